This is an optimization exercise on Yosys and OpenROAD, whose aim is small area, not a production implementation. At most, simulation tests tie the RTL to the original design; equivalence was not proved. The runs stand in the order in which they began. Some may have run side by side, so a run need not build on the results above it, and the first need not be the original design. The series may have gaps, and a smaller design here may also do less where the tests do not look. For runs 2, 3 and 12, only the layout was checked, not whether the RTL still works. No activity file was given, so power comes from the tool's default toggle rates.

<file path="flow/run.sh">
#!/bin/bash
# synth_recipe.tcl (not shown) runs the flow's synth.tcl, then flattens the netlist and writes it again
# the make line also repeats each setting of config.mk as NAME=value (left out here)
make -C /OpenROAD-flow-scripts/flow DESIGN_CONFIG=/design/flow/config.mk WORK_HOME=/design/flow/orfs CLKGATE_MAP_FILE= SYNTH_SCRIPT=/design/flow/synth_recipe.tcl finish
</file>
<file path="flow/config.mk">
export PLATFORM = sky130hd
export DESIGN_NAME = stitch_decode
export DESIGN_NICKNAME = stitch_decode
export VERILOG_FILES = /design/flow/design.v
export SDC_FILE = /design/flow/constraint.sdc
export NUM_CORES = 4
export LEC_CHECK = 0
export CAP_MARGIN = 20
export CORE_MARGIN = 2
export CORE_UTILIZATION = 40
export SLEW_MARGIN = 20
</file>
<file path="flow/constraint.sdc">
create_clock -name core_clock -period 25.0 [get_ports {clk}]
set_input_delay 5.0000 -clock core_clock [delete_from_list [all_inputs] [get_ports {clk}]]
set_output_delay 5.0000 -clock core_clock [all_outputs]
set_load 0.01 [all_outputs]
</file>
<file path="flow/design.v">
module stitch_decode (
    input  wire        clk,
    input  wire        rst,
    input  wire [63:0] cfg_desc_a,
    input  wire [63:0] cfg_desc_b,
    input  wire [23:0] cfg_tcorr,
    input  wire [11:0] cfg_phase,
    input  wire [8:0]  cfg_port,
    input  wire [55:0] frame_start,
    input  wire [28:0] frame_len,
    input  wire        cast_on,
    input  wire        in_valid,
    input  wire [1:0]  in_sync,
    input  wire [63:0] in_payload,
    input  wire [51:0] in_arrival,
    input  wire        in_skip1,
    output reg         out_hit1_valid,
    output reg  [63:0] out_hit1_word,
    output reg         out_hit2_valid,
    output reg  [63:0] out_hit2_word,
    output reg  [28:0] out_ptime,
    output reg         out_close,
    output reg         out_close_hit2,
    output reg         out_sync_err,
    output reg         out_crc_err,
    output reg         out_unknown,
    output reg  [1:0]  out_order,
    output reg  [1:0]  out_gap,
    output reg  [1:0]  out_badchan,
    output reg         out_desc_invalid
);
    wire [1:0]  d_mode       = cfg_desc_a[63:62];
    wire        d_hpb        = cfg_desc_a[61];
    wire        d_check      = cfg_desc_a[60];
    wire [7:0]  d_chan_count = cfg_desc_a[59:52];
    wire [5:0]  d_chan_pos   = cfg_desc_a[51:46];
    wire [2:0]  d_chan_w     = cfg_desc_a[45:43];
    wire [5:0]  d_val_pos    = cfg_desc_a[42:37];
    wire [3:0]  d_val_w      = cfg_desc_a[36:33];
    wire [2:0]  d_val_rsh    = cfg_desc_a[32:30];
    wire [5:0]  d_time_pos   = cfg_desc_a[29:24];
    wire [4:0]  d_time_w     = cfg_desc_a[23:19];
    wire [3:0]  d_time_unit  = cfg_desc_a[18:15];
    wire [23:0] d_time_ofs   = cfg_desc_b[63:40];
    wire [5:0]  d_stride     = cfg_desc_b[39:34];
    wire [6:0]  d_valid_pos  = cfg_desc_b[33:27];
    function field_bad;
        input [5:0] pos;
        input [4:0] w;
        input       hpb;
        input       check;
        input [5:0] stride;
        reg   [7:0] top;
        reg   [7:0] lsb2;
        begin
            top  = {2'b00, pos} + {3'b000, w} - 8'd1;
            lsb2 = {2'b00, pos} - {2'b00, stride};
            field_bad = 1'b0;
            if (w != 5'd0) begin
                if (top > 8'd63)
                    field_bad = 1'b1;
                if (check && pos < 6'd8)
                    field_bad = 1'b1;
                if (hpb && stride > pos)
                    field_bad = 1'b1;
                if (hpb && check && stride <= pos && lsb2 < 8'd8)
                    field_bad = 1'b1;
            end
        end
    endfunction
    wire desc_invalid =
        field_bad(d_chan_pos, {2'b00, d_chan_w}, d_hpb, d_check, d_stride) |
        field_bad(d_val_pos,  {1'b0, d_val_w},   d_hpb, d_check, d_stride) |
        field_bad(d_time_pos, d_time_w,          d_hpb, d_check, d_stride) |
        (d_valid_pos != 7'd127 && d_valid_pos >= 7'd64) |
        ({1'b0, d_time_w} + {2'b00, d_time_unit} > 6'd28) |
        (d_time_w < 5'd8) |
        (d_chan_count == 8'd0) | (d_chan_count > 8'd128) |
        (d_mode == 2'd3);
    function [7:0] crc8;
        input [55:0] data;
        integer i;
        reg [7:0] c;
        reg       fb;
        begin
            c = 8'h00;
            for (i = 55; i >= 0; i = i - 1) begin
                fb = c[7] ^ data[i];
                c  = {c[6:0], 1'b0};
                if (fb)
                    c = c ^ 8'h07;
            end
            crc8 = c;
        end
    endfunction
    localparam [7:0] T_IDLE    = 8'h0F;
    localparam [7:0] T_TRAIN   = 8'h1B;
    localparam [7:0] T_TICK    = 8'h2D;
    localparam [7:0] T_ECHO    = 8'h4E;
    localparam [7:0] T_STATUS  = 8'h55;
    localparam [7:0] T_SCREPLY = 8'h63;
    wire        is_data = (in_sync == 2'b01);
    wire        is_ctl  = (in_sync == 2'b10);
    wire        crc_ok  = (crc8(in_payload[63:8]) == in_payload[7:0]);
    wire [7:0]  c_type  = in_payload[63:56];
    reg         ctl_known;
    always @(*) begin
        case (c_type)
            T_IDLE:    ctl_known = (in_payload[55:8] == 48'd0);
            T_TRAIN:   ctl_known = (in_payload[15:9] == 7'd0);
            T_TICK:    ctl_known = (in_payload[27:8] == 20'd0);
            T_ECHO:    ctl_known = (in_payload[23:8] == 16'd0);
            T_STATUS:  ctl_known = (in_payload[52:40] == 13'd0);
            T_SCREPLY: ctl_known = 1'b1;
            default:   ctl_known = 1'b0;
        endcase
    end
    wire ev_sync = !is_data && !is_ctl;
    wire ev_crc  = (is_data && d_check && !crc_ok) || (is_ctl && !crc_ok);
    wire ev_unk  = is_ctl && crc_ok && !ctl_known;
    wire is_tick = is_ctl && crc_ok && ctl_known && (c_type == T_TICK);
    wire is_hits = is_data && (crc_ok || !d_check);
    function [27:0] get_field;
        input [63:0] p;
        input [5:0]  pos;
        input [4:0]  w;
        reg   [63:0] sh;
        reg   [27:0] mask;
        begin
            sh   = p >> pos;
            mask = (28'd1 << w) - 28'd1;
            if (w >= 5'd28)
                mask = 28'hFFF_FFFF;
            get_field = sh[27:0] & mask;
        end
    endfunction
    wire [5:0] pos2_chan = d_chan_pos - d_stride;
    wire [5:0] pos2_val  = d_val_pos  - d_stride;
    wire [5:0] pos2_time = d_time_pos - d_stride;
    wire [27:0] h1_chan_f = get_field(in_payload, d_chan_pos, {2'b00, d_chan_w});
    wire [27:0] h1_val_f  = get_field(in_payload, d_val_pos,  {1'b0, d_val_w});
    wire [27:0] h1_time_f = get_field(in_payload, d_time_pos, d_time_w);
    wire [27:0] h2_chan_f = get_field(in_payload, pos2_chan,  {2'b00, d_chan_w});
    wire [27:0] h2_val_f  = get_field(in_payload, pos2_val,   {1'b0, d_val_w});
    wire [27:0] h2_time_f = get_field(in_payload, pos2_time,  d_time_w);
    wire [27:0] h1_val_sh = h1_val_f >> d_val_rsh;
    wire [27:0] h2_val_sh = h2_val_f >> d_val_rsh;
    wire h2_marked = (d_valid_pos == 7'd127) || in_payload[d_valid_pos[5:0]];
    wire        ph_neg = cfg_phase[11];
    wire [11:0] ph_abs = ph_neg ? (12'd0 - cfg_phase) : cfg_phase;
    wire [17:0] ph_num = 18'd24 * {6'd0, ph_abs} + 18'd125;
    wire [17:0] ph_q   = ph_num / 18'd250;
    wire signed [25:0] ph_term = ph_neg ? -$signed({8'd0, ph_q}) : $signed({8'd0, ph_q});
    wire signed [25:0] corr = $signed({{2{cfg_tcorr[23]}}, cfg_tcorr}) + ph_term +
                              $signed({{2{d_time_ofs[23]}}, d_time_ofs});
    reg         s1_valid;
    reg         s1_cast;
    reg         s1_sync, s1_crc, s1_unk;
    reg         s1_v1, s1_v2;
    reg         s1_tick;
    reg  [6:0]  s1_ch1, s1_ch2;
    reg  [11:0] s1_val1, s1_val2;
    reg  [27:0] s1_raw1, s1_raw2;
    reg  [51:0] s1_arr;
    reg  signed [25:0] s1_corr;
    always @(posedge clk) begin
        if (rst) begin
            s1_valid <= 1'b0;
            s1_cast  <= 1'b0;
        end else begin
            s1_valid <= in_valid;
            s1_cast  <= cast_on;
        end
        s1_sync <= ev_sync;
        s1_crc  <= ev_crc;
        s1_unk  <= ev_unk;
        s1_tick <= is_tick;
        s1_v1   <= (is_tick || is_hits) && !in_skip1;
        s1_v2   <= is_hits && d_hpb && h2_marked;
        s1_ch1  <= h1_chan_f[6:0];
        s1_ch2  <= h2_chan_f[6:0];
        s1_val1 <= h1_val_sh[11:0];
        s1_val2 <= h2_val_sh[11:0];
        s1_raw1 <= is_tick ? in_payload[55:28] : h1_time_f;
        s1_raw2 <= h2_time_f;
        s1_arr  <= in_arrival;
        s1_corr <= corr;
    end
    function signed [53:0] widen;
        input [51:0] a;
        input [27:0] raw;
        input [4:0]  w;
        input [3:0]  u;
        input signed [25:0] c;
        reg   [51:0] diff;
        reg   [51:0] mask;
        reg   [51:0] t_fe;
        begin
            diff  = a - ({24'd0, raw} << u);
            mask  = (52'd1 << (w + u)) - 52'd1;
            t_fe  = a - (diff & mask);
            widen = $signed({2'b00, t_fe}) + c;
        end
    endfunction
    wire [4:0] w1 = s1_tick ? 5'd28 : d_time_w;
    wire [3:0] u1 = s1_tick ? 4'd0  : d_time_unit;
    reg         s2_valid, s2_cast;
    reg         s2_sync, s2_crc, s2_unk;
    reg         s2_v1, s2_v2, s2_tick;
    reg  [6:0]  s2_ch1, s2_ch2;
    reg  [11:0] s2_val1, s2_val2;
    reg  signed [53:0] s2_t1, s2_t2;
    always @(posedge clk) begin
        if (rst) begin
            s2_valid <= 1'b0;
            s2_cast  <= 1'b0;
        end else begin
            s2_valid <= s1_valid;
            s2_cast  <= s1_cast;
        end
        s2_sync <= s1_sync;
        s2_crc  <= s1_crc;
        s2_unk  <= s1_unk;
        s2_v1   <= s1_v1;
        s2_v2   <= s1_v2;
        s2_tick <= s1_tick;
        s2_ch1  <= s1_ch1;
        s2_ch2  <= s1_ch2;
        s2_val1 <= s1_val1;
        s2_val2 <= s1_val2;
        s2_t1   <= widen(s1_arr, s1_raw1, w1, u1, s1_corr);
        s2_t2   <= widen(s1_arr, s1_raw2, d_time_w, d_time_unit, s1_corr);
    end
    reg                open;      
    reg                pt_any;    
    reg  signed [53:0] pt_dev;    
    reg         [28:0] ptime;     
    wire signed [53:0] s16 = $signed({2'b00, frame_start[55:4]});
    wire signed [53:0] tf1 = s2_t1 - s16;
    wire signed [53:0] tf2 = s2_t2 - s16;
    wire signed [53:0] len = $signed({25'd0, frame_len});
    wire               open_in   = s2_cast ? 1'b1  : open;
    wire        [28:0] ptime_in  = s2_cast ? 29'd0 : ptime;
    wire               act       = s2_valid && open_in;
    wire i1_order = pt_any && (s2_t1 < pt_dev);
    wire i1_gap   = !i1_order && (tf1 < 0);
    wire i1_close = !i1_order && !i1_gap && (tf1 >= len);
    wire i1_pass  = !i1_order && !i1_gap && !i1_close;
    wire do1      = act && s2_v1;
    wire               pt_any_m = pt_any || (do1 && i1_pass);
    wire signed [53:0] pt_dev_m = (do1 && i1_pass) ? s2_t1 : pt_dev;
    wire        [28:0] ptime_m  = (do1 && i1_pass && tf1[28:0] > ptime_in) ? tf1[28:0] : ptime_in;
    wire do2      = act && s2_v2 && !(do1 && i1_close);
    wire i2_order = pt_any_m && (s2_t2 < pt_dev_m);
    wire i2_gap   = !i2_order && (tf2 < 0);
    wire i2_close = !i2_order && !i2_gap && (tf2 >= len);
    wire i2_pass  = !i2_order && !i2_gap && !i2_close;
    wire closing = (do1 && i1_close) || (do2 && i2_close);
    reg         s3_sync, s3_crc, s3_unk;
    reg         s3_p1, s3_p2;
    reg  [1:0]  s3_order, s3_gap;
    reg         s3_close, s3_close2;
    reg  [6:0]  s3_ch1, s3_ch2;
    reg  [11:0] s3_val1, s3_val2;
    reg  [27:0] s3_tf1, s3_tf2;
    always @(posedge clk) begin
        if (rst) begin
            open   <= 1'b0;
            pt_any <= 1'b0;
            ptime  <= 29'd0;
        end else begin
            if (closing) begin
                open  <= 1'b0;
                ptime <= frame_len;
            end else begin
                open  <= open_in;
                if (do2 && i2_pass && tf2[28:0] > ptime_m)
                    ptime <= tf2[28:0];
                else if (do1)
                    ptime <= ptime_m;
                else
                    ptime <= ptime_in;
            end
            if (do2 && i2_pass)
                pt_any <= 1'b1;
            else if (do1)
                pt_any <= pt_any_m;
        end
        if (do2 && i2_pass)
            pt_dev <= s2_t2;
        else if (do1)
            pt_dev <= pt_dev_m;
    end
    always @(posedge clk) begin
        s3_sync   <= act && s2_sync;
        s3_crc    <= act && s2_crc;
        s3_unk    <= act && s2_unk;
        s3_p1     <= do1 && i1_pass && !s2_tick;
        s3_p2     <= do2 && i2_pass;
        s3_order  <= {1'b0, do1 && i1_order} + {1'b0, do2 && i2_order};
        s3_gap    <= {1'b0, do1 && i1_gap} + {1'b0, do2 && i2_gap};
        s3_close  <= closing;
        s3_close2 <= do2 && i2_close;
        s3_ch1    <= s2_ch1;
        s3_ch2    <= s2_ch2;
        s3_val1   <= s2_val1;
        s3_val2   <= s2_val2;
        s3_tf1    <= tf1[27:0];
        s3_tf2    <= tf2[27:0];
    end
    wire ok1 = s3_p1 && ({1'b0, s3_ch1} < d_chan_count);
    wire ok2 = s3_p2 && ({1'b0, s3_ch2} < d_chan_count);
    wire bad1 = s3_p1 && !ok1;
    wire bad2 = s3_p2 && !ok2;
    wire [15:0] gch1 = {cfg_port, s3_ch1};
    wire [15:0] gch2 = {cfg_port, s3_ch2};
    reg         s4_v1, s4_v2;
    reg  [63:0] s4_w1, s4_w2;
    reg  [28:0] s4_ptime;
    reg         s4_close, s4_close2;
    reg         s4_sync, s4_crc, s4_unk;
    reg  [1:0]  s4_order, s4_gap, s4_bad;
    always @(posedge clk) begin
        if (rst) begin
            s4_v1     <= 1'b0;
            s4_v2     <= 1'b0;
            s4_close  <= 1'b0;
            s4_close2 <= 1'b0;
            s4_sync   <= 1'b0;
            s4_crc    <= 1'b0;
            s4_unk    <= 1'b0;
            s4_order  <= 2'd0;
            s4_gap    <= 2'd0;
            s4_bad    <= 2'd0;
            s4_ptime  <= 29'd0;
        end else begin
            s4_v1     <= ok1;
            s4_v2     <= ok2;
            s4_close  <= s3_close;
            s4_close2 <= s3_close2;
            s4_sync   <= s3_sync;
            s4_crc    <= s3_crc;
            s4_unk    <= s3_unk;
            s4_order  <= s3_order;
            s4_gap    <= s3_gap;
            s4_bad    <= {1'b0, bad1} + {1'b0, bad2};
            s4_ptime  <= ptime;
        end
        s4_w1 <= {8'h10, s3_val1, gch1, s3_tf1};
        s4_w2 <= {8'h10, s3_val2, gch2, s3_tf2};
    end
    always @(posedge clk) begin
        if (rst) begin
            out_hit1_valid   <= 1'b0;
            out_hit2_valid   <= 1'b0;
            out_close        <= 1'b0;
            out_close_hit2   <= 1'b0;
            out_sync_err     <= 1'b0;
            out_crc_err      <= 1'b0;
            out_unknown      <= 1'b0;
            out_order        <= 2'd0;
            out_gap          <= 2'd0;
            out_badchan      <= 2'd0;
            out_ptime        <= 29'd0;
            out_desc_invalid <= 1'b0;
        end else begin
            out_hit1_valid   <= s4_v1;
            out_hit2_valid   <= s4_v2;
            out_close        <= s4_close;
            out_close_hit2   <= s4_close2;
            out_sync_err     <= s4_sync;
            out_crc_err      <= s4_crc;
            out_unknown      <= s4_unk;
            out_order        <= s4_order;
            out_gap          <= s4_gap;
            out_badchan      <= s4_bad;
            out_ptime        <= s4_ptime;
            out_desc_invalid <= desc_invalid;
        end
        out_hit1_word <= s4_w1;
        out_hit2_word <= s4_w2;
    end
endmodule
</file>
==> flow_metrics.tcl, run 1 <==
set metrics [dict create \
    status "finished clean" \
    drt_wl_total_um 266000 \
    cpMostUsedCell "a21oi_1" \
    slew_headroom_pct 15.9 \
    slew_viol_final 0 \
    rsz0062_at_grt "no" \
    period_minus_slack_ns 22.73 \
    synth_area_leaders "dfxtp_1, ha_1, mux4_2" \
    maxCapViolations 0 \
    tns_ns 0 \
    end_kind "register" \
    ys.flop_type "dfxtp_1" \
    cts_root_buf "clkbuf_16" \
    cts_resized 0 \
    design_area_sq_um 85800 \
    fp.dieW_um 440 \
    slowest_stage "clkdlybuf4s50_1" \
    grt.total_usage_pct 26.4 \
    hpwl_um 200000 \
    gp_congestion 0.933 \
    cts_htree_levels 3 \
    nNetsFinal 10507 \
    syn2layout_area_growth_pct 13.0 \
    drcViolationCount 0 \
    rows 159 \
    overflow 0 \
    drt_first_pass_iters 6 \
    final_hold_viol_count 0 \
    drt_iter0_markers 6637 \
    numPortBuffers 489 \
    required_ns 25.64 \
    cts_buffer_depth 3 \
    hold_depth 0 \
    tritoncts "done" \
    synth_edf_count 54 \
    postLayoutSetupSlackWorst_ns 2.27 \
    numCtsBuffers 83 \
    grt_pass1_vias 66988 \
    ys_seq_area_share_pct 22.2 \
    finClkSkew_ns 0.0566 \
    p_leak_nw 36.8 \
    synth_top_area_share_pct 20.1 \
    synth_cells 9192 \
    synth_top_area_cell "dfxtp_1" \
    arrival_ns 23.37 \
    postPlaceCellArea_sq_um 82800 \
    dieArea_sq_um 193000 \
    vias 69821 \
    netlist_area_sq_um 75900 \
    syn_avg_cell_area_sq_um 8.26 \
    tightest_slew_ns 1.23 \
    hold_path_class "reg -> reg" \
    power_density_nw_per_um2 122 \
    drive_above_1_share_pct 9.09 \
    clk_pin_slew_worst_paths_ns 0.06 \
    viasPerCell 5.86 \
    async_flop_share_pct 0 \
    fmax_mhz 44.0 \
    max_stage_delay_ns 0.97 \
    grt_max_degree 94 \
    whs_ns 0.320 \
    wl_per_cell_um 22.3 \
    crit_fanout 19 \
    grt_pass1_wl_um 398000 \
    yosysWarnings 1 \
    cts_setup_buffers 0 \
    insertion_delay_ns 0.72 \
    irDropWorstVdd_mv 0.217 \
    post-place-ws_ns 1.63 \
    io_pins 552 \
    start_kind "primary input" \
    ant_nets 0 \
    cts.sinks 815 \
    ys_ff_latch 815 \
    rrSetupSlack_ns 10.61 \
    criticalPathCategory "in -> reg" \
    finalCritPeriodShare_pct 90.9 \
    die_y_um 440 \
    ys_types 127 \
    start_util_pct 40.3 \
    setup_viol 0 \
    antenna_found_initial 29 \
    rr_worst_depth 62 \
    core_sq_um 188000 \
    cts-hold-fix-buffers 0 \
]
-- state kept, by name, indices dropped and copies added (netlist names), 26 cells and up --
| signal | count |
|---|---|
| out_hit1_word | 47 |
| s4_w2 | 56 |
| s3_tf2 | 28 |
| out_hit2_word | 56 |
| out_ptime | 29 |
| pt_dev | 54 |
| s1_raw2 | 28 |
| s2_t2 | 54 |
| s4_ptime | 29 |
| s1_corr | 26 |
| s4_w1 | 47 |
| s1_raw1 | 28 |
| s1_arr | 52 |
| s3_tf1 | 28 |
| ptime | 29 |
| s2_t1 | 54 |
-- cell families after synthesis --
group	Yosys count	synth area share, %
other	2	0.00989
adders and majority gates	777	13.2
xor gates and xnor gates	524	6.08
AOI/OAI and AO/OA	2356	20.0
and+or+nand+nor	2774	17.3
DFF	815	22.2
muxes	844	15.6
buffers and inverters	1100	5.62
-- Yosys cell counts, drive strengths merged (21+ instances only) --
cell	instances
nand2	905
dfxtp	761
ha	735
nor2	713
a21oi	689
o21ai	543
inv	515
mux2i	496
clkbuf	454
xnor2	382
mux4	257
nor3	189
nor2b	188
a211oi	174
nand3	162
a21o	157
xor2	141
nand2b	135
buf	122
o21a	110
mux2	91
o21bai	88
or2	86
a31oi	82
nand4	75
and2	69
and3	67
o211ai	63
o31ai	57
edfxtp	54
or3	46
a21boi	42
fa	40
nor4	40
a311oi	38
nand3b	36
o22ai	32
a211o	25
a22oi	22
o211a	22
o31a	21
-- path summary, 6_finish.rpt --
kind	startpoint	endpoint
worst max-delay path	cfg_phase[0]	s1_corr[25]
worst min-delay path	s1_val2[5]	s2_val2[5]
worst max register to register	s2_t1[0]	ptime[0]
worst min register to register	s1_val2[5]	s2_val2[5]
-- per-stage QoR --
| step | total power (W) | cells | utilization [%] |
|---|---|---|---|
| global route | 0.0114 | 11920 | 45.6 |
| global placement | 0.00897 | 11759 | 44.0 |
| finish | 0.0105 | 11924 | 45.6 |
| CTS | 0.0104 | 11909 | 45.5 |
| floorplan | 0.00732 | 9220 | - |
| detailed placement | 0.00911 | 11759 | 44.0 |
-- cell type report --
cell class	count	area, sq um
Timing Repair Buffer	622	5740
Clock buffer	103	2280
Fill cell	18462	102000
Clock inverter	47	594
Sequential cell	815	16900
Tap cell	2495	3120
Antenna cell	13	32.5
Multi-Input combinational cell	7305	55200
Inverter	524	1970
-- power breakdown --
part	internal (W)	total, W	switching [W]	leakage, nW
Clock	0.000728	0.00129	0.000560	1.41
Sequential	0.00172	0.00197	0.000252	6.64
Combinational	0.00305	0.00720	0.00414	28.7
-- routing by layer --
layer | GRT usage (%) | up-vias | wire [um]
li1 | - | 33392 | -
met1 | 33.4 | 32675 | 109000
met2 | 43.2 | 3031 | 121000
met3 | 4.67 | 715 | 21700
met4 | 13.4 | 8 | 14600
met5 | 0 | - | 48
-- layout by cell type, fill, tap and decap left out, drive strengths merged, types with 91 or more instances in the layout --
cell type	instances
dfxtp	761
xnor2	382
a211oi	174
a21o	157
clkbuf	103
clkdlybuf4s50	450
o21ai	543
ha	735
inv	529
nor2b	188
o21a	110
mux4	257
nand3	162
xor2	141
nand2	905
a21oi	689
mux2	91
buf	172
mux2i	496
nor2	713
nand2b	135
nor3	189
-- critical path: cells and delay by family --
kind	cells	cell delay, ns
adders and majority gates	7	2.37
buffers and inverters	8	1.63
and+or+nand+nor	15	3.18
xor gates and xnor gates	5	1.55
muxes	1	0.32
AOI/OAI and AO/OA	40	9.29
==> inputs of run 2 (changes only) <==
==> flow/design.v (replaced) <==
module stitch_decode (
    input  wire        clk,
    input  wire        rst,
    input  wire [63:0] cfg_desc_a,
    input  wire [63:0] cfg_desc_b,
    input  wire [23:0] cfg_tcorr,
    input  wire [11:0] cfg_phase,
    input  wire [8:0]  cfg_port,
    input  wire [55:0] frame_start,
    input  wire [28:0] frame_len,
    input  wire        cast_on,
    input  wire        in_valid,
    input  wire [1:0]  in_sync,
    input  wire [63:0] in_payload,
    input  wire [51:0] in_arrival,
    input  wire        in_skip1,
    output wire        out_hit1_valid,
    output wire [63:0] out_hit1_word,
    output wire        out_hit2_valid,
    output wire [63:0] out_hit2_word,
    output reg  [28:0] out_ptime,
    output wire        out_close,
    output wire        out_close_hit2,
    output wire        out_sync_err,
    output wire        out_crc_err,
    output wire        out_unknown,
    output wire [1:0]  out_order,
    output wire [1:0]  out_gap,
    output wire [1:0]  out_badchan,
    output reg         out_desc_invalid
);
    function [53:0] radd;
        input [52:0] a;
        input [52:0] b;
        input        ci;
        integer i;
        reg c;
        begin
            c = ci;
            for (i = 0; i < 53; i = i + 1) begin
                radd[i] = a[i] ^ b[i] ^ c;
                c = (a[i] & b[i]) | (a[i] & c) | (b[i] & c);
            end
            radd[53] = c;
        end
    endfunction
    function rlt;
        input [28:0] a;
        input [28:0] b;
        integer i;
        reg c;
        begin
            c = 1'b0;
            for (i = 0; i < 29; i = i + 1)
                c = (~a[i] & b[i]) | (~a[i] & c) | (b[i] & c);
            rlt = c;
        end
    endfunction
    function [63:0] shr;
        input [63:0] x;
        input [5:0]  s;
        integer k, j;
        reg [63:0] y;
        begin
            y = x;
            for (k = 5; k >= 0; k = k - 1)
                if (s[k])
                    for (j = 0; j + (1 << k) < 64; j = j + 1)
                        y[j] = y[j + (1 << k)];
            shr = y;
        end
    endfunction
    function [63:0] rotr;
        input [63:0] x;
        input [5:0]  s;
        integer k, j;
        reg [63:0] y;
        reg [63:0] t;
        begin
            y = x;
            for (k = 5; k >= 0; k = k - 1) begin
                t = y;
                if (s[k])
                    for (j = 0; j < 64; j = j + 1)
                        y[j] = t[(j + (1 << k)) % 64];
            end
            rotr = y;
        end
    endfunction
    wire [1:0]  d_mode       = cfg_desc_a[63:62];
    wire        d_hpb        = cfg_desc_a[61];
    wire        d_check      = cfg_desc_a[60];
    wire [7:0]  d_chan_count = cfg_desc_a[59:52];
    wire [5:0]  d_chan_pos   = cfg_desc_a[51:46];
    wire [2:0]  d_chan_w     = cfg_desc_a[45:43];
    wire [5:0]  d_val_pos    = cfg_desc_a[42:37];
    wire [3:0]  d_val_w      = cfg_desc_a[36:33];
    wire [2:0]  d_val_rsh    = cfg_desc_a[32:30];
    wire [5:0]  d_time_pos   = cfg_desc_a[29:24];
    wire [4:0]  d_time_w     = cfg_desc_a[23:19];
    wire [3:0]  d_time_unit  = cfg_desc_a[18:15];
    wire [23:0] d_time_ofs   = cfg_desc_b[63:40];
    wire [5:0]  d_stride     = cfg_desc_b[39:34];
    wire [6:0]  d_valid_pos  = cfg_desc_b[33:27];
    function field_bad;
        input [5:0] pos;
        input [4:0] w;
        input       hpb;
        input       check;
        input [5:0] stride;
        reg   [7:0] top;
        reg   [7:0] lsb2;
        begin
            top  = {2'b00, pos} + {3'b000, w} - 8'd1;
            lsb2 = {2'b00, pos} - {2'b00, stride};
            field_bad = 1'b0;
            if (w != 5'd0) begin
                if (top > 8'd63)
                    field_bad = 1'b1;
                if (check && pos < 6'd8)
                    field_bad = 1'b1;
                if (hpb && stride > pos)
                    field_bad = 1'b1;
                if (hpb && check && stride <= pos && lsb2 < 8'd8)
                    field_bad = 1'b1;
            end
        end
    endfunction
    wire desc_invalid =
        field_bad(d_chan_pos, {2'b00, d_chan_w}, d_hpb, d_check, d_stride) |
        field_bad(d_val_pos,  {1'b0, d_val_w},   d_hpb, d_check, d_stride) |
        field_bad(d_time_pos, d_time_w,          d_hpb, d_check, d_stride) |
        (d_valid_pos != 7'd127 && d_valid_pos >= 7'd64) |
        ({1'b0, d_time_w} + {2'b00, d_time_unit} > 6'd28) |
        (d_time_w < 5'd8) |
        (d_chan_count == 8'd0) | (d_chan_count > 8'd128) |
        (d_mode == 2'd3);
    wire [5:0] sh_c1 = d_chan_pos;
    wire [5:0] sh_c2 = d_chan_pos - d_stride;
    wire [5:0] sh_v1 = d_val_pos + {3'd0, d_val_rsh};
    wire [5:0] sh_v2 = sh_v1 - d_stride;
    wire [5:0] sh_t  = d_time_pos - {2'd0, d_time_unit};
    wire [5:0] sh_t2 = sh_t - d_stride;
    wire [6:0] cmask;
    genvar gi;
    generate
        for (gi = 0; gi < 7; gi = gi + 1) begin : g_cm
            assign cmask[gi] = (gi < d_chan_w);
        end
    endgenerate
    wire signed [5:0] vlen = $signed({2'b00, d_val_w}) - $signed({3'b000, d_val_rsh});
    wire [11:0] vmask;
    generate
        for (gi = 0; gi < 12; gi = gi + 1) begin : g_vm
            assign vmask[gi] = ($signed(gi) < vlen);
        end
    endgenerate
    wire [5:0]  wu = {1'b0, d_time_w} + {2'b00, d_time_unit};
    wire [27:0] tmask;
    wire [27:0] twin;
    generate
        for (gi = 0; gi < 28; gi = gi + 1) begin : g_tm
            assign tmask[gi] = (gi < wu);
            assign twin[gi]  = (gi < wu) && (gi >= d_time_unit);
        end
    endgenerate
    wire        ph_neg = cfg_phase[11];
    wire [10:0] ph_x   = cfg_phase[10:0] ^ {11{ph_neg}};
    wire [27:0] ph_p   = {17'd0, ph_x} * 28'd12583 + (ph_neg ? 28'd77586 : 28'd65003);
    wire [7:0]  ph_q   = ph_p[24:17];
    wire [53:0] corr_a = radd({{29{cfg_tcorr[23]}}, cfg_tcorr},
                              {{29{d_time_ofs[23]}}, d_time_ofs}, 1'b0);
    wire [53:0] corr_s = radd(corr_a[52:0], {{45{ph_neg}}, ph_q ^ {8{ph_neg}}}, ph_neg);
    wire [25:0] corr   = corr_s[25:0];
    wire [51:0] s16 = frame_start[55:4];
    localparam [7:0] T_IDLE    = 8'h0F;
    localparam [7:0] T_TRAIN   = 8'h1B;
    localparam [7:0] T_TICK    = 8'h2D;
    localparam [7:0] T_ECHO    = 8'h4E;
    localparam [7:0] T_STATUS  = 8'h55;
    localparam [7:0] T_SCREPLY = 8'h63;
    function [7:0] crc8;
        input [55:0] data;
        integer i;
        reg [7:0] c;
        reg       fb;
        begin
            c = 8'h00;
            for (i = 55; i >= 0; i = i - 1) begin
                fb = c[7] ^ data[i];
                c  = {c[6:0], 1'b0};
                if (fb)
                    c = c ^ 8'h07;
            end
            crc8 = c;
        end
    endfunction
    wire        is_data = (in_sync == 2'b01);
    wire        is_ctl  = (in_sync == 2'b10);
    wire        crc_ok  = (crc8(in_payload[63:8]) == in_payload[7:0]);
    wire [7:0]  c_type  = in_payload[63:56];
    reg         ctl_known;
    always @(*) begin
        case (c_type)
            T_IDLE:    ctl_known = (in_payload[55:8] == 48'd0);
            T_TRAIN:   ctl_known = (in_payload[15:9] == 7'd0);
            T_TICK:    ctl_known = (in_payload[27:8] == 20'd0);
            T_ECHO:    ctl_known = (in_payload[23:8] == 16'd0);
            T_STATUS:  ctl_known = (in_payload[52:40] == 13'd0);
            T_SCREPLY: ctl_known = 1'b1;
            default:   ctl_known = 1'b0;
        endcase
    end
    wire ev_sync = !is_data && !is_ctl;
    wire ev_crc  = (is_data && d_check && !crc_ok) || (is_ctl && !crc_ok);
    wire ev_unk  = is_ctl && crc_ok && !ctl_known;
    wire is_tick = is_ctl && crc_ok && (c_type == T_TICK) && (in_payload[27:8] == 20'd0);
    wire is_hits = is_data && (crc_ok || !d_check);
    wire h2_marked = (d_valid_pos == 7'd127) || in_payload[d_valid_pos[5:0]];
    wire [63:0] x_c1 = shr(in_payload, sh_c1);
    wire [63:0] x_c2 = shr(in_payload, sh_c2);
    wire [63:0] x_v1 = shr(in_payload, sh_v1);
    wire [63:0] x_v2 = shr(in_payload, sh_v2);
    wire [63:0] x_t1 = rotr(in_payload, is_ctl ? 6'd28 : sh_t);
    wire [63:0] x_t2 = rotr(in_payload, sh_t2);
    wire [6:0]  ch1  = x_c1[6:0] & cmask;
    wire [6:0]  ch2  = x_c2[6:0] & cmask;
    wire [11:0] val1 = x_v1[11:0] & vmask;
    wire [11:0] val2 = x_v2[11:0] & vmask;
    wire [27:0] m1   = is_ctl ? 28'hFFF_FFFF : tmask;
    wire [27:0] r1   = x_t1[27:0] & (is_ctl ? 28'hFFF_FFFF : twin);
    wire [27:0] r2   = x_t2[27:0] & twin;
    wire [53:0] d1_s = radd({25'd0, in_arrival[27:0]}, {25'd0, ~r1}, 1'b1);
    wire [53:0] d2_s = radd({25'd0, in_arrival[27:0]}, {25'd0, ~r2}, 1'b1);
    wire [27:0] d1   = d1_s[27:0] & m1;
    wire [27:0] d2   = d2_s[27:0] & tmask;
    wire [53:0] a1_s = radd({1'b0, in_arrival}, {{27{corr[25]}}, corr}, 1'b0);
    wire [52:0] A1   = a1_s[52:0];
    wire [53:0] a2_s = radd(A1, {1'b1, ~s16}, 1'b1);
    wire [52:0] A2   = a2_s[52:0];
    wire [53:0] tf1_s = radd({24'd0, A2[28:0]}, {24'd0, 1'b1, ~d1}, 1'b1);
    wire [53:0] tf2_s = radd({24'd0, A2[28:0]}, {24'd0, 1'b1, ~d2}, 1'b1);
    wire [28:0] tf1   = tf1_s[28:0];
    wire [28:0] tf2   = tf2_s[28:0];
    wire        b1    = !tf1_s[29];    
    wire        b2    = !tf2_s[29];
    wire        a2_neg  = A2[52];
    wire        a2_zero = (A2[52:29] == 24'd0);
    wire        a2_one  = (A2[52:29] == 24'd1);
    wire        gap1    = a2_neg || (a2_zero && b1);
    wire        gap2    = a2_neg || (a2_zero && b2);
    wire        big1    = !a2_neg && !a2_zero && !(a2_one && b1);
    wire        big2    = !a2_neg && !a2_zero && !(a2_one && b2);
    wire        cl1     = big1 || !rlt(tf1, frame_len);
    wire        cl2     = big2 || !rlt(tf2, frame_len);
    reg         open;      
    reg         pt_any;    
    reg  [51:0] pt_dev;    
    wire [53:0] g_s    = radd(A1, {1'b1, ~pt_dev}, 1'b1);
    wire [52:0] G      = g_s[52:0];
    wire        g_neg  = G[52];
    wire        g_small = (G[52:28] == 25'd0);
    wire        ord1_pt = g_neg || (g_small && rlt({1'b0, G[27:0]}, {1'b0, d1}));
    wire        ord2_pt = g_neg || (g_small && rlt({1'b0, G[27:0]}, {1'b0, d2}));
    wire        d1_lt_d2 = rlt({1'b0, d1}, {1'b0, d2});
    wire v1 = (is_tick || is_hits) && !in_skip1;
    wire v2 = is_hits && d_hpb && h2_marked;
    wire open_in = cast_on ? 1'b1 : open;
    wire act     = in_valid && open_in;
    wire do1  = act && v1;
    wire i1_o = pt_any && ord1_pt;
    wire i1_g = !i1_o && gap1;
    wire i1_c = !i1_o && !gap1 && cl1;
    wire i1_p = !i1_o && !gap1 && !cl1;
    wire pass1 = do1 && i1_p;
    wire do2  = act && v2 && !(do1 && i1_c);
    wire i2_o = pass1 ? d1_lt_d2 : (pt_any && ord2_pt);
    wire i2_g = !i2_o && gap2;
    wire i2_c = !i2_o && !gap2 && cl2;
    wire i2_p = !i2_o && !gap2 && !cl2;
    wire pass2 = do2 && i2_p;
    wire closing = (do1 && i1_c) || (do2 && i2_c);
    wire [27:0] dsel    = pass2 ? d2 : d1;
    wire [53:0] ptn_s   = radd(A1, {25'h1FF_FFFF, ~dsel}, 1'b1);
    always @(posedge clk) begin
        if (rst) begin
            open   <= 1'b0;
            pt_any <= 1'b0;
        end else begin
            open   <= open_in && !closing;
            if (pass1 || pass2)
                pt_any <= 1'b1;
        end
        if (pass1 || pass2)
            pt_dev <= ptn_s[51:0];
    end
    wire ok1 = ({1'b0, ch1} < d_chan_count);
    wire ok2 = ({1'b0, ch2} < d_chan_count);
    reg [2:0] e1, e2;
    always @(*) begin
        e1 = 3'd0;
        e2 = 3'd0;
        if (act && ev_sync) begin
            e1 = 3'd7; e2 = 3'd1;
        end else if (act && ev_crc) begin
            e1 = 3'd7; e2 = 3'd2;
        end else if (act && ev_unk) begin
            e1 = 3'd7; e2 = 3'd3;
        end else begin
            if (do1) begin
                if (i1_o)      e1 = 3'd1;
                else if (gap1) e1 = 3'd2;
                else if (cl1)  e1 = 3'd3;
                else if (is_tick) e1 = 3'd6;
                else if (ok1)  e1 = 3'd4;
                else           e1 = 3'd5;
            end
            if (do2) begin
                if (i2_o)      e2 = 3'd1;
                else if (gap2) e2 = 3'd2;
                else if (cl2)  e2 = 3'd3;
                else if (ok2)  e2 = 3'd4;
                else           e2 = 3'd5;
            end
        end
    end
    localparam W = 1 + 3 + 3 + 28 + 28 + 12 + 12 + 7 + 7;
    wire [W-1:0] st0 = {cast_on, e1, e2, tf1[27:0], tf2[27:0], val1, val2, ch1, ch2};
    reg  [W-1:0] st1, st2, st3, st4, st5;
    always @(posedge clk) begin
        st1 <= st0;
        st2 <= st1;
        st3 <= st2;
        st4 <= st3;
    end
    always @(posedge clk) begin
        if (rst)
            st5[W-1:W-7] <= 7'd0;
        else
            st5[W-1:W-7] <= st4[W-1:W-7];
        st5[W-8:0] <= st4[W-8:0];
    end
    wire        q_cast = st4[W-1];
    wire [2:0]  q_e1   = st4[W-2:W-4];
    wire [2:0]  q_e2   = st4[W-5:W-7];
    wire [27:0] q_tf1  = st4[W-8:W-35];
    wire [27:0] q_tf2  = st4[W-36:W-63];
    wire        q_blk  = (q_e1 == 3'd7);
    wire        q_p1   = (q_e1 == 3'd4) || (q_e1 == 3'd5) || (q_e1 == 3'd6);
    wire        q_p2   = !q_blk && ((q_e2 == 3'd4) || (q_e2 == 3'd5));
    wire        q_cl   = (q_e1 == 3'd3) || (!q_blk && q_e2 == 3'd3);
    wire [28:0] pin = q_cast ? 29'd0 : out_ptime;
    wire [28:0] pm1 = (q_p1 && rlt(pin, {1'b0, q_tf1})) ? {1'b0, q_tf1} : pin;
    wire [28:0] pm2 = (q_p2 && rlt(pm1, {1'b0, q_tf2})) ? {1'b0, q_tf2} : pm1;
    always @(posedge clk) begin
        if (rst) begin
            out_ptime        <= 29'd0;
            out_desc_invalid <= 1'b0;
        end else begin
            out_ptime        <= q_cl ? frame_len : pm2;
            out_desc_invalid <= desc_invalid;
        end
    end
    wire [2:0]  o_e1  = st5[W-2:W-4];
    wire [2:0]  o_e2  = st5[W-5:W-7];
    wire [27:0] o_tf1 = st5[W-8:W-35];
    wire [27:0] o_tf2 = st5[W-36:W-63];
    wire [11:0] o_v1  = st5[37:26];
    wire [11:0] o_v2  = st5[25:14];
    wire [6:0]  o_c1  = st5[13:7];
    wire [6:0]  o_c2  = st5[6:0];
    wire        o_blk = (o_e1 == 3'd7);
    assign out_hit1_valid = (o_e1 == 3'd4);
    assign out_hit2_valid = !o_blk && (o_e2 == 3'd4);
    assign out_close      = (o_e1 == 3'd3) || (!o_blk && o_e2 == 3'd3);
    assign out_close_hit2 = !o_blk && (o_e2 == 3'd3);
    assign out_sync_err   = o_blk && (o_e2 == 3'd1);
    assign out_crc_err    = o_blk && (o_e2 == 3'd2);
    assign out_unknown    = o_blk && (o_e2 == 3'd3);
    assign out_order      = {1'b0, o_e1 == 3'd1} + {1'b0, !o_blk && o_e2 == 3'd1};
    assign out_gap        = {1'b0, o_e1 == 3'd2} + {1'b0, !o_blk && o_e2 == 3'd2};
    assign out_badchan    = {1'b0, o_e1 == 3'd5} + {1'b0, !o_blk && o_e2 == 3'd5};
    assign out_hit1_word  = {8'h10, o_v1, cfg_port, o_c1, o_tf1};
    assign out_hit2_word  = {8'h10, o_v2, cfg_port, o_c2, o_tf2};
endmodule
--- a/flow/config.mk
+++ b/flow/config.mk
@@ -6,4 +6,6 @@
 export NUM_CORES = 4
 export LEC_CHECK = 0
+export ABC_AREA = 1
+export ABC_CLOCK_PERIOD_IN_PS = 25000
 export CAP_MARGIN = 20
 export CORE_MARGIN = 2
==> run 2 against run 1 <==
Effect of this change:
- now fails the layout checks on negative setup slack
- maximum frequency decreased by 42%
- sequential share of layout area increased by 0.57 points
- register-to-register slack got worse by 13 ns
- synthesized cell count decreased by 34%
- critical endpoint is now pt_dev[51]
- via count decreased by 35%
- hold slack got worse by 0.034 ns
- design area decreased by 29%
- non-clock buffer count increased by 765
- cell count decreased by 26%
- routed wire length decreased by 33%
==> flow_metrics.tcl, run 2 <==
set metrics [dict create \
    cts_htree_levels 2 \
    clk_pin_slew_worst_paths_ns 0.07 \
    gp_congestion 1.09 \
    numCtsBuffers 59 \
    grt_pass1_wl_um 263000 \
    slowest_stage "fa_2" \
    final_hold_viol_count 0 \
    final_common_cell "nand2_1" \
    crit_fanout 3 \
    setup_viol 112 \
    rows 123 \
    finalCritPeriodShare_pct 157 \
    syn_avg_cell_area_sq_um 7.42 \
    die_y_um 340 \
    cts_buffer_depth 3 \
    cts.sinks 588 \
    fp.dieW_um 340 \
    period_minus_slack_ns 39.19 \
    nNetsFinal 8252 \
    postLayoutSetupSlackWorst_ns -14.19 \
    post-place-ws_ns -16.08 \
    drt_iter0_markers 4146 \
    syn2layout_area_growth_pct 34.6 \
    tritoncts "done" \
    critPathBufInv 25 \
    synth_cells 6086 \
    ant_nets 0 \
    fmax_mhz 25.5 \
    max_stage_delay_ns 0.56 \
    async_flop_share_pct 0 \
    end_kind "register" \
    slew_headroom_pct 27.2 \
    mostFrequentLayoutCells "nand2_1, inv_1, buf_4, o21ai_0, dfxtp_1" \
    cpMostUsedCell "fa_2" \
    whs_ns 0.286 \
    cts_root_buf "clkbuf_16" \
    drt_wl_total_um 179000 \
    synth_top_area_cell "dfxtp_1" \
    synth_top_area_share_pct 23.8 \
    maxCapViolations 0 \
    hold_path_class "reg -> reg" \
    arrival_ns 39.64 \
    tns_ns -764.54 \
    synth_top_cells_by_count "nand2_1, inv_1, o21ai_0, dfxtp_1, fa_1" \
    grt_max_degree 59 \
    ys_ff_latch 588 \
    required_ns 25.45 \
    grt.total_usage_pct 30.1 \
    hpwl_um 147000 \
    yosysMostFrequentCell "nand2_1" \
    core_sq_um 112000 \
    criticalPathCategory "in -> reg" \
    start_util_pct 40.3 \
    status "failed layout checks" \
    ys.flop_type "dfxtp_1" \
    drt_first_pass_iters 8 \
    synth_area_leaders "dfxtp_1, fa_1, nand2_1" \
    wl_per_cell_um 20.3 \
    slew_viol_final 0 \
    rsz0062_at_grt "yes" \
    viasPerCell 5.13 \
    numPortBuffers 462 \
    drcViolationCount 0 \
    finClkSkew_ns 0.0514 \
    failed_checks "negative setup slack" \
    vias 45405 \
    antenna_found_initial 9 \
    ys_types 68 \
    synth_edf_count 52 \
    start_kind "primary input" \
    insertion_delay_ns 0.69 \
    netlist_area_sq_um 45200 \
    drive_above_1_share_pct 18.5 \
    grt_pass1_vias 43453 \
    ys_seq_area_share_pct 27.2 \
    yosysWarnings 1 \
    cp_top_family "adder cells" \
    overflow 0 \
    dieArea_sq_um 116000 \
    tightest_slew_ns 1.09 \
    io_pins 552 \
]
## run 2: what timing repair did
item,4_1_cts,5_1_grt
setup buffers,6,22
resized for setup,38,132
endpoints found under the setup margin,112,112
cloned,0,8
pin swaps,13,47
hold buffers,0,0
## run 2: layout make-up
| type | count | area, sq um |
|---|---|---|
| inverters | 1092 | 4110 |
| fillers | 10662 | 51400 |
| flip-flops and latches | 588 | 12300 |
| multi-input cells | 4169 | 28500 |
| clock inverters | 38 | 542 |
| repair buffers | 1387 | 11800 |
| diodes | 4 | 10.0 |
| clock buffers | 74 | 1650 |
| well taps | 1500 | 1880 |
## run 2: kinds of logic (layout without fill, tap and decap cells)
group	count (synthesis)	in the layout	synth area share (%)
and+or+nand+nor	2064	2065	18.8
buffers and inverters	1344	2591	11.6
AOI/OAI and AO/OA	1299	1299	16.4
DFF	588	588	27.2
adders and majority gates	574	574	21.4
xor gates and xnor gates	169	169	3.51
muxes	46	46	1.02
other	2	20	0.0166
## run 2: stage by stage
stage	std cells	util, %	instance area [sq um]
final	8852	54.2	60800
after global routing	8849	54.2	60800
after CTS	8821	53.5	60100
after detailed placement	8703	51.4	57700
after global placement	8703	51.4	57700
after floorplan	6100	-	45600
## run 2: final timing paths
path,from,endpoint,slack (ns),depth (start not counted)
hold reg to reg,st1[69],st2[69],0.29,0
hold / removal,st1[69],st2[69],0.29,0
setup reg to reg,pt_dev[0],pt_dev[51],-2.38,138
setup / recovery,cfg_phase[11],pt_dev[51],-14.19,158
## run 2: routing by layer
metal / vias to the layer above / global-route usage (%) / routed length [um]
met5: - / 0 / 125
met4: 10 / 11.3 / 7650
met3: 398 / 5.00 / 14600
met1: 21245 / 40.6 / 77000
met2: 1811 / 48.3 / 80000
li1: 21941 / - / -
Power of run 2 is left out: the tool's default activity adds up to more than one toggle a clock period on the data nets, which glitch-free logic cannot reach.
==> inputs of run 3 (changes only) <==
--- a/flow/design.v
+++ b/flow/design.v
@@ -46,11 +46,11 @@
     endfunction
     function rlt;
-        input [28:0] a;
-        input [28:0] b;
+        input [52:0] a;
+        input [52:0] b;
         integer i;
         reg c;
         begin
             c = 1'b0;
-            for (i = 0; i < 29; i = i + 1)
+            for (i = 0; i < 53; i = i + 1)
                 c = (~a[i] & b[i]) | (~a[i] & c) | (b[i] & c);
             rlt = c;
@@ -103,43 +103,47 @@
     wire [5:0]  d_stride     = cfg_desc_b[39:34];
     wire [6:0]  d_valid_pos  = cfg_desc_b[33:27];
+    wire [53:0] cdiff_s = radd({47'd0, d_chan_pos}, {47'h7FFF_FFFF_FFFF, ~d_stride}, 1'b1);
+    wire [53:0] vdiff_s = radd({47'd0, d_val_pos},  {47'h7FFF_FFFF_FFFF, ~d_stride}, 1'b1);
+    wire [53:0] tdiff_s = radd({47'd0, d_time_pos}, {47'h7FFF_FFFF_FFFF, ~d_stride}, 1'b1);
+    wire [6:0]  cdiff   = cdiff_s[6:0];
+    wire [6:0]  vdiff   = vdiff_s[6:0];
+    wire [6:0]  tdiff   = tdiff_s[6:0];
+    wire [53:0] ctop_s = radd({47'd0, d_chan_pos}, {50'd0, d_chan_w}, 1'b0);
+    wire [53:0] vtop_s = radd({47'd0, d_val_pos},  {49'd0, d_val_w},  1'b0);
+    wire [53:0] ttop_s = radd({47'd0, d_time_pos}, {48'd0, d_time_w}, 1'b0);
     function field_bad;
         input [5:0] pos;
-        input [4:0] w;
-        input       hpb;
-        input       check;
-        input [5:0] stride;
-        reg   [7:0] top;
-        reg   [7:0] lsb2;
+        input       nz;
+        input [6:0] top;      
+        input [6:0] diff;     
         begin
-            top  = {2'b00, pos} + {3'b000, w} - 8'd1;
-            lsb2 = {2'b00, pos} - {2'b00, stride};
-            field_bad = 1'b0;
-            if (w != 5'd0) begin
-                if (top > 8'd63)
-                    field_bad = 1'b1;
-                if (check && pos < 6'd8)
-                    field_bad = 1'b1;
-                if (hpb && stride > pos)
-                    field_bad = 1'b1;
-                if (hpb && check && stride <= pos && lsb2 < 8'd8)
-                    field_bad = 1'b1;
-            end
+            field_bad = nz && (
+                (top[6] && top[5:0] != 6'd0) ||
+                (d_check && pos[5:3] == 3'd0) ||
+                (d_hpb && diff[6]) ||
+                (d_hpb && d_check && diff[6:3] == 4'd0));
         end
     endfunction
+    wire [53:0] wu_s = radd({48'd0, d_time_w}, {49'd0, d_time_unit}, 1'b0);
+    wire [5:0]  wu   = wu_s[5:0];
     wire desc_invalid =
-        field_bad(d_chan_pos, {2'b00, d_chan_w}, d_hpb, d_check, d_stride) |
-        field_bad(d_val_pos,  {1'b0, d_val_w},   d_hpb, d_check, d_stride) |
-        field_bad(d_time_pos, d_time_w,          d_hpb, d_check, d_stride) |
-        (d_valid_pos != 7'd127 && d_valid_pos >= 7'd64) |
-        ({1'b0, d_time_w} + {2'b00, d_time_unit} > 6'd28) |
-        (d_time_w < 5'd8) |
-        (d_chan_count == 8'd0) | (d_chan_count > 8'd128) |
+        field_bad(d_chan_pos, d_chan_w != 3'd0, ctop_s[6:0], cdiff) |
+        field_bad(d_val_pos,  d_val_w != 4'd0,  vtop_s[6:0], vdiff) |
+        field_bad(d_time_pos, d_time_w != 5'd0, ttop_s[6:0], tdiff) |
+        (d_valid_pos[6] && d_valid_pos[5:0] != 6'd63) |
+        (wu > 6'd28) |
+        (d_time_w[4:3] == 2'd0) |
+        (d_chan_count == 8'd0) | (d_chan_count[7] && d_chan_count[6:0] != 7'd0) |
         (d_mode == 2'd3);
+    wire [53:0] v1_s = radd({47'd0, d_val_pos}, {50'd0, d_val_rsh}, 1'b0);
+    wire [53:0] v2_s = radd({47'd0, vdiff},     {50'd0, d_val_rsh}, 1'b0);
+    wire [53:0] t1_s = radd({47'd0, d_time_pos}, {49'h1_FFFF_FFFF_FFFF, ~d_time_unit}, 1'b1);
+    wire [53:0] t2_s = radd({46'd0, tdiff},      {49'h1_FFFF_FFFF_FFFF, ~d_time_unit}, 1'b1);
     wire [5:0] sh_c1 = d_chan_pos;
-    wire [5:0] sh_c2 = d_chan_pos - d_stride;
-    wire [5:0] sh_v1 = d_val_pos + {3'd0, d_val_rsh};
-    wire [5:0] sh_v2 = sh_v1 - d_stride;
-    wire [5:0] sh_t  = d_time_pos - {2'd0, d_time_unit};
-    wire [5:0] sh_t2 = sh_t - d_stride;
+    wire [5:0] sh_c2 = cdiff[5:0];
+    wire [5:0] sh_v1 = v1_s[5:0];
+    wire [5:0] sh_v2 = v2_s[5:0];
+    wire [5:0] sh_t  = t1_s[5:0];
+    wire [5:0] sh_t2 = t2_s[5:0];
     wire [6:0] cmask;
     genvar gi;
@@ -156,5 +160,4 @@
         end
     endgenerate
-    wire [5:0]  wu = {1'b0, d_time_w} + {2'b00, d_time_unit};
     wire [27:0] tmask;
     wire [27:0] twin;
@@ -167,10 +170,21 @@
     wire        ph_neg = cfg_phase[11];
     wire [10:0] ph_x   = cfg_phase[10:0] ^ {11{ph_neg}};
-    wire [27:0] ph_p   = {17'd0, ph_x} * 28'd12583 + (ph_neg ? 28'd77586 : 28'd65003);
-    wire [7:0]  ph_q   = ph_p[24:17];
+    wire [53:0] ph_3x  = radd({42'd0, ph_x}, {41'd0, ph_x, 1'b0}, 1'b0);
+    wire [53:0] ph_t   = radd(ph_3x[52:0], {48'd0, ph_neg ? 5'd18 : 5'd15}, 1'b0);  
+    wire [7:0]  ph_h   = ph_t[12:5];
+    wire [6:0]  ph_l   = {ph_t[4:0], 2'b10};
+    wire [53:0] ph_3h  = radd({45'd0, ph_h}, {44'd0, ph_h, 1'b0}, 1'b0);
+    wire [53:0] ph_z_s = radd(ph_3h[52:0], {46'd0, ph_l}, 1'b0);
+    wire [9:0]  ph_z   = ph_z_s[9:0];
+    wire [2:0]  ph_k   = (ph_z >= 10'd500) ? 3'd4 : (ph_z >= 10'd375) ? 3'd3 :
+                         (ph_z >= 10'd250) ? 3'd2 : (ph_z >= 10'd125) ? 3'd1 : 3'd0;
+    wire [53:0] ph_q_s = radd({45'd0, ph_h}, {50'd0, ph_k}, 1'b0);
+    wire [7:0]  ph_q   = ph_q_s[7:0];
     wire [53:0] corr_a = radd({{29{cfg_tcorr[23]}}, cfg_tcorr},
                               {{29{d_time_ofs[23]}}, d_time_ofs}, 1'b0);
     wire [53:0] corr_s = radd(corr_a[52:0], {{45{ph_neg}}, ph_q ^ {8{ph_neg}}}, ph_neg);
-    wire [25:0] corr   = corr_s[25:0];
+    reg  [25:0] corr;
+    always @(posedge clk)
+        corr <= corr_s[25:0];
     wire [51:0] s16 = frame_start[55:4];
     localparam [7:0] T_IDLE    = 8'h0F;
@@ -180,23 +194,58 @@
     localparam [7:0] T_STATUS  = 8'h55;
     localparam [7:0] T_SCREPLY = 8'h63;
-    function [7:0] crc8;
-        input [55:0] data;
-        integer i;
-        reg [7:0] c;
-        reg       fb;
-        begin
-            c = 8'h00;
-            for (i = 55; i >= 0; i = i - 1) begin
-                fb = c[7] ^ data[i];
-                c  = {c[6:0], 1'b0};
-                if (fb)
-                    c = c ^ 8'h07;
-            end
-            crc8 = c;
-        end
-    endfunction
     wire        is_data = (in_sync == 2'b01);
     wire        is_ctl  = (in_sync == 2'b10);
-    wire        crc_ok  = (crc8(in_payload[63:8]) == in_payload[7:0]);
+    wire cx64 = in_payload[14] ^ in_payload[56];
+    wire cx65 = in_payload[20] ^ in_payload[22];
+    wire cx66 = in_payload[24] ^ in_payload[26];
+    wire cx67 = in_payload[36] ^ in_payload[51];
+    wire cx68 = in_payload[38] ^ in_payload[42];
+    wire cx69 = in_payload[47] ^ in_payload[60];
+    wire cx70 = in_payload[53] ^ in_payload[57];
+    wire cx71 = cx64 ^ cx67;
+    wire cx72 = in_payload[21] ^ in_payload[23];
+    wire cx73 = in_payload[25] ^ in_payload[37];
+    wire cx74 = in_payload[54] ^ in_payload[58];
+    wire cx75 = in_payload[55] ^ in_payload[59];
+    wire cx76 = in_payload[8] ^ cx71;
+    wire cx77 = in_payload[15] ^ cx68;
+    wire cx78 = in_payload[27] ^ cx65;
+    wire cx79 = in_payload[31] ^ cx66;
+    wire cx80 = in_payload[39] ^ cx70;
+    wire cx81 = in_payload[9] ^ in_payload[52];
+    wire cx82 = in_payload[28] ^ cx72;
+    wire cx83 = in_payload[30] ^ cx73;
+    wire cx84 = in_payload[18] ^ cx74;
+    wire cx85 = in_payload[19] ^ cx75;
+    wire cx86 = in_payload[16] ^ in_payload[43];
+    wire cx87 = in_payload[29] ^ in_payload[62];
+    wire cx88 = in_payload[48] ^ in_payload[61];
+    wire cx89 = cx69 ^ cx76;
+    wire cx90 = cx77 ^ cx79;
+    wire cx91 = cx78 ^ cx80;
+    wire cx92 = cx86 ^ cx91;
+    wire cx93 = in_payload[17] ^ in_payload[40];
+    wire cx94 = in_payload[32] ^ in_payload[44];
+    wire cx95 = in_payload[49] ^ cx94;
+    wire cx96 = in_payload[63] ^ cx81;
+    wire cx97 = cx82 ^ cx83;
+    wire cx98 = in_payload[10] ^ in_payload[33];
+    wire cx99 = in_payload[41] ^ in_payload[45];
+    wire cx100 = cx84 ^ cx99;
+    wire cx101 = in_payload[11] ^ in_payload[34];
+    wire cx102 = in_payload[46] ^ cx85;
+    wire cx103 = in_payload[56] ^ cx101;
+    wire cx104 = in_payload[12] ^ in_payload[35];
+    wire cx105 = in_payload[52] ^ cx69;
+    wire cx106 = in_payload[13] ^ in_payload[50];
+    wire syn0 = in_payload[0] ^ in_payload[58] ^ cx87 ^ cx88 ^ cx89 ^ cx90 ^ cx92;
+    wire syn1 = in_payload[1] ^ in_payload[29] ^ in_payload[53] ^ in_payload[54] ^ in_payload[59] ^ cx65 ^ cx68 ^ cx79 ^ cx89 ^ cx93 ^ cx95 ^ cx96 ^ cx97;
+    wire syn2 = in_payload[2] ^ in_payload[16] ^ in_payload[20] ^ in_payload[32] ^ in_payload[42] ^ in_payload[47] ^ in_payload[50] ^ in_payload[55] ^ in_payload[62] ^ cx72 ^ cx76 ^ cx81 ^ cx83 ^ cx98 ^ cx100;
+    wire syn3 = in_payload[3] ^ in_payload[17] ^ in_payload[21] ^ in_payload[22] ^ in_payload[37] ^ in_payload[43] ^ in_payload[48] ^ in_payload[51] ^ cx70 ^ cx90 ^ cx96 ^ cx98 ^ cx102 ^ cx103;
+    wire syn4 = in_payload[4] ^ in_payload[10] ^ in_payload[23] ^ in_payload[25] ^ in_payload[38] ^ cx84 ^ cx92 ^ cx95 ^ cx103 ^ cx104 ^ cx105;
+    wire syn5 = in_payload[5] ^ in_payload[11] ^ in_payload[33] ^ in_payload[36] ^ in_payload[44] ^ in_payload[45] ^ cx66 ^ cx74 ^ cx80 ^ cx82 ^ cx85 ^ cx88 ^ cx93 ^ cx104 ^ cx106;
+    wire syn6 = in_payload[6] ^ in_payload[12] ^ in_payload[13] ^ in_payload[24] ^ in_payload[34] ^ in_payload[40] ^ in_payload[46] ^ in_payload[49] ^ in_payload[60] ^ cx71 ^ cx73 ^ cx75 ^ cx78 ^ cx87 ^ cx100;
+    wire syn7 = in_payload[7] ^ in_payload[26] ^ in_payload[35] ^ in_payload[41] ^ in_payload[57] ^ in_payload[61] ^ in_payload[63] ^ cx64 ^ cx77 ^ cx97 ^ cx102 ^ cx105 ^ cx106;
+    wire        crc_ok  = !(syn0 | syn1 | syn2 | syn3 | syn4 | syn5 | syn6 | syn7);
     wire [7:0]  c_type  = in_payload[63:56];
     reg         ctl_known;
@@ -252,16 +301,16 @@
     wire        big1    = !a2_neg && !a2_zero && !(a2_one && b1);
     wire        big2    = !a2_neg && !a2_zero && !(a2_one && b2);
-    wire        cl1     = big1 || !rlt(tf1, frame_len);
-    wire        cl2     = big2 || !rlt(tf2, frame_len);
+    wire        cl1     = big1 || !rlt({24'd0, tf1}, {24'd0, frame_len});
+    wire        cl2     = big2 || !rlt({24'd0, tf2}, {24'd0, frame_len});
     reg         open;      
     reg         pt_any;    
     reg  [51:0] pt_dev;    
-    wire [53:0] g_s    = radd(A1, {1'b1, ~pt_dev}, 1'b1);
-    wire [52:0] G      = g_s[52:0];
-    wire        g_neg  = G[52];
-    wire        g_small = (G[52:28] == 25'd0);
-    wire        ord1_pt = g_neg || (g_small && rlt({1'b0, G[27:0]}, {1'b0, d1}));
-    wire        ord2_pt = g_neg || (g_small && rlt({1'b0, G[27:0]}, {1'b0, d2}));
-    wire        d1_lt_d2 = rlt({1'b0, d1}, {1'b0, d2});
+    wire [53:0] td1_s  = radd(A1, {25'h1FF_FFFF, ~d1}, 1'b1);
+    wire [53:0] td2_s  = radd(A1, {25'h1FF_FFFF, ~d2}, 1'b1);
+    wire [51:0] tdev1  = td1_s[51:0];
+    wire [51:0] tdev2  = td2_s[51:0];
+    wire        ord1_pt = rlt({1'b0, tdev1}, {1'b0, pt_dev});
+    wire        ord2_pt = rlt({1'b0, tdev2}, {1'b0, pt_dev});
+    wire        d1_lt_d2 = rlt({25'd0, d1}, {25'd0, d2});
     wire v1 = (is_tick || is_hits) && !in_skip1;
     wire v2 = is_hits && d_hpb && h2_marked;
@@ -281,6 +330,4 @@
     wire pass2 = do2 && i2_p;
     wire closing = (do1 && i1_c) || (do2 && i2_c);
-    wire [27:0] dsel    = pass2 ? d2 : d1;
-    wire [53:0] ptn_s   = radd(A1, {25'h1FF_FFFF, ~dsel}, 1'b1);
     always @(posedge clk) begin
         if (rst) begin
@@ -293,5 +340,5 @@
         end
         if (pass1 || pass2)
-            pt_dev <= ptn_s[51:0];
+            pt_dev <= pass2 ? tdev2 : tdev1;
     end
     wire ok1 = ({1'b0, ch1} < d_chan_count);
@@ -320,6 +367,5 @@
                 else if (gap2) e2 = 3'd2;
                 else if (cl2)  e2 = 3'd3;
-                else if (ok2)  e2 = 3'd4;
-                else           e2 = 3'd5;
+                else           e2 = {1'b1, pass1 && !d1_lt_d2, !ok2};
             end
         end
@@ -348,9 +394,10 @@
     wire        q_blk  = (q_e1 == 3'd7);
     wire        q_p1   = (q_e1 == 3'd4) || (q_e1 == 3'd5) || (q_e1 == 3'd6);
-    wire        q_p2   = !q_blk && ((q_e2 == 3'd4) || (q_e2 == 3'd5));
+    wire        q_p2   = !q_blk && q_e2[2];
     wire        q_cl   = (q_e1 == 3'd3) || (!q_blk && q_e2 == 3'd3);
+    wire        q_sel2 = q_p2 && (!q_p1 || q_e2[1]);
+    wire [27:0] q_cand = q_sel2 ? q_tf2 : q_tf1;
     wire [28:0] pin = q_cast ? 29'd0 : out_ptime;
-    wire [28:0] pm1 = (q_p1 && rlt(pin, {1'b0, q_tf1})) ? {1'b0, q_tf1} : pin;
-    wire [28:0] pm2 = (q_p2 && rlt(pm1, {1'b0, q_tf2})) ? {1'b0, q_tf2} : pm1;
+    wire [28:0] pm  = ((q_p1 || q_p2) && rlt({24'd0, pin}, {25'd0, q_cand})) ? {1'b0, q_cand} : pin;
     always @(posedge clk) begin
         if (rst) begin
@@ -358,5 +405,5 @@
             out_desc_invalid <= 1'b0;
         end else begin
-            out_ptime        <= q_cl ? frame_len : pm2;
+            out_ptime        <= q_cl ? frame_len : pm;
             out_desc_invalid <= desc_invalid;
         end
@@ -372,5 +419,5 @@
     wire        o_blk = (o_e1 == 3'd7);
     assign out_hit1_valid = (o_e1 == 3'd4);
-    assign out_hit2_valid = !o_blk && (o_e2 == 3'd4);
+    assign out_hit2_valid = !o_blk && o_e2[2] && !o_e2[0];
     assign out_close      = (o_e1 == 3'd3) || (!o_blk && o_e2 == 3'd3);
     assign out_close_hit2 = !o_blk && (o_e2 == 3'd3);
@@ -380,5 +427,5 @@
     assign out_order      = {1'b0, o_e1 == 3'd1} + {1'b0, !o_blk && o_e2 == 3'd1};
     assign out_gap        = {1'b0, o_e1 == 3'd2} + {1'b0, !o_blk && o_e2 == 3'd2};
-    assign out_badchan    = {1'b0, o_e1 == 3'd5} + {1'b0, !o_blk && o_e2 == 3'd5};
+    assign out_badchan    = {1'b0, o_e1 == 3'd5} + {1'b0, !o_blk && o_e2[2] && o_e2[0]};
     assign out_hit1_word  = {8'h10, o_v1, cfg_port, o_c1, o_tf1};
     assign out_hit2_word  = {8'h10, o_v2, cfg_port, o_c2, o_tf2};
==> run 3 against run 2 <==
Effect of this change:
- the layout still fails its checks (negative setup slack)
- design area is 11% lower
- synthesized area is 5.2% lower
- cell count is 13% lower
- critical path type unchanged
- clock skew is 0.019 ns lower
- routed wire length is 11% lower
==> flow_metrics.tcl, run 3 <==
set metrics [dict create \
    final_common_cell "nand2_1" \
    grt_max_degree 58 \
    design_area_sq_um 54200 \
    synth_top_area_share_pct 26.3 \
    synth_edf_count 52 \
    start_util_pct 40.2 \
    async_flop_share_pct 0 \
    vias 40068 \
    slew_viol_final 0 \
    yosysWarnings 1 \
    grtUsageMet2_pct 44.2 \
    grt.total_usage_pct 28.5 \
    drt_iter0_markers 4208 \
    cts-hold-fix-buffers 0 \
    postPlaceCellArea_sq_um 51100 \
    required_ns 25.36 \
    use_met3_pct 5.19 \
    fillers 10287 \
    maxCapViolations 0 \
    tightest_slew_ns 1.04 \
    clk_pin_slew_worst_paths_ns 0.06 \
    die_y_um 331 \
    failed_checks "negative setup slack" \
    synth_top_cells_by_count "nand2_1, inv_1, o21ai_0, dfxtp_1, fa_1" \
    overflow 0 \
    hold_path_class "reg -> reg" \
    ys.flop_type "dfxtp_1" \
    post-place-ws_ns -2.96 \
    dieArea_sq_um 110000 \
    netlist_area_sq_um 42800 \
    yosysMostFrequentCell "nand2_1" \
    criticalPathCategory "in -> reg" \
    rows 120 \
    start_kind "primary input" \
    ant_nets 0 \
    slowest_stage "fa_1" \
    synth_top_area_cell "dfxtp_1" \
    final-instance-count-excl-fill 7683 \
    antenna_found_initial 18 \
    drt_wl_total_um 160000 \
    wl_per_cell_um 20.9 \
    cts_buffer_depth 3 \
    syn_avg_cell_area_sq_um 7.68 \
    synth_area_leaders "dfxtp_1, fa_1, nand2_1" \
    numPortBuffers 462 \
    setup_viol 110 \
    worstHoldEndpoint "st4[98]" \
    ys_ff_latch 614 \
    end_kind "register" \
    synth_cells 5572 \
    tritoncts "done" \
    drcViolationCount 0 \
    status "failed layout checks" \
    hpwl_um 128000 \
    viasPerCell 5.22 \
    finClkSkew_ns 0.0323 \
    grt_pass1_wl_um 232000 \
    rr_worst_depth 74 \
    slew_headroom_pct 29.8 \
    gp_congestion 1.11 \
    fp.dieW_um 331 \
    period_minus_slack_ns 25.74 \
    arrival_ns 26.11 \
    core_sq_um 107000 \
    hp-start "st3[98]" \
    ys_seq_area_share_pct 29.9 \
    syn2layout_area_growth_pct 26.6 \
    rrSetupSlack_ns 2.95 \
    drive_above_1_share_pct 11.5 \
    cpMostUsedCell "fa_2" \
    numCtsBuffers 67 \
    cts.sinks 614 \
    nNetsFinal 7075 \
    insertion_delay_ns 0.65 \
    ys_types 66 \
    crit-reg2reg-capture "pt_dev[15]" \
    finalCritPeriodShare_pct 103 \
    max_stage_delay_ns 0.56 \
    mostFrequentLayoutCells "nand2_1, inv_1, o21ai_0, dfxtp_1, clkdlybuf4s50_1" \
    rsz0062_at_grt "yes" \
    hold_depth 0 \
    cts_htree_levels 3 \
    grt_most_used_layer "met2" \
    crit_fanout 3 \
    drt_first_pass_iters 8 \
    grt_pass1_vias 37735 \
    final_hold_viol_count 0 \
    io_pins 552 \
    postLayoutSetupSlackWorst_ns -0.743 \
    fmax_mhz 38.8 \
    cts_root_buf "clkbuf_16" \
    reg2reg_from "corr[0]" \
    grt_util_met1_pct 38.9 \
    dp.cells 7523 \
]
[run 3: area by class of cell]
cell class                 count  area (sq um)  share of cell area (%)
antenna                        8          20.0                  0.0369
clock buffer                  89          1900                    3.51
clock inverter                31           428                   0.789
inverter                     987          3710                    6.84
multi-input combinational   3694         25500                    47.1
sequential                   614         12800                    23.6
tap                         1403          1760                    3.24
timing repair buffer         857          8040                    14.8
[run 3: timing repair]
item                       4_1_cts  5_1_grt
pin swaps                       17       14
gates cloned                     5        6
setup endpoints to repair      112      112
gates resized for setup         65       77
setup buffers                   20        8
[run 3: per-layer routing]
metal	up-vias	routed length (um)
li1	19093	-
met1	18703	67600
met2	1890	70400
met3	366	14800
met4	16	7310
met5	-	105
[run 3: through the flow]
stage	util (%)	TNS, ns	hold slack, ns
floorplan	-	-153.57	0.310
global placement	47.9	-293.10	0.310
detailed placement	47.9	-321.06	0.312
CTS	50.5	-80.79	0.300
global route	50.8	-130.84	0.305
finish	50.8	-70.81	0.308
[run 3: logic make-up after synthesis]
group           count (synthesis)  share of synthesized area [%]
compound gates               1202                           16.3
other cells                     2                         0.0175
flops                         614                           29.9
mux                            82                           1.95
simple gates                 1730                           16.4
buf+inv                      1278                           11.6
xor+xnor                      190                           3.89
fa+ha+maj                     474                           19.9
[run 3: critical path: cells and delay by family]
family / cells / cell delay, ns
AOI/OAI and AO/OA: 2 / 0.28
xor gates and xnor gates: 2 / 0.31
adders and majority gates: 53 / 18.44
buffers and inverters: 9 / 0.85
and+or+nand+nor: 9 / 1.16
[run 3: worst max-delay path by stage]
stage | depth (start not counted) | startpoint | slack, ns | to
floorplan | 70 | in_arrival[0] | -1.49 | pt_dev[0]
global placement | 72 | in_arrival[0] | -2.71 | pt_dev[41]
detailed placement | 72 | in_arrival[0] | -2.96 | pt_dev[2]
CTS | 75 | in_arrival[0] | -0.84 | pt_dev[9]
global route | 75 | in_arrival[0] | -1.27 | pt_dev[16]
finish | 75 | in_arrival[0] | -0.74 | pt_dev[15]
Power of run 3 is not shown: the default activity estimate is doubtful for this run.
==> inputs of run 4 (changes only) <==
--- a/flow/design.v
+++ b/flow/design.v
@@ -30,31 +30,4 @@
     output reg         out_desc_invalid
 );
-    function [53:0] radd;
-        input [52:0] a;
-        input [52:0] b;
-        input        ci;
-        integer i;
-        reg c;
-        begin
-            c = ci;
-            for (i = 0; i < 53; i = i + 1) begin
-                radd[i] = a[i] ^ b[i] ^ c;
-                c = (a[i] & b[i]) | (a[i] & c) | (b[i] & c);
-            end
-            radd[53] = c;
-        end
-    endfunction
-    function rlt;
-        input [52:0] a;
-        input [52:0] b;
-        integer i;
-        reg c;
-        begin
-            c = 1'b0;
-            for (i = 0; i < 53; i = i + 1)
-                c = (~a[i] & b[i]) | (~a[i] & c) | (b[i] & c);
-            rlt = c;
-        end
-    endfunction
     function [63:0] shr;
         input [63:0] x;
@@ -103,13 +76,13 @@
     wire [5:0]  d_stride     = cfg_desc_b[39:34];
     wire [6:0]  d_valid_pos  = cfg_desc_b[33:27];
-    wire [53:0] cdiff_s = radd({47'd0, d_chan_pos}, {47'h7FFF_FFFF_FFFF, ~d_stride}, 1'b1);
-    wire [53:0] vdiff_s = radd({47'd0, d_val_pos},  {47'h7FFF_FFFF_FFFF, ~d_stride}, 1'b1);
-    wire [53:0] tdiff_s = radd({47'd0, d_time_pos}, {47'h7FFF_FFFF_FFFF, ~d_stride}, 1'b1);
+    wire [53:0] cdiff_s = {1'b0, {47'd0, d_chan_pos}} + {1'b0, {47'h7FFF_FFFF_FFFF, ~d_stride}} + {53'd0, 1'b1};
+    wire [53:0] vdiff_s = {1'b0, {47'd0, d_val_pos}} + {1'b0, {47'h7FFF_FFFF_FFFF, ~d_stride}} + {53'd0, 1'b1};
+    wire [53:0] tdiff_s = {1'b0, {47'd0, d_time_pos}} + {1'b0, {47'h7FFF_FFFF_FFFF, ~d_stride}} + {53'd0, 1'b1};
     wire [6:0]  cdiff   = cdiff_s[6:0];
     wire [6:0]  vdiff   = vdiff_s[6:0];
     wire [6:0]  tdiff   = tdiff_s[6:0];
-    wire [53:0] ctop_s = radd({47'd0, d_chan_pos}, {50'd0, d_chan_w}, 1'b0);
-    wire [53:0] vtop_s = radd({47'd0, d_val_pos},  {49'd0, d_val_w},  1'b0);
-    wire [53:0] ttop_s = radd({47'd0, d_time_pos}, {48'd0, d_time_w}, 1'b0);
+    wire [53:0] ctop_s = {1'b0, {47'd0, d_chan_pos}} + {1'b0, {50'd0, d_chan_w}} + {53'd0, 1'b0};
+    wire [53:0] vtop_s = {1'b0, {47'd0, d_val_pos}} + {1'b0, {49'd0, d_val_w}} + {53'd0, 1'b0};
+    wire [53:0] ttop_s = {1'b0, {47'd0, d_time_pos}} + {1'b0, {48'd0, d_time_w}} + {53'd0, 1'b0};
     function field_bad;
         input [5:0] pos;
@@ -125,5 +98,5 @@
         end
     endfunction
-    wire [53:0] wu_s = radd({48'd0, d_time_w}, {49'd0, d_time_unit}, 1'b0);
+    wire [53:0] wu_s = {1'b0, {48'd0, d_time_w}} + {1'b0, {49'd0, d_time_unit}} + {53'd0, 1'b0};
     wire [5:0]  wu   = wu_s[5:0];
     wire desc_invalid =
@@ -136,8 +109,8 @@
         (d_chan_count == 8'd0) | (d_chan_count[7] && d_chan_count[6:0] != 7'd0) |
         (d_mode == 2'd3);
-    wire [53:0] v1_s = radd({47'd0, d_val_pos}, {50'd0, d_val_rsh}, 1'b0);
-    wire [53:0] v2_s = radd({47'd0, vdiff},     {50'd0, d_val_rsh}, 1'b0);
-    wire [53:0] t1_s = radd({47'd0, d_time_pos}, {49'h1_FFFF_FFFF_FFFF, ~d_time_unit}, 1'b1);
-    wire [53:0] t2_s = radd({46'd0, tdiff},      {49'h1_FFFF_FFFF_FFFF, ~d_time_unit}, 1'b1);
+    wire [53:0] v1_s = {1'b0, {47'd0, d_val_pos}} + {1'b0, {50'd0, d_val_rsh}} + {53'd0, 1'b0};
+    wire [53:0] v2_s = {1'b0, {47'd0, vdiff}} + {1'b0, {50'd0, d_val_rsh}} + {53'd0, 1'b0};
+    wire [53:0] t1_s = {1'b0, {47'd0, d_time_pos}} + {1'b0, {49'h1_FFFF_FFFF_FFFF, ~d_time_unit}} + {53'd0, 1'b1};
+    wire [53:0] t2_s = {1'b0, {46'd0, tdiff}} + {1'b0, {49'h1_FFFF_FFFF_FFFF, ~d_time_unit}} + {53'd0, 1'b1};
     wire [5:0] sh_c1 = d_chan_pos;
     wire [5:0] sh_c2 = cdiff[5:0];
@@ -170,18 +143,19 @@
     wire        ph_neg = cfg_phase[11];
     wire [10:0] ph_x   = cfg_phase[10:0] ^ {11{ph_neg}};
-    wire [53:0] ph_3x  = radd({42'd0, ph_x}, {41'd0, ph_x, 1'b0}, 1'b0);
-    wire [53:0] ph_t   = radd(ph_3x[52:0], {48'd0, ph_neg ? 5'd18 : 5'd15}, 1'b0);  
+    wire [53:0] ph_3x = {1'b0, {42'd0, ph_x}} + {1'b0, {41'd0, ph_x, 1'b0}} + {53'd0, 1'b0};
+    wire [53:0] ph_t = {1'b0, ph_3x[52:0]} + {1'b0, {48'd0, ph_neg ? 5'd18 : 5'd15}} + {53'd0, 1'b0};  
     wire [7:0]  ph_h   = ph_t[12:5];
     wire [6:0]  ph_l   = {ph_t[4:0], 2'b10};
-    wire [53:0] ph_3h  = radd({45'd0, ph_h}, {44'd0, ph_h, 1'b0}, 1'b0);
-    wire [53:0] ph_z_s = radd(ph_3h[52:0], {46'd0, ph_l}, 1'b0);
+    wire [53:0] ph_3h = {1'b0, {45'd0, ph_h}} + {1'b0, {44'd0, ph_h, 1'b0}} + {53'd0, 1'b0};
+    wire [53:0] ph_z_s = {1'b0, ph_3h[52:0]} + {1'b0, {46'd0, ph_l}} + {53'd0, 1'b0};
     wire [9:0]  ph_z   = ph_z_s[9:0];
     wire [2:0]  ph_k   = (ph_z >= 10'd500) ? 3'd4 : (ph_z >= 10'd375) ? 3'd3 :
                          (ph_z >= 10'd250) ? 3'd2 : (ph_z >= 10'd125) ? 3'd1 : 3'd0;
-    wire [53:0] ph_q_s = radd({45'd0, ph_h}, {50'd0, ph_k}, 1'b0);
+    wire [53:0] ph_q_s = {1'b0, {45'd0, ph_h}} + {1'b0, {50'd0, ph_k}} + {53'd0, 1'b0};
     wire [7:0]  ph_q   = ph_q_s[7:0];
-    wire [53:0] corr_a = radd({{29{cfg_tcorr[23]}}, cfg_tcorr},
-                              {{29{d_time_ofs[23]}}, d_time_ofs}, 1'b0);
-    wire [53:0] corr_s = radd(corr_a[52:0], {{45{ph_neg}}, ph_q ^ {8{ph_neg}}}, ph_neg);
+    wire [53:0] corr_a;
+    rc_add u_corr_a (.a({{29{cfg_tcorr[23]}}, cfg_tcorr}), .b({{29{d_time_ofs[23]}}, d_time_ofs}), .ci(1'b0), .s(corr_a));
+    wire [53:0] corr_s;
+    rc_add u_corr_s (.a(corr_a[52:0]), .b({{45{ph_neg}}, ph_q ^ {8{ph_neg}}}), .ci(ph_neg), .s(corr_s));
     reg  [25:0] corr;
     always @(posedge clk)
@@ -267,54 +241,82 @@
     wire is_hits = is_data && (crc_ok || !d_check);
     wire h2_marked = (d_valid_pos == 7'd127) || in_payload[d_valid_pos[5:0]];
-    wire [63:0] x_c1 = shr(in_payload, sh_c1);
-    wire [63:0] x_c2 = shr(in_payload, sh_c2);
-    wire [63:0] x_v1 = shr(in_payload, sh_v1);
-    wire [63:0] x_v2 = shr(in_payload, sh_v2);
-    wire [63:0] x_t1 = rotr(in_payload, is_ctl ? 6'd28 : sh_t);
-    wire [63:0] x_t2 = rotr(in_payload, sh_t2);
+    reg         b_valid, b_cast;
+    reg         b_v1, b_v2, b_tick;
+    reg  [1:0]  b_ev;         
+    reg  [63:0] b_p;
+    reg  [51:0] b_a;
+    always @(posedge clk) begin
+        b_valid <= in_valid;
+        b_cast  <= cast_on;
+        b_v1    <= (is_tick || is_hits) && !in_skip1;
+        b_v2    <= is_hits && d_hpb && h2_marked;
+        b_tick  <= is_tick;
+        b_ev    <= ev_sync ? 2'd1 : ev_crc ? 2'd2 : ev_unk ? 2'd3 : 2'd0;
+        b_p     <= in_payload;
+        b_a     <= in_arrival;
+    end
+    wire [63:0] x_c1 = shr(b_p, sh_c1);
+    wire [63:0] x_c2 = shr(b_p, sh_c2);
+    wire [63:0] x_v1 = shr(b_p, sh_v1);
+    wire [63:0] x_v2 = shr(b_p, sh_v2);
+    wire [63:0] x_t1 = rotr(b_p, b_tick ? 6'd28 : sh_t);
+    wire [63:0] x_t2 = rotr(b_p, sh_t2);
     wire [6:0]  ch1  = x_c1[6:0] & cmask;
     wire [6:0]  ch2  = x_c2[6:0] & cmask;
     wire [11:0] val1 = x_v1[11:0] & vmask;
     wire [11:0] val2 = x_v2[11:0] & vmask;
-    wire [27:0] m1   = is_ctl ? 28'hFFF_FFFF : tmask;
-    wire [27:0] r1   = x_t1[27:0] & (is_ctl ? 28'hFFF_FFFF : twin);
+    wire [27:0] m1   = b_tick ? 28'hFFF_FFFF : tmask;
+    wire [27:0] r1   = x_t1[27:0] & (b_tick ? 28'hFFF_FFFF : twin);
     wire [27:0] r2   = x_t2[27:0] & twin;
-    wire [53:0] d1_s = radd({25'd0, in_arrival[27:0]}, {25'd0, ~r1}, 1'b1);
-    wire [53:0] d2_s = radd({25'd0, in_arrival[27:0]}, {25'd0, ~r2}, 1'b1);
+    wire [53:0] d1_s;
+    rc_add u_d1_s (.a({25'd0, b_a[27:0]}), .b({25'd0, ~r1}), .ci(1'b1), .s(d1_s));
+    wire [53:0] d2_s;
+    rc_add u_d2_s (.a({25'd0, b_a[27:0]}), .b({25'd0, ~r2}), .ci(1'b1), .s(d2_s));
     wire [27:0] d1   = d1_s[27:0] & m1;
     wire [27:0] d2   = d2_s[27:0] & tmask;
-    wire [53:0] a1_s = radd({1'b0, in_arrival}, {{27{corr[25]}}, corr}, 1'b0);
-    wire [52:0] A1   = a1_s[52:0];
-    wire [53:0] a2_s = radd(A1, {1'b1, ~s16}, 1'b1);
-    wire [52:0] A2   = a2_s[52:0];
-    wire [53:0] tf1_s = radd({24'd0, A2[28:0]}, {24'd0, 1'b1, ~d1}, 1'b1);
-    wire [53:0] tf2_s = radd({24'd0, A2[28:0]}, {24'd0, 1'b1, ~d2}, 1'b1);
+    wire [53:0] a1l_s;
+    rc_add u_a1l_s (.a({25'd0, b_a[27:0]}), .b({25'd0, {2{corr[25]}}, corr}), .ci(1'b0), .s(a1l_s));
+    wire        a1_c  = a1l_s[28];
+    wire [23:0] ah    = b_a[51:28];
+    wire [23:0] ah_step, A1h_dec;
+    rc_step u_ahs (.x(ah), .up(a1_c), .y(ah_step));
+    wire [23:0] A1h     = (corr[25] == a1_c) ? ah : ah_step;
+    rc_step u_a1d (.x(A1h), .up(1'b0), .y(A1h_dec));
+    wire [53:0] td1_s;
+    rc_add u_td1_s (.a({25'd0, a1l_s[27:0]}), .b({25'h1FF_FFFF, ~d1}), .ci(1'b1), .s(td1_s));
+    wire [53:0] td2_s;
+    rc_add u_td2_s (.a({25'd0, a1l_s[27:0]}), .b({25'h1FF_FFFF, ~d2}), .ci(1'b1), .s(td2_s));
+    wire [51:0] tdev1 = {td1_s[28] ? A1h_dec : A1h, td1_s[27:0]};
+    wire [51:0] tdev2 = {td2_s[28] ? A1h_dec : A1h, td2_s[27:0]};
+    wire [23:0] s16h_inc;
+    rc_step u_s16i (.x({1'b0, s16[51:29]}), .up(1'b1), .y(s16h_inc));
+    wire [51:0] s16p = {s16h_inc[22:0], s16[28:0]};    
+    wire [53:0] tf1_s;
+    rc_add u_tf1_s (.a({24'd0, tdev1[28:0]}), .b({24'd0, ~s16[28:0]}), .ci(1'b1), .s(tf1_s));
+    wire [53:0] tf2_s;
+    rc_add u_tf2_s (.a({24'd0, tdev2[28:0]}), .b({24'd0, ~s16[28:0]}), .ci(1'b1), .s(tf2_s));
     wire [28:0] tf1   = tf1_s[28:0];
     wire [28:0] tf2   = tf2_s[28:0];
-    wire        b1    = !tf1_s[29];    
-    wire        b2    = !tf2_s[29];
-    wire        a2_neg  = A2[52];
-    wire        a2_zero = (A2[52:29] == 24'd0);
-    wire        a2_one  = (A2[52:29] == 24'd1);
-    wire        gap1    = a2_neg || (a2_zero && b1);
-    wire        gap2    = a2_neg || (a2_zero && b2);
-    wire        big1    = !a2_neg && !a2_zero && !(a2_one && b1);
-    wire        big2    = !a2_neg && !a2_zero && !(a2_one && b2);
-    wire        cl1     = big1 || !rlt({24'd0, tf1}, {24'd0, frame_len});
-    wire        cl2     = big2 || !rlt({24'd0, tf2}, {24'd0, frame_len});
+    wire        gap1, gap2, big1n, big2n, lt1L, lt2L;
+    rc_lt u_gap1  (.a({1'b0, tdev1}), .b({1'b0, s16}),  .lt(gap1));
+    rc_lt u_gap2  (.a({1'b0, tdev2}), .b({1'b0, s16}),  .lt(gap2));
+    rc_lt u_big1  (.a({1'b0, tdev1}), .b({1'b0, s16p}), .lt(big1n));
+    rc_lt u_big2  (.a({1'b0, tdev2}), .b({1'b0, s16p}), .lt(big2n));
+    rc_lt u_lt1L  (.a({24'd0, tf1}), .b({24'd0, frame_len}), .lt(lt1L));
+    rc_lt u_lt2L  (.a({24'd0, tf2}), .b({24'd0, frame_len}), .lt(lt2L));
+    wire        cl1   = !big1n || !lt1L;
+    wire        cl2   = !big2n || !lt2L;
     reg         open;      
     reg         pt_any;    
     reg  [51:0] pt_dev;    
-    wire [53:0] td1_s  = radd(A1, {25'h1FF_FFFF, ~d1}, 1'b1);
-    wire [53:0] td2_s  = radd(A1, {25'h1FF_FFFF, ~d2}, 1'b1);
-    wire [51:0] tdev1  = td1_s[51:0];
-    wire [51:0] tdev2  = td2_s[51:0];
-    wire        ord1_pt = rlt({1'b0, tdev1}, {1'b0, pt_dev});
-    wire        ord2_pt = rlt({1'b0, tdev2}, {1'b0, pt_dev});
-    wire        d1_lt_d2 = rlt({25'd0, d1}, {25'd0, d2});
-    wire v1 = (is_tick || is_hits) && !in_skip1;
-    wire v2 = is_hits && d_hpb && h2_marked;
-    wire open_in = cast_on ? 1'b1 : open;
-    wire act     = in_valid && open_in;
+    wire        ord1_pt, ord2_pt, d1_lt_d2;
+    rc_lt u_ord1 (.a({1'b0, tdev1}), .b({1'b0, pt_dev}), .lt(ord1_pt));
+    rc_lt u_ord2 (.a({1'b0, tdev2}), .b({1'b0, pt_dev}), .lt(ord2_pt));
+    rc_lt u_d12  (.a({25'd0, d1}), .b({25'd0, d2}), .lt(d1_lt_d2));
+    wire v1 = b_v1;
+    wire v2 = b_v2;
+    wire is_tick_b = b_tick;
+    wire open_in = b_cast ? 1'b1 : open;
+    wire act     = b_valid && open_in;
     wire do1  = act && v1;
     wire i1_o = pt_any && ord1_pt;
@@ -348,10 +350,6 @@
         e1 = 3'd0;
         e2 = 3'd0;
-        if (act && ev_sync) begin
-            e1 = 3'd7; e2 = 3'd1;
-        end else if (act && ev_crc) begin
-            e1 = 3'd7; e2 = 3'd2;
-        end else if (act && ev_unk) begin
-            e1 = 3'd7; e2 = 3'd3;
+        if (act && b_ev != 2'd0) begin
+            e1 = 3'd7; e2 = {1'b0, b_ev};
         end else begin
             if (do1) begin
@@ -359,5 +357,5 @@
                 else if (gap1) e1 = 3'd2;
                 else if (cl1)  e1 = 3'd3;
-                else if (is_tick) e1 = 3'd6;
+                else if (is_tick_b) e1 = 3'd6;
                 else if (ok1)  e1 = 3'd4;
                 else           e1 = 3'd5;
@@ -372,8 +370,7 @@
     end
     localparam W = 1 + 3 + 3 + 28 + 28 + 12 + 12 + 7 + 7;
-    wire [W-1:0] st0 = {cast_on, e1, e2, tf1[27:0], tf2[27:0], val1, val2, ch1, ch2};
-    reg  [W-1:0] st1, st2, st3, st4, st5;
+    wire [W-1:0] st1 = {b_cast, e1, e2, tf1[27:0], tf2[27:0], val1, val2, ch1, ch2};
+    reg  [W-1:0] st2, st3, st4, st5;
     always @(posedge clk) begin
-        st1 <= st0;
         st2 <= st1;
         st3 <= st2;
@@ -399,5 +396,7 @@
     wire [27:0] q_cand = q_sel2 ? q_tf2 : q_tf1;
     wire [28:0] pin = q_cast ? 29'd0 : out_ptime;
-    wire [28:0] pm  = ((q_p1 || q_p2) && rlt({24'd0, pin}, {25'd0, q_cand})) ? {1'b0, q_cand} : pin;
+    wire        q_up;
+    rc_lt u_qup (.a({24'd0, pin}), .b({25'd0, q_cand}), .lt(q_up));
+    wire [28:0] pm  = ((q_p1 || q_p2) && q_up) ? {1'b0, q_cand} : pin;
     always @(posedge clk) begin
         if (rst) begin
@@ -431,2 +430,49 @@
     assign out_hit2_word  = {8'h10, o_v2, cfg_port, o_c2, o_tf2};
 endmodule
+module rc_add (
+    input  wire [52:0] a,
+    input  wire [52:0] b,
+    input  wire        ci,
+    output wire [53:0] s
+);
+    wire [53:0] c;
+    assign c[0] = ci;
+    genvar i;
+    generate
+        for (i = 0; i < 53; i = i + 1) begin : g_bit
+            assign s[i]     = a[i] ^ b[i] ^ c[i];
+            assign c[i + 1] = (a[i] & b[i]) | (a[i] & c[i]) | (b[i] & c[i]);
+        end
+    endgenerate
+    assign s[53] = c[53];
+endmodule
+module rc_lt (
+    input  wire [52:0] a,
+    input  wire [52:0] b,
+    output wire        lt
+);
+    wire [53:0] c;
+    assign c[0] = 1'b0;
+    genvar i;
+    generate
+        for (i = 0; i < 53; i = i + 1) begin : g_bit
+            assign c[i + 1] = (~a[i] & b[i]) | (~a[i] & c[i]) | (b[i] & c[i]);
+        end
+    endgenerate
+    assign lt = c[53];
+endmodule
+module rc_step (
+    input  wire [23:0] x,
+    input  wire        up,
+    output wire [23:0] y
+);
+    wire [24:0] t;
+    assign t[0] = 1'b1;
+    genvar i;
+    generate
+        for (i = 0; i < 24; i = i + 1) begin : g_bit
+            assign y[i]     = x[i] ^ t[i];
+            assign t[i + 1] = t[i] & (x[i] ~^ up);
+        end
+    endgenerate
+endmodule
==> run 4 against run 3 <==
Effect of this change:
- now clean on timing, DRC and antenna
- clock-buffer cell count rose by 5
- setup slack improved by 1.9 ns
- critical endpoint is now pt_dev[51]
- first-iteration DRC count fell by 16%
- utilization fell by 2.5 points
- sequential share of layout area rose by 0.85 points
- flip-flop and latch count rose by 22
- maximum frequency rose by 7.9%
- global-route usage fell by 1.3 points
- cell count rose by 5.8%
==> flow_metrics.tcl, run 4 <==
set metrics [dict create \
    status "finished clean" \
    ys_ff_latch 636 \
    required_ns 25.34 \
    synth_area_leaders "dfxtp_1, fa_1, nand2_1" \
    overflow 0 \
    end_kind "register" \
    reg2reg_from "b_a[0]" \
    yosysWarnings 1 \
    numCtsBuffers 71 \
    async_flop_share_pct 0 \
    finClkSkew_ns 0.0266 \
    cts_buffer_depth 3 \
    core_sq_um 112000 \
    finalCritPeriodShare_pct 95.4 \
    synth_top_area_share_pct 26.0 \
    cp-startpoint "cfg_desc_a[24]" \
    slowest_stage "clkdlybuf4s50_1" \
    drt_wl_total_um 161000 \
    slew_headroom_pct 26.8 \
    dieArea_sq_um 115000 \
    maxCapViolations 0 \
    multi_input_area_sq_um 26700 \
    cts-hold-fix-buffers 0 \
    ant_nets 0 \
    drcViolationCount 0 \
    clk_pin_slew_worst_paths_ns 0.06 \
    rows 123 \
    start_kind "primary input" \
    start_util_pct 40.2 \
    netlist_area_sq_um 45000 \
    period_minus_slack_ns 23.86 \
    largestRegisters "st2: 101 flops, st3: 101 flops, st4: 101 flops" \
    rr_worst_depth 72 \
    tightest_slew_ns 1.10 \
    cts_htree_levels 3 \
    ys.flop_type "dfxtp_1" \
    max_stage_delay_ns 0.63 \
    syn2layout_area_growth_pct 20.2 \
    wl_per_cell_um 19.7 \
    grt.total_usage_pct 27.2 \
    fmax_mhz 41.9 \
    vias 42134 \
    drt_first_pass_iters 6 \
    hpwl_um 128000 \
    grt_pass1_vias 40578 \
    cts_root_buf "clkbuf_16" \
    seqCellArea_sq_um 13300 \
    grt_max_degree 71 \
    syn_avg_cell_area_sq_um 7.34 \
    insertion_delay_ns 0.66 \
    criticalPathCategory "in -> reg" \
    hold_depth 0 \
    setup_viol 0 \
    viasPerCell 5.18 \
    fp.dieW_um 340 \
    cpMostUsedCell "fa_1" \
    hold_path_class "reg -> reg" \
    fillers 11261 \
    drt_iter0_markers 3526 \
    final_common_cell "nand2_1" \
    design_area_sq_um 54100 \
    final_hold_viol_count 0 \
    drive_above_1_share_pct 4.63 \
    mostFrequentLayoutCells "nand2_1, inv_1, o21ai_0, dfxtp_1, clkdlybuf4s50_1" \
    synth_top_area_cell "dfxtp_1" \
    antenna_found_initial 9 \
    numPortBuffers 462 \
    ys_seq_area_share_pct 29.4 \
    hp-start "st3[91]" \
    yosysMostFrequentCell "nand2_1" \
    gp_congestion 1.05 \
    ys_types 66 \
    rsz0062_at_grt "no" \
    die_y_um 340 \
    io_pins 552 \
    synth_cells 6137 \
    slew_viol_final 0 \
    tritoncts "done" \
    synth_edf_count 52 \
    postPlaceCellArea_sq_um 51600 \
    synth_top_cells_by_count "nand2_1, inv_1, o21ai_0, dfxtp_1, nor2_1" \
    arrival_ns 24.20 \
    tns_ns 0 \
    nNetsFinal 7393 \
    crit_fanout 30 \
    cts.sinks 636 \
    grt_pass1_wl_um 242000 \
]
==> run 4: changes by cell type in the layout (fill, tap and decap cells not counted), sizes merged, moves of 35 or more <==
cell and change:
inv +99, nor2 +90, a21oi +50, ha +68
nand2 +124, buf -257, o22ai +112, o21ai +48
o221ai +35, fa -98
==> run 4: final cells by class <==
| class | count | share of cell area, % |
|---|---|---|
| diodes | 7 | 0.0324 |
| clock buffers | 94 | 3.77 |
| clock inverters | 34 | 0.731 |
| inverters | 1087 | 7.55 |
| multi-input cells | 4178 | 49.4 |
| flip-flops and latches | 636 | 24.5 |
| well taps | 1500 | 3.47 |
| repair buffers | 595 | 10.6 |
==> run 4: cell families after synthesis <==
group / synth area share, %
AOI/OAI and AO/OA: 18.5
xor gates and xnor gates: 4.65
adders and majority gates: 16.5
buffers and inverters: 11.5
DFF: 29.4
muxes: 2.03
other: 0.0167
and+or+nand+nor: 17.4
==> run 4: repair_timing <==
item,in CTS,in global routing
resized for setup,0,3
setup endpoints to repair,0,93
setup buffers,0,1
==> run 4: final timing paths <==
check | slack [ns] | endpoint
setup / recovery | 1.14 | pt_dev[51]
hold / removal | 0.31 | st4[91]
setup reg to reg | 5.15 | pt_dev[51]
hold reg to reg | 0.31 | st4[91]
==> run 4: metal layers <==
metal	GRT usage, %	vias up	routed length, um
li1	-	20742	-
met1	36.1	19720	70100
met2	44.6	1368	73300
met3	3.24	300	9730
met4	11.7	4	7350
met5	0	-	33
==> run 4: worst max-delay path: cells and delay by family <==
kind                       cells  cell delay [ns]
adders and majority gates     31            11.93
AOI/OAI and AO/OA             12             2.28
buffers and inverters          9             1.91
and+or+nand+nor               34             2.65
xor gates and xnor gates       1             0.41
==> run 4: metrics by stage <==
step | cells | hold slack, ns | util (%) | setup WS (ns)
final | 8131 | 0.314 | 48.3 | 1.14
after global routing | 8128 | 0.318 | 48.3 | 0.101
after detailed placement | 7994 | 0.312 | 46.1 | 0.588
after floorplan | 6151 | 0.310 | - | 1.56
after global placement | 7994 | 0.310 | 46.1 | 0.679
after CTS | 8122 | 0.318 | 48.2 | 1.24
Power of run 4 is not shown: the default activity estimate is doubtful for this run.
==> inputs of run 5 (changes only) <==
--- a/flow/design.v
+++ b/flow/design.v
@@ -117,6 +117,9 @@
     wire [5:0] sh_v1 = v1_s[5:0];
     wire [5:0] sh_v2 = v2_s[5:0];
-    wire [5:0] sh_t  = t1_s[5:0];
-    wire [5:0] sh_t2 = t2_s[5:0];
+    reg  [5:0] sh_t, sh_t2;
+    always @(posedge clk) begin
+        sh_t  <= t1_s[5:0];
+        sh_t2 <= t2_s[5:0];
+    end
     wire [6:0] cmask;
     genvar gi;
@@ -133,10 +136,16 @@
         end
     endgenerate
+    reg  [5:0]  wu_r;
+    reg  [3:0]  tu_r;
+    always @(posedge clk) begin
+        wu_r <= wu;
+        tu_r <= d_time_unit;
+    end
     wire [27:0] tmask;
     wire [27:0] twin;
     generate
         for (gi = 0; gi < 28; gi = gi + 1) begin : g_tm
-            assign tmask[gi] = (gi < wu);
-            assign twin[gi]  = (gi < wu) && (gi >= d_time_unit);
+            assign tmask[gi] = (gi < wu_r);
+            assign twin[gi]  = (gi < wu_r) && (gi >= tu_r);
         end
     endgenerate
==> flow/flow/run.sh (new file) <==
#!/bin/bash
# The standard layout (standard.sh) with two changes:
#  - synthesis maps the logic with an area-oriented ABC script
#    (flow/abc_synth.tcl wraps synth_recipe.tcl; registers are untouched)
#  - ports are buffered by sky130_fd_sc_hd__buf_1
set -euo pipefail
here=$(pwd)
sed "s#SYNTH_SCRIPT=[^ ]*synth_recipe.tcl#SYNTH_SCRIPT=$here/flow/abc_synth.tcl#" standard.sh > my_standard.sh
grep -q "SYNTH_SCRIPT=$here/flow/abc_synth.tcl" my_standard.sh
export BUFFER_PORTS_ARGS="-buffer_cell sky130_fd_sc_hd__buf_1"
bash my_standard.sh > standard.log 2>&1
==> flow/flow/abc_area_min.script (new file) <==
strash; &get -n; &st; &dch; &nf -a; &put; topo; stime -c; dnsize -c
==> flow/flow/abc_synth.tcl (new file) <==
# The standard flow's synthesis (synth_recipe.tcl, beside this flow's folder), with ABC
# mapping the logic by the area-oriented script abc_area_min.script
set flow_dir [file dirname [file normalize [info script]]]
proc abc {args} {
  global flow_dir
  set i [lsearch -exact $args -script]
  if { $i >= 0 } { lset args [expr {$i + 1}] $flow_dir/abc_area_min.script }
  yosys abc {*}$args
}
source [file dirname $flow_dir]/synth_recipe.tcl
==> flow/standard.sh (new file) <==
#!/bin/bash
# synth_recipe.tcl (not shown) runs the flow's synth.tcl, then flattens the netlist and writes it again
# the make line also repeats each setting of config.mk as NAME=value (left out here)
make -C /OpenROAD-flow-scripts/flow DESIGN_CONFIG=/design/flow/config.mk WORK_HOME=/design/flow/orfs CLKGATE_MAP_FILE= SYNTH_SCRIPT=/design/flow/synth_recipe.tcl "${@:-finish}"
--- a/flow/config.mk
+++ b/flow/config.mk
@@ -7,7 +7,7 @@
 export LEC_CHECK = 0
 export ABC_AREA = 1
-export ABC_CLOCK_PERIOD_IN_PS = 25000
 export CAP_MARGIN = 20
 export CORE_MARGIN = 2
-export CORE_UTILIZATION = 40
+export CORE_UTILIZATION = 50
+export CTS_BUF_LIST = sky130_fd_sc_hd__clkbuf_4 sky130_fd_sc_hd__clkbuf_8
 export SLEW_MARGIN = 20
removed: flow/run.sh
==> run 5 against run 4 <==
Effect of this change:
- setup slack gained 2.0 ns
- still clean
- first-iteration DRC count shrank 25%
- global-route usage grew 1.3 points
==> flow_metrics.tcl, run 5 <==
set metrics [dict create \
    finalCritPeriodShare_pct 87.5 \
    synth_top_area_share_pct 28.8 \
    tightest_slew_ns 1.06 \
    tritoncts "done" \
    antenna_found_initial 13 \
    cpMostUsedCell "fa_1" \
    synth_cells 4440 \
    criticalPathCategory "reg -> reg" \
    setup_viol 0 \
    fillers 7638 \
    grt_pass1_wl_um 192000 \
    die_y_um 294 \
    tns_ns 0 \
    drt_first_pass_iters 7 \
    start_kind "register" \
    status "finished clean" \
    mostFrequentLayoutCells "dfxtp_1, buf_1, clkinv_1, nand2_1, a21oi_1" \
    cts_buffer_depth 3 \
    drt_iter0_markers 2627 \
    required_ns 25.36 \
    wl_per_cell_um 20.3 \
    arrival_ns 22.25 \
    core_sq_um 83600 \
    end_kind "register" \
    viasPerCell 5.71 \
    syn_avg_cell_area_sq_um 9.50 \
    numCtsBuffers 104 \
    yosysMostFrequentCell "dfxtp_1" \
    maxCapViolations 0 \
    ant_nets 0 \
    start_util_pct 50.5 \
    numPortBuffers 462 \
    synth_area_leaders "dfxtp_1, fa_1, mux2i_1" \
    dieArea_sq_um 86700 \
    async_flop_share_pct 0 \
    largestRegisters "st2: 101 flops, st3: 101 flops, st4: 101 flops" \
    final_common_cell "dfxtp_1" \
    rsz0062_at_grt "no" \
    clk_pin_slew_worst_paths_ns 0.06 \
    fmax_mhz 45.7 \
    cts.sinks 658 \
    fp.dieW_um 294 \
    netlist_area_sq_um 42200 \
    synth_top_area_cell "dfxtp_1" \
    drt_wl_total_um 126000 \
    final_hold_viol_count 0 \
    period_minus_slack_ns 21.88 \
    cts_setup_buffers 0 \
    max_stage_delay_ns 0.68 \
    slowest_stage "clkinv_1" \
    cts_htree_levels 3 \
    ys_seq_area_share_pct 32.5 \
    synth_edf_count 52 \
    insertion_delay_ns 0.75 \
    overflow 0 \
    vias 35489 \
    grt.total_usage_pct 28.5 \
    nNetsFinal 5871 \
    finClkSkew_ns 0.0455 \
    grt_max_degree 78 \
    hold_path_class "reg -> reg" \
    cts_root_buf "clkbuf_8" \
    hpwl_um 98200 \
    io_pins 552 \
    grt_pass1_vias 33891 \
    yosysWarnings 1 \
    synth_top_cells_by_count "dfxtp_1, clkinv_1, nand2_1, a21oi_1, nor2_1" \
    drcViolationCount 0 \
    gp_congestion 0.949 \
    rows 106 \
    slew_headroom_pct 29.6 \
    ys_types 68 \
    cts_resized 0 \
    cts-hold-fix-buffers 0 \
    ys.flop_type "dfxtp_1" \
    syn2layout_area_growth_pct 13.6 \
    drive_above_1_share_pct 6.12 \
    crit_fanout 54 \
    ys_ff_latch 658 \
    slew_viol_final 0 \
]
==> run 5: cell types whose count changed in the layout (fill, tap and decap cells not counted), moves of 76 or more <==
cell | previous run | this run
o22ai_1 | 235 | 130
inv_1 | 1068 | 0
maj3_1 | 0 | 76
buf_1 | 0 | 459
clkdlybuf4s50_1 | 462 | 0
clkbuf_16 | 76 | 0
o21ai_0 | 666 | 327
mux2i_1 | 81 | 262
a21oi_1 | 195 | 370
nand2_1 | 1296 | 373
nand3_1 | 188 | 39
clkbuf_8 | 7 | 126
clkinv_1 | 9 | 385
==> run 5: kinds of logic after synthesis <==
| kind of cell | share of synthesized area (%) |
|---|---|
| AND/OR/NAND/NOR | 9.75 |
| other | 0.0178 |
| flip-flops | 32.5 |
| AO/OA/AOI/OAI | 18.1 |
| buffers and inverters | 4.03 |
| XOR/XNOR | 5.86 |
| adder cells (fa/ha/maj) | 19.6 |
| multiplexers | 10.2 |
==> run 5: final timing paths <==
check / start / endpoint / slack, ns / cells past startpoint
setup / recovery: b_tick / pt_dev[0] / 3.12 / 71
hold / removal: st4[32] / out_hit1_word[50] / 0.30 / 0
setup reg to reg: b_tick / pt_dev[0] / 3.12 / 71
hold reg to reg: st4[32] / out_hit1_word[50] / 0.30 / 0
==> run 5: final cells by class <==
cell class	instances	area, sq um	share of cell area [%]
inverter	385	1450	3.02
sequential	658	13700	28.6
tap	1080	1350	2.82
clock buffer	154	1940	4.06
timing repair buffer	513	2120	4.42
clock inverter	31	419	0.874
multi-input combinational	3377	26900	56.2
antenna	14	35.0	0.0731
==> run 5: metal layers <==
metal  global-route usage (%)  wire length [um]  share of wire, %  vias up
met5                        0                24             0.019        -
met1                     38.8             55800                44    16899
li1                         -                 -                 -    17124
met3                     4.40              8300               6.6      227
met2                     45.4             56900                45     1235
met4                     11.7              4830               3.8        4
==> run 5: critical path, delay by kind of cell, from the launching register on <==
family	cells	cell delay (ns)
fa+ha+maj	30	11.46
compound gates	23	4.15
buf+inv	7	2.63
simple gates	8	2.10
mux	2	0.37
flops	1	0.31
xor+xnor	1	0.28
==> run 5: through the flow <==
| step | cells | utilization (%) | worst slack, ns | instance area [sq um] | hold WS [ns] |
|---|---|---|---|---|---|
| 4_1_cts | 6198 | 57.3 | 3.22 | 47900 | 0.303 |
| 3_3_place_gp | 6013 | 54.5 | 3.33 | 45500 | 0.310 |
| 2_1_floorplan | 4454 | - | 1.86 | 42200 | 0.310 |
| 5_1_grt | 6210 | 57.4 | 1.99 | 47900 | 0.305 |
| 6_report | 6212 | 57.4 | 3.12 | 47900 | 0.301 |
| 3_5_place_dp | 6013 | 54.5 | 3.27 | 45500 | 0.312 |
Power of run 5 is not shown: the default activity estimate is doubtful for this run.
==> inputs of run 6 (changes only) <==
==> flow/flow/abc_area_min.script (replaced) <==
strash; &get -n; &st; &dch; &nf -a; &put; topo; stime -c; buffer -c; upsize -c; dnsize -c
==> run 6 against run 5 <==
Effect of this change:
- still clean
- die area grew 2.1%
- critical path depth shrank 2
- cell count grew 0.98%
- largest cell class unchanged
==> flow_metrics.tcl, run 6 <==
set metrics [dict create \
    worstHoldEndpoint "st3[6]" \
    clk_pin_slew_worst_paths_ns 0.07 \
    start_kind "register" \
    slowest_stage "nor2_4" \
    core_sq_um 85300 \
    async_flop_share_pct 0 \
    required_ns 25.35 \
    cts_htree_levels 3 \
    crit_fanout 54 \
    rr_worst_depth 69 \
    hold_path_class "reg -> reg" \
    wl_per_cell_um 19.9 \
    criticalPathCategory "reg -> reg" \
    finClkSkew_ns 0.0497 \
    synth_top_area_cell "dfxtp_1" \
    synth_top_area_share_pct 28.2 \
    antenna_found_initial 11 \
    whs_ns 0.300 \
    syn2layout_area_growth_pct 11.3 \
    synth_edf_count 52 \
    start_util_pct 50.5 \
    hp-start "st2[6]" \
    tightest_slew_ns 1.01 \
    postLayoutSetupSlackWorst_ns 3.29 \
    rsz0062_at_grt "no" \
    vias 35324 \
    syn_avg_cell_area_sq_um 9.27 \
    ys_ff_latch 658 \
    fmax_mhz 46.1 \
    crit-reg2reg-capture "pt_dev[24]" \
    maxCapViolations 0 \
    io_pins 552 \
    rrSetupSlack_ns 3.29 \
    cpMostUsedCell "fa_1" \
    cts-hold-fix-buffers 0 \
    grt_pass1_vias 33943 \
    max_stage_delay_ns 0.62 \
    grt.total_usage_pct 27.6 \
    tns_ns 0 \
    setup_viol 0 \
    cts.sinks 658 \
    ant_nets 0 \
    fillers 7932 \
    cts_resized 0 \
    dieArea_sq_um 88600 \
    cts_buffer_depth 3 \
    gp_congestion 0.980 \
    grt_max_degree 78 \
    slew_headroom_pct 32.1 \
    seqCellArea_sq_um 13700 \
    drcViolationCount 0 \
    netlist_area_sq_um 43100 \
    synth_top_cells_by_count "dfxtp_1, inv_1, nand2_1, a21oi_1, nor2_1" \
    ys_types 80 \
    status "finished clean" \
    ys_seq_area_share_pct 31.8 \
    mostFrequentLayoutCells "dfxtp_1, buf_1, inv_1, nand2_1, a21oi_1" \
    viasPerCell 5.63 \
    hold_depth 0 \
    numPortBuffers 462 \
    largestRegisters "st2: 101 flops, st3: 101 flops, st4: 101 flops" \
    rows 107 \
    drt_iter0_markers 2820 \
    drt_first_pass_iters 6 \
    arrival_ns 22.05 \
    drive_above_1_share_pct 8.11 \
    numCtsBuffers 103 \
    reg2reg_from "b_tick" \
    hpwl_um 98100 \
    insertion_delay_ns 0.75 \
    yosysWarnings 1 \
    period_minus_slack_ns 21.71 \
    finalCritPeriodShare_pct 86.8 \
    cts_setup_buffers 0 \
    drt_wl_total_um 125000 \
    ys.flop_type "dfxtp_1" \
    fp.dieW_um 298 \
    final_common_cell "dfxtp_1" \
    yosysMostFrequentCell "dfxtp_1" \
    synth_area_leaders "dfxtp_1, fa_1, mux2i_1" \
    post-place-ws_ns 3.45 \
    cts_root_buf "clkbuf_8" \
    slew_viol_final 0 \
    grt_pass1_wl_um 192000 \
    final_hold_viol_count 0 \
    multi_input_area_sq_um 27000 \
    tritoncts "done" \
    nNetsFinal 5865 \
    post-route-util_pct 56.2 \
    overflow 0 \
    end_kind "register" \
    die_y_um 298 \
    synth_cells 4650 \
]
==> run 6: routing by layer <==
layer / part of all wire [%] / track usage [%] / vias to the layer above / wire length [um]
met4: 4.0 / 11.5 / 4 / 4980
met2: 44 / 43.1 / 1341 / 55500
met3: 7.7 / 5.41 / 263 / 9580
li1: - / - / 17084 / -
met1: 44 / 37.4 / 16632 / 54700
met5: 0.018 / 0 / - / 23
==> run 6: how the worst max path moves through the flow <==
stage	from	to	cells after the start
final	b_tick	pt_dev[24]	69
after global routing	b_tick	pt_dev[25]	69
after CTS	b_tick	pt_dev[23]	69
after detailed placement	b_tick	pt_dev[1]	69
after global placement	b_tick	pt_dev[0]	69
after floorplan	cfg_phase[11]	corr[25]	58
==> run 6: critical path: cells and delay by family, from the launching register on <==
family                   cells  cell delay (ns)
adder cells (fa/ha/maj)     30            11.43
AO/OA/AOI/OAI               21             3.99
AND/OR/NAND/NOR              8             2.53
buffers and inverters        6             1.69
multiplexers                 3             1.01
flip-flops                   1             0.30
XOR/XNOR                     1             0.28
==> run 6: area by class of cell <==
cell class / instances / share of cell area [%]
clock inverters: 40 / 0.856
repair buffers: 508 / 4.34
diodes: 12 / 0.0626
flip-flops and latches: 658 / 28.6
well taps: 1144 / 2.98
multi-input cells: 3377 / 56.3
inverters: 385 / 3.01
clock buffers: 149 / 3.86
==> run 6: cell families after synthesis <==
logic type	count (synthesis)	share of synthesized area [%]
AND/OR/NAND/NOR	956	9.60
XOR/XNOR	282	5.73
AO/OA/AOI/OAI	1244	17.7
adder cells (fa/ha/maj)	527	19.4
multiplexers	352	9.95
buffers and inverters	629	5.86
flip-flops	658	31.8
other	2	0.0174
==> run 6: through the flow <==
step,instances,cell area [sq um]
3_3_place_gp,6072,45700
2_1_floorplan,4664,43100
6_report,6273,48000
5_1_grt,6267,47900
3_5_place_dp,6072,45700
4_1_cts,6261,47900
Power of run 6 is not shown: the default activity estimate is doubtful for this run.
==> inputs of run 7 (changes only) <==
--- a/flow/config.mk
+++ b/flow/config.mk
@@ -10,4 +10,6 @@
 export CORE_MARGIN = 2
 export CORE_UTILIZATION = 50
-export CTS_BUF_LIST = sky130_fd_sc_hd__clkbuf_4 sky130_fd_sc_hd__clkbuf_8
+export CTS_BUF_LIST = sky130_fd_sc_hd__clkbuf_8 sky130_fd_sc_hd__clkbuf_16
+export CTS_CLUSTER_DIAMETER = 100
+export CTS_CLUSTER_SIZE = 24
 export SLEW_MARGIN = 20
==> run 7 against run 6 <==
Effect of this change:
- hold slack better by 0.017 ns
- critical path type unchanged
- synthesized area stayed put
- synthesized cell count stayed put
- first-iteration DRC count is 1.7% lower
- non-clock buffer count stayed put
- flip-flop and latch count stayed put
- critical path depth stayed put
- setup slack worse by 0.0023 ns
- largest cell class unchanged
- still clean on timing, DRC and antenna
==> flow_metrics.tcl, run 7 <==
set metrics [dict create \
    synth_edf_count 52 \
    critPathBufInv 6 \
    vias 34791 \
    synth_top_cells_by_count "dfxtp_1, inv_1, nand2_1, a21oi_1, nor2_1" \
    netlist_area_sq_um 43100 \
    cts-hold-fix-buffers 0 \
    cts_htree_levels 2 \
    hp-start "st2[88]" \
    criticalPathCategory "reg -> reg" \
    cp_top_family "adder cells" \
    drcViolationCount 0 \
    insertion_delay_ns 0.60 \
    slowest_stage "nor2_4" \
    synth_cells 4650 \
    drt_wl_total_um 123000 \
    synth_area_leaders "dfxtp_1, fa_1, mux2i_1" \
    worstHoldEndpoint "st3[88]" \
    hold_path_class "reg -> reg" \
    cts.sinks 658 \
    whs_ns 0.317 \
    period_minus_slack_ns 21.71 \
    clk_pin_slew_worst_paths_ns 0.10 \
    final-instance-count-excl-fill 6130 \
    fmax_mhz 46.1 \
    drt_first_pass_iters 6 \
    drive_above_1_share_pct 5.50 \
    wl_per_cell_um 20.1 \
    max_stage_delay_ns 0.63 \
    finalCritPeriodShare_pct 86.8 \
    yosysMostFrequentCell "dfxtp_1" \
    ys.flop_type "dfxtp_1" \
    synth_top_area_share_pct 28.2 \
    rr_worst_depth 69 \
    antenna_found_initial 12 \
    die_y_um 298 \
    overflow 0 \
    grt_pass1_vias 33304 \
    cts_resized 0 \
    numPortBuffers 462 \
    start_kind "register" \
    final_hold_viol_count 0 \
    viasPerCell 5.68 \
    end_kind "register" \
    final_common_cell "dfxtp_1" \
    required_ns 25.23 \
    yosysWarnings 1 \
    tritoncts "done" \
    grt.total_usage_pct 27.1 \
    hpwl_um 98100 \
    slew_headroom_pct 32.4 \
    status "finished clean" \
    syn2layout_area_growth_pct 8.41 \
    dp.cells 6072 \
    reg2reg_from "b_tick" \
    finClkSkew_ns 0.0298 \
    cts_setup_buffers 0 \
    mostFrequentLayoutCells "dfxtp_1, buf_1, inv_1, nand2_1, a21oi_1" \
    maxCapViolations 0 \
    ant_nets 0 \
    cpMostUsedCell "fa_1" \
    synth_top_area_cell "dfxtp_1" \
    setup_viol 0 \
    largestRegisters "st2: 101 flops, st3: 101 flops, st4: 101 flops" \
    drt_iter0_markers 2773 \
    numCtsBuffers 35 \
    grt_max_degree 78 \
    dieArea_sq_um 88600 \
    syn_avg_cell_area_sq_um 9.27 \
    rrSetupSlack_ns 3.29 \
    ys_ff_latch 658 \
    ys_seq_area_share_pct 31.8 \
    start_util_pct 50.5 \
    crit-reg2reg-capture "pt_dev[6]" \
    ys_types 80 \
    gp_congestion 0.980 \
    nNetsFinal 5797 \
    rsz0062_at_grt "no" \
    hold_depth 0 \
    arrival_ns 21.94 \
    core_sq_um 85300 \
    grt_pass1_wl_um 190000 \
    cts_root_buf "clkbuf_16" \
    tightest_slew_ns 1.01 \
    tns_ns 0 \
    rows 107 \
    io_pins 552 \
    async_flop_share_pct 0 \
    crit_fanout 54 \
    slew_viol_final 0 \
    fp.dieW_um 298 \
    cts_buffer_depth 3 \
]
[run 7: changes by cell type in the layout (fill, tap and decap cells not counted), sizes merged]
cell | before | now
clkinv | 25 | 5
clkinvlp | 6 | 1
inv | 388 | 393
diode | 12 | 8
clkbuf | 151 | 37
bufinv | 6 | 1
[run 7: worst register-to-register path, delay by kind of cell (launching register included)]
kind | cells | cell delay [ns]
AO/OA/AOI/OAI | 21 | 3.98
multiplexers | 3 | 1.01
flip-flops | 1 | 0.32
adder cells (fa/ha/maj) | 30 | 11.44
XOR/XNOR | 1 | 0.31
buffers and inverters | 6 | 1.69
AND/OR/NAND/NOR | 8 | 2.56
[run 7: worst max-delay path by stage]
stage                             start        end  cells past startpoint
after floorplan           cfg_phase[11]   corr[25]                     58
after global placement           b_tick  pt_dev[0]                     69
after detailed placement         b_tick  pt_dev[1]                     69
after CTS                        b_tick  pt_dev[6]                     69
after global routing             b_tick  pt_dev[6]                     69
final                            b_tick  pt_dev[6]                     69
[run 7: layout make-up]
class / count / area (sq um)
Antenna cell: 8 / 20.0
Sequential cell: 658 / 13700
Tap cell: 1144 / 1430
Inverter: 385 / 1450
Multi-Input combinational cell: 3377 / 27000
Fill cell: 7997 / 38600
Clock buffer: 35 / 876
Timing Repair Buffer: 508 / 2080
Clock inverter: 15 / 154
[run 7: layer usage]
layer  part of all wire, %  track usage (%)  vias up
met3                   7.3             4.64      236
met2                    44             42.6     1268
met4                   4.5             11.5        8
met5                 0.037                0        -
met1                    44             37.0    16415
li1                      -                -    16864
[run 7: kinds of logic (layout without fill, tap and decap cells)]
| kind of cell | count (synthesis) | count (layout) | share of synthesized area, % |
|---|---|---|---|
| and+or+nand+nor | 956 | 956 | 9.60 |
| buffers and inverters | 629 | 943 | 5.86 |
| AOI/OAI and AO/OA | 1244 | 1244 | 17.7 |
| DFF | 658 | 658 | 31.8 |
| adders and majority gates | 527 | 527 | 19.4 |
| xor gates and xnor gates | 282 | 282 | 5.73 |
| other | 2 | 24 | 0.0174 |
| muxes | 352 | 352 | 9.95 |
[run 7: stage by stage]
step / util (%) / instance area, sq um / setup WS [ns]
floorplan: - / 43100 / 5.66
global route: 54.8 / 46700 / 1.92
global placement: 53.5 / 45700 / 3.61
CTS: 54.7 / 46700 / 3.39
detailed placement: 53.5 / 45700 / 3.45
finish: 54.8 / 46700 / 3.29
Power of run 7 is not shown: the default activity estimate is doubtful for this run.
==> inputs of run 8 (changes only) <==
--- a/flow/config.mk
+++ b/flow/config.mk
@@ -7,5 +7,5 @@
 export LEC_CHECK = 0
 export ABC_AREA = 1
-export CAP_MARGIN = 20
+export CAP_MARGIN = 10
 export CORE_MARGIN = 2
 export CORE_UTILIZATION = 50
@@ -13,3 +13,4 @@
 export CTS_CLUSTER_DIAMETER = 100
 export CTS_CLUSTER_SIZE = 24
-export SLEW_MARGIN = 20
+export GPL_TIMING_DRIVEN = 0
+export SLEW_MARGIN = 10
==> run 8 against run 7 <==
Effect of this change:
- routed wire length is 14% higher
- still clean
- global-route usage is 3.9 points higher
- highest routed layer unchanged
- design area is 1.5% higher
- clock skew is 0.027 ns higher
==> flow_metrics.tcl, run 8 <==
set metrics [dict create \
    grt_pass1_wl_um 213000 \
    start_kind "register" \
    core_sq_um 85300 \
    rows 107 \
    dieArea_sq_um 88600 \
    cp-startpoint "b_tick" \
    tns_ns 0 \
    ys.flop_type "dfxtp_1" \
    grt_pass1_vias 35661 \
    ant_nets 0 \
    maxCapViolations 0 \
    grt_max_degree 29 \
    setup_viol 0 \
    hp-start "st4[26]" \
    required_ns 25.30 \
    ys_seq_area_share_pct 31.8 \
    status "finished clean" \
    netlist_area_sq_um 43100 \
    max_stage_delay_ns 0.60 \
    vias 36361 \
    viasPerCell 5.73 \
    hold_path_class "reg -> reg" \
    drcViolationCount 0 \
    synth_cells 4650 \
    syn2layout_area_growth_pct 10.1 \
    crit_fanout 28 \
    synth_edf_count 52 \
    final_common_cell "dfxtp_1" \
    gp_congestion 0.970 \
    arrival_ns 22.45 \
    drt_first_pass_iters 7 \
    final_hold_viol_count 0 \
    slew_viol_final 0 \
    criticalPathCategory "reg -> reg" \
    yosysWarnings 1 \
    overflow 0 \
    slowest_stage "fa_1" \
    end_kind "register" \
    tritoncts "done" \
    antenna_found_initial 13 \
    fmax_mhz 45.1 \
    cts-hold-fix-buffers 0 \
    drt_wl_total_um 141000 \
    async_flop_share_pct 0 \
    period_minus_slack_ns 22.16 \
    cts_setup_buffers 0 \
    hpwl_um 114000 \
    syn_avg_cell_area_sq_um 9.27 \
    slew_headroom_pct 12.9 \
    reg2reg_from "b_tick" \
    drt_iter0_markers 3031 \
    die_y_um 298 \
    rrSetupSlack_ns 2.84 \
    insertion_delay_ns 0.62 \
    cts_root_buf "clkbuf_16" \
    tightest_slew_ns 1.31 \
    numPortBuffers 475 \
    wl_per_cell_um 22.2 \
    grt.total_usage_pct 31.0 \
    yosysMostFrequentCell "dfxtp_1" \
    rsz0062_at_grt "no" \
    synth_top_cells_by_count "dfxtp_1, inv_1, nand2_1, a21oi_1, nor2_1" \
    numCtsBuffers 35 \
    synth_top_area_share_pct 28.2 \
    synth_area_leaders "dfxtp_1, fa_1, mux2i_1" \
    multi_input_area_sq_um 26900 \
    drive_above_1_share_pct 4.87 \
    io_pins 552 \
    cpMostUsedCell "fa_1" \
    start_util_pct 50.5 \
    finClkSkew_ns 0.0569 \
    fillers 8034 \
    mostFrequentLayoutCells "dfxtp_1, buf_1, inv_1, nand2_1, a21oi_1" \
    fp.dieW_um 298 \
    seqCellArea_sq_um 13700 \
    cts_htree_levels 2 \
    finalCritPeriodShare_pct 88.6 \
    ys_types 80 \
    synth_top_area_cell "dfxtp_1" \
    nNetsFinal 6009 \
    cts.sinks 658 \
    clk_pin_slew_worst_paths_ns 0.09 \
    ys_ff_latch 658 \
    cts_resized 0 \
    largestRegisters "st2: 101 flops, st3: 101 flops, st4: 101 flops" \
    cts_buffer_depth 3 \
]
## run 8: cell counts after synthesis
No cell type changed its count.
## run 8: cell families (layout without fill, tap and decap cells)
kind of cell | after synthesis | count (layout) | share of synthesized area (%)
compound gates | 1244 | 1244 | 17.7
simple gates | 956 | 956 | 9.60
flops | 658 | 658 | 31.8
buf+inv | 629 | 1158 | 5.86
fa+ha+maj | 527 | 527 | 19.4
mux | 352 | 352 | 9.95
xor+xnor | 282 | 282 | 5.73
other cells | 2 | 21 | 0.0174
## run 8: cell type report
type	count	share of cell area (%)
Multi-Input combinational cell	3377	56.8
Clock inverter	16	0.245
Antenna cell	5	0.0264
Clock buffer	37	1.93
Tap cell	1144	3.02
Buffer	244	2.28
Timing Repair Buffer	476	3.80
Inverter	385	3.05
Sequential cell	658	28.9
## run 8: stage by stage
| stage | cell area, sq um | hold slack (ns) | utilization (%) | worst slack (ns) | std cells |
|---|---|---|---|---|---|
| finish | 47400 | 0.317 | 55.6 | 2.84 | 6342 |
| global route | 47400 | 0.325 | 55.6 | 1.74 | 6339 |
| CTS | 47400 | 0.314 | 55.6 | 3.06 | 6337 |
| detailed placement | 46400 | 0.312 | 54.4 | 3.17 | 6284 |
| global placement | 46400 | 0.310 | 54.4 | 2.29 | 6283 |
| floorplan | 43100 | 0.310 | - | 5.66 | 4664 |
## run 8: path summary, 6_finish.rpt
kind         cells after the start                 to
max reg2reg                     75          pt_dev[1]
max                             75          pt_dev[1]
min reg2reg                      0  out_hit1_word[44]
min                              0  out_hit1_word[44]
## run 8: metal layers
metal / wire length (um) / global-route usage [%] / vias to the layer above
met4: 6080 / 12.2 / 20
li1: - / - / 17298
met1: 60200 / 41.4 / 17325
met3: 10300 / 5.16 / 279
met5: 132 / 0 / -
met2: 64000 / 50.3 / 1439
## run 8: critical path: cells and delay by family (launching register included)
family	cells	cell delay, ns
buffers and inverters	11	2.98
AND/OR/NAND/NOR	8	1.75
flip-flops	1	0.49
multiplexers	2	0.35
AO/OA/AOI/OAI	25	4.78
adder cells (fa/ha/maj)	29	11.41
Power of run 8 is not shown: the default activity estimate is doubtful for this run.
==> inputs of run 9 (changes only) <==
==> flow/config.mk (replaced) <==
export PLATFORM = sky130hd
export DESIGN_NAME = stitch_decode
export DESIGN_NICKNAME = stitch_decode
export VERILOG_FILES = /design/flow/design.v
export SDC_FILE = /design/flow/constraint.sdc
export NUM_CORES = 4
export LEC_CHECK = 0
export ABC_AREA = 1
export CAP_MARGIN = 20
export CORE_MARGIN = 2
export CORE_UTILIZATION = 50
export CTS_BUF_LIST = sky130_fd_sc_hd__clkbuf_16
export CTS_CLUSTER_DIAMETER = 100
export CTS_CLUSTER_SIZE = 28
export SLEW_MARGIN = 20
==> run 9 against run 8 <==
Effect of this change:
- still clean
- clock-buffer cell count is 6 lower
- cell count down 3.5%
- setup slack better by 0.43 ns
- critical path depth decreased by 6
- die area unchanged
- utilization is 0.95 points lower
- clock skew decreased by 0.035 ns
- hold slack better by 0.0013 ns
- synthesized area unchanged
- design area decreased by 1.7%
- synthesized cell count unchanged
- critical endpoint is now pt_dev[16]
==> flow_metrics.tcl, run 9 <==
set metrics [dict create \
    dieArea_sq_um 88600 \
    wl_per_cell_um 20.1 \
    synth_top_area_cell "dfxtp_1" \
    cts_htree_levels 1 \
    hold_path_class "reg -> reg" \
    overflow 0 \
    synth_cells 4650 \
    insertion_delay_ns 0.65 \
    rr_worst_depth 69 \
    cpMostUsedCell "fa_1" \
    numPortBuffers 462 \
    antenna_found_initial 11 \
    hold_depth 0 \
    start_util_pct 50.5 \
    io_pins 552 \
    drt_iter0_markers 2858 \
    final_hold_viol_count 0 \
    core_sq_um 85300 \
    synth_top_area_share_pct 28.2 \
    drcViolationCount 0 \
    cts_setup_buffers 0 \
    drt_first_pass_iters 5 \
    fp.dieW_um 298 \
    gp_congestion 0.980 \
    fmax_mhz 46.0 \
    yosysWarnings 1 \
    design_area_sq_um 46600 \
    die_y_um 298 \
    cts_root_buf "clkbuf_16" \
    grt_max_degree 78 \
    criticalPathCategory "reg -> reg" \
    grt_pass1_vias 33229 \
    ys_seq_area_share_pct 31.8 \
    hpwl_um 98100 \
    crit-reg2reg-capture "pt_dev[16]" \
    cts-hold-fix-buffers 0 \
    end_kind "register" \
    max_stage_delay_ns 0.62 \
    syn2layout_area_growth_pct 8.18 \
    cts_buffer_depth 3 \
    arrival_ns 22.01 \
    clk_pin_slew_worst_paths_ns 0.11 \
    status "finished clean" \
    yosysMostFrequentCell "dfxtp_1" \
    period_minus_slack_ns 21.73 \
    required_ns 25.28 \
    postPlaceCellArea_sq_um 45700 \
    tns_ns 0 \
    numCtsBuffers 31 \
    grt.total_usage_pct 27.0 \
    tightest_slew_ns 1.04 \
    drive_above_1_share_pct 5.43 \
    final-instance-count-excl-fill 6123 \
    cts.sinks 658 \
    mostFrequentLayoutCells "dfxtp_1, buf_1, inv_1, nand2_1, a21oi_1" \
    ys_ff_latch 658 \
    rsz0062_at_grt "no" \
    drt_wl_total_um 123000 \
    synth_edf_count 52 \
    cp-startpoint "b_tick" \
    crit_fanout 54 \
    synth_top_cells_by_count "dfxtp_1, inv_1, nand2_1, a21oi_1, nor2_1" \
    crit_path_end "pt_dev[16]" \
    reg2reg_from "b_tick" \
    ys_types 80 \
    final_common_cell "dfxtp_1" \
    viasPerCell 5.66 \
    tritoncts "done" \
    ant_nets 0 \
    setup_viol 0 \
    post-route-util_pct 54.7 \
    ys.flop_type "dfxtp_1" \
    rows 107 \
    synth_area_leaders "dfxtp_1, fa_1, mux2i_1" \
    rrSetupSlack_ns 3.27 \
    slew_viol_final 0 \
    nNetsFinal 5793 \
    syn_avg_cell_area_sq_um 9.27 \
    maxCapViolations 0 \
    cts_resized 0 \
    dp.cells 6072 \
    async_flop_share_pct 0 \
    start_kind "register" \
    finClkSkew_ns 0.0216 \
    slew_headroom_pct 30.3 \
    grt_pass1_wl_um 189000 \
    vias 34646 \
    slowest_stage "nor2_4" \
    largestRegisters "st2: 101 flops, st3: 101 flops, st4: 101 flops" \
    finalCritPeriodShare_pct 86.9 \
    netlist_area_sq_um 43100 \
]
## run 9: per-stage QoR
step,setup slack (ns),hold WS [ns]
2_1_floorplan,5.66,0.310
3_3_place_gp,3.61,0.310
3_5_place_dp,3.45,0.312
4_1_cts,3.39,0.314
5_1_grt,1.92,0.325
6_report,3.27,0.318
## run 9: critical path: cells and delay by family, from the launching register on
family / cells / cell delay (ns)
adders and majority gates: 30 / 11.45
AOI/OAI and AO/OA: 21 / 4.01
and+or+nand+nor: 8 / 2.51
buffers and inverters: 6 / 1.68
muxes: 3 / 1.01
DFF: 1 / 0.32
xor gates and xnor gates: 1 / 0.28
## run 9: cell families (layout without fill, tap and decap cells)
logic type | Yosys count | count (layout) | synth area share, %
DFF | 658 | 658 | 31.8
xor gates and xnor gates | 282 | 282 | 5.73
muxes | 352 | 352 | 9.95
AOI/OAI and AO/OA | 1244 | 1244 | 17.7
buffers and inverters | 629 | 937 | 5.86
other | 2 | 23 | 0.0174
adders and majority gates | 527 | 527 | 19.4
and+or+nand+nor | 956 | 956 | 9.60
## run 9: worst min path at each step
stage | start | end
after CTS | st3[6] | st4[6]
final | st3[6] | st4[6]
after global routing | st3[100] | st4[100]
after detailed placement | st4[8] | out_hit1_word[29]
after global placement | st2[72] | st3[72]
after floorplan | st4[7] | out_hit1_word[28]
## run 9: area by class of cell
cell class                      count  area (sq um)
Clock inverter                     13           159
Inverter                          385          1450
Multi-Input combinational cell   3377         27000
Timing Repair Buffer              508          2080
Tap cell                         1144          1430
Sequential cell                   658         13700
Clock buffer                       31           776
Antenna cell                        7          17.5
Fill cell                        7994         38700
## run 9: metal layers
| layer | wire length (um) | track usage (%) | vias up |
|---|---|---|---|
| li1 | - | - | 16840 |
| met1 | 54100 | 37.1 | 16352 |
| met2 | 54400 | 42.4 | 1217 |
| met3 | 8950 | 4.43 | 231 |
| met4 | 5270 | 10.8 | 6 |
| met5 | 36 | 0 | - |
Power of run 9 is not shown: the default activity estimate is doubtful for this run.
==> inputs of run 10 (changes only) <==
--- a/flow/design.v
+++ b/flow/design.v
@@ -298,22 +298,46 @@
     wire [51:0] tdev1 = {td1_s[28] ? A1h_dec : A1h, td1_s[27:0]};
     wire [51:0] tdev2 = {td2_s[28] ? A1h_dec : A1h, td2_s[27:0]};
-    wire [23:0] s16h_inc;
-    rc_step u_s16i (.x({1'b0, s16[51:29]}), .up(1'b1), .y(s16h_inc));
-    wire [51:0] s16p = {s16h_inc[22:0], s16[28:0]};    
     wire [53:0] tf1_s;
-    rc_add u_tf1_s (.a({24'd0, tdev1[28:0]}), .b({24'd0, ~s16[28:0]}), .ci(1'b1), .s(tf1_s));
+    rc_add u_tf1_s (.a({25'd0, tdev1[27:0]}), .b({25'd0, ~s16[27:0]}), .ci(1'b1), .s(tf1_s));
     wire [53:0] tf2_s;
-    rc_add u_tf2_s (.a({24'd0, tdev2[28:0]}), .b({24'd0, ~s16[28:0]}), .ci(1'b1), .s(tf2_s));
-    wire [28:0] tf1   = tf1_s[28:0];
-    wire [28:0] tf2   = tf2_s[28:0];
-    wire        gap1, gap2, big1n, big2n, lt1L, lt2L;
-    rc_lt u_gap1  (.a({1'b0, tdev1}), .b({1'b0, s16}),  .lt(gap1));
-    rc_lt u_gap2  (.a({1'b0, tdev2}), .b({1'b0, s16}),  .lt(gap2));
-    rc_lt u_big1  (.a({1'b0, tdev1}), .b({1'b0, s16p}), .lt(big1n));
-    rc_lt u_big2  (.a({1'b0, tdev2}), .b({1'b0, s16p}), .lt(big2n));
-    rc_lt u_lt1L  (.a({24'd0, tf1}), .b({24'd0, frame_len}), .lt(lt1L));
-    rc_lt u_lt2L  (.a({24'd0, tf2}), .b({24'd0, frame_len}), .lt(lt2L));
-    wire        cl1   = !big1n || !lt1L;
-    wire        cl2   = !big2n || !lt2L;
+    rc_add u_tf2_s (.a({25'd0, tdev2[27:0]}), .b({25'd0, ~s16[27:0]}), .ci(1'b1), .s(tf2_s));
+    wire [27:0] tf1   = tf1_s[27:0];
+    wire [27:0] tf2   = tf2_s[27:0];
+    wire [53:0] y_s;
+    rc_add u_y (.a({29'd0, ah}), .b({29'h1FFF_FFFF, ~s16[51:28]}), .ci(1'b1), .s(y_s));
+    wire [24:0] Y     = y_s[24:0];
+    wire        y_neg = Y[24];
+    wire        y_sm  = !y_neg && (Y[23:2] == 22'd0);
+    wire        y_m1  = (Y == 25'h1FF_FFFF);
+    wire        y_0   = y_sm && (Y[1:0] == 2'd0);
+    wire        y_1   = y_sm && (Y[1:0] == 2'd1);
+    wire        y_2   = y_sm && (Y[1:0] == 2'd2);
+    wire        y_3   = y_sm && (Y[1:0] == 2'd3);
+    wire        dA_p  = (corr[25] != a1_c) && a1_c;
+    wire        dA_m  = (corr[25] != a1_c) && !a1_c;
+    wire [2:0]  c1    = {2'd0, td1_s[28]} + {2'd0, !tf1_s[28]} + {2'd0, dA_m} - {2'd0, dA_p};
+    wire [2:0]  c2    = {2'd0, td2_s[28]} + {2'd0, !tf2_s[28]} + {2'd0, dA_m} - {2'd0, dA_p};
+    reg         gap1, gap2, hz1, hz2;
+    always @(*) begin
+        case (c1)
+            3'd7:    begin gap1 = y_neg && !y_m1;             hz1 = y_m1; end
+            3'd0:    begin gap1 = y_neg;                      hz1 = y_0;  end
+            3'd1:    begin gap1 = y_neg || y_0;               hz1 = y_1;  end
+            3'd2:    begin gap1 = y_neg || y_0 || y_1;        hz1 = y_2;  end
+            default: begin gap1 = y_neg || y_0 || y_1 || y_2; hz1 = y_3;  end
+        endcase
+        case (c2)
+            3'd7:    begin gap2 = y_neg && !y_m1;             hz2 = y_m1; end
+            3'd0:    begin gap2 = y_neg;                      hz2 = y_0;  end
+            3'd1:    begin gap2 = y_neg || y_0;               hz2 = y_1;  end
+            3'd2:    begin gap2 = y_neg || y_0 || y_1;        hz2 = y_2;  end
+            default: begin gap2 = y_neg || y_0 || y_1 || y_2; hz2 = y_3;  end
+        endcase
+    end
+    wire        lt1L, lt2L;
+    rc_lt u_lt1L  (.a({25'd0, tf1}), .b({24'd0, frame_len}), .lt(lt1L));
+    rc_lt u_lt2L  (.a({25'd0, tf2}), .b({24'd0, frame_len}), .lt(lt2L));
+    wire        cl1   = !hz1 || !lt1L;
+    wire        cl2   = !hz2 || !lt2L;
     reg         open;      
     reg         pt_any;    
@@ -379,5 +403,5 @@
     end
     localparam W = 1 + 3 + 3 + 28 + 28 + 12 + 12 + 7 + 7;
-    wire [W-1:0] st1 = {b_cast, e1, e2, tf1[27:0], tf2[27:0], val1, val2, ch1, ch2};
+    wire [W-1:0] st1 = {b_cast, e1, e2, tf1, tf2, val1, val2, ch1, ch2};
     reg  [W-1:0] st2, st3, st4, st5;
     always @(posedge clk) begin
--- a/flow/config.mk
+++ b/flow/config.mk
@@ -9,7 +9,7 @@
 export CAP_MARGIN = 20
 export CORE_MARGIN = 2
-export CORE_UTILIZATION = 50
-export CTS_BUF_LIST = sky130_fd_sc_hd__clkbuf_16
+export CORE_UTILIZATION = 60
+export CTS_BUF_LIST = sky130_fd_sc_hd__clkbuf_8 sky130_fd_sc_hd__clkbuf_16
 export CTS_CLUSTER_DIAMETER = 100
-export CTS_CLUSTER_SIZE = 28
+export CTS_CLUSTER_SIZE = 24
 export SLEW_MARGIN = 20
==> run 10 against run 9 <==
Effect of this change:
- cell count shrank 6.5%
- first-iteration DRC count rose by 3.9%
- hold slack improved by 0.0077 ns
- sequential share of layout area increased by 0.73 points
- clock-buffer cell count grew 7
- synthesized area shrank 2.4%
- flip-flop and latch count unchanged
- die area fell by 18%
- design area shrank 2.4%
- highest routed layer unchanged
==> flow_metrics.tcl, run 10 <==
set metrics [dict create \
    wl_per_cell_um 19.8 \
    io_pins 552 \
    die_y_um 269 \
    drt_iter0_markers 2970 \
    cts_setup_buffers 0 \
    synth_top_area_cell "dfxtp_1" \
    cts_root_buf "clkbuf_16" \
    crit_fanout 52 \
    netlist_area_sq_um 42000 \
    ys_types 78 \
    hpwl_um 89500 \
    grt_pass1_wl_um 173000 \
    grt_pass1_vias 31294 \
    fmax_mhz 49.7 \
    hold_depth 0 \
    drt_wl_total_um 113000 \
    rows 97 \
    ys.flop_type "dfxtp_1" \
    fp.dieW_um 269 \
    criticalPathCategory "reg -> reg" \
    yosysWarnings 1 \
    end_kind "register" \
    tritoncts "done" \
    period_minus_slack_ns 20.13 \
    cts.sinks 658 \
    status "finished clean" \
    tightest_slew_ns 1.17 \
    slowest_stage "nand2_1" \
    cpMostUsedCell "fa_1" \
    synth_edf_count 52 \
    yosysMostFrequentCell "dfxtp_1" \
    fillers 5997 \
    insertion_delay_ns 0.59 \
    syn2layout_area_growth_pct 8.22 \
    async_flop_share_pct 0 \
    synth_area_leaders "dfxtp_1, fa_1, mux2i_1" \
    finClkSkew_ns 0.0309 \
    antenna_found_initial 10 \
    synth_top_cells_by_count "dfxtp_1, inv_1, nand2_1, a21oi_1, o21ai_0" \
    numPortBuffers 462 \
    ys_seq_area_share_pct 32.6 \
    final_hold_viol_count 0 \
    maxCapViolations 0 \
    cts-hold-fix-buffers 0 \
    vias 33116 \
    mostFrequentLayoutCells "dfxtp_1, buf_1, inv_1, nand2_1, a21oi_1" \
    start_util_pct 60.4 \
    slew_viol_final 0 \
    gp_congestion 0.991 \
    clk_pin_slew_worst_paths_ns 0.10 \
    drcViolationCount 0 \
    synth_cells 4454 \
    drive_above_1_share_pct 5.75 \
    setup_viol 0 \
    slew_headroom_pct 21.6 \
    cts_resized 0 \
    dieArea_sq_um 72200 \
    cts_htree_levels 2 \
    drt_first_pass_iters 8 \
    grt.total_usage_pct 30.9 \
    nNetsFinal 5565 \
    cts_buffer_depth 3 \
    synth_top_area_share_pct 28.9 \
    core_sq_um 69700 \
    rr_worst_depth 64 \
    syn_avg_cell_area_sq_um 9.44 \
    start_kind "register" \
    arrival_ns 20.45 \
    hold_path_class "reg -> reg" \
    tns_ns 0 \
    largestRegisters "st2: 101 flops, st3: 101 flops, st4: 101 flops" \
    ant_nets 0 \
    finalCritPeriodShare_pct 80.5 \
    final_common_cell "dfxtp_1" \
    numCtsBuffers 36 \
    grt_max_degree 81 \
    required_ns 25.32 \
    ys_ff_latch 658 \
    overflow 0 \
    max_stage_delay_ns 0.80 \
    viasPerCell 5.78 \
    rsz0062_at_grt "no" \
]
run 10: path summary, 6_finish.rpt:
path                start                end  slack, ns
setup reg to reg   b_tick          pt_dev[5]       4.87
hold / removal    st4[10]  out_hit1_word[31]       0.33
hold reg to reg   st4[10]  out_hit1_word[31]       0.33
setup / recovery   b_tick          pt_dev[5]       4.87
run 10: layer usage:
| metal | GRT usage [%] | part of all wire [%] | up-vias |
|---|---|---|---|
| met3 | 4.80 | 6.9 | 262 |
| met5 | 0 | 0.064 | - |
| met1 | 41.4 | 43 | 15541 |
| met4 | 13.7 | 4.9 | 12 |
| met2 | 49.9 | 46 | 1271 |
| li1 | - | - | 16030 |
run 10: final cells by class:
class | instances | area, sq um | area share, %
antenna | 5 | 12.5 | 0.0275
clock buffer | 38 | 951 | 2.09
clock inverter | 14 | 140 | 0.308
inverter | 381 | 1430 | 3.14
multi-input combinational | 3184 | 26000 | 57.2
sequential | 658 | 13700 | 30.1
tap | 940 | 1180 | 2.58
timing repair buffer | 507 | 2080 | 4.56
run 10: stage by stage:
step | instance area, sq um | setup WS, ns | cells | util, % | hold WS [ns]
floorplan | 42100 | 5.57 | 4468 | - | 0.310
global placement | 44400 | 4.79 | 5670 | 63.7 | 0.310
detailed placement | 44400 | 4.60 | 5670 | 63.7 | 0.312
CTS | 45500 | 4.98 | 5722 | 65.3 | 0.327
global route | 45500 | 3.78 | 5726 | 65.3 | 0.329
finish | 45500 | 4.87 | 5727 | 65.3 | 0.326
run 10: logic make-up after synthesis:
family          synth area share, %
compound gates                 16.1
simple gates                   10.3
flops                          32.6
buf+inv                        5.94
fa+ha+maj                      18.5
mux                            10.9
xor+xnor                       5.81
other cells                  0.0179
run 10: critical path: cells and delay by family, from the launching register on:
kind | cells | cell delay, ns
AO/OA/AOI/OAI | 22 | 4.05
adder cells (fa/ha/maj) | 29 | 11.14
buffers and inverters | 6 | 2.01
flip-flops | 1 | 0.31
multiplexers | 2 | 0.68
AND/OR/NAND/NOR | 5 | 1.54
Power of run 10 is not shown: the default activity estimate is doubtful for this run.
==> inputs of run 11 (changes only) <==
--- a/flow/config.mk
+++ b/flow/config.mk
@@ -9,5 +9,5 @@
 export CAP_MARGIN = 20
 export CORE_MARGIN = 2
-export CORE_UTILIZATION = 60
+export CORE_UTILIZATION = 50
 export CTS_BUF_LIST = sky130_fd_sc_hd__clkbuf_8 sky130_fd_sc_hd__clkbuf_16
 export CTS_CLUSTER_DIAMETER = 100
==> run 11 against run 10 <==
Effect of this change:
- largest cell class unchanged
- non-clock buffer count up 10
- setup slack better by 0.40 ns
- die area up 20%
- cell count up 2.7%
- utilization down 10 points
- hold slack better by 0.0020 ns
==> flow_metrics.tcl, run 11 <==
set metrics [dict create \
    status "finished clean" \
    synth-xor-area-share_pct 5.81 \
    hold_path_class "reg -> reg" \
    slew_headroom_pct 28.0 \
    rrSetupSlack_ns 5.27 \
    synth_compound_area_share_pct 16.1 \
    worstHoldEndpoint "out_hit1_word[52]" \
    rr_worst_depth 65 \
    final_common_cell "dfxtp_1" \
    gp_congestion 0.967 \
    ys_seq_area_share_pct 32.6 \
    drt_wl_total_um 117000 \
    cts_buffer_depth 3 \
    cts_setup_buffers 0 \
    cts_root_buf "clkbuf_16" \
    netlist_area_sq_um 42000 \
    multi_input_area_sq_um 26000 \
    rows 106 \
    slowest_stage "buf_4" \
    io_pins 552 \
    synth_area_leaders "dfxtp_1, fa_1, mux2i_1" \
    tns_ns 0 \
    viasPerCell 5.59 \
    drcViolationCount 0 \
    drt_iter0_markers 2357 \
    overflow 0 \
    dieArea_sq_um 86400 \
    cts_resized 0 \
    synth_comb_area_leader "adder cells" \
    seqCellArea_sq_um 13700 \
    arrival_ns 20.07 \
    muxShareOfSynthArea_pct 10.9 \
    fillers 7733 \
    numCtsBuffers 36 \
    synth_cells 4454 \
    fmax_mhz 50.7 \
    setup_viol 0 \
    ys_ff_latch 658 \
    finalCritPeriodShare_pct 78.9 \
    grt_pass1_wl_um 180000 \
    period_minus_slack_ns 19.73 \
    die_y_um 294 \
    synthSimpleGateAreaFrac_pct 10.3 \
    async_flop_share_pct 0 \
    cts_htree_levels 2 \
    clk_pin_slew_worst_paths_ns 0.09 \
    vias 32891 \
    largestRegisters "st2: 101 flops, st3: 101 flops, st4: 101 flops" \
    postLayoutSetupSlackWorst_ns 5.27 \
    synth_fa_ha_area_share_pct 18.5 \
    synth_edf_count 52 \
    reg2reg_from "corr[0]" \
    numPortBuffers 462 \
    tightest_slew_ns 1.07 \
    post-place-ws_ns 5.14 \
    max_stage_delay_ns 0.78 \
    slew_viol_final 0 \
    crit-reg2reg-capture "pt_dev[5]" \
    maxCapViolations 0 \
    cts.sinks 658 \
    tritoncts "done" \
    rsz0062_at_grt "no" \
    start_kind "register" \
    grt_pass1_vias 31397 \
    antenna_found_initial 9 \
    end_kind "register" \
    synth_top_area_cell "dfxtp_1" \
    final_hold_viol_count 0 \
    synth_top_cells_by_count "dfxtp_1, inv_1, nand2_1, a21oi_1, o21ai_0" \
    required_ns 25.33 \
    fp.dieW_um 294 \
    start_util_pct 50.4 \
    grt.total_usage_pct 26.7 \
    cpMostUsedCell "fa_1" \
    grt_max_degree 81 \
    nNetsFinal 5575 \
    yosysWarnings 1 \
    syn_avg_cell_area_sq_um 9.44 \
    hold_depth 0 \
    ys.flop_type "dfxtp_1" \
    yosysMostFrequentCell "dfxtp_1" \
    wl_per_cell_um 19.9 \
    drive_above_1_share_pct 6.01 \
    ant_nets 0 \
    hp-start "st4[34]" \
    synth_top_area_share_pct 28.9 \
    drt_first_pass_iters 9 \
    ys_types 78 \
    hpwl_um 94000 \
    whs_ns 0.328 \
    crit_fanout 52 \
    cts-hold-fix-buffers 0 \
    insertion_delay_ns 0.59 \
    finClkSkew_ns 0.0217 \
    criticalPathCategory "reg -> reg" \
    mostFrequentLayoutCells "dfxtp_1, buf_1, inv_1, nand2_1, a21oi_1" \
    core_sq_um 83400 \
    syn2layout_area_growth_pct 8.88 \
]
## run 11: metal layers
layer / up-vias / GRT usage (%) / wire, um
met2: 1105 / 43.1 / 53000
met1: 15519 / 37.3 / 52300
met4: 8 / 9.22 / 4360
met3: 199 / 3.23 / 7540
li1: 16060 / - / -
met5: - / 0 / 59
## run 11: stage by stage
step	area, sq um	instances	utilization, %
after floorplan	42100	4468	-
after global placement	44600	5820	53.5
after detailed placement	44600	5820	53.5
after CTS	45800	5874	54.8
after global routing	45800	5878	54.9
final	45800	5880	54.9
## run 11: logic make-up after synthesis
kind of cell | Yosys count
simple gates | 951
xor+xnor | 276
buf+inv | 626
fa+ha+maj | 461
compound gates | 1106
flops | 658
mux | 374
other cells | 2
## run 11: worst max-delay path: cells and delay by family (launching register included)
kind	cells	cell delay, ns
xor+xnor	2	0.60
buf+inv	5	1.26
flops	1	0.32
fa+ha+maj	51	15.45
compound gates	6	1.42
mux	1	0.39
## run 11: area by class of cell
type                       instances  area share [%]
tap                             1080            2.95
clock buffer                      39            2.13
antenna                            6          0.0328
inverter                         381            3.12
clock inverter                    15           0.295
sequential                       658            29.9
multi-input combinational       3184            56.8
timing repair buffer             517            4.70
## run 11: worst max-delay path by stage
stage,from,end,cells past startpoint
finish,corr[0],pt_dev[5],65
global route,corr[0],pt_dev[5],65
CTS,corr[0],pt_dev[5],65
detailed placement,frame_start[5],pt_dev[5],48
global placement,frame_start[5],pt_dev[7],48
floorplan,cfg_phase[11],corr[25],56
Power of run 11 is not shown: the default activity estimate is doubtful for this run.
==> inputs of run 12 (changes only) <==
--- a/flow/design.v
+++ b/flow/design.v
@@ -136,16 +136,10 @@
         end
     endgenerate
-    reg  [5:0]  wu_r;
-    reg  [3:0]  tu_r;
-    always @(posedge clk) begin
-        wu_r <= wu;
-        tu_r <= d_time_unit;
-    end
     wire [27:0] tmask;
     wire [27:0] twin;
     generate
         for (gi = 0; gi < 28; gi = gi + 1) begin : g_tm
-            assign tmask[gi] = (gi < wu_r);
-            assign twin[gi]  = (gi < wu_r) && (gi >= tu_r);
+            assign tmask[gi] = (gi < wu);
+            assign twin[gi]  = (gi < wu) && (gi >= d_time_unit);
         end
     endgenerate
==> run 12 against run 11 <==
Effect of this change:
- first-iteration DRC count is 11% higher
- register-to-register slack got worse by 0.11 ns
- still clean on timing, DRC and antenna
- cell count is 0.78% higher
- hold slack got worse by 0.013 ns
- global-route usage increased by 1.5 points
- critical path type is now in -> reg
- synthesized cell count grew 0.49%
- synthesized area is 0.52% lower
- clock-buffer cell count down 1
- critical path depth is 3 lower
- sequential share of layout area is 0.37 points lower
- maximum frequency fell by 17%
- die area down 0.52%
==> flow_metrics.tcl, run 12 <==
set metrics [dict create \
    async_flop_share_pct 0 \
    viasPerCell 5.68 \
    critPathBufInv 4 \
    cts_htree_levels 2 \
    synth-xor-area-share_pct 5.74 \
    end_kind "register" \
    ant_nets 0 \
    muxShareOfSynthArea_pct 10.2 \
    slowest_stage "buf_4" \
    drive_above_1_share_pct 6.45 \
    rows 106 \
    cts_resized 0 \
    tns_ns 0 \
    synth_comb_area_leader "adder cells" \
    synth_area_leaders "dfxtp_1, fa_1, mux2i_1" \
    wl_per_cell_um 20.8 \
    yosysWarnings 1 \
    io_pins 552 \
    insertion_delay_ns 0.61 \
    cts_setup_buffers 0 \
    synth_top_cells_by_count "dfxtp_1, nand2_1, inv_1, nor2_1, a21oi_1" \
    grt.total_usage_pct 28.2 \
    hold_path_class "reg -> reg" \
    synth_top_area_cell "dfxtp_1" \
    synth_cells 4476 \
    die_y_um 293 \
    overflow 0 \
    gp_congestion 0.980 \
    clk_pin_slew_worst_paths_ns 0.09 \
    final_common_cell "dfxtp_1" \
    grt_pass1_wl_um 188000 \
    fp.dieW_um 293 \
    tritoncts "done" \
    fmax_mhz 42.0 \
    antenna_found_initial 24 \
    setup_viol 0 \
    cpMostUsedCell "fa_1" \
    drt_wl_total_um 123000 \
    cts-hold-fix-buffers 0 \
    criticalPathCategory "in -> reg" \
    period_minus_slack_ns 23.82 \
    cp_top_family "adder cells" \
    fillers 7740 \
    grt_pass1_vias 32552 \
    cts_root_buf "clkbuf_16" \
    core_sq_um 83300 \
    syn2layout_area_growth_pct 9.19 \
    numPortBuffers 462 \
    yosysMostFrequentCell "dfxtp_1" \
    synth_edf_count 52 \
    status "finished clean" \
    synth_compound_area_share_pct 15.9 \
    crit_fanout 38 \
    ys.flop_type "dfxtp_1" \
    cts_buffer_depth 3 \
    slew_viol_final 0 \
    grt_max_degree 70 \
    ys_ff_latch 648 \
    final_hold_viol_count 0 \
    vias 33662 \
    ys_seq_area_share_pct 32.3 \
    netlist_area_sq_um 41800 \
    numCtsBuffers 37 \
    start_util_pct 50.2 \
    syn_avg_cell_area_sq_um 9.34 \
    tightest_slew_ns 1.03 \
    cts.sinks 648 \
    arrival_ns 24.18 \
    largestRegisters "st2: 101 flops, st3: 101 flops, st4: 101 flops" \
    hpwl_um 97600 \
    drt_iter0_markers 2612 \
    ys_types 81 \
    mostFrequentLayoutCells "dfxtp_1, buf_1, nand2_1, inv_1, nor2_1" \
    max_stage_delay_ns 0.55 \
    synth_fa_ha_area_share_pct 19.1 \
    nNetsFinal 5614 \
    dieArea_sq_um 86000 \
    required_ns 25.36 \
    finClkSkew_ns 0.0382 \
    maxCapViolations 0 \
    rsz0062_at_grt "no" \
    finalCritPeriodShare_pct 95.3 \
    slew_headroom_pct 31.4 \
    start_kind "primary input" \
    drcViolationCount 0 \
    drt_first_pass_iters 6 \
    synthSimpleGateAreaFrac_pct 10.8 \
    synth_top_area_share_pct 28.5 \
]
run 12: cell type report:
class,instances,area (sq um),area share [%]
Sequential cell,648,13500,29.6
Multi-Input combinational cell,3217,25900,56.8
Inverter,382,1430,3.14
Timing Repair Buffer,531,2270,4.96
Antenna cell,11,27.5,0.0603
Clock inverter,19,205,0.449
Clock buffer,38,951,2.08
Tap cell,1080,1350,2.96
run 12: final timing paths:
kind	startpoint	endpoint	slack (ns)	cells after the start
max reg2reg	b_tick	pt_dev[7]	5.16	60
min reg2reg	st3[93]	st4[93]	0.31	0
min	st3[93]	st4[93]	0.31	0
max	cfg_desc_a[19]	pt_dev[7]	1.18	62
run 12: logic make-up (layout without fill, tap and decap cells):
group	after synthesis	in the layout
fa+ha+maj	481	481
buf+inv	625	970
other cells	2	27
xor+xnor	274	274
simple gates	1022	1022
mux	348	348
compound gates	1076	1076
flops	648	648
run 12: through the flow:
stage | cell area [sq um] | worst slack, ns | hold WS [ns] | util, % | cells
detailed placement | 44500 | 0.793 | 0.312 | 53.4 | 5858
global route | 45700 | 0.301 | 0.322 | 54.8 | 5921
floorplan | 41900 | 2.12 | 0.310 | - | 4490
finish | 45700 | 1.18 | 0.315 | 54.8 | 5926
CTS | 45600 | 1.36 | 0.321 | 54.8 | 5915
global placement | 44500 | 0.791 | 0.310 | 53.4 | 5858
run 12: layer usage:
layer  vias to the layer above  wire, um  GRT usage, %
met4                        26      5590          11.6
met5                         -       165             0
li1                      16114         -             -
met2                      1340     54800          44.9
met3                       288      9710          5.79
met1                     15894     52900          37.5
Power of run 12 is not shown: the default activity estimate is doubtful for this run.
==> inputs of run 13 (changes only) <==
--- a/flow/design.v
+++ b/flow/design.v
@@ -136,10 +136,16 @@
         end
     endgenerate
+    reg  [5:0]  wu_r;
+    reg  [3:0]  tu_r;
+    always @(posedge clk) begin
+        wu_r <= wu;
+        tu_r <= d_time_unit;
+    end
     wire [27:0] tmask;
     wire [27:0] twin;
     generate
         for (gi = 0; gi < 28; gi = gi + 1) begin : g_tm
-            assign tmask[gi] = (gi < wu);
-            assign twin[gi]  = (gi < wu) && (gi >= d_time_unit);
+            assign tmask[gi] = (gi < wu_r);
+            assign twin[gi]  = (gi < wu_r) && (gi >= tu_r);
         end
     endgenerate
--- a/flow/config.mk
+++ b/flow/config.mk
@@ -9,7 +9,8 @@
 export CAP_MARGIN = 20
 export CORE_MARGIN = 2
-export CORE_UTILIZATION = 50
+export CORE_UTILIZATION = 60
 export CTS_BUF_LIST = sky130_fd_sc_hd__clkbuf_8 sky130_fd_sc_hd__clkbuf_16
 export CTS_CLUSTER_DIAMETER = 100
 export CTS_CLUSTER_SIZE = 24
+export PLACE_DENSITY = 0.85
 export SLEW_MARGIN = 20
==> run 13 against run 12 <==
Effect of this change:
- still clean
- clock skew fell by 0.0093 ns
- register-to-register slack lost 0.66 ns
- clock-buffer cell count fell by 2
- non-clock buffer count down 23
- global-route usage is 3.5 points higher
- die area decreased by 16%
- synthesized area up 0.52%
- design area decreased by 0.35%
==> flow_metrics.tcl, run 13 <==
set metrics [dict create \
    insertion_delay_ns 0.60 \
    grt_max_degree 81 \
    cts_setup_buffers 0 \
    die_y_um 269 \
    max_stage_delay_ns 0.94 \
    slew_headroom_pct 24.6 \
    yosysWarnings 1 \
    core_sq_um 69700 \
    ant_nets 0 \
    tns_ns 0 \
    synthSimpleGateAreaFrac_pct 10.3 \
    numPortBuffers 462 \
    synth_area_leaders "dfxtp_1, fa_1, mux2i_1" \
    cpMostUsedCell "fa_1" \
    dieArea_sq_um 72200 \
    tritoncts "done" \
    grt.total_usage_pct 31.7 \
    rows 97 \
    finClkSkew_ns 0.0289 \
    drt_iter0_markers 3792 \
    fp.dieW_um 269 \
    io_pins 552 \
    netlist_area_sq_um 42000 \
    syn_avg_cell_area_sq_um 9.44 \
    slew_viol_final 0 \
    overflow 0 \
    synth_top_area_cell "dfxtp_1" \
    grt_pass1_wl_um 178000 \
    final_common_cell "dfxtp_1" \
    final_hold_viol_count 0 \
    cts_htree_levels 2 \
    gp_congestion 1.04 \
    status "finished clean" \
    cts_resized 0 \
    cts_buffer_depth 3 \
    arrival_ns 20.85 \
    wl_per_cell_um 20.5 \
    clk_pin_slew_worst_paths_ns 0.09 \
    ys_ff_latch 658 \
    cts_root_buf "clkbuf_16" \
    vias 34667 \
    numCtsBuffers 36 \
    viasPerCell 6.04 \
    synth_top_cells_by_count "dfxtp_1, inv_1, nand2_1, a21oi_1, o21ai_0" \
    finalCritPeriodShare_pct 82.0 \
    cts-hold-fix-buffers 0 \
    synth-xor-area-share_pct 5.81 \
    mostFrequentLayoutCells "dfxtp_1, buf_1, inv_1, nand2_1, a21oi_1" \
    start_kind "register" \
    period_minus_slack_ns 20.50 \
    antenna_found_initial 13 \
    slowest_stage "o2111ai_4" \
    end_kind "register" \
    fmax_mhz 48.8 \
    async_flop_share_pct 0 \
    required_ns 25.36 \
    reg2reg_from "b_a[0]" \
    synth_fa_ha_area_share_pct 18.5 \
    grt_pass1_vias 33028 \
    ys_seq_area_share_pct 32.6 \
    ys_types 78 \
    hpwl_um 91500 \
    synth_edf_count 52 \
    hp-start "st3[92]" \
    fillers 5480 \
    synth_cells 4454 \
    cts.sinks 658 \
    tightest_slew_ns 1.12 \
    cp-startpoint "b_a[0]" \
    yosysMostFrequentCell "dfxtp_1" \
    synth_top_area_share_pct 28.9 \
    ys.flop_type "dfxtp_1" \
    criticalPathCategory "reg -> reg" \
    syn2layout_area_growth_pct 8.24 \
    hold_path_class "reg -> reg" \
    synth_comb_area_leader "adder cells" \
    nNetsFinal 5566 \
    drcViolationCount 0 \
    start_util_pct 60.4 \
    setup_viol 0 \
    drive_above_1_share_pct 5.73 \
    crit_fanout 31 \
    synth_compound_area_share_pct 16.1 \
    muxShareOfSynthArea_pct 10.9 \
    drt_first_pass_iters 8 \
    rsz0062_at_grt "no" \
    largestRegisters "st2: 101 flops, st3: 101 flops, st4: 101 flops" \
    drt_wl_total_um 118000 \
    maxCapViolations 0 \
]
-- run 13: cell types whose count changed in the layout (fill, tap and decap cells not counted), sizes merged, moves of 25 or more --
cell | previous run | this run
nor2 | 354 | 292
buf | 530 | 505
a21o | 62 | 34
nor2b | 30 | 61
mux2i | 233 | 258
nand2 | 390 | 364
-- run 13: worst paths after layout --
| kind | cells past startpoint | slack [ns] | endpoint |
|---|---|---|---|
| setup / recovery | 66 | 4.50 | pt_dev[7] |
| hold / removal | 0 | 0.32 | st4[92] |
| setup reg to reg | 66 | 4.50 | pt_dev[7] |
| hold reg to reg | 0 | 0.32 | st4[92] |
-- run 13: cells by family (layout without fill, tap and decap cells) --
| family | count (synthesis) | after routing |
|---|---|---|
| simple gates | 951 | 951 |
| xor+xnor | 276 | 276 |
| flops | 658 | 658 |
| buf+inv | 626 | 943 |
| compound gates | 1106 | 1106 |
| fa+ha+maj | 461 | 461 |
| other cells | 2 | 28 |
| mux | 374 | 374 |
-- run 13: stage by stage --
step                      instances  instance area [sq um]  worst slack (ns)  hold WS, ns  util, %
final                          5737                  45500              4.50        0.316     65.3
after global routing           5735                  45500              3.49        0.332     65.3
after detailed placement       5671                  44400              4.28        0.312     63.7
after global placement         5671                  44400              4.58        0.310     63.7
after CTS                      5725                  45500              4.20        0.318     65.3
after floorplan                4468                  42100              5.57        0.310        -
-- run 13: worst max-delay path, delay by kind of cell (launching register included) --
| kind | cells | cell delay [ns] |
|---|---|---|
| xor gates and xnor gates | 2 | 0.53 |
| and+or+nand+nor | 1 | 0.11 |
| buffers and inverters | 5 | 1.07 |
| muxes | 1 | 0.36 |
| AOI/OAI and AO/OA | 6 | 2.23 |
| DFF | 1 | 0.33 |
| adders and majority gates | 51 | 15.58 |
-- run 13: cell type report --
class / instances / area, sq um / area share (%)
clock inverters: 18 / 201 / 0.443
flip-flops and latches: 658 / 13700 / 30.1
diodes: 12 / 30.0 / 0.0660
well taps: 940 / 1180 / 2.58
inverters: 381 / 1430 / 3.14
clock buffers: 36 / 901 / 1.98
repair buffers: 508 / 2080 / 4.58
multi-input cells: 3184 / 26000 / 57.1
-- run 13: layer usage --
| metal | vias to the layer above | wire (um) | GRT usage (%) |
|---|---|---|---|
| met5 | - | 42 | 0 |
| met4 | 6 | 7450 | 18.3 |
| met3 | 398 | 10300 | 6.20 |
| met2 | 1801 | 54700 | 51.7 |
| met1 | 16373 | 45400 | 39.3 |
| li1 | 16089 | - | - |
Power of run 13 is not shown: the default activity estimate is doubtful for this run.
==> inputs of run 14 (changes only) <==
--- a/flow/config.mk
+++ b/flow/config.mk
@@ -9,5 +9,5 @@
 export CAP_MARGIN = 20
 export CORE_MARGIN = 2
-export CORE_UTILIZATION = 60
+export CORE_UTILIZATION = 50
 export CTS_BUF_LIST = sky130_fd_sc_hd__clkbuf_8 sky130_fd_sc_hd__clkbuf_16
 export CTS_CLUSTER_DIAMETER = 100
==> run 14 against run 13 <==
Effect of this change:
- non-clock buffer count unchanged
- largest cell class unchanged
- sequential share of layout area is 0.070 points lower
- register-to-register slack better by 0.13 ns
- first-iteration DRC count decreased by 18%
- still clean
- hold slack better by 0.0070 ns
- flip-flop and latch count stayed put
- clock-buffer cell count rose by 1
==> flow_metrics.tcl, run 14 <==
set metrics [dict create \
    status "finished clean" \
    critPathBufInv 6 \
    slowest_stage "nand2_1" \
    overflow 0 \
    io_pins 552 \
    hp-start "st4[13]" \
    required_ns 25.24 \
    async_flop_share_pct 0 \
    ys.flop_type "dfxtp_1" \
    cts_buffer_depth 3 \
    synth_cells 4454 \
    yosysMostFrequentCell "dfxtp_1" \
    seqCellArea_sq_um 13700 \
    end_kind "register" \
    syn2layout_area_growth_pct 8.50 \
    synth_top_cells_by_count "dfxtp_1, inv_1, nand2_1, a21oi_1, o21ai_0" \
    drive_above_1_share_pct 5.69 \
    rr_worst_depth 65 \
    fmax_mhz 49.1 \
    hpwl_um 94700 \
    start_kind "register" \
    worstHoldEndpoint "out_hit1_word[34]" \
    final_hold_viol_count 0 \
    wl_per_cell_um 20.6 \
    hold_depth 0 \
    core_sq_um 83400 \
    gp_congestion 1.01 \
    die_y_um 294 \
    synth_edf_count 52 \
    max_stage_delay_ns 0.75 \
    insertion_delay_ns 0.61 \
    period_minus_slack_ns 20.36 \
    tritoncts "done" \
    fillers 7177 \
    drcViolationCount 0 \
    cts_htree_levels 2 \
    setup_viol 0 \
    drt_wl_total_um 121000 \
    crit-reg2reg-capture "pt_dev[19]" \
    finClkSkew_ns 0.0480 \
    cts_resized 0 \
    grt.total_usage_pct 27.1 \
    syn_avg_cell_area_sq_um 9.44 \
    final_common_cell "dfxtp_1" \
    slew_headroom_pct 30.7 \
    rows 106 \
    maxCapViolations 0 \
    reg2reg_from "b_tick" \
    cts_root_buf "clkbuf_16" \
    ant_nets 0 \
    grt_pass1_wl_um 183000 \
    rrSetupSlack_ns 4.64 \
    hold_path_class "reg -> reg" \
    viasPerCell 5.87 \
    dieArea_sq_um 86400 \
    tightest_slew_ns 1.04 \
    drt_iter0_markers 3116 \
    vias 34463 \
    grt_max_degree 81 \
    cpMostUsedCell "fa_1" \
    synth_top_area_share_pct 28.9 \
    cts.sinks 658 \
    cts-hold-fix-buffers 0 \
    ys_seq_area_share_pct 32.6 \
    fp.dieW_um 294 \
    synth_top_area_cell "dfxtp_1" \
    finalCritPeriodShare_pct 81.5 \
    yosysWarnings 1 \
    ys_types 78 \
    antenna_found_initial 15 \
    drt_first_pass_iters 6 \
    numCtsBuffers 35 \
    synth_area_leaders "dfxtp_1, fa_1, mux2i_1" \
    netlist_area_sq_um 42000 \
    multi_input_area_sq_um 26000 \
    numPortBuffers 462 \
    grt_pass1_vias 33297 \
    slew_viol_final 0 \
    nNetsFinal 5565 \
    largestRegisters "st2: 101 flops, st3: 101 flops, st4: 101 flops" \
    tns_ns 0 \
    cp_top_family "adder cells" \
    start_util_pct 50.4 \
    clk_pin_slew_worst_paths_ns 0.10 \
    rsz0062_at_grt "no" \
    cts_setup_buffers 0 \
    ys_ff_latch 658 \
    arrival_ns 20.60 \
    criticalPathCategory "reg -> reg" \
    mostFrequentLayoutCells "dfxtp_1, buf_1, inv_1, nand2_1, a21oi_1" \
    crit_fanout 56 \
]
[run 14: worst reg2reg max path, delay by kind of cell (launching register included)]
family                   cells  cell delay [ns]
flip-flops                   1             0.32
buffers and inverters        6             1.93
AND/OR/NAND/NOR              8             2.68
adder cells (fa/ha/maj)     29            11.21
AO/OA/AOI/OAI               22             3.83
[run 14: logic make-up (layout without fill, tap and decap cells)]
group / Yosys count / in the layout / share of synthesized area, %
DFF: 658 / 658 / 32.6
xor gates and xnor gates: 276 / 276 / 5.81
other: 2 / 27 / 0.0179
AOI/OAI and AO/OA: 1106 / 1106 / 16.1
adders and majority gates: 461 / 461 / 18.5
muxes: 374 / 374 / 10.9
and+or+nand+nor: 951 / 951 / 10.3
buffers and inverters: 626 / 939 / 5.94
[run 14: worst max path at each step]
stage / cells past startpoint / endpoint / start / slack (ns)
after floorplan: 56 / corr[25] / cfg_phase[11] / 5.57
after global placement: 63 / pt_dev[3] / b_tick / 4.74
after detailed placement: 65 / pt_dev[1] / b_tick / 4.61
after CTS: 63 / pt_dev[37] / b_tick / 4.56
after global routing: 65 / pt_dev[1] / b_tick / 3.56
final: 65 / pt_dev[19] / b_tick / 4.64
[run 14: layout make-up]
cell class              instances  area share (%)
flip-flops and latches        658            30.0
clock inverters                13           0.239
clock buffers                  37            2.00
repair buffers                508            4.57
well taps                    1080            2.96
diodes                         11          0.0603
multi-input cells            3184            57.0
inverters                     381            3.14
[run 14: layer usage]
layer | global-route usage (%) | up-vias | share of wire, %
met4 | 14.2 | 12 | 5.6
met5 | 0 | - | 0.058
met1 | 33.9 | 16385 | 39
met2 | 45.4 | 1674 | 47
met3 | 4.03 | 345 | 8.2
li1 | - | 16047 | -
[run 14: through the flow]
step	cell area [sq um]	utilization, %	setup WS (ns)	hold WS, ns	instances
finish	45600	54.7	4.64	0.323	5872
global route	45600	54.7	3.56	0.327	5869
CTS	45600	54.6	4.56	0.318	5861
detailed placement	44500	53.4	4.61	0.312	5811
global placement	44500	53.4	4.74	0.310	5811
floorplan	42100	-	5.57	0.310	4468
Power of run 14 is not shown: the default activity estimate is doubtful for this run.

-- port drivers added, routing unchanged --
The flow's constraints put no driver on any port. The routed layouts listed below were extracted and timed again, unchanged, in two steps.
Step 1 sets driving cells, clkbuf_16 on the clock port and buf_2 on the other inputs (assumed; they add their load-dependent delay and slew).
Step 2 moves the port delays by t, midway between the first and last clock arrival at a register: inputs arrive t later, outputs are due t later. That takes back most of the time a late clock gives input paths.
Three values: ideal ports, drivers, drivers and shift; two values: the first two.
| run | t, ns | slack for setup (ns) | latest minus earliest clock arrival (ns) | worst data-port slew with drivers (ns) |
|---|---|---|---|---|
| run 1 | 0.776 | 2.265 / 2.327 / 1.552 | 0.057 / 0.057 | 0.20 |
| run 2 | 0.736 | -14.195 / -14.177 / -14.912 | 0.065 / 0.065 | 0.13 |
| run 3 | 0.703 | -0.743 / -0.762 / -1.465 | 0.054 / 0.054 | 0.15 |
| run 4 | 0.722 | 1.142 / 1.193 / 0.472 | 0.027 / 0.027 | 0.20 |
| run 5 | 0.794 | 3.116 / 3.116 / 3.116 | 0.049 / 0.048 | 0.15 |
| run 6 | 0.788 | 3.293 / 3.293 / 3.293 | 0.051 / 0.051 | 0.15 |
| run 7 | 0.645 | 3.291 / 3.291 / 3.291 | 0.030 / 0.031 | 0.15 |
| run 8 | 0.659 | 2.844 / 2.844 / 2.844 | 0.061 / 0.061 | 0.12 |
| run 9 | 0.703 | 3.274 / 3.274 / 3.274 | 0.022 / 0.022 | 0.15 |
| run 10 | 0.643 | 4.873 / 4.873 / 4.612 | 0.031 / 0.031 | 0.13 |
| run 11 | 0.647 | 5.269 / 5.269 / 5.084 | 0.023 / 0.023 | 0.14 |
| run 12 | 0.665 | 1.180 / 1.095 / 0.430 | 0.039 / 0.038 | 0.16 |
| run 13 | 0.653 | 4.503 / 4.503 / 4.503 | 0.033 / 0.033 | 0.13 |
| run 14 | 0.654 | 4.635 / 4.635 / 4.634 | 0.048 / 0.048 | 0.12 |
The setup slack of run 12, which loses most, moves by -0.085 ns with the drivers and by -0.750 ns with both steps.
